Source: an optimization exercise on an open RTL-to-GDS flow (aim: small area, a short achievable clock period and few clock cycles per item). Production flows keep margins and buffers that such runs may drop. Only simulation tests tie the RTL to the original design; equivalence was not proved. The runs stand in the order in which they began. Some may have run side by side, so a run need not build on the results above it, and the first need not be the original design. Not every run is shown, and edits may drop behaviour that the tests do not exercise.

## flow/design.v

```verilog
module seg_div #(
    parameter NW = 73,
    parameter DW = 40
) (
    input  wire          clk,
    input  wire          rst,
    input  wire          start,
    input  wire [NW-1:0] n,
    input  wire [DW-1:0] d,
    output reg           done,
    output reg  [NW-1:0] q,
    output reg  [DW-1:0] r
);
    reg  [NW-1:0] num;
    reg  [DW-1:0] den;
    reg  [DW:0]   rem;
    reg  [7:0]    cnt;
    reg           run;
    wire [DW:0]   shifted = {rem[DW-1:0], num[NW-1]};
    wire [DW+1:0] diff    = {1'b0, shifted} - {2'b00, den};
    wire          fits    = ~diff[DW+1];
    always @(posedge clk) begin
        if (rst) begin
            run  <= 1'b0;
            done <= 1'b0;
        end else begin
            done <= 1'b0;
            if (start) begin
                num <= n;
                den <= d;
                rem <= {(DW+1){1'b0}};
                q   <= {NW{1'b0}};
                cnt <= NW[7:0];
                run <= 1'b1;
            end else if (run) begin
                rem <= fits ? diff[DW:0] : shifted;
                num <= {num[NW-2:0], 1'b0};
                q   <= {q[NW-2:0], fits};
                cnt <= cnt - 8'd1;
                if (cnt == 8'd1) begin
                    run  <= 1'b0;
                    done <= 1'b1;
                end
            end
        end
    end
    always @(*) r = rem[DW-1:0];
endmodule
module seg_predict (
    input  wire        clk,
    input  wire        rst,
    input  wire        start,
    output wire        ready,
    output reg         done,
    input  wire        normal,       
    input  wire [31:0] p,            
    input  wire [23:0] gp,           
    input  wire [23:0] gn,           
    input  wire [16:0] alpha,        
    input  wire [47:0] ovs,          
    input  wire [15:0] blank,        
    input  wire [15:0] wlo,          
    input  wire [15:0] whi,          
    output reg  [31:0] phat,
    output reg  [31:0] rate,
    output reg  [31:0] acc,
    output reg  [35:0] tb,
    output reg  [35:0] tlo,
    output reg  [35:0] thi,
    output reg         early,
    output reg         floor_hit
);
    localparam NW = 73;
    localparam DW = 40;
    localparam S_IDLE  = 4'd0;
    localparam S_MUL1  = 4'd1;
    localparam S_MUL2  = 4'd2;
    localparam S_PHAT  = 4'd3;
    localparam S_V     = 4'd4;
    localparam S_THR   = 4'd5;
    localparam S_RATE  = 4'd6;
    localparam S_W     = 4'd7;
    localparam S_ACC   = 4'd8;
    localparam S_DONE  = 4'd9;
    reg [3:0] state;
    reg        r_normal;
    reg [31:0] r_p;
    reg [23:0] r_gp, r_gn;
    reg [16:0] r_alpha;
    reg [47:0] r_ovs;
    reg [15:0] r_blank, r_wlo, r_whi;
    reg  [55:0] prod1;
    reg  [31:0] ph;        
    reg  [47:0] v;         
    reg  [47:0] w;         
    reg  [35:0] r_tb, r_tlo, r_thi;
    reg  [31:0] r_rate;
    reg  [31:0] r_acc;
    reg         r_early, r_floor;
    reg         waiting;   
    reg           div_start;
    reg  [NW-1:0] div_n;
    reg  [DW-1:0] div_d;
    wire          div_done;
    wire [NW-1:0] div_q;
    wire [DW-1:0] div_r;
    seg_div #(.NW(NW), .DW(DW)) u_div (
        .clk(clk), .rst(rst), .start(div_start), .n(div_n), .d(div_d),
        .done(div_done), .q(div_q), .r(div_r)
    );
    wire [DW:0]  r2      = {div_r, 1'b0};
    wire         rnd_up  = (r2 >= {1'b0, div_d});
    wire [NW:0]  q_rnd   = {1'b0, div_q} + {{NW{1'b0}}, rnd_up};
    wire         rnd_upn = (r2 > {1'b0, div_d});
    wire [NW:0]  q_rndn  = {1'b0, div_q} + {{NW{1'b0}}, rnd_upn};
    wire [17:0] one_m_alpha = 18'sd65536 - {r_alpha[16], r_alpha};
    wire        ovs_neg  = r_ovs[47];
    wire [48:0] gn_full  = {1'b0, r_gn, 24'd0};
    wire [48:0] gn_quart = {3'b000, r_gn, 22'd0};
    wire [48:0] off      = ovs_neg ? 49'd0 : {1'b0, r_ovs};
    wire [48:0] span_raw = gn_full - off;               
    wire        use_flr  = span_raw[48] || (span_raw < gn_quart);
    wire [47:0] span     = use_flr ? gn_quart[47:0] : span_raw[47:0];
    wire [48:0] wv       = {1'b0, w} - {1'b0, v};
    wire        wv_neg   = wv[48];
    wire [48:0] wv_mag   = wv_neg ? (49'd0 - wv) : wv;
    wire [47:0] pb = r_blank * ph;
    wire [47:0] pl = r_wlo * ph;
    wire [47:0] pu = r_whi * ph;
    wire [48:0] pb_c = {1'b0, pb} + 49'd4095;
    wire [48:0] pl_c = {1'b0, pl} + 49'd4095;
    wire [48:0] pu_c = {1'b0, pu} + 49'd4095;
    assign ready = (state == S_IDLE);
    always @(posedge clk) begin
        if (rst) begin
            state     <= S_IDLE;
            done      <= 1'b0;
            div_start <= 1'b0;
            waiting   <= 1'b0;
        end else begin
            done      <= 1'b0;
            div_start <= 1'b0;
            case (state)
            S_IDLE: begin
                if (start) begin
                    r_normal <= normal;
                    r_p      <= p;
                    r_gp     <= gp;
                    r_gn     <= gn;
                    r_alpha  <= alpha;
                    r_ovs    <= ovs;
                    r_blank  <= blank;
                    r_wlo    <= wlo;
                    r_whi    <= whi;
                    state    <= S_MUL1;
                end
            end
            S_MUL1: begin
                prod1 <= r_p * r_gn;
                state <= S_MUL2;
            end
            S_MUL2: begin
                div_n     <= prod1 * one_m_alpha[16:0];
                div_d     <= {r_gp, 16'd0};
                div_start <= 1'b1;
                waiting   <= 1'b1;
                state     <= S_PHAT;
            end
            S_PHAT: begin
                if (waiting && div_done) begin
                    waiting <= 1'b0;
                    if (q_rnd > 74'h0_FFFF_FFFF)
                        ph <= 32'hFFFF_FFFF;
                    else if (q_rnd == 74'd0)
                        ph <= 32'd1;
                    else
                        ph <= q_rnd[31:0];
                    state <= S_V;
                    div_n     <= {25'd0, r_gp, 24'd0};
                    div_d     <= {8'd0, r_p};
                    div_start <= 1'b1;
                    waiting   <= 1'b1;
                end
            end
            S_V: begin
                if (waiting && div_done) begin
                    waiting <= 1'b0;
                    v       <= q_rnd[47:0];
                    state   <= S_THR;
                end
            end
            S_THR: begin
                r_tb      <= pb_c[47:12];
                r_tlo     <= pl_c[47:12];
                r_thi     <= pu_c[47:12];
                r_early   <= ovs_neg;
                r_floor   <= ~ovs_neg && (span == gn_quart[47:0]);
                div_n     <= {25'd0, span};
                div_d     <= {8'd0, ph};
                div_start <= 1'b1;
                waiting   <= 1'b1;
                state     <= S_RATE;
            end
            S_RATE: begin
                if (waiting && div_done) begin
                    waiting <= 1'b0;
                    if (q_rnd > 74'h0_FFFF_FFFF)
                        r_rate <= 32'hFFFF_FFFF;
                    else
                        r_rate <= q_rnd[31:0];
                    if (r_normal) begin
                        div_n     <= {25'd0, r_gn, 24'd0};
                        div_d     <= {8'd0, ph};
                        div_start <= 1'b1;
                        waiting   <= 1'b1;
                        state     <= S_W;
                    end else begin
                        r_acc <= 32'd0;
                        state <= S_DONE;
                    end
                end
            end
            S_W: begin
                if (waiting && div_done) begin
                    waiting <= 1'b0;
                    w       <= q_rnd[47:0];
                    state   <= S_ACC;
                end
            end
            S_ACC: begin
                if (!waiting) begin
                    div_n     <= {8'd0, wv_mag[47:0], 16'd0};
                    div_d     <= {8'd0, ph};
                    div_start <= 1'b1;
                    waiting   <= 1'b1;
                end else if (div_done) begin
                    waiting <= 1'b0;
                    if (!wv_neg) begin
                        if (q_rnd > 74'h0_7FFF_FFFF)
                            r_acc <= 32'h7FFF_FFFF;
                        else
                            r_acc <= q_rnd[31:0];
                    end else begin
                        if (q_rndn > 74'h0_8000_0000)
                            r_acc <= 32'h8000_0000;
                        else
                            r_acc <= 32'd0 - q_rndn[31:0];
                    end
                    state <= S_DONE;
                end
            end
            S_DONE: begin
                phat      <= ph;
                rate      <= r_rate;
                acc       <= r_acc;
                tb        <= r_tb;
                tlo       <= r_tlo;
                thi       <= r_thi;
                early     <= r_early;
                floor_hit <= r_floor;
                done      <= 1'b1;
                state     <= S_IDLE;
            end
            default: state <= S_IDLE;
            endcase
        end
    end
endmodule
```

## flow/run.sh

```bash
#!/bin/bash
# synth_recipe.tcl (not shown) runs the flow's synth.tcl, then flattens the netlist and writes it again
# the make line also repeats each setting of config.mk as NAME=value (left out here)
make -C /OpenROAD-flow-scripts/flow DESIGN_CONFIG=/design/flow/config.mk WORK_HOME=/design/flow/orfs CLKGATE_MAP_FILE= SYNTH_SCRIPT=/design/flow/synth_recipe.tcl finish
```

## flow/config.mk

```make
export PLATFORM = sky130hd
export DESIGN_NAME = seg_predict
export DESIGN_NICKNAME = seg_predict
export VERILOG_FILES = /design/flow/design.v
export SDC_FILE = /design/flow/constraint.sdc
export NUM_CORES = 4
export LEC_CHECK = 0
export CAP_MARGIN = 20
export CORE_MARGIN = 2
export CORE_UTILIZATION = 40
export SLEW_MARGIN = 20
```

## flow/constraint.sdc

```tcl
create_clock -name core_clock -period 10.0 [get_ports {clk}]
set_input_delay 2.0000 -clock core_clock [delete_from_list [all_inputs] [get_ports {clk}]]
set_output_delay 2.0000 -clock core_clock [all_outputs]
set_load 0.01 [all_outputs]
```

==> summary.md, run 1 <==
| Metric | Value |
|---|---|
| Sequential fraction of the synthesis area | `0.215` |
| H-tree depth | `4` |
| Worst Tran Pin Value | `1.20 ns` |
| Fin Setup TNS | `0 ns` |
| CTS max path bufs | `4` |
| Fillers | `37.2k` |
| Final setup fails | `0` |
| Starting Density | `0.402` |
| Drt first pass iters | `8` |
| CTS tree | `built` |
| Core Box Area | `386000 um^2` |
| Detailed-route wire length | `482 mm` |
| Ys Warns | `2` |
| Gpl congestion | `0.971` |
| Clk_skew | `0.0885 ns` |
| Tot GR Track Use | `0.249` |
| Post-CTS setup buffers | `0` |
| Largest net degree at the start of global routing | `113` |
| Area of the mapped netlist | `155000 um^2` |
| Fraction of registers with async set/reset | `0` |
| Routed vias/inst | `5.30` |
| Fraction of layout cells with a size suffix above 1 | `0.0475` |
| Post-synth top area cell | `fa_1` |
| Critical path's slowest cell | `buf_4` |
| Most frequent cells in the layout | `3254 x inv_1, 2786 x nand2_1, 2753 x fa_1` |
| Most common cell after layout, fill and taps aside | `inv_1` |
| Worst path arrival time | `10.09 ns` |
| First DRT Iteration DRCs | `9504` |
| Startpoint class of the critical path | `flip-flop` |
| Max Cap Violations | `0` |
| Crit path from | `r_alpha[4]` |
| Routed WL per cell | `22.4 um` |
| Crit path max fanout | `37` |
| Max stage delay on crit path | `0.59 ns` |
| Num rows | `228` |
| Kind of critical path | `flip-flop to flip-flop` |
| CP Capture Type | `flip-flop` |
| IO Count | `405` |
| RSZ-0062 raised after global routing | `no` |
| R2R Path Start | `r_alpha[4]` |
| IO Port Bufs | `404` |
| Worst-path clk slew | `0.07 ns` |
| Outcome | `timing/DRC/antenna clean` |
| Slew Limit Headroom | `0.197` |
| Antenna Violating Nets Remaining | `0` |
| Hold violation total from the final report | `0` |
| Top post-synthesis cells by area | `fa_1 36%, edfxtp_1 21%, inv_1 7.9%` |
| Die area | `393000 um^2` |
| CTS Buf Count | `143` |
| Clk Latency, worst-skew pair | `0.91 ns` |
| Initial antenna violation count | `49` |
| Share of the synthesized area in the top cell type | `0.355` |
| Vias in the first global route | `118k` |
| EDFF count, synth | `1105` |
| Worst min-delay path category | `flip-flop to flip-flop` |
| Root Buffer | `clkbuf_16` |
| Multi-input gate area | `106000 um^2` |
| FF+latch area | `33400 um^2` |
| Yosys cell types | `111` |
| Tmin final | `9.49 ns` |
| Top_reg_cell synth | `edfxtp_1` |
| Global-route wire length before repair | `740 mm` |
| Post-route DRC violation count | `0` |
| Net Count, Synth | `20.0k` |
| Yosys reg bits | `1114` |
| Post-Syn Instances | `16.2k` |
| Die H | `627 um` |
| Post-Syn Area per Cell | `9.60 um^2` |
| Area grow syn2layout | `9.84%` |
| Total gr overflow | `0` |
| Die width | `627 um` |
| Fmax | `105 MHz` |
| CP endpoint | `div_n[70]` |
| R2r worst-path depth | `30` |
| Reg-to-Reg End | `div_n[70]` |
| Via count | `114k` |
| Worst Path Required | `10.60 ns` |
| Detail Placement HPWL | `382 mm` |
| CP dominant cell by count | `fa_1` |
| Nets | `20.0k` |
| R2R setup slack | `0.51 ns` |
| Count of pins over their slew limit | `0` |
| Crit share post-route | `0.949` |
| Clk sink count | `1114` |
layout make-up:
type / instances / share of cell area
diodes: 32 / 0.000470
inverters: 3254 / 0.0716
well taps: 5175 / 0.0380
multi-input cells: 10906 / 0.625
clock buffers: 155 / 0.0215
flip-flops and latches: 1114 / 0.196
clock inverters: 99 / 0.00666
repair buffers: 754 / 0.0414
critical path: cells and delay by family (launching register included):
kind                       cells  cell delay (ns)
buffers and inverters          7             1.04
adders and majority gates      7             3.42
AOI/OAI and AO/OA              7             2.06
and+or+nand+nor                7             1.55
muxes                          1             0.11
DFF                            1             0.49
xor gates and xnor gates       1             0.54
Yosys cell counts (20+ instances only):
cell type and instances:
a2111oi_0 20, a211o_1 22, a211oi_1 51, a21o_1 196
a21oi_1 402, a22o_1 21, a22oi_1 22, a31oi_1 54
and2_1 976, and3_1 72, and4_1 27, buf_1 57
buf_2 29, clkbuf_1 782, edfxtp_1 1105, fa_1 2753
ha_1 905, inv_1 3254, mux2_2 80, mux2i_1 35
nand2_1 2786, nand2b_1 80, nand3_1 168, nand4_1 138
nor2_1 411, nor2b_1 108, nor3_1 166, nor4_1 57
o211ai_1 37, o21a_1 65, o21ai_0 223, o21bai_1 41
o221ai_1 22, o22ai_1 38, o31ai_1 27, or2_2 24
or3_1 54, xnor2_1 344, xor2_1 168
registers in the layout (all words and copies together) (netlist names), 32 cells and up:
| register | count |
|---|---|
| div_n | 73 |
| u_div.num | 73 |
| u_div.q | 73 |
| prod1 | 56 |
| r_ovs | 48 |
| v | 48 |
| w | 48 |
| div_d | 40 |
| u_div.den | 40 |
| u_div.rem | 40 |
| r_tb | 36 |
| r_thi | 36 |
| r_tlo | 36 |
| tb | 36 |
| thi | 36 |
| tlo | 36 |
| acc | 32 |
| ph | 32 |
| phat | 32 |
| r_acc | 32 |
| r_p | 32 |
| r_rate | 32 |
| rate | 32 |
metrics by stage:
step,utilization,hold slack (ns),setup WS (ns),instance area [um^2],instances
after global routing,0.442,0.410,0.0220,170000,21476
after global placement,0.429,0.401,0.589,165000,21194
after floorplan,-,0.400,1.59,155000,16161
after detailed placement,0.429,0.405,0.596,165000,21196
final,0.442,0.409,0.510,170000,21489
after CTS,0.441,0.406,0.559,170000,21450
cells by family after synthesis:
group,synth area share
compound gates,0.0622
xor+xnor,0.0289
fa+ha+maj,0.428
buf+inv,0.101
flops,0.215
mux,0.00816
simple gates,0.157
how the worst min path moves through the flow:
stage,to,from,slack [ns],cells past startpoint
floorplan,acc[0],r_acc[0],0.40,0
global placement,tb[0],r_tb[0],0.40,0
detailed placement,acc[25],r_acc[25],0.40,0
CTS,tlo[24],r_tlo[24],0.41,0
global route,tlo[16],r_tlo[16],0.41,0
finish,tlo[24],r_tlo[24],0.41,0
routing by layer:
layer	track usage	vias to the layer above	part of all wire
met5	0	-	0.00033
met4	0.0962	24	0.045
met3	0.0482	757	0.086
met2	0.385	4382	0.44
met1	0.346	58676	0.42
li1	-	50094	-
what timing repair did:
item | in CTS | in global routing
resized for setup | 0 | 2
hold buffers | 0 | 0
endpoints found under the setup margin | 0 | 3
Testbench counts, summed over its fixed seeds: cycles 867,439, items 2,400.
Power of run 1 is left out: the tool's default activity adds up to more than one toggle a clock period on the data nets, which glitch-free logic cannot reach.
==> run 2, diff against run 1 <==
==> flow/design.v (replaced) <==
module seg_norm (
    input  wire [31:0] x,
    output wire [31:0] y,
    output wire [4:0]  s
);
    reg [4:0] c;
    integer i;
    always @(*) begin
        c = 5'd0;
        for (i = 0; i < 32; i = i + 1)
            if (x[i]) c = 5'd31 - i[4:0];
    end
    assign s = c;
    assign y = x << c;
endmodule
module seg_div (
    input  wire [31:0] r,
    input  wire [1:0]  sb,
    input  wire [31:0] d,
    output wire [31:0] rn,
    output wire [1:0]  dig
);
    wire [34:0] a  = {1'b0, r, sb};
    wire [34:0] b1 = ~{3'b000, d};
    wire [34:0] b2 = ~{2'b00, d, 1'b0};
    wire [34:0] t1 = a + b1 + 35'd1;
    wire [34:0] t2 = a + b2 + 35'd1;
    wire [34:0] cs = a ^ b1 ^ b2;
    wire [34:0] cc = (a & b1) | (a & b2) | (b1 & b2);
    wire [34:0] t3 = cs + {cc[33:0], 1'b1} + 35'd1;
    wire ge1 = ~t1[34];
    wire ge2 = ~t2[34];
    wire ge3 = ~t3[34];
    assign dig = {ge2, ge3 | (ge1 & ~ge2)};
    assign rn  = ge3 ? t3[31:0] : ge2 ? t2[31:0] : ge1 ? t1[31:0] : a[31:0];
endmodule
module seg_predict (
    input  wire        clk,
    input  wire        rst,
    input  wire        start,
    output wire        ready,
    output reg         done,
    input  wire        normal,       
    input  wire [31:0] p,            
    input  wire [23:0] gp,           
    input  wire [23:0] gn,           
    input  wire [16:0] alpha,        
    input  wire [47:0] ovs,          
    input  wire [15:0] blank,        
    input  wire [15:0] wlo,          
    input  wire [15:0] whi,          
    output reg  [31:0] phat,
    output reg  [31:0] rate,
    output reg  [31:0] acc,
    output reg  [35:0] tb,
    output reg  [35:0] tlo,
    output reg  [35:0] thi,
    output reg         early,
    output reg         floor_hit
);
    localparam [4:0] S_IDLE = 5'd0,  S_C1 = 5'd1,    S_C2 = 5'd2,    S_C3 = 5'd3,
                     S_V = 5'd4,     S_VPOST = 5'd5, S_WAITM = 5'd6, S_PHPRE = 5'd7,
                     S_PH = 5'd8,    S_PHPOST = 5'd9, S_NRM = 5'd10, S_W = 5'd11,
                     S_WPOST = 5'd12, S_R = 5'd13,   S_RPOST = 5'd14, S_APRE = 5'd15,
                     S_A = 5'd16,    S_APOST = 5'd17, S_TWAIT = 5'd18;
    localparam [2:0] M_IDLE = 3'd0, M_SPAN = 3'd1, M_WAIT = 3'd2, M_P1 = 3'd3,
                     M_P2 = 3'd4,   M_DONE = 3'd5, M_WV1 = 3'd6,  M_WV2 = 3'd7;
    reg [4:0] st;
    reg [2:0] mst;
    reg [4:0] mcnt;
    reg       mfin2;     
    reg       rdy;
    assign ready = rdy;
    reg        rNorm;
    reg [31:0] rP;       
    reg [23:0] rGP;      
    reg [23:0] rGN;      
    reg [18:0] rZ;       
    reg [48:0] rOVS;     
    reg [47:0] rX;       
    reg [4:0]  sgp, sgn, sph;
    reg [4:0]  mJ;       
    reg [43:0] ACC;      
    reg        pb;
    reg [1:0]  rPx;      
    reg [49:0] Y;        
    reg [49:0] QR;       
    reg [31:0] R, D;
    reg [5:0]  cnt;
    reg        pf2, zq, OV, first, wneg;
    reg [1:0]  ssrc;     
    reg        sinkq;    
    reg  [31:0] nx;
    wire [31:0] ny;
    wire [4:0]  ns;
    always @(*) begin
        case (st)
        S_C1:    nx = {rGP, 8'd0};
        S_C2:    nx = {rGN, 8'd0};
        S_C3:    nx = rP;
        S_NRM:   nx = phat;
        default: nx = {QR[30:0], 1'b0};
        endcase
    end
    seg_norm u_norm (.x(nx), .y(ny), .s(ns));
    wire abig  = |QR[47:31];
    wire azero = ~|QR[30:0];
    reg [7:0] Lc;
    always @(*) begin
        case (st)
        S_C3:    Lc = 8'd17 - {3'd0, sgp} + {3'd0, ns};
        S_PHPRE: Lc = 8'd2 + {2'd0, mJ, 1'b0} + {3'd0, sgp} - {3'd0, sgn};
        S_NRM:   Lc = rNorm ? (8'd17 - {3'd0, sgn} + {3'd0, ns}) : (8'd17 + {3'd0, ns});
        S_WPOST: Lc = 8'd17 + {3'd0, sph};
        default: Lc = abig ? (8'd33 + {3'd0, sph}) : (8'd16 - {3'd0, ns} + {3'd0, sph});
        endcase
    end
    wire       cf2 = ~Lc[0];
    wire [7:0] Lf  = Lc + (cf2 ? 8'd2 : 8'd1);
    wire       cz  = Lf[7] | (Lf == 8'd0);
    wire [5:0] cI  = cz ? 6'd0 : Lf[6:1];
    reg  [1:0]  sb;
    always @(*) begin
        case (ssrc)
        2'd1:    sb = ACC[9:8];
        2'd2:    sb = rOVS[16:15];
        2'd3:    sb = QR[16:15];
        default: sb = 2'b00;
        endcase
    end
    wire [31:0] Rn;
    wire [1:0]  dig;
    seg_div u_div (.r(R), .sb(sb), .d(D), .rn(Rn), .dig(dig));
    wire div_iter = (st == S_V) || (st == S_PH) || (st == S_W) || (st == S_R) || (st == S_A);
    wire last_it  = (cnt == 6'd1);
    wire [49:0] psrc = (st == S_VPOST) ? QR : Y;
    wire [49:0] Qz   = zq ? 50'd0 : psrc;
    wire [48:0] q    = pf2 ? {1'b0, Qz[49:2]} : Qz[49:1];
    wire        rb   = pf2 ? Qz[1] : Qz[0];
    wire        lb   = pf2 & Qz[0];
    wire        rbn  = rb & (lb | (|R));          
    wire        inv  = (st == S_APOST) & wneg;
    wire [48:0] qq   = inv ? ~q : q;
    wire [48:0] inc  = qq + {48'd0, inv ? ~rbn : rb};
    wire        all1_32 = &q[31:0];
    wire        all1_31 = &q[30:0];
    wire        sat32   = (|q[48:32]) | (all1_32 & rb);
    wire [31:0] phat_v  = (OV | sat32) ? 32'hFFFF_FFFF :
                          ((~|q) & ~rb) ? 32'd1 : inc[31:0];
    wire [31:0] rate_v  = sat32 ? 32'hFFFF_FFFF : inc[31:0];
    wire        asat_p  = OV | (|q[48:31]) | (all1_31 & rb);
    wire        asat_n  = OV | (|q[48:32]) | (q[31] & ((|q[30:0]) | rbn));
    wire [31:0] acc_v   = wneg ? (asat_n ? 32'h8000_0000 : inc[31:0])
                               : (asat_p ? 32'h7FFF_FFFF : inc[31:0]);
    function [2:0] booth;        
        input [2:0] b;
        case (b)
        3'b001, 3'b010: booth = 3'b001;
        3'b011:         booth = 3'b010;
        3'b100:         booth = 3'b110;
        3'b101, 3'b110: booth = 3'b101;
        default:        booth = 3'b000;
        endcase
    endfunction
    wire [2:0] bz = booth(rZ[18:16]);           
    wire       p17 = (mJ == 5'd17) && (mcnt == 5'd1);    
    wire [2:0] bp = booth(p17 ? {2'b00, pb} : {rP[1:0], pb});
    wire       p1s0 = (mcnt == 5'd0);
    reg  [49:0] mA, mB;
    reg         mneg;
    always @(*) begin
        mA = 50'd0; mB = 50'd0; mneg = 1'b0;
        case (mst)
        M_SPAN: begin
            mA = {2'd0, rGN, 24'd0}; mB = {2'd0, rOVS[47:0]}; mneg = 1'b1;
        end
        M_P1: begin
            if (p1s0) begin
                mA = 50'd0;
                mB = (bz == 3'b101) ? {25'd0, rGN, 1'b0} :
                     (bz == 3'b001) ? 50'd0 : {26'd0, rGN};
            end else begin
                mA = {Y[47:0], 2'b00};
                mB = bz[1] ? {25'd0, rGN, 1'b0} : bz[0] ? {26'd0, rGN} : 50'd0;
                mneg = ~bz[2] & (bz[1] | bz[0]);
            end
        end
        M_P2: begin
            mA = {{6{ACC[43]}}, ACC};
            mB = bp[1] ? {Y[48:0], 1'b0} : bp[0] ? Y : 50'd0;
            mneg = bp[2];
        end
        M_WV1: begin
            mA = Y; mB = QR; mneg = 1'b1;
        end
        M_WV2: begin
            mA = 50'd0; mB = QR; mneg = wneg;
        end
        default: ;
        endcase
    end
    wire [49:0] mS = mA + (mneg ? ~mB : mB) + {49'd0, mneg};
    wire        m_last = (mst == M_P2) && (mcnt == 5'd1);
    wire        mfin   = (mst == M_DONE) || m_last;
    wire flr = rOVS[48] ||
               (rOVS[47:22] < {2'd0, rGN}) ||
               ((rOVS[47:22] == {2'd0, rGN}) && ~|rOVS[21:0]);
    reg        trun, tfin, TS, tpb;
    reg [1:0]  tk;
    reg [3:0]  ti;
    wire       t8   = (ti == 4'd8);
    wire [2:0] bt   = booth(t8 ? {2'b00, tpb} : {rX[1:0], tpb});
    reg  [35:0] tcur;
    always @(*) begin
        case (tk)
        2'd0:    tcur = tb;
        2'd1:    tcur = tlo;
        default: tcur = thi;
        endcase
    end
    wire [34:0] tA   = (ti == 4'd0) ? 35'd4095 : {{3{TS}}, tcur[35:4]};
    wire [34:0] tmag = bt[1] ? {2'd0, phat, 1'b0} : bt[0] ? {3'd0, phat} : 35'd0;
    wire [34:0] tS   = tA + (bt[2] ? ~tmag : tmag) + {34'd0, bt[2]};
    wire [35:0] tnew = t8 ? {tS[31:0], tcur[3:0]} : {tS[33:2], tS[1:0], tcur[3:2]};
    wire        t_last = trun && (tk == 2'd2) && t8;
    wire        tdone  = tfin || t_last;
    always @(posedge clk) begin
        done <= 1'b0;
        if (rst) begin
            st    <= S_IDLE;
            mst   <= M_IDLE;
            rdy   <= 1'b1;
            trun  <= 1'b0;
            tfin  <= 1'b0;
            mfin2 <= 1'b0;
        end else begin
            case (mst)
            M_SPAN: begin
                rOVS <= mS[48:0];
                mst  <= M_WAIT;
            end
            M_WAIT: begin
                mst  <= M_P1;
                mcnt <= 5'd0;
            end
            M_P1: begin
                Y    <= mS;
                rZ   <= {rZ[16:0], 2'b00};
                mcnt <= mcnt + 5'd1;
                if (mcnt == 5'd8) begin
                    mst  <= M_P2;
                    mcnt <= mJ;
                    ACC  <= 44'd0;
                    pb   <= 1'b0;
                end
            end
            M_P2: begin
                ACC  <= mS[45:2];
                rP   <= {mS[1:0], rP[31:2]};
                rPx  <= p17 ? rP[1:0] : 2'b00;
                pb   <= rP[1];
                mcnt <= mcnt - 5'd1;
                if (mcnt == 5'd1) mst <= M_DONE;
            end
            M_WV1: begin
                QR   <= mS;
                wneg <= mS[49];
                mst  <= M_WV2;
            end
            M_WV2: begin
                QR    <= mS;
                mfin2 <= 1'b1;
                mst   <= M_DONE;
            end
            default: ;
            endcase
            if (trun) begin
                case (tk)
                2'd0:    tb  <= tnew;
                2'd1:    tlo <= tnew;
                default: thi <= tnew;
                endcase
                TS <= tS[34];
                if (t8) begin
                    tpb <= 1'b0;
                    ti  <= 4'd0;
                    tk  <= tk + 2'd1;
                    if (tk == 2'd2) begin
                        trun <= 1'b0;
                        tfin <= 1'b1;
                    end
                end else begin
                    tpb <= rX[1];
                    rX  <= {2'b00, rX[47:2]};
                    ti  <= ti + 4'd1;
                end
            end
            if (div_iter) begin
                R     <= Rn;
                cnt   <= cnt - 6'd1;
                first <= 1'b0;
                if (sinkq)
                    QR <= first ? {48'd0, dig} : {QR[47:0], dig};
                else begin
                    Y  <= first ? {48'd0, dig} : {Y[47:0], dig};
                    OV <= OV | (~first & (|Y[49:48]));
                end
                case (ssrc)
                2'd1: {ACC, rP, rPx} <= {ACC[41:0], rP, rPx, 2'b00};
                2'd2: rOVS <= {rOVS[46:0], 2'b00};
                2'd3: QR   <= {QR[47:0], 2'b00};
                default: ;
                endcase
            end
            case (st)
            S_IDLE: begin
                if (start) begin
                    rNorm <= normal;
                    rP    <= p;
                    rGP   <= gp;
                    rGN   <= gn;
                    rZ    <= {alpha[16], alpha, 1'b0};
                    rOVS  <= {1'b0, ovs[47] ? 48'd0 : ovs};
                    rX    <= {whi, wlo, blank};
                    early <= ovs[47];
                    rdy   <= 1'b0;
                    tfin  <= 1'b0;
                    mfin2 <= 1'b0;
                    mst   <= M_SPAN;
                    st    <= S_C1;
                end
            end
            S_C1: begin
                rGP <= ny[31:8];
                sgp <= ns;
                st  <= S_C2;
            end
            S_C2: begin
                rGN <= ny[31:8];
                sgn <= ns;
                floor_hit <= flr;
                if (flr) rOVS <= {3'd0, rGN, 22'd0};
                st  <= S_C3;
            end
            S_C3: begin
                D     <= ny;
                mJ    <= 5'd17 - ns[4:1] - {4'd0, ns[0]};
                R     <= {1'b0, rGP, 7'd0};
                cnt   <= cI;
                pf2   <= cf2;
                zq    <= cz;
                OV    <= 1'b0;
                first <= 1'b1;
                ssrc  <= 2'd0;
                sinkq <= 1'b1;
                st    <= cz ? S_VPOST : S_V;
            end
            S_V: if (last_it) st <= S_VPOST;
            S_VPOST: begin
                QR <= {2'd0, inc[47:0]};
                D  <= {rGP, 8'd0};
                st <= mfin ? S_PHPRE : S_WAITM;
            end
            S_WAITM: if (mfin) st <= S_PHPRE;
            S_PHPRE: begin
                R     <= {1'b0, ACC[40:10]};
                cnt   <= cI;
                pf2   <= cf2;
                zq    <= cz;
                OV    <= 1'b0;
                first <= 1'b1;
                ssrc  <= 2'd1;
                sinkq <= 1'b0;
                st    <= cz ? S_PHPOST : S_PH;
            end
            S_PH: if (last_it) st <= S_PHPOST;
            S_PHPOST: begin
                phat <= phat_v;
                st   <= S_NRM;
            end
            S_NRM: begin
                D     <= ny;
                sph   <= ns;
                trun  <= 1'b1;
                tk    <= 2'd0;
                ti    <= 4'd0;
                tpb   <= 1'b0;
                cnt   <= cI;
                pf2   <= cf2;
                zq    <= cz;
                OV    <= 1'b0;
                first <= 1'b1;
                sinkq <= 1'b0;
                if (rNorm) begin
                    R    <= {1'b0, rGN, 7'd0};
                    ssrc <= 2'd0;
                    st   <= cz ? S_WPOST : S_W;
                end else begin
                    R    <= {1'b0, rOVS[47:17]};
                    ssrc <= 2'd2;
                    st   <= cz ? S_RPOST : S_R;
                end
            end
            S_W: if (last_it) st <= S_WPOST;
            S_WPOST: begin
                Y     <= {2'd0, inc[47:0]};
                mst   <= M_WV1;
                R     <= {1'b0, rOVS[47:17]};
                cnt   <= cI;
                pf2   <= cf2;
                zq    <= cz;
                OV    <= 1'b0;
                first <= 1'b1;
                ssrc  <= 2'd2;
                st    <= cz ? S_RPOST : S_R;
            end
            S_R: if (last_it) st <= S_RPOST;
            S_RPOST, S_APRE: begin
                if (st == S_RPOST) rate <= rate_v;
                if (!rNorm) begin
                    acc <= 32'd0;
                    if (tdone) begin
                        done <= 1'b1;
                        rdy  <= 1'b1;
                        st   <= S_IDLE;
                    end else
                        st <= S_TWAIT;
                end else if (mfin2) begin
                    cnt   <= cI;
                    pf2   <= cf2;
                    zq    <= cz | (~abig & azero);
                    OV    <= 1'b0;
                    first <= 1'b1;
                    sinkq <= 1'b0;
                    if (abig) begin
                        R    <= {1'b0, QR[47:17]};
                        ssrc <= 2'd3;
                    end else begin
                        R    <= {1'b0, ny[31:1]};
                        ssrc <= 2'd0;
                    end
                    st <= (cz | (~abig & azero)) ? S_APOST : S_A;
                end else
                    st <= S_APRE;
            end
            S_A: if (last_it) st <= S_APOST;
            S_APOST: begin
                acc <= acc_v;
                if (tdone) begin
                    done <= 1'b1;
                    rdy  <= 1'b1;
                    st   <= S_IDLE;
                end else
                    st <= S_TWAIT;
            end
            S_TWAIT: begin
                if (tdone) begin
                    done <= 1'b1;
                    rdy  <= 1'b1;
                    st   <= S_IDLE;
                end
            end
            default: st <= S_IDLE;
            endcase
        end
    end
endmodule
==> run 2 against run 1 <==
Critical path depth up 4; cell count down 60%; clock skew down 0.026 ns; core utilization up 2.7 points; hold slack better by 0.10 ns; global-route usage up 13 points; sequential cell count down 440; routed wire length down 42%; synthesized cell count down 60%; still clean on timing, DRC and antenna; sequential share of layout area up 11 points; critical endpoint is now st[1]; fmax up 14%.
==> summary.md, run 2 <==
| Metric | Value |
|---|---|
| Top post-synthesis cells by area | `edfxtp_1 35%, nand2_1 6.8%, ha_1 5.9%` |
| CTS max path bufs | `3` |
| IO Count | `405` |
| WHS Endpoint | `rdy` |
| Most common cell after layout, fill and taps aside | `nand2_1` |
| Grt met2 use | `0.529` |
| Top_reg_cell synth | `edfxtp_1` |
| Post-synthesis xor/xnor area fraction | `0.0535` |
| Tot GR Track Use | `0.377` |
| Mux contribution to synthesized area | `0.0454` |
| IO Port Bufs | `404` |
| Yosys reg bits | `674` |
| Detailed-route wire length | `278 mm` |
| Final setup fails | `0` |
| Critical path's slowest cell | `dfxtp_1` |
| Fraction of registers with async set/reset | `0` |
| First DRT Iteration DRCs | `9241` |
| Core Box Area | `139000 um^2` |
| Reg-to-Reg End | `st[1]` |
| Routed vias/inst | `6.59` |
| Via count | `57.3k` |
| Global routing usage on met3 | `0.143` |
| Net Count, Synth | `7026` |
| Sequential fraction of the synthesis area | `0.359` |
| Area of the mapped netlist | `56000 um^2` |
| Compound-Gate Fraction of Synth Area | `0.258` |
| H-tree depth | `3` |
| Crit path max fanout | `37` |
| Vias in the first global route | `52.4k` |
| Fraction of layout cells with a size suffix above 1 | `0.0675` |
| Drt first pass iters | `14` |
| Worst hold stages | `2` |
| Leading registers by flop count | `QR (50), Y (50), rOVS (49)` |
| Crit share post-route | `0.829` |
| Post-Syn Instances | `6521` |
| Starting Density | `0.402` |
| Fillers | `13.5k` |
| Root Buffer | `clkbuf_16` |
| Post_cts resized | `0` |
| CTS Buf Count | `86` |
| Initial antenna violation count | `45` |
| Startpoint class of the critical path | `flip-flop` |
| R2R setup slack | `1.71 ns` |
| Antenna Violating Nets Remaining | `0` |
| R2r worst-path depth | `34` |
| DP Area | `62100 um^2` |
| CTS tree | `built` |
| Yosys cell types | `114` |
| EDFF count, synth | `661` |
| FF+latch area | `20100 um^2` |
| Multi-input gate area | `33700 um^2` |
| Count leader, synth | `nand2_1` |
| Post-CTS setup buffers | `0` |
| Clk sink count | `674` |
| Post-synthesis adder-cell area fraction | `0.0746` |
| Largest net degree at the start of global routing | `137` |
| Worst Path Required | `10.60 ns` |
| Global-route wire length before repair | `390 mm` |
| Hold Buf Count CTS | `0` |
| Simple-gate share of the synthesized area | `0.163` |
| Final design utilization | `0.469` |
| R2R Path Start | `st[1]` |
| Busiest grt layer | `met2` |
| Post-Syn Area per Cell | `8.58 um^2` |
| Area grow syn2layout | `16.6%` |
| Die width | `378 um` |
| Most frequent cells in the layout | `1014 x nand2_1, 661 x edfxtp_1, 625 x a21oi_1` |
| Max Cap Violations | `0` |
| Max stage delay on crit path | `0.89 ns` |
| Main combinational cell family by area after synthesis | `compound AO/OA/AOI/OAI gates` |
| Clk_skew | `0.0624 ns` |
| Die area | `143000 um^2` |
| Outcome | `timing/DRC/antenna clean` |
| CP Capture Type | `flip-flop` |
| Routed WL per cell | `32.0 um` |
| CP dominant cell by count | `nor2_1` |
| Hold violation total from the final report | `0` |
| Met1 usage | `0.497` |
| Total gr overflow | `0` |
| Tmin final | `8.29 ns` |
| Kind of critical path | `flip-flop to flip-flop` |
| Post-synth top area cell | `edfxtp_1` |
| Hold Startpoint | `rdy` |
| Count of pins over their slew limit | `0` |
| Share of the synthesized area in the top cell type | `0.355` |
| Slew Limit Headroom | `0.123` |
| Worst path arrival time | `8.89 ns` |
| Clk Latency, worst-skew pair | `0.75 ns` |
| Fmax | `121 MHz` |
| Nets | `7220` |
| Worst min-delay path category | `flip-flop to flip-flop` |
| Fin Setup TNS | `0 ns` |
| Fin area | `65200 um^2` |
| Most frequent cells after synthesis | `1018 x nand2_1, 661 x edfxtp_1, 631 x a21oi_1` |
| Ys Warns | `2` |
| Worst Tran Pin Value | `1.31 ns` |
| Gpl congestion | `1.07` |
| RSZ-0062 raised after global routing | `no` |
| Post-route DRC violation count | `0` |
| Num rows | `137` |
| Detail Placement HPWL | `207 mm` |
| Worst-path clk slew | `0.07 ns` |
| Die H | `378 um` |
==> run 2: cell count changes after synthesis, moves of 403 or more <==
cell,change
inv_1,-3067
and2_1,-942
nand2_1,-1768
edfxtp_1,-444
ha_1,-640
clkbuf_1,-403
fa_1,-2710
==> run 2: cell families (layout without fill, tap and decap cells) <==
| kind of cell | count (synthesis) | after routing |
|---|---|---|
| AOI/OAI and AO/OA | 2246 | 2246 |
| xor gates and xnor gates | 342 | 342 |
| adders and majority gates | 308 | 308 |
| buffers and inverters | 660 | 925 |
| DFF | 674 | 674 |
| muxes | 247 | 247 |
| other | 0 | 32 |
| and+or+nand+nor | 2044 | 2044 |
==> run 2: worst max path at each step <==
stage          start  endpoint  slack (ns)
6_report       st[1]     st[1]        1.71
5_1_grt        st[1]     st[1]        1.18
4_1_cts        st[1]     st[1]        1.94
3_5_place_dp   st[1]     st[1]        1.98
3_3_place_gp   st[1]     st[1]        2.03
2_1_floorplan    rst    thi[0]        1.23
==> run 2: critical path: cells and delay by family, from the launching register on <==
| family | cells | cell delay, ns |
|---|---|---|
| AO/OA/AOI/OAI | 14 | 2.44 |
| XOR/XNOR | 1 | 0.25 |
| adder cells (fa/ha/maj) | 4 | 1.24 |
| buffers and inverters | 4 | 0.83 |
| flip-flops | 1 | 0.89 |
| multiplexers | 1 | 0.16 |
| AND/OR/NAND/NOR | 10 | 2.32 |
==> run 2: stage by stage <==
stage / setup WS [ns] / std cells / hold WS, ns
6_report: 1.71 / 8694 / 0.511
5_1_grt: 1.18 / 8678 / 0.536
4_1_cts: 1.94 / 8660 / 0.506
3_5_place_dp: 1.98 / 8501 / 0.486
3_3_place_gp: 2.03 / 8501 / 0.476
2_1_floorplan: 1.23 / 6521 / 0.517
==> run 2: cell type report <==
class	instances	area share
clock inverter	64	0.0107
antenna	32	0.00123
multi-input combinational	5187	0.516
tap	1876	0.0360
sequential	674	0.308
clock buffer	95	0.0345
timing repair buffer	570	0.0817
inverter	196	0.0113
==> run 2: routing by layer <==
metal	up-vias	part of all wire
met2	4003	0.41
li1	24732	-
met4	22	0.061
met5	-	0.0011
met3	834	0.14
met1	27669	0.39
Testbench counts for the RTL of run 2, summed over its fixed seeds: cycles 187,178, items 2,400.
Power of run 2 is not shown: the default activity estimate is doubtful for this run.
==> run 3, diff against run 2 <==
==> flow/design.v (replaced) <==
module seg_norm (
    input  wire [31:0] x,
    output wire [31:0] y,
    output wire [4:0]  s
);
    reg [4:0] c;
    integer i;
    always @(*) begin
        c = 5'd0;
        for (i = 0; i < 32; i = i + 1)
            if (x[i]) c = 5'd31 - i[4:0];
    end
    assign s = c;
    assign y = x << c;
endmodule
module seg_div (
    input  wire [31:0] r,
    input  wire [1:0]  sb,
    input  wire [31:0] d,
    output wire [31:0] rn,
    output wire [1:0]  dig
);
    wire [34:0] a  = {1'b0, r, sb};
    wire [34:0] b1 = ~{3'b000, d};
    wire [34:0] b2 = ~{2'b00, d, 1'b0};
    wire [34:0] t1 = a + b1 + 35'd1;
    wire [34:0] t2 = a + b2 + 35'd1;
    wire [34:0] cs = a ^ b1 ^ b2;
    wire [34:0] cc = (a & b1) | (a & b2) | (b1 & b2);
    wire [34:0] t3 = cs + {cc[33:0], 1'b1} + 35'd1;
    wire ge1 = ~t1[34];
    wire ge2 = ~t2[34];
    wire ge3 = ~t3[34];
    assign dig = {ge2, ge3 | (ge1 & ~ge2)};
    assign rn  = ge3 ? t3[31:0] : ge2 ? t2[31:0] : ge1 ? t1[31:0] : a[31:0];
endmodule
module seg_predict (
    input  wire        clk,
    input  wire        rst,
    input  wire        start,
    output wire        ready,
    output reg         done,
    input  wire        normal,       
    input  wire [31:0] p,            
    input  wire [23:0] gp,           
    input  wire [23:0] gn,           
    input  wire [16:0] alpha,        
    input  wire [47:0] ovs,          
    input  wire [15:0] blank,        
    input  wire [15:0] wlo,          
    input  wire [15:0] whi,          
    output reg  [31:0] phat,
    output reg  [31:0] rate,
    output reg  [31:0] acc,
    output reg  [35:0] tb,
    output reg  [35:0] tlo,
    output reg  [35:0] thi,
    output reg         early,
    output reg         floor_hit
);
    localparam S_C1 = 0, S_C2 = 1, S_C3 = 2, S_V = 3, S_VPOST = 4, S_WAITM = 5,
               S_PHPRE = 6, S_PH = 7, S_PHPOST = 8, S_NRM = 9, S_W = 10,
               S_WPOST = 11, S_WV = 12, S_A = 13, S_APOST = 14, S_FIN = 15;
    localparam NS_ = 16;
    localparam M_SPAN = 0, M_WAIT = 1, M_P1 = 2, M_P2 = 3, M_SKIP = 4, M_RDIV = 5,
               M_WV1 = 6, M_WV2 = 7, M_RPOST = 8, M_DONE = 9;
    localparam NM_ = 10;
    reg [NS_-1:0] st;
    reg [NM_-1:0] mst;
    reg           rdy;
    assign ready = rdy;
    reg        rNorm;
    reg [31:0] rP;       
    reg [1:0]  rPx;      
    reg [23:0] rGP;      
    reg [23:0] rGN;      
    reg [18:0] rZ;       
    reg [48:0] rOVS;     
    reg [47:0] rX;       
    reg [4:0]  sgp, sgn, sph, sk;
    reg [4:0]  mJ;       
    reg [43:0] ACC;      
    reg        pb;
    reg [49:0] Y;        
    reg [49:0] QR;       
    reg [31:0] R, D;
    reg [5:0]  cnt;
    reg [5:0]  mcnt;
    reg        pf2, OV, OVR, wneg, wvreq, mfin2, rfin, tfin;
    reg [1:0]  ssrc;     
    reg [1:0]  sbr;      
    reg [7:0]  kc;       
    reg        p17;      
    reg        ms0;      
    reg        sinkq;    
    reg  [31:0] nx;
    wire [31:0] ny;
    wire [4:0]  ns;
    always @(*) begin
        case (1'b1)
        st[S_C1]: nx = {rGP, 8'd0};
        st[S_C2]: nx = {rGN, 8'd0};
        st[S_C3]: nx = rP;
        st[S_NRM]: nx = phat;
        default:  nx = {QR[30:0], 1'b0};
        endcase
    end
    seg_norm u_norm (.x(nx), .y(ny), .s(ns));
    wire abig  = |QR[47:31];
    wire azero = ~|QR[30:0];
    reg [7:0] K;
    always @(*) begin
        case (1'b1)
        st[S_C3], st[S_NRM]: K = kc + {3'd0, ns};
        st[S_PHPRE]:         K = kc;
        default:             K = azero & ~abig ? 8'hFF :
                                 kc + (abig ? 8'd17 : (8'd0 - {3'd0, ns}));
        endcase
    end
    wire [5:0] cI  = K[7] ? 6'd0 : K[6:1];
    wire       cf2 = ~K[0];
    wire [1:0]  sb = sbr;
    wire [31:0] Rn;
    wire [1:0]  dig;
    seg_div u_div (.r(R), .sb(sb), .d(D), .rn(Rn), .dig(dig));
    wire div_st   = st[S_V] | st[S_PH] | st[S_W] | st[S_A];
    wire cnt_nz   = |cnt;
    wire div_iter = div_st & cnt_nz;
    wire div_end  = div_st & ~|cnt[5:1];      
    wire [49:0] Qz   = st[S_VPOST] ? QR : Y;
    wire [48:0] q    = pf2 ? {1'b0, Qz[49:2]} : Qz[49:1];
    wire        rb   = pf2 ? Qz[1] : Qz[0];
    wire        lb   = pf2 & Qz[0];
    wire        rbn  = rb & (lb | (|R));          
    wire        inv  = st[S_APOST] & wneg;
    wire [48:0] qq   = inv ? ~q : q;
    wire [48:0] inc  = qq + {48'd0, inv ? ~rbn : rb};
    wire        sat32   = (|q[48:32]) | ((&q[31:0]) & rb);
    wire [31:0] phat_v  = (OV | sat32) ? 32'hFFFF_FFFF :
                          ((~|q) & ~rb) ? 32'd1 : inc[31:0];
    wire        asat_p  = OV | (|q[48:31]) | ((&q[30:0]) & rb);
    wire        asat_n  = OV | (|q[48:32]) | (q[31] & ((|q[30:0]) | rbn));
    wire [31:0] acc_v   = wneg ? (asat_n ? 32'h8000_0000 : inc[31:0])
                               : (asat_p ? 32'h7FFF_FFFF : inc[31:0]);
    function [2:0] booth;        
        input [2:0] b;
        case (b)
        3'b001, 3'b010: booth = 3'b001;
        3'b011:         booth = 3'b010;
        3'b100:         booth = 3'b110;
        3'b101, 3'b110: booth = 3'b101;
        default:        booth = 3'b000;
        endcase
    endfunction
    wire [2:0] bz  = booth(rZ[18:16]);          
    wire [2:0] bp  = booth(p17 ? {2'b00, pb} : {rP[1:0], pb});
    wire       p1s0 = ms0;
    reg  [49:0] mA, mB;
    reg         mneg;
    always @(*) begin
        mA = 50'd0; mB = 50'd0; mneg = 1'b0;
        case (1'b1)
        mst[M_SPAN]: begin
            mA = {2'd0, rGN, 24'd0}; mB = {2'd0, rOVS[47:0]}; mneg = 1'b1;
        end
        mst[M_P1]: begin
            if (p1s0) begin
                mB = (bz == 3'b101) ? {25'd0, rGN, 1'b0} :
                     (bz == 3'b001) ? 50'd0 : {26'd0, rGN};
            end else begin
                mA = {Y[47:0], 2'b00};
                mB = bz[1] ? {25'd0, rGN, 1'b0} : bz[0] ? {26'd0, rGN} : 50'd0;
                mneg = ~bz[2] & (bz[1] | bz[0]);
            end
        end
        mst[M_P2]: begin
            mA = {{6{ACC[43]}}, ACC};
            mB = bp[1] ? {Y[48:0], 1'b0} : bp[0] ? Y : 50'd0;
            mneg = bp[2];
        end
        mst[M_RDIV]: begin
            mA = {{16{ACC[32]}}, ACC[32:0], rOVS[16]}; mB = {18'd0, D}; mneg = ~ACC[32];
        end
        mst[M_WV1]: begin
            mA = Y; mB = QR; mneg = 1'b1;
        end
        mst[M_WV2]: begin
            mB = QR; mneg = wneg;
        end
        mst[M_RPOST]: begin
            mA = {18'd0, rP}; mB = {49'd0, rPx[0]};
        end
        default: ;
        endcase
    end
    wire [49:0] mS = mA + (mneg ? ~mB : mB) + {49'd0, mneg};
    wire        m_last = mst[M_P2] && (mcnt == 6'd1);
    wire        mfin   = mst[M_SKIP] || m_last;
    wire flr = rOVS[48] ||
               (rOVS[47:22] < {2'd0, rGN}) ||
               ((rOVS[47:22] == {2'd0, rGN}) && ~|rOVS[21:0]);
    reg        trun, TS, tpb;
    reg [1:0]  tk;
    reg [3:0]  ti;
    wire       t8   = ti[3];
    wire [2:0] bt   = booth(t8 ? {2'b00, tpb} : {rX[1:0], tpb});
    reg  [35:0] tcur;
    always @(*) begin
        case (tk)
        2'd0:    tcur = tb;
        2'd1:    tcur = tlo;
        default: tcur = thi;
        endcase
    end
    wire [34:0] tA   = (ti == 4'd0) ? 35'd4095 : {{3{TS}}, tcur[35:4]};
    wire [34:0] tmag = bt[1] ? {2'd0, phat, 1'b0} : bt[0] ? {3'd0, phat} : 35'd0;
    wire [34:0] tS   = tA + (bt[2] ? ~tmag : tmag) + {34'd0, bt[2]};
    wire [35:0] tnew = t8 ? {tS[31:0], tcur[3:0]} : {tS[33:2], tS[1:0], tcur[3:2]};
    wire        tdone = tfin | (trun & tk[1] & t8);
    wire        rdone = rfin | mst[M_RPOST];
    always @(posedge clk) begin
        done <= 1'b0;
        if (rst) begin
            st    <= {NS_{1'b0}};
            mst   <= {NM_{1'b0}};
            rdy   <= 1'b1;
            trun  <= 1'b0;
        end else begin
            case (1'b1)
            mst[M_SPAN]: begin
                rOVS <= mS[48:0];
                mst  <= 1 << M_WAIT;
            end
            mst[M_WAIT]: begin
                mst  <= 1 << M_P1;
                mcnt <= 6'd0;
                ms0  <= 1'b1;
            end
            mst[M_P1]: begin
                Y    <= mS;
                rZ   <= {rZ[16:0], 2'b00};
                mcnt <= mcnt + 6'd1;
                ms0  <= 1'b0;
                p17  <= 1'b0;
                if (mcnt == 6'd8) begin
                    mst  <= 1 << M_P2;
                    mcnt <= {1'b0, mJ};
                    ACC  <= 44'd0;
                    pb   <= 1'b0;
                end
            end
            mst[M_P2]: begin
                ACC  <= mS[45:2];
                rP   <= {mS[1:0], rP[31:2]};
                rPx  <= p17 ? rP[1:0] : 2'b00;
                pb   <= rP[1];
                p17  <= (mJ == 5'd17) && (mcnt == 6'd2);
                mcnt <= mcnt - 6'd1;
                if (mcnt == 6'd1) begin
                    mst <= 1 << M_SKIP;
                    sk  <= 5'd0;
                end
            end
            mst[M_SKIP]: begin
                if (~rOVS[47] & ~st[S_NRM]) begin
                    rOVS <= {rOVS[47:0], 1'b0};
                    sk   <= sk + 5'd1;
                end
            end
            mst[M_RDIV]: begin
                if (wvreq)
                    mst <= 1 << M_WV1;
                else if (|mcnt) begin
                    ACC[32:0] <= mS[32:0];
                    {rP, rPx[0]} <= {rP[30:0], rPx[0], ~mS[49]};
                    OVR  <= OVR | rP[31];
                    rOVS <= {rOVS[47:0], 1'b0};
                    mcnt <= mcnt - 6'd1;
                end else
                    mst <= 1 << M_RPOST;
            end
            mst[M_WV1]: begin
                QR    <= mS;
                wneg  <= mS[49];
                wvreq <= 1'b0;
                mst   <= 1 << M_WV2;
            end
            mst[M_WV2]: begin
                QR    <= mS;
                mfin2 <= 1'b1;
                mst   <= rfin ? (1 << M_DONE) : (1 << M_RDIV);
            end
            mst[M_RPOST]: begin
                rate <= (OVR | mS[32]) ? 32'hFFFF_FFFF : mS[31:0];
                rfin <= 1'b1;
                mst  <= 1 << M_DONE;
            end
            mst[M_DONE]: begin
                if (wvreq) mst <= 1 << M_WV1;
            end
            default: ;
            endcase
            if (trun) begin
                case (tk)
                2'd0:    tb  <= tnew;
                2'd1:    tlo <= tnew;
                default: thi <= tnew;
                endcase
                TS <= tS[34];
                if (t8) begin
                    tpb <= 1'b0;
                    ti  <= 4'd0;
                    tk  <= tk + 2'd1;
                    if (tk[1]) begin
                        trun <= 1'b0;
                        tfin <= 1'b1;
                    end
                end else begin
                    tpb <= rX[1];
                    rX  <= {2'b00, rX[47:2]};
                    ti  <= ti + 4'd1;
                end
            end
            if (div_iter) begin
                R   <= Rn;
                cnt <= cnt - 6'd1;
                if (sinkq)
                    QR <= {QR[47:0], dig};
                else begin
                    Y  <= {Y[47:0], dig};
                    OV <= OV | (|Y[49:48]);
                end
                case (ssrc)
                2'd1: begin
                    {ACC, rP, rPx} <= {ACC[41:0], rP, rPx, 2'b00};
                    sbr <= ACC[7:6];
                end
                2'd3: begin
                    QR  <= {QR[47:0], 2'b00};
                    sbr <= QR[14:13];
                end
                default: sbr <= 2'b00;
                endcase
            end
            if (~|st) begin
                if (start) begin
                    rNorm <= normal;
                    rP    <= p;
                    rGP   <= gp;
                    rGN   <= gn;
                    rZ    <= {alpha[16], alpha, 1'b0};
                    rOVS  <= {1'b0, ovs[47] ? 48'd0 : ovs};
                    rX    <= {whi, wlo, blank};
                    early <= ovs[47];
                    rdy   <= 1'b0;
                    tfin  <= 1'b0;
                    rfin  <= 1'b0;
                    mfin2 <= 1'b0;
                    wvreq <= 1'b0;
                    mst   <= 1 << M_SPAN;
                    st    <= 1 << S_C1;
                end
            end
            case (1'b1)
            st[S_C1]: begin
                rGP <= ny[31:8];
                sgp <= ns;
                st  <= 1 << S_C2;
            end
            st[S_C2]: begin
                rGN <= ny[31:8];
                sgn <= ns;
                floor_hit <= flr;
                kc  <= 8'd19 - {3'd0, sgp};
                if (flr) rOVS <= {3'd0, rGN, 22'd0};
                st  <= 1 << S_C3;
            end
            st[S_C3]: begin
                D     <= ny;
                mJ    <= 5'd17 - ns[4:1] - {4'd0, ns[0]};
                R     <= {1'b0, rGP, 7'd0};
                QR    <= 50'd0;
                cnt   <= cI;
                pf2   <= cf2;
                ssrc  <= 2'd0;
                sbr   <= 2'b00;
                sinkq <= 1'b1;
                st    <= 1 << S_V;
            end
            st[S_V]: begin
                kc <= 8'd4 + {2'd0, mJ, 1'b0} + {3'd0, sgp} - {3'd0, sgn};
                if (div_end) st <= 1 << S_VPOST;
            end
            st[S_VPOST]: begin
                QR <= {2'd0, inc[47:0]};
                D  <= {rGP, 8'd0};
                st <= mfin ? (1 << S_PHPRE) : (1 << S_WAITM);
            end
            st[S_WAITM]: if (mfin) st <= 1 << S_PHPRE;
            st[S_PHPRE]: begin
                R     <= {1'b0, ACC[40:10]};
                Y     <= 50'd0;
                OV    <= 1'b0;
                cnt   <= cI;
                pf2   <= cf2;
                ssrc  <= 2'd1;
                sbr   <= ACC[9:8];
                sinkq <= 1'b0;
                kc    <= 8'd19 - {3'd0, sgn};
                st    <= 1 << S_PH;
            end
            st[S_PH]: if (div_end) st <= 1 << S_PHPOST;
            st[S_PHPOST]: begin
                phat <= phat_v;
                st   <= 1 << S_NRM;
            end
            st[S_NRM]: begin
                D     <= ny;
                sph   <= ns;
                trun  <= 1'b1;
                tk    <= 2'd0;
                ti    <= 4'd0;
                tpb   <= 1'b0;
                mst   <= 1 << M_RDIV;
                ACC[32:0] <= {2'b0, rOVS[47:17]};
                {rP, rPx[0]} <= 33'd0;
                OVR   <= 1'b0;
                mcnt  <= 6'd18 + {1'b0, ns} - {1'b0, sk};
                if (6'd18 + {1'b0, ns} < {1'b0, sk}) mcnt <= 6'd0;
                R     <= {1'b0, rGN, 7'd0};
                Y     <= 50'd0;
                OV    <= 1'b0;
                cnt   <= cI;
                pf2   <= cf2;
                ssrc  <= 2'd0;
                sbr   <= 2'b00;
                st    <= rNorm ? (1 << S_W) : (1 << S_FIN);
                if (!rNorm) acc <= 32'd0;
            end
            st[S_W]: if (div_end) st <= 1 << S_WPOST;
            st[S_WPOST]: begin
                Y     <= {2'd0, inc[47:0]};
                wvreq <= 1'b1;
                kc    <= 8'd18 + {3'd0, sph};
                st    <= 1 << S_WV;
            end
            st[S_WV]: begin
                if (mfin2) begin
                    Y     <= 50'd0;
                    OV    <= 1'b0;
                    cnt   <= cI;
                    pf2   <= cf2;
                    if (abig) begin
                        R    <= {1'b0, QR[47:17]};
                        ssrc <= 2'd3;
                        sbr  <= QR[16:15];
                    end else begin
                        R    <= {1'b0, ny[31:1]};
                        ssrc <= 2'd0;
                        sbr  <= 2'b00;
                    end
                    st <= 1 << S_A;
                end
            end
            st[S_A]: if (div_end) st <= 1 << S_APOST;
            st[S_APOST]: begin
                acc <= acc_v;
                st  <= 1 << S_FIN;
                if (tdone & rdone) begin
                    done <= 1'b1;
                    rdy  <= 1'b1;
                    st   <= {NS_{1'b0}};
                end
            end
            st[S_FIN]: begin
                if (tdone & rdone) begin
                    done <= 1'b1;
                    rdy  <= 1'b1;
                    st   <= {NS_{1'b0}};
                end
            end
            default: ;
            endcase
        end
    end
endmodule
--- a/flow/config.mk
+++ b/flow/config.mk
@@ -10,2 +10,3 @@
 export CORE_UTILIZATION = 40
+export SETUP_SLACK_MARGIN = 5
 export SLEW_MARGIN = 20
==> run 3 against run 2 <==
The layout now fails its checks (capacitance limit, slew limit); clock skew is 0.0092 ns higher; design area is 26% higher; worst setup slack better by 2.5 ns; non-clock buffer count is 579 higher; highest routed layer unchanged; die area is 11% higher; sequential share of layout area is 5.2 points lower; count of clock-buffer cells in the layout is 5 higher.
==> summary.md, run 3 <==
| Metric | Value |
|---|---|
| CTS tree | `built` |
| CP dominant cell by count | `xnor2_4` |
| Leading registers by flop count | `QR (50), Y (50), rOVS (49)` |
| Slew Limit Headroom | `-0.226` |
| Grt met2 use | `0.636` |
| Busiest grt layer | `met2` |
| Post-Syn Instances | `7472` |
| Share of the synthesized area in the top cell type | `0.330` |
| Count leader, synth | `nand2_1` |
| Worst-path clk slew | `0.06 ns` |
| Worst hold stages | `1` |
| Drt first pass iters | `10` |
| Most frequent cells in the layout | `883 x nand2_1, 682 x edfxtp_1, 672 x nor2_1` |
| R2R setup slack | `4.21 ns` |
| Global-route wire length before repair | `508 mm` |
| Detailed-route wire length | `376 mm` |
| Die H | `398 um` |
| CP delay by family, top | `compound AO/OA/AOI/OAI gates` |
| IO Port Bufs | `404` |
| Hold Startpoint | `rdy` |
| Die width | `398 um` |
| Startpoint class of the critical path | `flip-flop` |
| CP bufs+invs | `3` |
| WHS Endpoint | `rdy` |
| RSZ-0062 raised after global routing | `yes` |
| Met1 usage | `0.562` |
| Kind of critical path | `flip-flop to flip-flop` |
| Count of pins over their slew limit | `5` |
| Tot GR Track Use | `0.454` |
| Detail Placement HPWL | `266 mm` |
| IO Count | `405` |
| Most common cell after layout, fill and taps aside | `nand2_1` |
| Sequential fraction of the synthesis area | `0.340` |
| Post-synth top area cell | `edfxtp_1` |
| Post-route DRC violation count | `0` |
| Max Cap Violations | `1` |
| Outcome | `failed layout checks` |
| CP Cell Sequence | `nand2b_2 -> xnor2_4 -> buf_4 -> bufbuf_16 -> a22oi_1 -> o221ai_2 -> o21ai_0 -> xnor2_1 -> ha_1 -> a21oi_1 -> nand3_1 -> a21o_1 -> a221o_1 -> a21oi_4 -> o211ai_1 -> nand2_1 -> o2111ai_2 -> a21oi_2 -> xnor2_4 -> buf_6 -> a2111oi_4` |
| First DRT Iteration DRCs | `10.7k` |
| Worst min-delay path category | `flip-flop to flip-flop` |
| R2R Path Start | `p17` |
| Yosys reg bits | `711` |
| Final setup fails | `0` |
| Worst Tran Pin Value | `1.83 ns` |
| Via count | `70.6k` |
| Area grow syn2layout | `32.7%` |
| Fraction of layout cells with a size suffix above 1 | `0.208` |
| Num rows | `144` |
| CP Capture Type | `flip-flop` |
| Fin Setup TNS | `0 ns` |
| Initial antenna violation count | `44` |
| CTS max path bufs | `3` |
| Area of the mapped netlist | `62000 um^2` |
| Routed WL per cell | `36.5 um` |
| Hold violation total from the final report | `0` |
| Post-Syn Area per Cell | `8.30 um^2` |
| Clk sink count | `711` |
| Nets | `8672` |
| EDFF count, synth | `682` |
| Top_reg_cell synth | `edfxtp_1` |
| Global routing usage on met3 | `0.185` |
| Tmin final | `5.79 ns` |
| Vias in the first global route | `63.9k` |
| Cells after DPL | `9604` |
| Fraction of registers with async set/reset | `0` |
| Clk_skew | `0.0715 ns` |
| Fmax | `173 MHz` |
| R2r worst-path depth | `21` |
| Crit share post-route | `0.579` |
| Largest net degree at the start of global routing | `103` |
| Max stage delay on crit path | `0.49 ns` |
| Core Box Area | `154000 um^2` |
| Top post-synthesis cells by area | `edfxtp_1 33%, nand2_1 5.8%, ha_1 5.4%` |
| Die area | `158000 um^2` |
| Root Buffer | `clkbuf_16` |
| Starting Density | `0.402` |
| Yosys cell types | `109` |
| H-tree depth | `3` |
| Worst Path Required | `10.57 ns` |
| Hold_ws | `0.519 ns` |
| Clk Latency, worst-skew pair | `0.79 ns` |
| Reg-to-Reg End | `rPx[0]` |
| Ys Warns | `2` |
| Failed Checks | `capacitance limit, slew limit` |
| Worst path arrival time | `6.36 ns` |
| Total gr overflow | `0` |
| Most frequent cells after synthesis | `955 x nand2_1, 706 x nor2_1, 682 x edfxtp_1` |
| Antenna Violating Nets Remaining | `0` |
| Gpl congestion | `1.10` |
| Non-Filler Instances | `10.3k` |
| Net Count, Synth | `7980` |
| Critical path's slowest cell | `o221ai_2` |
| CTS Buf Count | `88` |
| Fillers | `14.3k` |
| Crit path max fanout | `12` |
| Routed vias/inst | `6.85` |
-- run 3: metal layers --
metal | share of wire | wire, um
met1 | 0.36 | 136000
met2 | 0.40 | 150000
met3 | 0.15 | 55700
met4 | 0.091 | 34400
met5 | 0.00078 | 293
-- run 3: worst max-delay path by stage --
stage               startpoint      to  slack, ns  cells past startpoint
floorplan                  rst  acc[0]       1.58                      4
detailed placement      rZ[16]   Y[36]       2.73                     24
global route            rZ[16]   Y[37]       4.20                     28
global placement        rZ[16]   Y[36]       2.71                     24
CTS                     rZ[16]  rPx[0]       4.41                     29
finish                     p17  rPx[0]       4.21                     21
-- run 3: kinds of logic (layout without fill, tap and decap cells) --
kind of cell | Yosys count | in the layout | synth area share
adder cells (fa/ha/maj) | 311 | 311 | 0.0681
multiplexers | 212 | 213 | 0.0388
other | 0 | 30 | 0
AO/OA/AOI/OAI | 2707 | 2711 | 0.283
AND/OR/NAND/NOR | 2405 | 2410 | 0.173
flip-flops | 711 | 711 | 0.340
XOR/XNOR | 330 | 330 | 0.0466
buffers and inverters | 796 | 1548 | 0.0503
-- run 3: what timing repair did --
action / in CTS / in global routing
pin swaps: 218 / 257
endpoints found under the setup margin: 468 / 369
gates cloned: 41 / 6
hold buffers: 0 / 0
resized for setup: 812 / 378
setup buffers: 287 / 178
-- run 3: layout make-up --
type / count / area [um^2] / share of cell area
inverter: 234 / 965 / 0.0117
tap: 2044 / 2560 / 0.0311
antenna: 30 / 75.1 / 0.000913
timing repair buffer: 1149 / 11900 / 0.145
clock inverter: 60 / 801 / 0.00974
multi-input combinational: 5975 / 42500 / 0.517
sequential: 711 / 21100 / 0.256
clock buffer: 100 / 2270 / 0.0276
timing repair inverter: 5 / 32.5 / 0.000396
-- run 3: per-stage QoR --
stage / instance area, um^2 / utilization / worst slack (ns)
3_5_place_dp: 68800 / 0.447 / 2.73
2_1_floorplan: 62100 / - / 1.58
6_report: 82200 / 0.534 / 4.21
4_1_cts: 79000 / 0.513 / 4.41
5_1_grt: 82200 / 0.533 / 4.20
3_3_place_gp: 68800 / 0.446 / 2.71
Testbench counts for the RTL of run 3, summed over its fixed seeds: cycles 168,193, items 2,400.
Power of run 3 is not shown: the default activity estimate is doubtful for this run.
==> run 4, diff against run 3 <==
==> flow/design.v (replaced) <==
module seg_norm (
    input  wire [31:0] x,
    output wire [31:0] y,
    output wire [4:0]  s
);
    reg [4:0] c;
    integer i;
    always @(*) begin
        c = 5'd0;
        for (i = 0; i < 32; i = i + 1)
            if (x[i]) c = 5'd31 - i[4:0];
    end
    assign s = c;
    assign y = x << c;
endmodule
module seg_div (
    input  wire [31:0] r,
    input  wire [1:0]  sb,
    input  wire [31:0] d,
    output wire [31:0] rn,
    output wire [1:0]  dig
);
    wire [34:0] a  = {1'b0, r, sb};
    wire [34:0] b1 = ~{3'b000, d};
    wire [34:0] b2 = ~{2'b00, d, 1'b0};
    wire [34:0] t1 = a + b1 + 35'd1;
    wire [34:0] t2 = a + b2 + 35'd1;
    wire [34:0] cs = a ^ b1 ^ b2;
    wire [34:0] cc = (a & b1) | (a & b2) | (b1 & b2);
    wire [34:0] t3 = cs + {cc[33:0], 1'b1} + 35'd1;
    wire ge1 = ~t1[34];
    wire ge2 = ~t2[34];
    wire ge3 = ~t3[34];
    assign dig = {ge2, ge3 | (ge1 & ~ge2)};
    assign rn  = ge3 ? t3[31:0] : ge2 ? t2[31:0] : ge1 ? t1[31:0] : a[31:0];
endmodule
module seg_predict (
    input  wire        clk,
    input  wire        rst,
    input  wire        start,
    output wire        ready,
    output reg         done,
    input  wire        normal,       
    input  wire [31:0] p,            
    input  wire [23:0] gp,           
    input  wire [23:0] gn,           
    input  wire [16:0] alpha,        
    input  wire [47:0] ovs,          
    input  wire [15:0] blank,        
    input  wire [15:0] wlo,          
    input  wire [15:0] whi,          
    output reg  [31:0] phat,
    output reg  [31:0] rate,
    output reg  [31:0] acc,
    output reg  [35:0] tb,
    output reg  [35:0] tlo,
    output reg  [35:0] thi,
    output reg         early,
    output reg         floor_hit
);
    localparam S_C1 = 0, S_C2 = 1, S_C3 = 2, S_WAITM = 3, S_PHPRE = 4, S_PH = 5,
               S_PHPOST = 6, S_NRM = 7, S_W = 8, S_WV = 9, S_A = 10, S_APOST = 11,
               S_FIN = 12;
    localparam NS_ = 13;
    localparam M_SPAN = 0, M_P1 = 1, M_P2 = 2, M_SKIP = 3, M_RDIV = 4,
               M_WV1 = 5, M_WV2 = 6, M_RPOST = 7, M_DONE = 8;
    localparam NM_ = 9;
    localparam T_VDIV = 0, T_VPOST = 1, T_WAIT = 2, T_THR = 3;
    localparam NT_ = 4;
    reg [NS_-1:0] st;
    reg [NM_-1:0] mst;
    reg [NT_-1:0] tst;
    reg           rdy;
    assign ready = rdy;
    reg        rNorm;
    reg [31:0] rP;       
    reg [3:0]  rPx;      
    reg [23:0] rGP;      
    reg [23:0] rGN;      
    reg [18:0] rZ;       
    reg [48:0] rOVS;     
    reg [47:0] rX;       
    reg [4:0]  sgp, sgn, sph, sk;
    reg [3:0]  mJ2;      
    reg [43:0] ACC;      
    reg [49:0] Y;        
    reg [49:0] QR;       
    reg [31:0] R, D;
    reg [5:0]  cnt, mcnt, tcnt;
    reg        pf2, OV, OVR, wneg, wvreq, mfin2, rfin, tfin, vdone, thr_req;
    reg [1:0]  ssrc;     
    reg [1:0]  sbr;      
    reg [7:0]  kc;       
    reg        p9;       
    reg        ms0;      
    reg        a16, a32, g1, g2, gh1, gh2, y1, y2, yh1, yh2, lon, hin;
    reg        t0, TS;
    reg [1:0]  tk;
    reg [2:0]  ti;
    reg [2:0]  btl, bth;
    reg  [31:0] nx;
    wire [31:0] ny;
    wire [4:0]  ns;
    always @(*) begin
        case (1'b1)
        st[S_C1]:  nx = {rGN, 8'd0};
        st[S_C2]:  nx = {rGP, 8'd0};
        st[S_C3]:  nx = rP;
        st[S_NRM]: nx = phat;
        default:   nx = {QR[30:0], 1'b0};
        endcase
    end
    seg_norm u_norm (.x(nx), .y(ny), .s(ns));
    wire abig  = |QR[47:31];
    wire azero = ~|QR[30:0];
    reg [7:0] K;
    always @(*) begin
        case (1'b1)
        st[S_NRM]:   K = kc + {3'd0, ns};
        st[S_PHPRE]: K = kc;
        default:     K = azero & ~abig ? 8'hFF :
                         kc + (abig ? 8'd17 : (8'd0 - {3'd0, ns}));
        endcase
    end
    wire [5:0] cI  = K[7] ? 6'd0 : K[6:1];
    wire       cf2 = ~K[0];
    wire [31:0] Rn;
    wire [1:0]  dig;
    seg_div u_div (.r(R), .sb(sbr), .d(D), .rn(Rn), .dig(dig));
    wire div_st   = st[S_PH] | st[S_W] | st[S_A];
    wire div_iter = div_st & (|cnt);
    wire div_end  = div_st & ~|cnt[5:1];      
    wire        vpost = tst[T_VPOST] & ~st[S_PHPOST];
    wire [49:0] Qz   = vpost ? QR : Y;
    wire        f2   = pf2 & ~vpost;
    wire [48:0] q    = f2 ? {1'b0, Qz[49:2]} : Qz[49:1];
    wire        rb   = f2 ? Qz[1] : Qz[0];
    wire        lb   = f2 & Qz[0];
    wire        rbn  = rb & (lb | (|R));          
    wire        inv_a = st[S_APOST] & wneg;
    wire        inv  = inv_a | vpost;             
    wire [48:0] qq   = inv ? ~q : q;
    wire [48:0] inc  = qq + {48'd0, inv_a ? ~rbn : (rb ^ inv)};
    wire        sat32   = (|q[48:32]) | ((&q[31:0]) & rb);
    wire [31:0] phat_v  = (OV | sat32) ? 32'hFFFF_FFFF :
                          ((~|q) & ~rb) ? 32'd1 : inc[31:0];
    wire        asat_p  = OV | (|q[48:31]) | ((&q[30:0]) & rb);
    wire        asat_n  = OV | (|q[48:32]) | (q[31] & ((|q[30:0]) | rbn));
    wire [31:0] acc_v   = wneg ? (asat_n ? 32'h8000_0000 : inc[31:0])
                               : (asat_p ? 32'h7FFF_FFFF : inc[31:0]);
    function [2:0] booth;        
        input [2:0] b;
        case (b)
        3'b001, 3'b010: booth = 3'b001;
        3'b011:         booth = 3'b010;
        3'b100:         booth = 3'b110;
        3'b101, 3'b110: booth = 3'b101;
        default:        booth = 3'b000;
        endcase
    endfunction
    wire [2:0] bz8 = booth(rZ[18:16]);
    wire [2:0] bz7 = booth(rZ[16:14]);
    wire [2:0] bz6 = booth(rZ[14:12]);
    wire [2:0] bzh = booth(rZ[12:10]);           
    wire [2:0] bzl = booth(rZ[10:8]);            
    wire       p9n = (mJ2 == 4'd9) && (mcnt == 6'd2);
    wire [2:0] bpl = booth(p9n ? {2'b00, rP[3]} : rP[5:3]);
    wire [2:0] bph = booth(p9n ? 3'b000 : rP[7:5]);
    wire [2:0] bp0 = booth({rP[1:0], 1'b0});
    wire [2:0] bp1 = booth(rP[3:1]);
    wire [49:0] mX = ({50{mst[M_SPAN]}} & {2'd0, rGN, 24'd0})
                   | ({50{a16}} & {22'd0, rGN, 4'd0})
                   | ({50{a32}} & {21'd0, rGN, 5'd0})
                   | ({50{mst[M_P1] & ~ms0}} & {Y[45:0], 4'd0})
                   | ({50{mst[M_P2]}} & {{6{ACC[43]}}, ACC})
                   | ({50{mst[M_RDIV]}} & {{16{ACC[32]}}, ACC[32:0], rOVS[16]})
                   | ({50{mst[M_WV1]}} & {1'b0, q})
                   | ({50{mst[M_RPOST]}} & {18'd0, rP});
    wire [49:0] mL = ({50{g1}} & {26'd0, rGN})
                   | ({50{g2}} & {25'd0, rGN, 1'b0})
                   | ({50{y1}} & Y)
                   | ({50{y2}} & {Y[48:0], 1'b0})
                   | ({50{mst[M_SPAN]}} & {2'd0, rOVS[47:0]})
                   | ({50{mst[M_RDIV]}} & {18'd0, D})
                   | ({50{mst[M_WV1] | mst[M_WV2]}} & QR)
                   | ({50{mst[M_RPOST]}} & {49'd0, rPx[0]});
    wire [49:0] mH = ({50{gh1}} & {24'd0, rGN, 2'd0})
                   | ({50{gh2}} & {23'd0, rGN, 3'd0})
                   | ({50{yh1}} & {Y[47:0], 2'd0})
                   | ({50{yh2}} & {Y[46:0], 3'd0});
    wire        mln = lon | mst[M_SPAN] | (mst[M_WV2] & wneg) | (mst[M_RDIV] & ~ACC[32]);
    wire [49:0] mLx = mL ^ {50{mln}};
    wire [49:0] mHx = mH ^ {50{hin}};
    wire [49:0] mcs = mX ^ mLx ^ mHx;
    wire [49:0] mcc = (mX & mLx) | (mX & mHx) | (mLx & mHx);
    wire [49:0] mS  = mcs + {mcc[48:0], hin} + {49'd0, mln | (mst[M_WV1] & rb)};
    wire        m_last = mst[M_P2] && (mcnt == 6'd1);
    wire        mfin   = mst[M_SKIP] || m_last;
    wire [26:0] fa0 = {1'b0, rOVS[47:22]};
    wire [26:0] fb1 = ~{3'd0, rGN};
    wire [26:0] fb2 = ~{2'd0, rGN, 1'b0};
    wire [26:0] fcs = fa0 ^ fb1 ^ fb2;
    wire [26:0] fcc = (fa0 & fb1) | (fa0 & fb2) | (fb1 & fb2);
    wire [26:0] fd  = fcs + {fcc[25:0], 1'b1} + 27'd1;
    wire        flr = ~fd[26];
    reg  [35:0] tcur;
    always @(*) begin
        case (tk)
        2'd0:    tcur = tb;
        2'd1:    tcur = tlo;
        default: tcur = thi;
        endcase
    end
    wire        tv  = tst[T_VDIV];
    wire [36:0] tX  = tv ? {{3{tb[32]}}, tb[32:0], 1'b0} :
                      t0 ? 37'd4095 : {{5{TS}}, tcur[35:4]};
    wire [36:0] tL  = tv ? {5'd0, thi[31:0]} :
                      btl[1] ? {4'd0, phat, 1'b0} : btl[0] ? {5'd0, phat} : 37'd0;
    wire [36:0] tH  = tv ? 37'd0 :
                      bth[1] ? {2'd0, phat, 3'd0} : bth[0] ? {3'd0, phat, 2'd0} : 37'd0;
    wire        tln = tv ? ~tb[32] : btl[2];
    wire        thn = ~tv & bth[2];
    wire [36:0] tLx = tL ^ {37{tln}};
    wire [36:0] tHx = tH ^ {37{thn}};
    wire [36:0] tcs = tX ^ tLx ^ tHx;
    wire [36:0] tcc = (tX & tLx) | (tX & tHx) | (tLx & tHx);
    wire [36:0] tS  = tcs + {tcc[35:0], thn} + {36'd0, tln};
    wire        t4  = ti[2];
    wire [35:0] tnew = t4 ? {tS[31:0], tcur[3:0]} : tS[35:0];
    wire        tdone = tfin | (tst[T_THR] & tk[1] & t4);
    wire        rdone = rfin | mst[M_RPOST];
    always @(posedge clk) begin
        done <= 1'b0;
        if (rst) begin
            st   <= {NS_{1'b0}};
            mst  <= {NM_{1'b0}};
            tst  <= {NT_{1'b0}};
            rdy  <= 1'b1;
        end else begin
            case (1'b1)
            mst[M_SPAN]: begin
                rOVS      <= flr ? {3'd0, rGN, 22'd0} : mS[48:0];
                floor_hit <= flr;
                mst  <= 1 << M_P1;
                mcnt <= 6'd3;
                ms0  <= 1'b1;
                a32  <= (bz8 == 3'b101);
                a16  <= (bz8 == 3'b000);
                gh2  <= bz7[1];
                gh1  <= bz7[0];
                hin  <= ~bz7[2] & (bz7[1] | bz7[0]);
                g2   <= bz6[1];
                g1   <= bz6[0];
                lon  <= ~bz6[2] & (bz6[1] | bz6[0]);
            end
            mst[M_P1]: begin
                Y    <= mS;
                rZ   <= {rZ[14:0], 4'd0};
                ms0  <= 1'b0;
                a16  <= 1'b0;
                a32  <= 1'b0;
                mcnt <= mcnt - 6'd1;
                if (mcnt == 6'd0) begin
                    mst  <= 1 << M_P2;
                    mcnt <= {2'd0, mJ2};
                    ACC  <= 44'd0;
                    p9   <= 1'b0;
                    gh2  <= 1'b0;
                    gh1  <= 1'b0;
                    g2   <= 1'b0;
                    g1   <= 1'b0;
                    y2   <= bp0[1];
                    y1   <= bp0[0];
                    lon  <= bp0[2];
                    yh2  <= bp1[1];
                    yh1  <= bp1[0];
                    hin  <= bp1[2];
                end else begin
                    gh2  <= bzh[1];
                    gh1  <= bzh[0];
                    hin  <= ~bzh[2] & (bzh[1] | bzh[0]);
                    g2   <= bzl[1];
                    g1   <= bzl[0];
                    lon  <= ~bzl[2] & (bzl[1] | bzl[0]);
                end
            end
            mst[M_P2]: begin
                ACC  <= mS[47:4];
                rP   <= {mS[3:0], rP[31:4]};
                rPx  <= p9 ? rP[3:0] : 4'd0;
                p9   <= p9n;
                y2   <= bpl[1];
                y1   <= bpl[0];
                lon  <= bpl[2];
                yh2  <= bph[1];
                yh1  <= bph[0];
                hin  <= bph[2];
                mcnt <= mcnt - 6'd1;
                if (mcnt == 6'd1) begin
                    mst <= 1 << M_SKIP;
                    sk  <= 5'd0;
                    y2  <= 1'b0;
                    y1  <= 1'b0;
                    lon <= 1'b0;
                    yh2 <= 1'b0;
                    yh1 <= 1'b0;
                    hin <= 1'b0;
                end
            end
            mst[M_SKIP]: begin
                if (~rOVS[47] & ~st[S_NRM]) begin
                    rOVS <= {rOVS[47:0], 1'b0};
                    sk   <= sk + 5'd1;
                end
            end
            mst[M_RDIV]: begin
                if (wvreq & vdone)
                    mst <= 1 << M_WV1;
                else if (|mcnt) begin
                    ACC[32:0] <= mS[32:0];
                    {rP, rPx[0]} <= {rP[30:0], rPx[0], ~mS[49]};
                    OVR  <= OVR | rP[31];
                    rOVS <= {rOVS[47:0], 1'b0};
                    mcnt <= mcnt - 6'd1;
                end else
                    mst <= 1 << M_RPOST;
            end
            mst[M_WV1]: begin
                QR    <= mS;
                wneg  <= mS[49];
                wvreq <= 1'b0;
                mst   <= 1 << M_WV2;
            end
            mst[M_WV2]: begin
                QR    <= mS;
                mfin2 <= 1'b1;
                mst   <= rfin ? (1 << M_DONE) : (1 << M_RDIV);
            end
            mst[M_RPOST]: begin
                rate <= (OVR | mS[32]) ? 32'hFFFF_FFFF : mS[31:0];
                rfin <= 1'b1;
                mst  <= 1 << M_DONE;
            end
            mst[M_DONE]: begin
                if (wvreq & vdone) mst <= 1 << M_WV1;
            end
            default: ;
            endcase
            case (1'b1)
            tst[T_VDIV]: begin
                if (|tcnt) begin
                    tb[32:0] <= tS[32:0];
                    QR   <= {QR[48:0], ~tS[36]};
                    tcnt <= tcnt - 6'd1;
                end else
                    tst <= 1 << T_VPOST;
            end
            tst[T_VPOST]: begin
                if (vpost) begin
                    QR    <= {inc[48], inc[48:0]};
                    vdone <= 1'b1;
                    tst   <= 1 << T_WAIT;
                end
            end
            tst[T_WAIT]: begin
                if (thr_req) begin
                    tst <= 1 << T_THR;
                    tk  <= 2'd0;
                    ti  <= 3'd0;
                    t0  <= 1'b1;
                    btl <= booth({rX[1:0], 1'b0});
                    bth <= booth(rX[3:1]);
                end
            end
            tst[T_THR]: begin
                case (tk)
                2'd0:    tb  <= tnew;
                2'd1:    tlo <= tnew;
                default: thi <= tnew;
                endcase
                TS <= tS[36];
                if (t4) begin
                    ti  <= 3'd0;
                    t0  <= 1'b1;
                    tk  <= tk + 2'd1;
                    btl <= booth({rX[1:0], 1'b0});
                    bth <= booth(rX[3:1]);
                    if (tk[1]) begin
                        tst  <= {NT_{1'b0}};
                        tfin <= 1'b1;
                    end
                end else begin
                    t0  <= 1'b0;
                    rX  <= {4'd0, rX[47:4]};
                    ti  <= ti + 3'd1;
                    btl <= (ti == 3'd3) ? booth({2'b00, rX[3]}) : booth(rX[5:3]);
                    bth <= (ti == 3'd3) ? 3'b000 : booth(rX[7:5]);
                end
            end
            default: ;
            endcase
            if (div_iter) begin
                R   <= Rn;
                cnt <= cnt - 6'd1;
                Y   <= {Y[47:0], dig};
                OV  <= OV | (|Y[49:48]);
                case (ssrc)
                2'd1: begin
                    {ACC, rP, rPx} <= {ACC[41:0], rP, rPx, 2'b00};
                    sbr <= ACC[7:6];
                end
                2'd3: begin
                    QR  <= {QR[47:0], 2'b00};
                    sbr <= QR[14:13];
                end
                default: sbr <= 2'b00;
                endcase
            end
            if (~|st) begin
                if (start) begin
                    rNorm <= normal;
                    rP    <= p;
                    rGP   <= gp;
                    rGN   <= gn;
                    rZ    <= {alpha[16], alpha, 1'b0};
                    rOVS  <= {1'b0, ovs[47] ? 48'd0 : ovs};
                    rX    <= {whi, wlo, blank};
                    early <= ovs[47];
                    rdy   <= 1'b0;
                    tfin  <= 1'b0;
                    rfin  <= 1'b0;
                    mfin2 <= 1'b0;
                    wvreq <= 1'b0;
                    vdone <= 1'b0;
                    thr_req <= 1'b0;
                    mst   <= 1 << M_SPAN;
                    st    <= 1 << S_C1;
                    {a16, a32, g1, g2, gh1, gh2, y1, y2, yh1, yh2, lon, hin} <= 12'd0;
                end
            end
            case (1'b1)
            st[S_C1]: begin
                rGN <= ny[31:8];
                sgn <= ns;
                st  <= 1 << S_C2;
            end
            st[S_C2]: begin
                rGP <= ny[31:8];
                sgp <= ns;
                st  <= 1 << S_C3;
            end
            st[S_C3]: begin
                D     <= {rGP, 8'd0};
                mJ2   <= (5'd18 - {1'b0, ns[4:1]} - {4'd0, ns[0]}) >> 1;
                thi[31:0] <= ny;
                tb[32:0]  <= {2'd0, rGP, 7'd0};
                QR    <= 50'd0;
                tcnt  <= (6'd18 + {1'b0, ns} < {1'b0, sgp}) ? 6'd0 :
                         6'd18 + {1'b0, ns} - {1'b0, sgp};
                tst   <= rNorm ? (1 << T_VDIV) : (1 << T_WAIT);
                st    <= 1 << S_WAITM;
            end
            st[S_WAITM]: begin
                kc <= 8'd4 + {2'd0, mJ2, 2'd0} + {3'd0, sgp} - {3'd0, sgn};
                if (mfin) st <= 1 << S_PHPRE;
            end
            st[S_PHPRE]: begin
                if (~|ACC[40:39]) begin
                    R   <= {1'b0, ACC[38:8]};
                    {ACC, rP, rPx} <= {ACC[41:0], rP, rPx, 2'b00};
                    sbr <= ACC[7:6];
                    cnt <= (|cI) ? cI - 6'd1 : 6'd0;
                end else begin
                    R   <= {1'b0, ACC[40:10]};
                    sbr <= ACC[9:8];
                    cnt <= cI;
                end
                Y     <= 50'd0;
                OV    <= 1'b0;
                pf2   <= cf2;
                ssrc  <= 2'd1;
                kc    <= 8'd19 - {3'd0, sgn};
                st    <= 1 << S_PH;
            end
            st[S_PH]: if (div_end) st <= 1 << S_PHPOST;
            st[S_PHPOST]: begin
                phat <= phat_v;
                st   <= 1 << S_NRM;
            end
            st[S_NRM]: begin
                D       <= ny;
                sph     <= ns;
                thr_req <= 1'b1;
                mst   <= 1 << M_RDIV;
                ACC[32:0] <= {2'b0, rOVS[47:17]};
                {rP, rPx[0]} <= 33'd0;
                OVR   <= 1'b0;
                mcnt  <= (6'd18 + {1'b0, ns} < {1'b0, sk}) ? 6'd0 :
                         6'd18 + {1'b0, ns} - {1'b0, sk};
                R     <= {1'b0, rGN, 7'd0};
                Y     <= 50'd0;
                OV    <= 1'b0;
                cnt   <= cI;
                pf2   <= cf2;
                ssrc  <= 2'd0;
                sbr   <= 2'b00;
                st    <= rNorm ? (1 << S_W) : (1 << S_FIN);
                if (!rNorm) acc <= 32'd0;
            end
            st[S_W]: begin
                kc <= 8'd18 + {3'd0, sph};
                if (div_end) begin
                    wvreq <= 1'b1;
                    st    <= 1 << S_WV;
                end
            end
            st[S_WV]: begin
                if (mfin2) begin
                    Y     <= 50'd0;
                    OV    <= 1'b0;
                    cnt   <= cI;
                    pf2   <= cf2;
                    if (abig) begin
                        R    <= {1'b0, QR[47:17]};
                        ssrc <= 2'd3;
                        sbr  <= QR[16:15];
                    end else begin
                        R    <= {1'b0, ny[31:1]};
                        ssrc <= 2'd0;
                        sbr  <= 2'b00;
                    end
                    st <= 1 << S_A;
                end
            end
            st[S_A]: if (div_end) st <= 1 << S_APOST;
            st[S_APOST]: begin
                acc <= acc_v;
                st  <= 1 << S_FIN;
                if (tdone & rdone) begin
                    done <= 1'b1;
                    rdy  <= 1'b1;
                    st   <= {NS_{1'b0}};
                end
            end
            st[S_FIN]: begin
                if (tdone & rdone) begin
                    done <= 1'b1;
                    rdy  <= 1'b1;
                    st   <= {NS_{1'b0}};
                end
            end
            default: ;
            endcase
        end
    end
endmodule
==> run 4 against run 3 <==
Now clean on timing, DRC and antenna; register-to-register slack got worse by 0.74 ns; core utilization down 0.49 points; sequential share of layout area shrank 2.0 points; die area grew 13%; synthesized cell count grew 14%; critical endpoint is now ACC[28]; largest cell class unchanged.
==> summary.md, run 4 <==
| Metric | Value |
|---|---|
| Nets | `9783` |
| Clk_skew | `0.0573 ns` |
| Routed vias/inst | `7.10` |
| First DRT Iteration DRCs | `14.0k` |
| Initial antenna violation count | `77` |
| Met1 usage | `0.588` |
| Worst Path Required | `10.51 ns` |
| Count leader, synth | `nand2_1` |
| Die H | `423 um` |
| Startpoint class of the critical path | `flip-flop` |
| H-tree depth | `3` |
| Fraction of layout cells with a size suffix above 1 | `0.215` |
| Fillers | `16.1k` |
| Kind of critical path | `flip-flop to flip-flop` |
| Fraction of registers with async set/reset | `0` |
| Worst min-delay path category | `flip-flop to flip-flop` |
| Worst-path clk slew | `0.06 ns` |
| IO Count | `405` |
| Fin Setup TNS | `0 ns` |
| Die area | `179000 um^2` |
| Net Count, Synth | `9125` |
| Crit path max fanout | `66` |
| CP Capture Type | `flip-flop` |
| Most frequent cells after synthesis | `1078 x nand2_1, 799 x nor2_1, 779 x a21oi_1` |
| Detailed-route wire length | `473 mm` |
| Yosys cell types | `104` |
| Global routing usage on met3 | `0.210` |
| CTS max path bufs | `3` |
| Core Box Area | `174000 um^2` |
| Area of the mapped netlist | `70300 um^2` |
| EDFF count, synth | `705` |
| Post-Syn Instances | `8505` |
| CTS tree | `built` |
| Starting Density | `0.404` |
| Clk sink count | `733` |
| Share of the synthesized area in the top cell type | `0.301` |
| Post-synth top area cell | `edfxtp_1` |
| Via count | `82.6k` |
| Routed WL per cell | `40.6 um` |
| Hold violation total from the final report | `0` |
| Detail Placement HPWL | `331 mm` |
| Count of pins over their slew limit | `0` |
| Global-route wire length before repair | `628 mm` |
| Worst Tran Pin Value | `1.44 ns` |
| Yosys reg bits | `733` |
| Top_reg_cell synth | `edfxtp_1` |
| Tot GR Track Use | `0.502` |
| Fmax | `153 MHz` |
| CTS Buf Count | `95` |
| Crit share post-route | `0.653` |
| Grt met2 use | `0.706` |
| FF+latch area | `21800 um^2` |
| Largest net degree at the start of global routing | `166` |
| Leading registers by flop count | `QR (50), Y (50)` |
| Outcome | `timing/DRC/antenna clean` |
| Hold_ws | `0.468 ns` |
| Total gr overflow | `0` |
| R2R setup slack | `3.47 ns` |
| RSZ-0062 raised after global routing | `yes` |
| Area grow syn2layout | `31.1%` |
| Busiest grt layer | `met2` |
| Post-Syn Area per Cell | `8.27 um^2` |
| Multi-input gate area | `50200 um^2` |
| Tmin final | `6.53 ns` |
| Worst path arrival time | `7.04 ns` |
| Most common cell after layout, fill and taps aside | `nand2_1` |
| Clk Latency, worst-skew pair | `0.82 ns` |
| IO Port Bufs | `404` |
| Antenna Violating Nets Remaining | `0` |
| Root Buffer | `clkbuf_16` |
| Ys Warns | `2` |
| Max Cap Violations | `0` |
| Drt first pass iters | `15` |
| Most frequent cells in the layout | `1004 x nand2_1, 749 x nor2_1, 705 x edfxtp_1` |
| Top post-synthesis cells by area | `edfxtp_1 30%, nand2_1 5.8%, a21oi_1 5.5%` |
| Post-route DRC violation count | `0` |
| Sequential fraction of the synthesis area | `0.309` |
| Slew Limit Headroom | `0.0420` |
| Gpl congestion | `1.09` |
| Vias in the first global route | `74.7k` |
| Die width | `423 um` |
| Final setup fails | `0` |
| Num rows | `153` |
run 4: cell types whose count changed in the layout (fill, tap and decap cells not counted), sizes merged, moves of 90 or more:
| cell | previous run | this run |
|---|---|---|
| a21oi | 653 | 780 |
| a222oi | 6 | 100 |
| buf | 724 | 884 |
| fa | 44 | 153 |
| mux2i | 136 | 250 |
| nand2 | 959 | 1078 |
| nor2 | 709 | 799 |
run 4: metrics by stage:
step | area, um^2 | utilization | instances | setup WS (ns)
after global routing | 92000 | 0.528 | 11587 | 3.65
after CTS | 87800 | 0.504 | 11350 | 3.90
after global placement | 77500 | 0.445 | 10783 | 2.54
after floorplan | 70900 | - | 8505 | 0.0151
final | 92100 | 0.529 | 11641 | 3.47
after detailed placement | 77500 | 0.445 | 10787 | 2.52
run 4: cell families (layout without fill, tap and decap cells):
group	after synthesis	after routing	synth area share
compound gates	2994	2994	0.279
simple gates	2589	2596	0.162
buf+inv	999	1731	0.0556
flops	733	733	0.309
xor+xnor	436	436	0.0543
fa+ha+maj	423	423	0.0916
mux	331	331	0.0486
other cells	0	72	0
run 4: final timing paths:
kind,start,endpoint,depth (start not counted)
setup / recovery,mst[4],ACC[28],23
hold / removal,rdy,rdy,1
setup reg to reg,mst[4],ACC[28],23
hold reg to reg,rdy,rdy,1
run 4: layer usage:
metal,part of all wire,wire length [um]
met1,0.35,166000
met2,0.40,190000
met3,0.14,66200
met4,0.11,50700
met5,0.00075,354
run 4: area by class of cell:
class	count	area share
timing repair buffer	1305	0.140
clock buffer	105	0.0262
antenna	72	0.00196
multi-input combinational	6780	0.545
tap	2325	0.0316
inverter	248	0.0106
clock inverter	73	0.00831
sequential	733	0.236
run 4: timing repair:
item	in CTS	in global routing
endpoints found under the setup margin	495	384
cloned	22	6
hold buffers	0	0
setup buffers	363	210
gates resized for setup	717	563
pin swaps	293	312
run 4: worst max-delay path, cell delays in order (launching register included):
cell,delay [ns]
dfxtp_2,0.39
buf_12,0.20
a222oi_1,0.91
nand3_1,0.38
xnor2_2,0.24
fa_2,0.57
inv_2,0.05
fa_2,0.37
nor2b_2,0.13
o21ai_2,0.07
a21boi_2,0.20
o41a_1,0.29
a31oi_4,0.13
buf_12,0.17
a311oi_4,0.39
a311o_2,0.42
buf_6,0.14
buf_12,0.10
a31oi_4,0.10
xnor2_4,0.22
nor2_1,0.13
o22ai_1,0.08
a221oi_1,0.30
o22ai_1,0.13
Testbench counts for the RTL of run 4, summed over its fixed seeds: cycles 136,289, items 2,400.
Power of run 4 is not shown: the default activity estimate is doubtful for this run.
==> run 5, diff against run 4 <==
--- a/flow/design.v
+++ b/flow/design.v
@@ -95,2 +95,4 @@
     reg        ms0;      
+    reg        mp1n;     
+    reg        mwv;      
     reg        a16, a32, g1, g2, gh1, gh2, y1, y2, yh1, yh2, lon, hin;
@@ -100,14 +102,5 @@
     reg [2:0]  btl, bth;
-    reg  [31:0] nx;
+    reg  [31:0] nx;      
     wire [31:0] ny;
     wire [4:0]  ns;
-    always @(*) begin
-        case (1'b1)
-        st[S_C1]:  nx = {rGN, 8'd0};
-        st[S_C2]:  nx = {rGP, 8'd0};
-        st[S_C3]:  nx = rP;
-        st[S_NRM]: nx = phat;
-        default:   nx = {QR[30:0], 1'b0};
-        endcase
-    end
     seg_norm u_norm (.x(nx), .y(ny), .s(ns));
@@ -125,2 +118,4 @@
     wire [5:0] cI  = K[7] ? 6'd0 : K[6:1];
+    wire [5:0] cph  = kc[7] ? 6'd0 : kc[6:1];      
+    wire [5:0] cph1 = (|cph) ? cph - 6'd1 : 6'd0;
     wire       cf2 = ~K[0];
@@ -173,3 +168,3 @@
                    | ({50{a32}} & {21'd0, rGN, 5'd0})
-                   | ({50{mst[M_P1] & ~ms0}} & {Y[45:0], 4'd0})
+                   | ({50{mp1n}} & {Y[45:0], 4'd0})
                    | ({50{mst[M_P2]}} & {{6{ACC[43]}}, ACC})
@@ -184,3 +179,3 @@
                    | ({50{mst[M_RDIV]}} & {18'd0, D})
-                   | ({50{mst[M_WV1] | mst[M_WV2]}} & QR)
+                   | ({50{mwv}} & QR)
                    | ({50{mst[M_RPOST]}} & {49'd0, rPx[0]});
@@ -205,14 +200,7 @@
     wire        flr = ~fd[26];
-    reg  [35:0] tcur;
-    always @(*) begin
-        case (tk)
-        2'd0:    tcur = tb;
-        2'd1:    tcur = tlo;
-        default: tcur = thi;
-        endcase
-    end
+    wire [35:0] tcur = thi;
     wire        tv  = tst[T_VDIV];
-    wire [36:0] tX  = tv ? {{3{tb[32]}}, tb[32:0], 1'b0} :
+    wire [36:0] tX  = tv ? {{3{thi[32]}}, thi[32:0], 1'b0} :
                       t0 ? 37'd4095 : {{5{TS}}, tcur[35:4]};
-    wire [36:0] tL  = tv ? {5'd0, thi[31:0]} :
+    wire [36:0] tL  = tv ? {5'd0, tb[31:0]} :
                       btl[1] ? {4'd0, phat, 1'b0} : btl[0] ? {5'd0, phat} : 37'd0;
@@ -220,3 +208,3 @@
                       bth[1] ? {2'd0, phat, 3'd0} : bth[0] ? {3'd0, phat, 2'd0} : 37'd0;
-    wire        tln = tv ? ~tb[32] : btl[2];
+    wire        tln = tv ? ~thi[32] : btl[2];
     wire        thn = ~tv & bth[2];
@@ -246,2 +234,3 @@
                 ms0  <= 1'b1;
+                mp1n <= 1'b0;
                 a32  <= (bz8 == 3'b101);
@@ -259,2 +248,3 @@
                 ms0  <= 1'b0;
+                mp1n <= |mcnt;
                 a16  <= 1'b0;
@@ -316,5 +306,6 @@
             mst[M_RDIV]: begin
-                if (wvreq & vdone)
+                if (wvreq & vdone) begin
                     mst <= 1 << M_WV1;
-                else if (|mcnt) begin
+                    mwv <= 1'b1;
+                end else if (|mcnt) begin
                     ACC[32:0] <= mS[32:0];
@@ -335,2 +326,4 @@
                 QR    <= mS;
+                mwv   <= 1'b0;
+                nx    <= {mS[30:0], 1'b0};
                 mfin2 <= 1'b1;
@@ -344,3 +337,6 @@
             mst[M_DONE]: begin
-                if (wvreq & vdone) mst <= 1 << M_WV1;
+                if (wvreq & vdone) begin
+                    mst <= 1 << M_WV1;
+                    mwv <= 1'b1;
+                end
             end
@@ -351,3 +347,3 @@
                 if (|tcnt) begin
-                    tb[32:0] <= tS[32:0];
+                    thi[32:0] <= tS[32:0];
                     QR   <= {QR[48:0], ~tS[36]};
@@ -375,7 +371,7 @@
             tst[T_THR]: begin
-                case (tk)
-                2'd0:    tb  <= tnew;
-                2'd1:    tlo <= tnew;
-                default: thi <= tnew;
-                endcase
+                thi <= tnew;
+                if (t0) begin
+                    tlo <= thi;
+                    tb  <= tlo;
+                end
                 TS <= tS[36];
@@ -427,2 +423,3 @@
                     rX    <= {whi, wlo, blank};
+                    nx    <= {gn, 8'd0};
                     early <= ovs[47];
@@ -436,2 +433,4 @@
                     mst   <= 1 << M_SPAN;
+                    mwv   <= 1'b0;
+                    mp1n  <= 1'b0;
                     st    <= 1 << S_C1;
@@ -444,2 +443,3 @@
                 sgn <= ns;
+                nx  <= {rGP, 8'd0};
                 st  <= 1 << S_C2;
@@ -449,2 +449,3 @@
                 sgp <= ns;
+                nx  <= rP;
                 st  <= 1 << S_C3;
@@ -454,4 +455,4 @@
                 mJ2   <= (5'd18 - {1'b0, ns[4:1]} - {4'd0, ns[0]}) >> 1;
-                thi[31:0] <= ny;
-                tb[32:0]  <= {2'd0, rGP, 7'd0};
+                tb[31:0]  <= ny;
+                thi[32:0] <= {2'd0, rGP, 7'd0};
                 QR    <= 50'd0;
@@ -471,3 +472,3 @@
                     sbr <= ACC[7:6];
-                    cnt <= (|cI) ? cI - 6'd1 : 6'd0;
+                    cnt <= cph1;
                 end else begin
@@ -475,3 +476,3 @@
                     sbr <= ACC[9:8];
-                    cnt <= cI;
+                    cnt <= cph;
                 end
@@ -487,2 +488,3 @@
                 phat <= phat_v;
+                nx   <= phat_v;
                 st   <= 1 << S_NRM;
--- a/flow/config.mk
+++ b/flow/config.mk
@@ -9,3 +9,3 @@
 export CORE_MARGIN = 2
-export CORE_UTILIZATION = 40
+export CORE_UTILIZATION = 50
 export SETUP_SLACK_MARGIN = 5
==> run 5 against run 4 <==
Still clean; register-to-register slack better by 1.4 ns; critical path depth is 15 lower; die area is 20% lower; synthesized area shrank 0.53%; clock skew shrank 0.0011 ns; global-route usage is 0.65 points higher; largest cell class unchanged.
==> summary.md, run 5 <==
| Metric | Value |
|---|---|
| Area grow syn2layout | `21.8%` |
| Die area | `143000 um^2` |
| Top_reg_cell synth | `edfxtp_1` |
| Worst-path clk slew | `0.07 ns` |
| Slew Limit Headroom | `0.112` |
| H-tree depth | `3` |
| RSZ-0062 raised after global routing | `yes` |
| CP delay by family, top | `simple AND/OR/NAND/NOR gates` |
| Stages on worst setup path | `8` |
| Clk Latency, worst-skew pair | `0.78 ns` |
| Drt first pass iters | `15` |
| Most frequent cells in the layout | `862 x nand2_1, 738 x edfxtp_1, 716 x a21oi_1` |
| Top post-synthesis cells by area | `edfxtp_1 32%, a21oi_1 5.5%, ha_1 4.8%` |
| Die H | `378 um` |
| Crit path max fanout | `26` |
| Post-synth top area cell | `edfxtp_1` |
| Antenna Violating Nets Remaining | `0` |
| CP dominant cell by count | `o221ai_1` |
| Root Buffer | `clkbuf_16` |
| Share of the synthesized area in the top cell type | `0.317` |
| Grt met2 use | `0.683` |
| Num rows | `137` |
| Worst Path Required | `10.62 ns` |
| CP Cell Sequence | `inv_1 -> ha_1 -> and2_1 -> nor3_2 -> nand3_2 -> o221ai_1 -> o221ai_1 -> nand2_1` |
| Busiest grt layer | `met2` |
| Initial antenna violation count | `37` |
| Ys Warns | `2` |
| Starting Density | `0.502` |
| Hold_ws | `0.480 ns` |
| Kind of critical path | `flip-flop to flip-flop` |
| Fillers | `12.0k` |
| CTS Buf Count | `91` |
| Routed vias/inst | `7.42` |
| Die width | `378 um` |
| Clk sink count | `766` |
| Sequential fraction of the synthesis area | `0.325` |
| Post-Syn Area per Cell | `8.62 um^2` |
| R2r worst-path depth | `8` |
| Area of the mapped netlist | `69900 um^2` |
| Count of pins over their slew limit | `0` |
| Max Cap Violations | `0` |
| Via count | `77.5k` |
| Global routing usage on met3 | `0.233` |
| EDFF count, synth | `738` |
| Largest net degree at the start of global routing | `171` |
| Routed WL per cell | `36.8 um` |
| First DRT Iteration DRCs | `15.7k` |
| Nets | `9070` |
| Multi-input gate area | `46500 um^2` |
| Met1 usage | `0.629` |
| Most common cell after layout, fill and taps aside | `nand2_1` |
| Post-route DRC violation count | `0` |
| Worst Tran Pin Value | `1.33 ns` |
| CP bufs+invs | `1` |
| Clk_skew | `0.0562 ns` |
| Count leader, synth | `nand2_1` |
| Detail Placement HPWL | `270 mm` |
| CTS tree | `built` |
| Max stage delay on crit path | `1.14 ns` |
| Total gr overflow | `0` |
| CP Capture Type | `flip-flop` |
| Global-route wire length before repair | `520 mm` |
| Hold violation total from the final report | `0` |
| IO Count | `405` |
| Worst hold stages | `0` |
| Worst path arrival time | `5.77 ns` |
| Tot GR Track Use | `0.508` |
| IO Port Bufs | `404` |
| CTS max path bufs | `3` |
| Yosys cell types | `114` |
| Post-Syn Instances | `8108` |
| Fmax | `194 MHz` |
| Worst min-delay path category | `flip-flop to flip-flop` |
| Most frequent cells after synthesis | `877 x nand2_1, 764 x a21oi_1, 738 x edfxtp_1` |
| Outcome | `timing/DRC/antenna clean` |
| Yosys reg bits | `766` |
| Fraction of layout cells with a size suffix above 1 | `0.147` |
| Vias in the first global route | `68.6k` |
| Fraction of registers with async set/reset | `0` |
| Leading registers by flop count | `QR (50), Y (50)` |
| Net Count, Synth | `8727` |
| Detailed-route wire length | `385 mm` |
| Core Box Area | `139000 um^2` |
| FF+latch area | `22700 um^2` |
| Tmin final | `5.15 ns` |
| Gpl congestion | `1.11` |
| Critical path's slowest cell | `nor3_2` |
| Crit share post-route | `0.515` |
| Final setup fails | `0` |
| Startpoint class of the critical path | `flip-flop` |
-- run 5: changes by cell type in the layout (fill, tap and decap cells not counted), sizes merged, moves of 32 or more --
| cell | previous run | this run |
|---|---|---|
| buf | 884 | 534 |
| a222oi | 100 | 61 |
| xnor2 | 340 | 297 |
| edfxtp | 705 | 738 |
| a221oi | 85 | 120 |
| nand2 | 1078 | 880 |
| a2111oi | 51 | 19 |
| xor2 | 96 | 155 |
| o21ai | 685 | 563 |
| o221ai | 38 | 112 |
| nor2 | 799 | 677 |
| a22oi | 164 | 277 |
-- run 5: final timing paths --
path                 from       to  slack, ns
setup / recovery  mcnt[0]  ACC[10]       4.85
hold / removal    tlo[32]   tb[32]       0.48
setup reg to reg  mcnt[0]  ACC[10]       4.85
hold reg to reg   tlo[32]   tb[32]       0.48
-- run 5: metrics by stage --
stage	instances	area [um^2]	util	TNS (ns)	worst slack [ns]
2_1_floorplan	8108	70000	-	-19.78	-0.531
3_3_place_gp	9888	75500	0.543	0	3.07
3_5_place_dp	9892	75700	0.544	0	3.14
4_1_cts	10207	81600	0.586	0	4.97
5_1_grt	10404	85100	0.611	0	4.80
6_report	10448	85200	0.612	0	4.85
-- run 5: final cells by class --
type                       count  share of cell area
antenna                       47             0.00138
timing repair buffer         954               0.110
clock buffer                 121              0.0289
timing repair inverter         2            0.000235
multi-input combinational   6381               0.546
sequential                   766               0.267
tap                         1876              0.0276
clock inverter                46             0.00752
inverter                     255              0.0119
-- run 5: kinds of logic (layout without fill, tap and decap cells) --
group | count (synthesis) | count (layout) | share of synthesized area
other | 0 | 47 | 0
xor gates and xnor gates | 452 | 452 | 0.0567
buffers and inverters | 967 | 1378 | 0.0544
and+or+nand+nor | 2244 | 2250 | 0.145
adders and majority gates | 422 | 422 | 0.0919
AOI/OAI and AO/OA | 2927 | 2927 | 0.278
DFF | 766 | 766 | 0.325
muxes | 330 | 330 | 0.0492
-- run 5: layer usage --
| layer | vias to the layer above | routed length (um) |
|---|---|---|
| met5 | - | 414 |
| met2 | 7255 | 150000 |
| met3 | 1777 | 63400 |
| met1 | 37156 | 133000 |
| met4 | 28 | 37400 |
| li1 | 31320 | - |
-- run 5: worst register-to-register path, stage by stage (launching register included) --
cell and delay [ns]:
edfxtp_1 0.45, inv_1 0.13, ha_1 0.31, and2_1 0.64
nor3_2 1.15, nand3_2 1.08, o221ai_1 0.91, o221ai_1 0.24
nand2_1 0.11
-- run 5: timing repair --
item,CTS,global route
setup endpoints to repair,397,245
hold buffers,0,0
gates cloned,13,14
resized for setup,270,317
setup buffers,135,178
pin swaps,48,122
Testbench counts for the RTL of run 5, summed over its fixed seeds: cycles 136,289, items 2,400.
Power of run 5 is not shown: the default activity estimate is doubtful for this run.
==> run 6, diff against run 5 <==
--- a/flow/design.v
+++ b/flow/design.v
@@ -67,3 +67,3 @@
     localparam NM_ = 9;
-    localparam T_VDIV = 0, T_VPOST = 1, T_WAIT = 2, T_THR = 3;
+    localparam T_VDIV = 0, T_WAIT = 2, T_THR = 3;
     localparam NT_ = 4;
@@ -77,3 +77,2 @@
     reg [3:0]  rPx;      
-    reg [23:0] rGP;      
     reg [23:0] rGN;      
@@ -96,3 +95,2 @@
     reg        mp1n;     
-    reg        mwv;      
     reg        a16, a32, g1, g2, gh1, gh2, y1, y2, yh1, yh2, lon, hin;
@@ -127,13 +125,10 @@
     wire div_end  = div_st & ~|cnt[5:1];      
-    wire        vpost = tst[T_VPOST] & ~st[S_PHPOST];
-    wire [49:0] Qz   = vpost ? QR : Y;
-    wire        f2   = pf2 & ~vpost;
-    wire [48:0] q    = f2 ? {1'b0, Qz[49:2]} : Qz[49:1];
-    wire        rb   = f2 ? Qz[1] : Qz[0];
-    wire        lb   = f2 & Qz[0];
+    wire last1    = ~pf2 & (cnt == 6'd1);
+    wire [48:0] q    = {1'b0, Y[49:2]};
+    wire        rb   = Y[1];
+    wire        lb   = Y[0];
     wire        rbn  = rb & (lb | (|R));          
-    wire        inv_a = st[S_APOST] & wneg;
-    wire        inv  = inv_a | vpost;             
-    wire [48:0] qq   = inv ? ~q : q;
-    wire [48:0] inc  = qq + {48'd0, inv_a ? ~rbn : (rb ^ inv)};
+    wire        inv  = st[S_APOST] & wneg;        
+    wire [31:0] qq   = inv ? ~q[31:0] : q[31:0];
+    wire [31:0] inc  = qq + {31'd0, inv ? ~rbn : rb};
     wire        sat32   = (|q[48:32]) | ((&q[31:0]) & rb);
@@ -179,3 +174,4 @@
                    | ({50{mst[M_RDIV]}} & {18'd0, D})
-                   | ({50{mwv}} & QR)
+                   | ({50{mst[M_WV1]}} & {1'b0, QR[49:1]})
+                   | ({50{mst[M_WV2]}} & QR)
                    | ({50{mst[M_RPOST]}} & {49'd0, rPx[0]});
@@ -185,3 +181,3 @@
                    | ({50{yh2}} & {Y[46:0], 3'd0});
-    wire        mln = lon | mst[M_SPAN] | (mst[M_WV2] & wneg) | (mst[M_RDIV] & ~ACC[32]);
+    wire        mln = lon | mst[M_SPAN] | mst[M_WV1] | (mst[M_WV2] & wneg) | (mst[M_RDIV] & ~ACC[32]);
     wire [49:0] mLx = mL ^ {50{mln}};
@@ -190,3 +186,4 @@
     wire [49:0] mcc = (mX & mLx) | (mX & mHx) | (mLx & mHx);
-    wire [49:0] mS  = mcs + {mcc[48:0], hin} + {49'd0, mln | (mst[M_WV1] & rb)};
+    wire        mci = mst[M_WV1] ? ~QR[0] : mln;
+    wire [49:0] mS  = mcs + {mcc[48:0], hin | (mst[M_WV1] & rb)} + {49'd0, mci};
     wire        m_last = mst[M_P2] && (mcnt == 6'd1);
@@ -308,6 +305,5 @@
                     mst <= 1 << M_WV1;
-                    mwv <= 1'b1;
                 end else if (|mcnt) begin
                     ACC[32:0] <= mS[32:0];
-                    {rP, rPx[0]} <= {rP[30:0], rPx[0], ~mS[49]};
+                    {rP, rPx[0]} <= {rP[30:0], rPx[0], ~mS[33]};
                     OVR  <= OVR | rP[31];
@@ -315,2 +311,3 @@
                     mcnt <= mcnt - 6'd1;
+                    if (mcnt == 6'd1) mst <= 1 << M_RPOST;
                 end else
@@ -326,3 +323,2 @@
                 QR    <= mS;
-                mwv   <= 1'b0;
                 nx    <= {mS[30:0], 1'b0};
@@ -339,3 +335,2 @@
                     mst <= 1 << M_WV1;
-                    mwv <= 1'b1;
                 end
@@ -350,8 +345,7 @@
                     tcnt <= tcnt - 6'd1;
-                end else
-                    tst <= 1 << T_VPOST;
-            end
-            tst[T_VPOST]: begin
-                if (vpost) begin
-                    QR    <= {inc[48], inc[48:0]};
+                    if (tcnt == 6'd1) begin
+                        vdone <= 1'b1;
+                        tst   <= 1 << T_WAIT;
+                    end
+                end else begin
                     vdone <= 1'b1;
@@ -361,3 +355,3 @@
             tst[T_WAIT]: begin
-                if (thr_req) begin
+                if (thr_req | st[S_NRM]) begin
                     tst <= 1 << T_THR;
@@ -400,4 +394,9 @@
                 cnt <= cnt - 6'd1;
-                Y   <= {Y[47:0], dig};
-                OV  <= OV | (|Y[49:48]);
+                if (last1) begin
+                    Y  <= {Y[46:0], dig, 1'b0};
+                    OV <= OV | (|Y[49:47]);
+                end else begin
+                    Y  <= {Y[47:0], dig};
+                    OV <= OV | (|Y[49:48]);
+                end
                 case (ssrc)
@@ -418,3 +417,3 @@
                     rP    <= p;
-                    rGP   <= gp;
+                    D     <= {gp, 8'd0};
                     rGN   <= gn;
@@ -433,3 +432,2 @@
                     mst   <= 1 << M_SPAN;
-                    mwv   <= 1'b0;
                     mp1n  <= 1'b0;
@@ -443,3 +441,3 @@
                 sgn <= ns;
-                nx  <= {rGP, 8'd0};
+                nx  <= D;
                 st  <= 1 << S_C2;
@@ -447,3 +445,3 @@
             st[S_C2]: begin
-                rGP <= ny[31:8];
+                D   <= ny;
                 sgp <= ns;
@@ -453,6 +451,5 @@
             st[S_C3]: begin
-                D     <= {rGP, 8'd0};
                 mJ2   <= (5'd18 - {1'b0, ns[4:1]} - {4'd0, ns[0]}) >> 1;
                 tb[31:0]  <= ny;
-                thi[32:0] <= {2'd0, rGP, 7'd0};
+                thi[32:0] <= {2'd0, D[31:1]};
                 QR    <= 50'd0;
==> run 6 against run 5 <==
Still clean on timing, DRC and antenna; fmax down 5.4%; sequential share of layout area down 0.52 points; routed wire length down 1.1%.
==> summary.md, run 6 <==
| Metric | Value |
|---|---|
| Final setup fails | `0` |
| Hold Startpoint | `tlo[33]` |
| Tmin final | `5.44 ns` |
| Fraction of registers with async set/reset | `0` |
| Worst Tran Pin Value | `1.30 ns` |
| CTS tree | `built` |
| Max Cap Violations | `0` |
| Nets | `9150` |
| Detail Placement HPWL | `263 mm` |
| Main combinational cell family by area after synthesis | `compound AO/OA/AOI/OAI gates` |
| Drt first pass iters | `15` |
| Clk sink count | `740` |
| Worst path arrival time | `5.87 ns` |
| Via count | `77.2k` |
| Gpl congestion | `1.06` |
| Slew Limit Headroom | `0.133` |
| Core Box Area | `135000 um^2` |
| Routed WL per cell | `36.5 um` |
| Num rows | `135` |
| CP bufs+invs | `2` |
| Post-synthesis xor/xnor area fraction | `0.0527` |
| Outcome | `timing/DRC/antenna clean` |
| Worst Path Required | `10.43 ns` |
| Global-route wire length before repair | `520 mm` |
| Clk Latency, worst-skew pair | `0.78 ns` |
| Post-route DRC violation count | `0` |
| Top_reg_cell synth | `edfxtp_1` |
| Yosys reg bits | `740` |
| WHS Endpoint | `tb[33]` |
| IO Port Bufs | `404` |
| Worst hold stages | `0` |
| Hold violation total from the final report | `0` |
| Count of pins over their slew limit | `0` |
| R2R setup slack | `4.56 ns` |
| Crit path from | `mst[7]` |
| Area of the mapped netlist | `68000 um^2` |
| Count leader, synth | `nand2_1` |
| R2R Path Start | `mst[7]` |
| Die width | `373 um` |
| CP Cell Sequence | `buf_12 -> a222oi_1 -> nand3_1 -> xor2_2 -> fa_1 -> inv_1 -> fa_2 -> fa_2 -> nand2b_4 -> nand3b_1 -> a21o_4 -> nand3_4 -> a21o_4 -> a211o_4 -> o21ai_4 -> a221o_1 -> a21o_1 -> xnor2_2 -> a311oi_2` |
| Worst min-delay path category | `flip-flop to flip-flop` |
| Post-synth top area cell | `edfxtp_1` |
| Final design utilization | `0.621` |
| R2r worst-path depth | `19` |
| Max stage delay on crit path | `0.54 ns` |
| Antenna Violating Nets Remaining | `0` |
| Pre-CTS setup slack | `3.48 ns` |
| Clk_skew | `0.0393 ns` |
| CP Capture Type | `flip-flop` |
| Starting Density | `0.503` |
| Root Buffer | `clkbuf_16` |
| CTS max path bufs | `3` |
| Detailed-route wire length | `380 mm` |
| Ys Warns | `2` |
| Area grow syn2layout | `23.4%` |
| Post-Syn Instances | `8055` |
| Vias in the first global route | `68.5k` |
| Fmax | `184 MHz` |
| Post-synthesis adder-cell area fraction | `0.0950` |
| Critical path's slowest cell | `a222oi_1` |
| Yosys cell types | `114` |
| Most frequent cells in the layout | `988 x nand2_1, 713 x edfxtp_1, 671 x a21oi_1` |
| CP delay by family, top | `compound AO/OA/AOI/OAI gates` |
| Leading registers by flop count | `QR (50), Y (50)` |
| Kind of critical path | `flip-flop to flip-flop` |
| Crit path max fanout | `17` |
| Net Count, Synth | `8676` |
| Total gr overflow | `0` |
| Worst-path clk slew | `0.07 ns` |
| Setup WS post-layout | `4.56 ns` |
| Hold Buf Count CTS | `0` |
| Die H | `373 um` |
| CTS Buf Count | `91` |
| Most frequent cells after synthesis | `1012 x nand2_1, 728 x a21oi_1, 713 x edfxtp_1` |
| Startpoint class of the critical path | `flip-flop` |
| Share of the synthesized area in the top cell type | `0.315` |
| Routed vias/inst | `7.40` |
| RSZ-0062 raised after global routing | `yes` |
| Simple-gate share of the synthesized area | `0.156` |
| Die area | `139000 um^2` |
| Most common cell after layout, fill and taps aside | `nand2_1` |
| Reg-to-Reg End | `QR[48]` |
| Compound-Gate Fraction of Synth Area | `0.282` |
| Tot GR Track Use | `0.518` |
| EDFF count, synth | `713` |
| Fillers | `11.7k` |
| IO Count | `405` |
| Top post-synthesis cells by area | `edfxtp_1 31%, nand2_1 5.6%, a21oi_1 5.4%` |
| Largest net degree at the start of global routing | `139` |
| Post-Syn Area per Cell | `8.44 um^2` |
| Fraction of layout cells with a size suffix above 1 | `0.161` |
| Crit share post-route | `0.544` |
| Sequential fraction of the synthesis area | `0.323` |
| Mux contribution to synthesized area | `0.0314` |
| First DRT Iteration DRCs | `15.0k` |
| H-tree depth | `3` |
| Initial antenna violation count | `60` |
## run 6: cell type report
| type | instances | area (um^2) | share of cell area |
|---|---|---|---|
| multi-input cells | 6273 | 44800 | 0.534 |
| flip-flops and latches | 740 | 22000 | 0.262 |
| repair buffers | 1084 | 10300 | 0.123 |
| clock buffers | 96 | 2300 | 0.0274 |
| well taps | 1781 | 2230 | 0.0266 |
| inverters | 337 | 1320 | 0.0158 |
| clock inverters | 72 | 821 | 0.00978 |
| diodes | 39 | 97.6 | 0.00116 |
| repair inverters | 2 | 11.3 | 0.000134 |
## run 6: stage by stage
step                hold WS [ns]  std cells  cell area [um^2]  TNS (ns)
detailed placement         0.445       9753             73500         0
finish                     0.453      10424             83900         0
CTS                        0.454      10194             80400         0
floorplan                  0.487       8055             68000    -63.37
global placement           0.434       9752             73500         0
global route               0.475      10390             83800         0
## run 6: worst max path at each step
stage / slack (ns) / cells past startpoint / endpoint
after floorplan: -0.59 / 3 / acc[0]
after global placement: 3.55 / 19 / QR[0]
after detailed placement: 3.48 / 18 / QR[49]
after CTS: 4.69 / 20 / QR[46]
after global routing: 4.60 / 19 / QR[48]
final: 4.56 / 19 / QR[48]
## run 6: repair_timing
action / CTS / global route
gates resized for setup: 275 / 391
endpoints found under the hold margin: 0 / 0
setup endpoints to repair: 402 / 291
pin swaps: 91 / 225
gates cloned: 10 / 5
setup buffers: 263 / 186
## run 6: cells by family (layout without fill, tap and decap cells)
family | Yosys count | count (layout)
AOI/OAI and AO/OA | 2870 | 2870
xor gates and xnor gates | 409 | 409
adders and majority gates | 424 | 424
buffers and inverters | 1045 | 1591
DFF | 740 | 740
muxes | 210 | 210
other | 0 | 39
and+or+nand+nor | 2357 | 2360
## run 6: per-layer routing
metal	vias up	track usage	share of wire
met5	-	0.00105	0.0015
met2	7478	0.704	0.39
li1	31128	-	-
met3	2156	0.234	0.17
met1	36373	0.622	0.34
met4	42	0.428	0.11
Testbench counts for the RTL of run 6, summed over its fixed seeds: cycles 133,957, items 2,400.
Power of run 6 is not shown: the default activity estimate is doubtful for this run.
==> run 7, diff against run 6 <==
--- a/flow/config.mk
+++ b/flow/config.mk
@@ -9,3 +9,3 @@
 export CORE_MARGIN = 2
-export CORE_UTILIZATION = 50
+export CORE_UTILIZATION = 42
 export SETUP_SLACK_MARGIN = 5
==> run 7 against run 6 <==
Routed wire length up 4.6%; the layout now fails its checks (capacitance limit, slew limit); sequential share of layout area about the same; via count down 2.3%; largest cell class unchanged.
==> summary.md, run 7 <==
| Metric | Value |
|---|---|
| Sequential fraction of the synthesis area | `0.323` |
| Post-Syn Instances | `8055` |
| Pre-CTS setup slack | `3.51 ns` |
| Vias in the first global route | `68.4k` |
| Post-route DRC violation count | `0` |
| Die area | `165000 um^2` |
| IO Port Bufs | `404` |
| CTS Buf Count | `93` |
| Worst path arrival time | `5.70 ns` |
| Clk sink count | `740` |
| Non-Filler Instances | `10.8k` |
| Count of pins over their slew limit | `9` |
| Fraction of registers with async set/reset | `0` |
| Yosys cell types | `114` |
| Post-synth top area cell | `edfxtp_1` |
| Root Buffer | `clkbuf_16` |
| Top post-synthesis cells by area | `edfxtp_1 31%, nand2_1 5.6%, a21oi_1 5.4%` |
| Global-route wire length before repair | `541 mm` |
| Die width | `406 um` |
| Yosys reg bits | `740` |
| Clk_skew | `0.0537 ns` |
| Routed vias/inst | `6.99` |
| Most frequent cells in the layout | `995 x nand2_1, 713 x edfxtp_1, 691 x a21oi_1` |
| Fin Setup TNS | `0 ns` |
| IO Count | `405` |
| Worst Tran Pin Value | `1.54 ns` |
| Routed WL per cell | `36.9 um` |
| CP Capture Type | `flip-flop` |
| Gpl congestion | `1.04` |
| Count leader, synth | `nand2_1` |
| Kind of critical path | `flip-flop to flip-flop` |
| Clk Latency, worst-skew pair | `0.78 ns` |
| Num rows | `147` |
| Initial antenna violation count | `59` |
| Hold Buf Count CTS | `0` |
| EDFF count, synth | `713` |
| Antenna Violating Nets Remaining | `0` |
| Slew Limit Headroom | `-0.0290` |
| Most frequent cells after synthesis | `1012 x nand2_1, 728 x a21oi_1, 713 x edfxtp_1` |
| Total gr overflow | `0` |
| Startpoint class of the critical path | `flip-flop` |
| Core Box Area | `161000 um^2` |
| Ys Warns | `2` |
| Final setup fails | `0` |
| H-tree depth | `3` |
| Area of the mapped netlist | `68000 um^2` |
| Cells after DPL | `10.2k` |
| Max Cap Violations | `1` |
| Tot GR Track Use | `0.462` |
| Fillers | `15.1k` |
| Top_reg_cell synth | `edfxtp_1` |
| Area grow syn2layout | `23.6%` |
| Most common cell after layout, fill and taps aside | `nand2_1` |
| Leading registers by flop count | `QR (50), Y (50)` |
| Die H | `406 um` |
| Crit path max fanout | `50` |
| Largest net degree at the start of global routing | `144` |
| CTS max path bufs | `3` |
| Detail Placement HPWL | `288 mm` |
| Net Count, Synth | `8676` |
| Via count | `75.4k` |
| Post-Syn Area per Cell | `8.44 um^2` |
| RSZ-0062 raised after global routing | `yes` |
| Outcome | `failed layout checks` |
| Hold violation total from the final report | `0` |
| Worst min-delay path category | `flip-flop to flip-flop` |
| Starting Density | `0.423` |
| Fraction of layout cells with a size suffix above 1 | `0.152` |
| Setup WS post-layout | `4.78 ns` |
| Worst Path Required | `10.48 ns` |
| Drt first pass iters | `11` |
| Tmin final | `5.22 ns` |
| Share of the synthesized area in the top cell type | `0.315` |
| Failed Checks | `capacitance limit, slew limit` |
| Fmax | `192 MHz` |
| Nets | `9135` |
| Worst-path clk slew | `0.06 ns` |
| Detailed-route wire length | `398 mm` |
| Crit share post-route | `0.522` |
| CTS tree | `built` |
| First DRT Iteration DRCs | `12.3k` |
[run 7: cell counts after synthesis]
Identical to the previous run, type by type.
[run 7: per-stage QoR]
stage	instance area (um^2)	hold WS (ns)	utilization
2_1_floorplan	68000	0.487	-
3_3_place_gp	74300	0.436	0.463
3_5_place_dp	74400	0.443	0.463
4_1_cts	80900	0.457	0.504
5_1_grt	83900	0.467	0.523
6_report	84000	0.456	0.523
[run 7: worst max-delay path: stages (launching register included)]
cell and delay (ns):
edfxtp_1 0.42, buf_12 0.22, a22oi_1 0.28, nand4_1 0.30
xnor2_1 0.25, fa_1 0.52, inv_1 0.05, ha_1 0.24
a2111oi_2 0.37, o21ai_1 0.17, nor2_2 0.21, o21ai_2 0.11
buf_8 0.16, a21oi_4 0.22, o31a_1 0.34, a21oi_2 0.14
a41oi_2 0.32, xnor2_2 0.15, a222oi_1 0.29, a21oi_1 0.10
[run 7: cell type report]
type,count,area [um^2],area share
Clock inverter,50,563,0.00670
Clock buffer,122,2530,0.0301
Timing Repair Buffer,1072,10300,0.123
Antenna cell,43,108,0.00128
Multi-Input combinational cell,6270,44400,0.529
Inverter,337,1360,0.0162
Tap cell,2160,2700,0.0322
Sequential cell,740,22000,0.262
[run 7: path summary, 6_finish.rpt]
path,startpoint,to,slack [ns],depth (start not counted)
max,y2,QR[49],4.78,19
min,tlo[33],tb[33],0.46,0
max reg2reg,y2,QR[49],4.78,19
min reg2reg,tlo[33],tb[33],0.46,0
[run 7: kinds of logic after synthesis]
kind of cell,Yosys count,share of synthesized area
AOI/OAI and AO/OA,2870,0.282
and+or+nand+nor,2357,0.156
buffers and inverters,1045,0.0597
DFF,740,0.323
adders and majority gates,424,0.0950
xor gates and xnor gates,409,0.0527
muxes,210,0.0314
[run 7: layer usage]
layer | vias to the layer above | share of wire | GRT usage
li1 | 31105 | - | -
met1 | 36466 | 0.36 | 0.581
met2 | 6192 | 0.40 | 0.655
met3 | 1605 | 0.14 | 0.161
met4 | 38 | 0.091 | 0.333
met5 | - | 0.00089 | 0
[run 7: timing repair]
item / in CTS / in global routing
hold endpoints to repair: 0 / 0
pin swaps: 67 / 159
setup endpoints to repair: 377 / 253
cloned: 6 / 9
gates resized for setup: 252 / 328
setup buffers: 242 / 144
Power of run 7 is not shown: the default activity estimate is doubtful for this run.
==> run 8, diff against run 7 <==
--- a/flow/config.mk
+++ b/flow/config.mk
@@ -8,4 +8,5 @@
 export CAP_MARGIN = 20
+export CELL_PAD_IN_SITES_DETAIL_PLACEMENT = 1
 export CORE_MARGIN = 2
-export CORE_UTILIZATION = 42
+export CORE_UTILIZATION = 45
 export SETUP_SLACK_MARGIN = 5
==> run 8 against run 7 <==
Now clean on timing, DRC and antenna; sequential share of layout area is 0.58 points lower; sequential cell count stayed put; synthesized cell count stayed put; non-clock buffer count is 93 higher; fmax is 6.6% lower; core utilization is 5.0 points higher; highest routed layer unchanged.
==> summary.md, run 8 <==
| Metric | Value |
|---|---|
| Root Buffer | `clkbuf_16` |
| Fillers | `17.1k` |
| Post-synthesis xor/xnor area fraction | `0.0527` |
| Fraction of registers with async set/reset | `0` |
| H-tree depth | `3` |
| Hold violation total from the final report | `0` |
| Nets | `9232` |
| Tmin final | `5.59 ns` |
| R2R setup slack | `4.41 ns` |
| Count of pins over their slew limit | `0` |
| Leading registers by flop count | `QR (50), Y (50)` |
| Setup WS post-layout | `4.41 ns` |
| Outcome | `timing/DRC/antenna clean` |
| Initial antenna violation count | `81` |
| Most frequent cells after synthesis | `1012 x nand2_1, 728 x a21oi_1, 713 x edfxtp_1` |
| Worst hold stages | `0` |
| Sequential fraction of the synthesis area | `0.323` |
| IO Count | `405` |
| Mux contribution to synthesized area | `0.0314` |
| Max stage delay on crit path | `0.70 ns` |
| Die H | `393 um` |
| Worst path arrival time | `6.16 ns` |
| Vias in the first global route | `75.4k` |
| CTS tree | `built` |
| EDFF count, synth | `713` |
| Yosys reg bits | `740` |
| Total gr overflow | `0` |
| Detail Placement HPWL | `299 mm` |
| FF+latch area | `22000 um^2` |
| Starting Density | `0.453` |
| Tot GR Track Use | `0.528` |
| Post-synth top area cell | `edfxtp_1` |
| Clk sink count | `740` |
| Die width | `393 um` |
| Main combinational cell family by area after synthesis | `compound AO/OA/AOI/OAI gates` |
| Final setup fails | `0` |
| Crit share post-route | `0.559` |
| Hold Buf Count CTS | `0` |
| R2R Path Start | `rOVS[0]` |
| Antenna Violating Nets Remaining | `0` |
| Crit path max fanout | `4` |
| Worst min-delay path category | `flip-flop to flip-flop` |
| Num rows | `142` |
| Compound-Gate Fraction of Synth Area | `0.282` |
| Post-route DRC violation count | `0` |
| Slew Limit Headroom | `0.0883` |
| Via count | `80.5k` |
| Most common cell after layout, fill and taps aside | `nand2_1` |
| Fraction of layout cells with a size suffix above 1 | `0.179` |
| CTS max path bufs | `3` |
| Crit path from | `rOVS[0]` |
| RSZ-0062 raised after global routing | `yes` |
| Drt first pass iters | `11` |
| Fmax | `179 MHz` |
| Largest net degree at the start of global routing | `206` |
| Top post-synthesis cells by area | `edfxtp_1 31%, nand2_1 5.6%, a21oi_1 5.4%` |
| Post-Syn Instances | `8055` |
| Global-route wire length before repair | `581 mm` |
| Simple-gate share of the synthesized area | `0.156` |
| Ys Warns | `2` |
| Area grow syn2layout | `26.4%` |
| Hold Startpoint | `tlo[34]` |
| Count leader, synth | `nand2_1` |
| First DRT Iteration DRCs | `14.4k` |
| R2r worst-path depth | `18` |
| Reg-to-Reg End | `QR[48]` |
| Pre-CTS setup slack | `3.58 ns` |
| Detailed-route wire length | `433 mm` |
| Post-synthesis adder-cell area fraction | `0.0950` |
| Share of the synthesized area in the top cell type | `0.315` |
| IO Port Bufs | `404` |
| Startpoint class of the critical path | `flip-flop` |
| CP Capture Type | `flip-flop` |
| Routed WL per cell | `40.2 um` |
| Clk_skew | `0.0454 ns` |
| Routed vias/inst | `7.47` |
| Worst-path clk slew | `0.06 ns` |
| Max Cap Violations | `0` |
| Kind of critical path | `flip-flop to flip-flop` |
| Die area | `154000 um^2` |
| Top_reg_cell synth | `edfxtp_1` |
| Yosys cell types | `114` |
| Worst Path Required | `10.57 ns` |
| Net Count, Synth | `8676` |
| Gpl congestion | `1.06` |
| CTS Buf Count | `94` |
| Multi-input gate area | `45500 um^2` |
| Core Box Area | `150000 um^2` |
| Critical path's slowest cell | `a222oi_1` |
| Clk Latency, worst-skew pair | `0.78 ns` |
| Area of the mapped netlist | `68000 um^2` |
| WHS Endpoint | `tb[34]` |
| Post-Syn Area per Cell | `8.44 um^2` |
| Worst Tran Pin Value | `1.35 ns` |
| CP Cell Sequence | `a222oi_1 -> nand3_1 -> xor2_1 -> fa_1 -> inv_2 -> fa_2 -> fa_2 -> nand2b_4 -> nand3b_1 -> a21o_1 -> nand3_4 -> a21o_4 -> a211o_4 -> o21ai_4 -> a221o_1 -> a21o_1 -> xnor2_2 -> a311oi_2` |
| Most frequent cells in the layout | `976 x nand2_1, 713 x edfxtp_1, 666 x a21oi_1` |
-- run 8: changes by cell type in the layout (fill, tap and decap cells not counted), moves of 15 or more --
cell / change
o21ai_0: -53
buf_4: +48
buf_6: +31
o21ai_1: +31
a211oi_1: -26
a211oi_2: +25
a21oi_1: -25
o21ai_2: +21
a21oi_2: +20
nand2_1: -19
diode_2: +15
-- run 8: cells by family after synthesis --
kind of cell	Yosys count
DFF	740
buffers and inverters	1045
muxes	210
xor gates and xnor gates	409
AOI/OAI and AO/OA	2870
and+or+nand+nor	2357
adders and majority gates	424
-- run 8: layer usage --
metal | track usage | routed length [um] | vias to the layer above
li1 | - | - | 31298
met1 | 0.612 | 143000 | 39131
met2 | 0.747 | 174000 | 7462
met3 | 0.212 | 66000 | 2524
met4 | 0.471 | 49700 | 48
met5 | 0.000319 | 498 | -
-- run 8: final cells by class --
type,instances,share of cell area
timing repair inverter,1,0.000131
timing repair buffer,1165,0.131
antenna,58,0.00169
clock inverter,59,0.00786
inverter,337,0.0158
clock buffer,117,0.0296
tap,2016,0.0294
multi-input combinational,6272,0.529
sequential,740,0.256
-- run 8: what timing repair did --
action                                  CTS  global route
setup buffers                           273           216
pin swaps                               148           259
gates resized for setup                 394           494
endpoints found under the setup margin  335           288
gates cloned                              8            10
-- run 8: critical path, delay by kind of cell (launching register included) --
kind,cells,cell delay (ns)
fa+ha+maj,3,1.22
simple gates,4,0.65
compound gates,8,2.55
xor+xnor,2,0.32
buf+inv,1,0.04
flops,1,0.57
-- run 8: worst max path at each step --
stage	endpoint	slack (ns)
floorplan	acc[0]	-0.59
global placement	Y[28]	3.66
detailed placement	QR[49]	3.58
CTS	QR[48]	4.55
global route	nx[21]	4.45
finish	QR[48]	4.41
-- run 8: per-stage QoR --
step           instances  cell area (um^2)  setup TNS, ns  utilization  hold slack (ns)
5_1_grt            10725             85800              0        0.572            0.475
3_3_place_gp       10015             74000              0        0.493            0.435
6_report           10765             85900              0        0.573            0.455
2_1_floorplan       8055             68000         -63.37            -            0.487
3_5_place_dp       10019             74100              0        0.494            0.447
4_1_cts            10476             81600              0        0.544            0.456
Power of run 8 is not shown: the default activity estimate is doubtful for this run.
==> run 9, diff against run 8 <==
==> flow/config.mk (replaced) <==
export PLATFORM = sky130hd
export DESIGN_NAME = seg_predict
export DESIGN_NICKNAME = seg_predict
export VERILOG_FILES = /design/flow/design.v
export SDC_FILE = /design/flow/constraint.sdc
export NUM_CORES = 4
export LEC_CHECK = 0
export CAP_MARGIN = 35
export CORE_MARGIN = 2
export CORE_UTILIZATION = 48
export SETUP_SLACK_MARGIN = 4.5
export SLEW_MARGIN = 35
==> run 9 against run 8 <==
Still clean; hold slack got worse by 0.0021 ns; fmax rose by 0.54%; clock skew rose by 0.0087 ns; worst setup slack improved by 0.030 ns; via count fell by 7.4%; sequential share of layout area rose by 2.3 points; routed wire length fell by 13%; synthesized area did not move; non-clock buffer count fell by 408; global-route usage fell by 2.9 points; die area fell by 6.2%; critical endpoint unchanged.
==> summary.md, run 9 <==
| Metric | Value |
|---|---|
| Detail Placement HPWL | `274 mm` |
| Antenna Violating Nets Remaining | `0` |
| EDFF count, synth | `713` |
| Routed WL per cell | `36.9 um` |
| Slew Limit Headroom | `0.262` |
| Top post-synthesis cells by area | `edfxtp_1 31%, nand2_1 5.6%, a21oi_1 5.4%` |
| Main combinational cell family by area after synthesis | `compound AO/OA/AOI/OAI gates` |
| R2R Path Start | `mst[2]` |
| Hold violation total from the final report | `0` |
| Tot GR Track Use | `0.499` |
| Fraction of registers with async set/reset | `0` |
| Worst-path clk slew | `0.07 ns` |
| Global-route wire length before repair | `519 mm` |
| Area of the mapped netlist | `68000 um^2` |
| Count of pins over their slew limit | `0` |
| Count leader, synth | `nand2_1` |
| Total gr overflow | `0` |
| Top_reg_cell synth | `edfxtp_1` |
| Crit share post-route | `0.556` |
| Routed vias/inst | `7.31` |
| CTS tree | `built` |
| Area grow syn2layout | `16.0%` |
| CTS max path bufs | `3` |
| Worst Tran Pin Value | `1.11 ns` |
| Post-synthesis adder-cell area fraction | `0.0950` |
| Post-route DRC violation count | `0` |
| Clk Latency, worst-skew pair | `0.79 ns` |
| Yosys cell types | `114` |
| H-tree depth | `3` |
| Final setup fails | `0` |
| Fin Setup TNS | `0 ns` |
| Outcome | `timing/DRC/antenna clean` |
| Core Box Area | `141000 um^2` |
| Kind of critical path | `flip-flop to flip-flop` |
| Max Cap Violations | `0` |
| RSZ-0062 raised after global routing | `yes` |
| First DRT Iteration DRCs | `14.1k` |
| Crit path max fanout | `32` |
| Compound-Gate Fraction of Synth Area | `0.282` |
| Most frequent cells after synthesis | `1012 x nand2_1, 728 x a21oi_1, 713 x edfxtp_1` |
| Clk sink count | `740` |
| Post-Syn Instances | `8055` |
| Root Buffer | `clkbuf_16` |
| Gpl congestion | `1.08` |
| R2r worst-path depth | `19` |
| R2R setup slack | `4.44 ns` |
| Crit path from | `mst[2]` |
| Nets | `8821` |
| Drt first pass iters | `12` |
| Most common cell after layout, fill and taps aside | `nand2_1` |
| Worst Path Required | `10.49 ns` |
| Simple-gate share of the synthesized area | `0.156` |
| Detailed-route wire length | `377 mm` |
| Leading registers by flop count | `QR (50), Y (50)` |
| CP endpoint | `QR[48]` |
| Fmax | `180 MHz` |
| Die H | `380 um` |
| Most frequent cells in the layout | `1003 x nand2_1, 716 x a21oi_1, 713 x edfxtp_1` |
| Post-synth top area cell | `edfxtp_1` |
| Reg-to-Reg End | `QR[48]` |
| Clk_skew | `0.0541 ns` |
| Sequential fraction of the synthesis area | `0.323` |
| Tmin final | `5.56 ns` |
| Post-Syn Area per Cell | `8.44 um^2` |
| Hold Buf Count CTS | `0` |
| Net Count, Synth | `8676` |
| Mux contribution to synthesized area | `0.0314` |
| Worst min-delay path category | `flip-flop to flip-flop` |
| CTS Buf Count | `94` |
| Vias in the first global route | `66.8k` |
| Startpoint class of the critical path | `flip-flop` |
| Post-synthesis xor/xnor area fraction | `0.0527` |
| IO Count | `405` |
| Initial antenna violation count | `49` |
| Yosys reg bits | `740` |
| Num rows | `138` |
| Worst path arrival time | `6.05 ns` |
| Via count | `74.5k` |
| Largest net degree at the start of global routing | `175` |
| Share of the synthesized area in the top cell type | `0.315` |
| Die width | `380 um` |
| Fraction of layout cells with a size suffix above 1 | `0.0921` |
| IO Port Bufs | `404` |
| Starting Density | `0.482` |
| Ys Warns | `2` |
| Die area | `145000 um^2` |
| CP Capture Type | `flip-flop` |
## run 9: changes by cell type in the layout (fill, tap and decap cells not counted), moves of 47 or more
cell,change
buf_4,-267
o21ai_0,+85
buf_6,-77
o21ai_1,-56
a21oi_1,+50
buf_12,-47
## run 9: cell families (layout without fill, tap and decap cells)
group | Yosys count | after routing
XOR/XNOR | 409 | 409
other | 0 | 33
flip-flops | 740 | 740
multiplexers | 210 | 210
AND/OR/NAND/NOR | 2357 | 2357
AO/OA/AOI/OAI | 2870 | 2870
adder cells (fa/ha/maj) | 424 | 424
buffers and inverters | 1045 | 1266
## run 9: final cells by class
| cell class | count | area, um^2 |
|---|---|---|
| clock buffer | 125 | 2540 |
| antenna | 33 | 82.6 |
| inverter | 337 | 1290 |
| sequential | 740 | 22000 |
| tap | 1890 | 2360 |
| clock inverter | 47 | 653 |
| timing repair buffer | 757 | 7040 |
| fill | 12922 | 62200 |
| multi-input combinational | 6270 | 42900 |
## run 9: worst min path at each step
stage          startpoint     end  slack [ns]  cells past startpoint
2_1_floorplan      mst[8]  mst[8]        0.49                      2
5_1_grt           tlo[33]  tb[33]        0.48                      0
3_5_place_dp      tlo[33]  tb[33]        0.44                      0
4_1_cts           tlo[33]  tb[33]        0.45                      0
3_3_place_gp      tlo[33]  tb[33]        0.44                      0
6_report          tlo[33]  tb[33]        0.45                      0
## run 9: worst max-delay path, cell delays in order, from the launching register on
cell,delay [ns]
dfxtp_4,0.60
buf_4,0.33
buf_6,0.34
a22oi_1,0.16
nand2_1,0.10
a221oi_1,0.07
fa_1,0.52
inv_1,0.05
ha_1,0.40
a21o_1,0.22
a21oi_2,0.21
o21ai_0,0.18
o21ai_0,0.28
nor3b_1,0.35
a211o_4,0.22
o21ai_4,0.08
a221o_1,0.38
a21o_1,0.22
xnor2_1,0.34
a311oi_1,0.16
## run 9: routing by layer
layer,part of all wire,routed length (um),GRT usage,vias to the layer above
met1,0.35,132000,0.612,35624
met3,0.15,57800,0.207,1824
li1,-,-,-,30461
met4,0.10,38800,0.400,62
met2,0.39,147000,0.681,6552
met5,0.0014,524,0.00198,-
## run 9: what timing repair did
item | CTS | global route
gates cloned | 0 | 3
resized for setup | 56 | 89
setup buffers | 26 | 68
endpoints found under the hold margin | 0 | 0
setup endpoints to repair | 185 | 141
pin swaps | 5 | 18
## run 9: per-stage QoR
step / worst slack (ns) / cells / util / cell area (um^2) / hold WS [ns]
6_report: 4.44 / 10199 / 0.559 / 78900 / 0.453
5_1_grt: 4.32 / 10172 / 0.559 / 78800 / 0.480
4_1_cts: 4.41 / 10092 / 0.550 / 77600 / 0.454
3_5_place_dp: 3.39 / 9894 / 0.524 / 73900 / 0.440
3_3_place_gp: 3.37 / 9889 / 0.523 / 73800 / 0.438
2_1_floorplan: -0.591 / 8055 / - / 68000 / 0.487
Power of run 9 is not shown: the default activity estimate is doubtful for this run.
==> run 10, diff against run 9 <==
--- a/flow/config.mk
+++ b/flow/config.mk
@@ -10,3 +10,3 @@
 export CORE_UTILIZATION = 48
-export SETUP_SLACK_MARGIN = 4.5
+export SETUP_SLACK_MARGIN = 4.0
 export SLEW_MARGIN = 35
==> run 10 against run 9 <==
Non-clock buffer count decreased by 73; register-to-register slack got worse by 0.44 ns; highest routed layer unchanged; count of clock-buffer cells in the layout unchanged; synthesized cell count unchanged; synthesized area unchanged; critical endpoint is now ACC[14]; cell count decreased by 0.63%; first-iteration DRC count increased by 0.11%; largest cell class unchanged; clock skew increased by 0.00085 ns; global-route usage decreased by 0.25 points; die area unchanged; worst setup slack got worse by 0.44 ns.
==> summary.md, run 10 <==
| Metric | Value |
|---|---|
| Outcome | `timing/DRC/antenna clean` |
| Worst path arrival time | `6.52 ns` |
| Die area | `145000 um^2` |
| Antenna Violating Nets Remaining | `0` |
| Fraction of registers with async set/reset | `0` |
| Share of the synthesized area in the top cell type | `0.315` |
| Vias in the first global route | `66.7k` |
| CP Capture Type | `flip-flop` |
| Count of pins over their slew limit | `0` |
| R2r worst-path depth | `17` |
| Hold violation total from the final report | `0` |
| Most frequent cells in the layout | `1006 x nand2_1, 719 x a21oi_1, 713 x edfxtp_1` |
| Final design utilization | `0.551` |
| Via count | `73.9k` |
| Routed WL per cell | `36.9 um` |
| Detail Placement HPWL | `274 mm` |
| Yosys reg bits | `740` |
| Detailed-route wire length | `374 mm` |
| Die width | `380 um` |
| Startpoint class of the critical path | `flip-flop` |
| Slew Limit Headroom | `0.273` |
| Clk_skew | `0.0549 ns` |
| Top post-synthesis cells by area | `edfxtp_1 31%, nand2_1 5.6%, a21oi_1 5.4%` |
| Area of the mapped netlist | `68000 um^2` |
| Area grow syn2layout | `14.3%` |
| Fraction of layout cells with a size suffix above 1 | `0.0779` |
| First DRT Iteration DRCs | `14.1k` |
| Worst Tran Pin Value | `1.09 ns` |
| Starting Density | `0.482` |
| Core Box Area | `141000 um^2` |
| Fmax | `167 MHz` |
| Ys Warns | `2` |
| CTS Buf Count | `94` |
| Clk Latency, worst-skew pair | `0.78 ns` |
| Post-route DRC violation count | `0` |
| Yosys cell types | `114` |
| Die H | `380 um` |
| Post-synth top area cell | `edfxtp_1` |
| Tot GR Track Use | `0.496` |
| Initial antenna violation count | `43` |
| Nets | `8748` |
| Count leader, synth | `nand2_1` |
| Total gr overflow | `0` |
| Largest net degree at the start of global routing | `175` |
| Post-Syn Instances | `8055` |
| Root Buffer | `clkbuf_16` |
| Clk sink count | `740` |
| IO Count | `405` |
| Worst Path Required | `10.52 ns` |
| IO Port Bufs | `404` |
| Post-Syn Area per Cell | `8.44 um^2` |
| Kind of critical path | `flip-flop to flip-flop` |
| Sequential fraction of the synthesis area | `0.323` |
| Crit share post-route | `0.600` |
| Gpl congestion | `1.08` |
| Worst hold stages | `0` |
| CTS tree | `built` |
| Worst-path clk slew | `0.06 ns` |
| Tmin final | `6.00 ns` |
| Net Count, Synth | `8676` |
| Global-route wire length before repair | `517 mm` |
| Most frequent cells after synthesis | `1012 x nand2_1, 728 x a21oi_1, 713 x edfxtp_1` |
| Num rows | `138` |
| Leading registers by flop count | `QR (50), Y (50)` |
| H-tree depth | `3` |
| Most common cell after layout, fill and taps aside | `nand2_1` |
| EDFF count, synth | `713` |
| Crit path max fanout | `39` |
| Max Cap Violations | `0` |
| Top_reg_cell synth | `edfxtp_1` |
| RSZ-0062 raised after global routing | `no` |
| Routed vias/inst | `7.29` |
| Final setup fails | `0` |
| CTS max path bufs | `3` |
| Drt first pass iters | `13` |
| Worst min-delay path category | `flip-flop to flip-flop` |
==> run 10: cell count changes in the layout (fill, tap and decap cells not counted), sizes merged <==
cell / previous run / this run
buf: 349 / 280
diode: 33 / 42
clkbuf: 130 / 126
clkinvlp: 6 / 5
inv: 336 / 337
==> run 10: what timing repair did <==
item                       4_1_cts  5_1_grt
pin swaps                        0        5
hold buffers                     0        0
setup endpoints to repair       54       99
setup buffers                    5       16
resized for setup               11       36
==> run 10: final timing paths <==
check | slack (ns) | to | start
worst min register to register | 0.46 | tb[32] | tlo[32]
worst max register to register | 4.00 | ACC[14] | y2
worst min-delay path | 0.46 | tb[32] | tlo[32]
worst max-delay path | 4.00 | ACC[14] | y2
==> run 10: metrics by stage <==
step                      cells  setup WS, ns  cell area (um^2)  hold slack, ns  TNS, ns
after floorplan            8055        -0.591             68000           0.487   -63.37
after global placement     9889          3.37             73800           0.438        0
after detailed placement   9894          3.39             73900           0.440        0
after CTS                 10071          4.01             77200           0.454        0
after global routing      10099          4.00             77600           0.480        0
final                     10135          4.00             77700           0.455        0
==> run 10: layout make-up <==
cell class	count	area, um^2
inverters	337	1280
multi-input cells	6270	42500
clock inverters	47	653
fillers	13010	63300
diodes	42	105
repair buffers	684	6270
clock buffers	125	2540
well taps	1890	2360
flip-flops and latches	740	22000
==> run 10: cells by family (layout without fill, tap and decap cells) <==
logic type	count (synthesis)	after routing	synth area share
AO/OA/AOI/OAI	2870	2870	0.282
AND/OR/NAND/NOR	2357	2357	0.156
buffers and inverters	1045	1193	0.0597
flip-flops	740	740	0.323
adder cells (fa/ha/maj)	424	424	0.0950
XOR/XNOR	409	409	0.0527
multiplexers	210	210	0.0314
other	0	42	0
==> run 10: metal layers <==
metal	vias up	share of wire	track usage
met1	35169	0.35	0.610
li1	30321	-	-
met4	38	0.099	0.394
met3	1722	0.15	0.206
met2	6633	0.39	0.678
met5	-	0.00097	0.00728
==> run 10: worst max-delay path: stages, from the launching register on <==
cell      delay, ns
edfxtp_1       0.69
buf_4          0.54
a22oi_1        0.14
nand4_1        0.20
xnor2_1        0.11
fa_1           0.59
inv_1          0.06
ha_1           0.32
o21ai_1        0.40
nor2_1         0.18
a21o_1         0.27
a31oi_1        0.32
nor2b_1        0.26
xor2_2         0.48
buf_4          0.32
o221ai_1       0.49
o21ai_0        0.23
a21oi_1        0.08
Power of run 10 is not shown: the default activity estimate is doubtful for this run.

[afterwards: timing with drivers on the ports]
No port has a modelled driver above. Below, the same layouts with a new extraction and two added sets of constraints. Step 1, drivers: a clkbuf_16 drives clk and a buf_2 each remaining input, both assumed. Step 2 also shifts input and output timing later by t, the mid clock arrival at the registers, as if the neighbouring blocks saw the same clock. Slacks: ideal / step 1 / step 2; pairs: ideal / step 1.
run | t, ns | setup slack, ns | worst register clock-pin slew, ns | cell pins on the clock port's net
run 1 | 0.984 | 0.510 / 0.510 / 0.510 | 0.08 / 0.08 | 1
run 2 | 0.797 | 1.709 / 1.709 / 1.709 | 0.07 / 0.07 | 1
run 3 | 0.840 | 4.210 / 4.210 / 4.210 | 0.07 / 0.07 | 1
run 4 | 0.887 | 3.467 / 3.467 / 3.467 | 0.08 / 0.08 | 1
run 5 | 0.840 | 4.853 / 4.853 / 4.388 | 0.08 / 0.08 | 1
run 6 | 0.841 | 4.561 / 4.561 / 4.415 | 0.07 / 0.07 | 1
run 7 | 0.840 | 4.780 / 4.780 / 4.642 | 0.07 / 0.07 | 1
run 8 | 0.852 | 4.411 / 4.411 / 4.030 | 0.07 / 0.07 | 1
run 9 | 0.849 | 4.441 / 4.441 / 4.441 | 0.07 / 0.07 | 1
run 10 | 0.841 | 4.002 / 4.002 / 4.002 | 0.07 / 0.07 | 1
For run 5, which loses most, drivers alone change the setup slack by 0.000 ns; drivers and shift together by -0.465 ns.
